From an optimization exercise on the open Yosys and OpenROAD flow, aimed at small area, a short achievable clock period and few clock cycles per item; shortcuts taken in it are not production practice. At most, simulation tests tie the RTL to the original design; equivalence was not proved. Order is by start time. A run may have started before the one above it ended, and the first run may already hold edits. The series may have gaps, and a smaller design here may also do less where the tests do not look. Only the layout flow was run in runs 2, 16 and 20; the RTL was not checked for function there.

### flow/config.mk
export PLATFORM = sky130hd
export DESIGN_NAME = neuron_visit
export DESIGN_NICKNAME = neuron_visit
export VERILOG_FILES = /design/flow/design.v
export SDC_FILE = /design/flow/constraint.sdc
export NUM_CORES = 4
export LEC_CHECK = 0
export CAP_MARGIN = 20
export CORE_MARGIN = 2
export CORE_UTILIZATION = 40
export SLEW_MARGIN = 20
### flow/constraint.sdc
create_clock -name core_clock -period 24.0 [get_ports {clk}]
set_input_delay 4.8000 -clock core_clock [delete_from_list [all_inputs] [get_ports {clk}]]
set_output_delay 4.8000 -clock core_clock [all_outputs]
set_load 0.01 [all_outputs]
### flow/design.v
module neuron_visit (
    input  wire        clk,
    input  wire        rst,
    input  wire        cfg_wide,       
    input  wire [6:0]  cfg_step,       
    input  wire        pop_reset,      
    input  wire        pop_clocked,    
    input  wire [3:0]  pop_refract,    
    input  wire [22:0] pop_theta,      
    input  wire [23:0] pop_rest,       
    input  wire [7:0]  pop_d,          
    input  wire [15:0] pop_bias,       
    input  wire        pop_gated,      
    output wire [6:0]  f_addr,
    input  wire [24:0] f_data,
    input  wire        in_valid,
    output wire        in_ready,
    input  wire [63:0] in_rec,
    input  wire [31:0] in_acc,
    input  wire [31:0] in_late,
    input  wire        in_touched,
    output wire        out_valid,
    input  wire        out_ready,
    output wire [63:0] out_rec,
    output wire [3:0]  out_n,
    output wire        out_rest,
    output wire        out_refr_drop,
    output wire        out_gated,
    output wire        out_sat,
    output wire        out_clip
);
    localparam S_IDLE  = 3'd0;
    localparam S_FETCH = 3'd1;
    localparam S_LEAK  = 3'd2;
    localparam S_DIV   = 3'd3;
    localparam S_OUT   = 3'd4;
    reg [2:0] state;
    reg [1:0] div_i;
    reg signed [23:0] v_r;        
    reg signed [15:0] rbias_r;    
    reg signed [31:0] acc_r;
    reg signed [31:0] late_r;
    reg        [3:0]  refrac_r;
    reg               rested_r;   
    reg               touched_r;
    reg        [6:0]  k_r;
    reg signed [23:0] vs_r;       
    reg        [3:0]  refrac_n_r;
    reg               sat_r;
    reg               rest_cnt_r;
    reg               refr_drop_r;
    reg               gated_r;
    reg        [22:0] rem_r;
    reg        [3:0]  q_r;
    reg               fire_r;
    wire        [1:0] in_age   = in_rec[1:0];
    wire        [6:0] in_lt    = in_rec[15:9];
    wire        [3:0] in_refr  = in_rec[8:5];
    wire        [6:0] in_j     = cfg_step - in_lt;
    wire              in_aged  = in_age[1] | (in_age == 2'd1 && !in_j[6]);
    wire signed [23:0] in_v    = cfg_wide ? in_rec[63:40] : {{8{in_rec[31]}}, in_rec[31:16]};
    wire signed [15:0] in_rb   = cfg_wide ? in_rec[39:24] : 16'sd0;
    reg               rest_seen_r;   
    wire signed [25:0] f_s      = {1'b0, f_data};
    wire signed [49:0] leak_p   = v_r * f_s;
    wire signed [49:0] leak_pr  = leak_p + (leak_p[49] ? 50'sd16777215 : 50'sd0);
    wire signed [25:0] leak_v   = leak_pr[49:24];
    wire signed [23:0] rest_s   = pop_rest;
    wire signed [23:0] vmin     = cfg_wide ? 24'sh800000 : 24'shFF8000;
    wire signed [23:0] vmax     = cfg_wide ? 24'sh7FFFFF : 24'sh007FFF;
    wire signed [23:0] rest_sat = (rest_s < vmin) ? vmin : (rest_s > vmax) ? vmax : rest_s;
    wire signed [23:0] v_leak   = rested_r ? rest_sat : leak_v[23:0];
    wire        [7:0]  k_eff    = rested_r ? 8'd128 : {1'b0, k_r};
    wire        [3:0]  refr_eff = rested_r ? 4'd0 : refrac_r;
    wire signed [40:0] late_p   = late_r * $signed({1'b0, pop_d});
    wire signed [40:0] late_pr  = late_p + (late_p[40] ? 41'sd255 : 41'sd0);
    wire signed [32:0] late_v   = late_pr[40:8];
    wire signed [35:0] bias_sum = pop_clocked ?
                                  ($signed(pop_bias) + (cfg_wide ? rbias_r : 16'sd0)) : 36'sd0;
    wire signed [35:0] inp_full = acc_r + late_v + bias_sum;
    wire               refr_hit = (refr_eff != 4'd0) && (k_eff <= {4'd0, refr_eff});
    wire signed [35:0] inp      = refr_hit ? 36'sd0 : inp_full;
    wire        [3:0]  refr_nx  = refr_hit ? (refr_eff - k_eff[3:0]) : 4'd0;
    wire               test_a   = !refr_hit && !pop_gated;
    wire signed [35:0] t_sum    = v_leak + inp;
    wire               t_lo     = t_sum < vmin;
    wire               t_hi     = t_sum > vmax;
    wire signed [23:0] t_sat    = t_lo ? vmin : t_hi ? vmax : t_sum[23:0];
    wire        [25:0] div_sub  = {3'd0, pop_theta} << (3 - div_i);
    wire               div_ge   = {3'd0, rem_r} >= div_sub;
    wire        [25:0] div_rem  = {3'd0, rem_r} - div_sub;
    always @(posedge clk) begin
        if (rst) begin
            state <= S_IDLE;
            div_i <= 2'd0;
            k_r   <= 7'd0;
        end else begin
            case (state)
            S_IDLE: begin
                if (in_valid) begin
                    v_r       <= in_v;
                    rbias_r   <= in_rb;
                    acc_r     <= in_acc;
                    late_r    <= in_late;
                    refrac_r  <= in_refr;
                    rested_r  <= in_aged;
                    rest_seen_r <= (in_age == 2'd1) && !in_j[6];
                    touched_r <= in_touched;
                    k_r       <= in_j;
                    state     <= S_FETCH;
                end
            end
            S_FETCH: begin
                state <= S_LEAK;
            end
            S_LEAK: begin
                vs_r        <= t_sat;
                sat_r       <= t_lo | t_hi;
                refrac_n_r  <= refr_nx;
                rest_cnt_r  <= rest_seen_r;
                refr_drop_r <= refr_hit && touched_r;
                gated_r     <= !refr_hit && pop_gated && touched_r;
                fire_r      <= test_a && (t_sat >= $signed({1'b0, pop_theta}));
                rem_r       <= t_sat[22:0];
                q_r         <= 4'd0;
                div_i       <= 2'd0;
                state       <= S_DIV;
            end
            S_DIV: begin
                if (div_ge) begin
                    rem_r <= div_rem[22:0];
                    q_r   <= q_r | (4'b1000 >> div_i);
                end
                div_i <= div_i + 2'd1;
                if (div_i == 2'd3)
                    state <= S_OUT;
            end
            S_OUT: begin
                if (out_ready)
                    state <= S_IDLE;
            end
            default: state <= S_IDLE;
            endcase
        end
    end
    wire signed [23:0] v_new   = !fire_r   ? vs_r :
                                 !pop_reset ? 24'sd0 : {1'b0, rem_r};
    wire        [3:0]  n_new   = !fire_r ? 4'd0 : !pop_reset ? 4'd1 : q_r;
    wire               clip    = fire_r && pop_reset && (rem_r >= pop_theta);
    wire        [3:0]  refr_o  = fire_r ? pop_refract : refrac_n_r;
    wire        [15:0] low16   = {cfg_step, refr_o, 2'b00, sat_r, 2'b00};
    assign out_rec = cfg_wide ? {v_new, rbias_r, 8'd0, low16}
                              : {32'd0, v_new[15:0], low16};
    assign out_n         = n_new;
    assign out_clip      = clip;
    assign out_rest      = rest_cnt_r;
    assign out_refr_drop = refr_drop_r;
    assign out_gated     = gated_r;
    assign out_sat       = sat_r;
    assign out_valid     = (state == S_OUT);
    assign in_ready      = (state == S_IDLE);
    assign f_addr        = k_r;
endmodule
### flow/run.sh
#!/bin/bash
# synth_recipe.tcl (not shown) runs the flow's synth.tcl, then flattens the netlist and writes it again
# the make line also repeats each setting of config.mk as NAME=value (left out here)
make -C /OpenROAD-flow-scripts/flow DESIGN_CONFIG=/design/flow/config.mk WORK_HOME=/design/flow/orfs CLKGATE_MAP_FILE= SYNTH_SCRIPT=/design/flow/synth_recipe.tcl finish
==> flow_summary.json, run 1 <==
{
  "num-nets-final": 7036,
  "drt_iter0_drc": 2020,
  "ys_seq_area_share_pct": 11.42,
  "rows": 125,
  "grt.total_usage_pct": 21.68,
  "drive_gt1_share_pct": 3.848,
  "h-tree-depth": 4,
  "slew_viol_final": 0,
  "cp_slowest_cell": "clkdlybuf4s50_1",
  "synthArstFlopShare_pct": 0,
  "clk_latency_ns": 0.55,
  "vias_per_cell": 5.188,
  "grt_start_max_net_pins": 64,
  "gr-total-overflow": 0,
  "crit_path_end_kind": "flip-flop",
  "drc": 0,
  "cts.clk_slew.worst_paths_ns": 0.10,
  "finalSetupViolCount": 0,
  "die_w_um": 347.1,
  "cts-hold-fix-buffers": 0,
  "final.setup_skew_ns": 0.03046,
  "wl_met3_mm": 6.381,
  "worstHoldPathType": "flip-flop to flip-flop",
  "period_share_pct": 94.96,
  "synth-seq-cells": 183,
  "clock_path_buffers": 2,
  "worstSetupPathType": "input port to flip-flop",
  "grt_setup_unrepaired": "no",
  "nFillCells": 11430,
  "root_buffer": "clkbuf_16",
  "m1WireLength_mm": 56.60,
  "pin_count": 326,
  "synth_compound_area_share_pct": 10.29,
  "avgRoutedWirePerCell_um": 17.94,
  "fin_setup_tns_ns": 0,
  "wl_met2_mm": 61.68,
  "gp_congestion": 0.9009,
  "synth_simple_gate_area_share_pct": 17.69,
  "place_hpwl_mm": 107.5,
  "cts_made_buffers": 17,
  "post_cts.repair.setup_buffers": 0,
  "cap_violations": 0,
  "ant_nets": 0,
  "topRoutingLayerUsed": "met5",
  "synthAdderAreaFrac_pct": 44.87,
  "ctsResizeCount": 0,
  "grt_pass1_wl_mm": 207.9,
  "synth-edff-count": 171,
  "synth_cells": 5330,
  "core_area_mm2": 0.1165,
  "yosys_warnings": 1,
  "synth_flop_cell": "edfxtp_1",
  "synthDistinctLibCells": 89,
  "firstDrtPassIters": 6,
  "port_buffers": 318,
  "max_stage_delay_ns": 0.81,
  "routed-via-count": 36800,
  "antenna_found_initial": 15,
  "maxSlewHeadroom_pct": 25.84,
  "synth_area_mm2": 0.04708,
  "syn-mean-instance-area_um2": 8.834,
  "outcome": "no timing/DRC/antenna violations",
  "cp.required_ns": 24.28,
  "hold_viol_final": 0,
  "drt_wl_total_mm": 127.2,
  "areaGrowthSynthToFinish_pct": 11.96,
  "fp.dieH_um": 347.1,
  "worstMarginPinSlew_ns": 1.112,
  "initial_core_util_pct": 40.41,
  "synth_mux_area_share_pct": 1.826,
  "critPathMaxFanout": 10,
  "startpoint_type": "input port",
  "clock.fmax_mhz": 43.88,
  "synth_comb_area_leader": "adder cells",
  "fp.dieArea_mm2": 0.1205,
  "synth_xor_area_share_pct": 3.906,
  "cts_tree": "built",
  "grt_pass1_vias": 38330,
  "cpMostUsedCell": "fa_1",
  "clock-sinks": 183,
  "period_minus_slack_ns": 22.79,
  "crit_arrival_ns": 23.06
}
[per-layer routing]
metal  up-vias  global-route usage (%)
met2       783                   36.50
li1      17400                       -
met3       142                   3.284
met1     18460                   29.21
met4         8                   5.359
met5         -                       0
[synth_stat cells, drive strengths merged, types with 18 or more instances]
library cell	count	share of area (%)
inv	1019	8.1
fa	741	32
nand2	597	4.8
ha	503	13
and2	479	6.4
nor2	231	1.8
a21oi	201	2.1
clkbuf	182	1.5
edfxtp	171	11
xnor2	147	2.7
o21ai	132	1.4
a21o	95	1.5
nor2b	63	0.84
xor2	63	1.2
nor3	50	0.53
nand3	48	0.51
o21a	45	0.72
o21bai	38	0.61
nand2b	37	0.49
nand4	37	0.49
and3	35	0.47
mux2	32	0.77
a22oi	30	0.48
buf	29	0.41
o211ai	26	0.41
nor4	24	0.32
a31oi	23	0.35
a211oi	19	0.32
o31ai	19	0.30
mux4	18	0.86
[state kept, by name, summed over array words and instances (netlist names), 7 cells and up]
name / cells
rbias_r: 16
v_r: 24
rem_r: 23
late_r: 32
vs_r: 24
acc_r: 32
k_r: 7
[layout by cell type (no fill, tap or decap), drive strengths merged, types with 17 or more instances in the layout]
master and n:
o211ai 26, nor4 24, fa 741, nor3 50, a21o 95, inv 1032, and2 479, o21ai 132
nand4 37, xnor2 147, a21oi 201, nor2b 63, a31oi 23, clkbuf 17, ha 503, nor2 231
edfxtp 171, o31ai 19, buf 90, mux2 32, a22oi 30, nand2 597, clkdlybuf4s50 314, o21a 45
o21bai 38, nand2b 37, xor2 63, nand3 48, a211oi 19, mux4 18, and3 35
[kinds of logic after synthesis]
logic type	after synthesis
AND/OR/NAND/NOR	1666
adder cells (fa/ha/maj)	1244
buffers and inverters	1231
AO/OA/AOI/OAI	736
XOR/XNOR	210
flip-flops	183
multiplexers	59
other	1
[worst max-delay path: cells and delay by family]
kind / cells / cell delay, ns
XOR/XNOR: 2 / 0.33
adder cells (fa/ha/maj): 12 / 5.13
AO/OA/AOI/OAI: 32 / 6.90
AND/OR/NAND/NOR: 22 / 3.47
multiplexers: 2 / 0.76
buffers and inverters: 7 / 1.65
[layout make-up]
type	count	area (um^2)	area share, %
clock inverters	15	234.0	0.4439
inverters	1020	3829	7.263
clock buffers	17	425.4	0.8070
well taps	1524	1907	3.617
multi-input cells	3919	37070	70.32
flip-flops and latches	183	5375	10.20
diodes	7	17.52	0.03323
repair buffers	407	3856	7.315
[final timing paths]
path,startpoint,to,slack (ns),depth (start not counted)
setup / recovery,f_data[12],fire_r$_DFFE_PP_,1.21,77
hold / removal,rest_seen_r$_DFFE_PP_,rest_cnt_r$_DFFE_PP_,0.43,0
setup reg to reg,v_r[6]$_DFFE_PP_,fire_r$_DFFE_PP_,5.24,77
hold reg to reg,rest_seen_r$_DFFE_PP_,rest_cnt_r$_DFFE_PP_,0.43,0
[metrics by stage]
| step | cell area, um^2 | std cells | utilization, % | hold WS, ns | setup WS, ns |
|---|---|---|---|---|---|
| 2_1_floorplan | 47100 | 5333 | - | 0.4003 | 2.802 |
| 3_3_place_gp | 52010 | 7053 | 44.64 | 0.4036 | 0.8703 |
| 3_5_place_dp | 52010 | 7053 | 44.64 | 0.4110 | 0.7509 |
| 4_1_cts | 52670 | 7085 | 45.20 | 0.4352 | 1.222 |
| 5_1_grt | 52710 | 7091 | 45.24 | 0.4448 | 0.07865 |
| 6_report | 52710 | 7092 | 45.24 | 0.4312 | 1.211 |
Testbench counts, summed over its fixed seeds: cycles 128,000, items 16,000.
Power of run 1 is not shown: default switching activity piles up to over one toggle a cycle in this logic, so the estimate is an artifact.
==> run 2: too many edits to list; what changed since run 1 <==
flow/design.v: 163 -> 1910 lines; modules unchanged: 0
  neuron_visit: edited, 163 -> 1910 lines, shown in part
==> module neuron_visit as of run 2, first 53 of 1910 lines <==
module neuron_visit (
    input  wire        clk,
    input  wire        rst,
    input  wire        cfg_wide,       
    input  wire [6:0]  cfg_step,       
    input  wire        pop_reset,      
    input  wire        pop_clocked,    
    input  wire [3:0]  pop_refract,    
    input  wire [22:0] pop_theta,      
    input  wire [23:0] pop_rest,       
    input  wire [7:0]  pop_d,          
    input  wire [15:0] pop_bias,       
    input  wire        pop_gated,      
    output wire [6:0]  f_addr,
    input  wire [24:0] f_data,
    input  wire        in_valid,
    output wire        in_ready,
    input  wire [63:0] in_rec,
    input  wire [31:0] in_acc,
    input  wire [31:0] in_late,
    input  wire        in_touched,
    output wire        out_valid,
    input  wire        out_ready,
    output wire [63:0] out_rec,
    output wire [3:0]  out_n,
    output wire        out_rest,
    output wire        out_refr_drop,
    output wire        out_gated,
    output wire        out_sat,
    output wire        out_clip
);
    reg               c_wide;
    reg        [6:0]  c_step;
    reg               c_reset;
    reg               c_clocked;
    reg        [3:0]  c_refract;
    reg        [22:0] c_theta;
    reg        [24:0] c_th3;       
    reg        [23:0] c_rest;
    reg        [7:0]  c_d;
    reg        [15:0] c_bias;      
    reg               c_gated;
    reg               c_vge;       
    always @(posedge clk) begin
        c_wide    <= cfg_wide;
        c_step    <= cfg_step;
        c_reset   <= pop_reset;
        c_clocked <= pop_clocked;
        c_refract <= pop_refract;
        c_theta   <= pop_theta;
        c_th3     <= {2'b00, c_theta} + {1'b0, c_theta, 1'b0};
        c_rest    <= pop_rest;
        c_d       <= pop_d;
--- a/flow/config.mk
+++ b/flow/config.mk
@@ -6,4 +6,5 @@
 export NUM_CORES = 4
 export LEC_CHECK = 0
+export ABC_CLOCK_PERIOD_IN_PS = 6000
 export CAP_MARGIN = 20
 export CORE_MARGIN = 2
==> flow_summary.json, run 2 <==
{
  "synth_flop_cell": "edfxtp_1",
  "final_common_cell": "inv_1",
  "cts_tree": "built",
  "diodes": 0,
  "rows": 138,
  "synth-edff-count": 513,
  "clock-sinks": 634,
  "synth_cells": 5439,
  "avgRoutedWirePerCell_um": 22.36,
  "grt_pass1_vias": 42820,
  "ys_seq_area_share_pct": 31.39,
  "layout_common_cells": "inv_1, fa_1, edfxtp_1",
  "routed-via-count": 41580,
  "synth.most_common_cell": "inv_1",
  "antenna_found_initial": 3,
  "vias_per_cell": 5.445,
  "cts_made_buffers": 74,
  "cts.clk_slew.worst_paths_ns": 0.07,
  "synth_area_mm2": 0.05680,
  "cts-hold-fix-buffers": 0,
  "gr-total-overflow": 0,
  "pin_count": 326,
  "max_stage_delay_ns": 0.83,
  "place_hpwl_mm": 126.9,
  "worstHoldPathType": "flip-flop to flip-flop",
  "areaGrowthSynthToFinish_pct": 13.66,
  "netlist.area_leader.share_pct": 27.12,
  "ys_top_cells_by_area": "edfxtp_1, fa_1, ha_1",
  "startpoint_type": "flip-flop",
  "hold_viol_final": 0,
  "port_buffers": 318,
  "period_share_pct": 41.82,
  "grt_start_max_net_pins": 83,
  "cap_violations": 0,
  "h-tree-depth": 3,
  "grt.total_usage_pct": 23.43,
  "clock_path_buffers": 3,
  "synth-seq-cells": 634,
  "clk_latency_ns": 0.69,
  "cp.required_ns": 24.38,
  "yosysTopAreaCell": "edfxtp_1",
  "core_area_mm2": 0.1412,
  "drive_gt1_share_pct": 6.195,
  "finalSetupViolCount": 0,
  "grt_setup_unrepaired": "no",
  "drc": 0,
  "initial_core_util_pct": 40.21,
  "worstSetupPathType": "flip-flop to flip-flop",
  "drt_wl_total_mm": 170.8,
  "outcome": "no timing/DRC/antenna violations",
  "maxSlewHeadroom_pct": 19.41,
  "reg_top3": "o_hi x48, s_hi x48, p4_t x35",
  "fin_setup_tns_ns": 0,
  "critPathMaxFanout": 22,
  "fp.dieH_um": 380.8,
  "root_buffer": "clkbuf_16",
  "ctsResizeCount": 0,
  "post_cts.repair.setup_buffers": 0,
  "clock.fmax_mhz": 99.63,
  "die_w_um": 380.8,
  "cpMostUsedCell": "nand2b_1",
  "ant_nets": 0,
  "slew_viol_final": 0,
  "crit_path_end_kind": "flip-flop",
  "syn-mean-instance-area_um2": 10.44,
  "drt_iter0_drc": 3715,
  "synth_common_cells": "inv_1, fa_1, edfxtp_1",
  "firstDrtPassIters": 6,
  "gp_congestion": 0.9354,
  "fp.dieArea_mm2": 0.1450,
  "worstMarginPinSlew_ns": 1.198,
  "num-nets-final": 6907,
  "period_minus_slack_ns": 10.04,
  "synthArstFlopShare_pct": 0,
  "final.setup_skew_ns": 0.03307,
  "synthDistinctLibCells": 89,
  "grt_pass1_wl_mm": 260.8,
  "yosys_warnings": 1,
  "crit_arrival_ns": 10.42,
  "cp_slowest_cell": "o21ai_1",
  "r2r_setup_slack_ns": 13.96
}
[run 2: metal layers]
metal / vias to the layer above / share of wire, % / track usage (%)
met5: - / 0.0059 / 0
met1: 20510 / 43 / 31.22
li1: 19030 / - / -
met3: 324 / 7.2 / 4.067
met2: 1710 / 47 / 38.73
met4: 2 / 3.3 / 7.429
[run 2: logic make-up (layout without fill, tap and decap cells)]
logic type,after synthesis,count (layout),synth area share (%)
compound gates,1150,1150,13.65
xor+xnor,486,486,7.494
fa+ha+maj,977,977,29.00
buf+inv,985,1290,6.635
flops,634,634,31.39
mux,100,100,1.947
other cells,1,4,0.006602
simple gates,1106,1106,9.875
[run 2: critical path: cells and delay by family, from the launching register on]
family,cells,cell delay (ns)
buf+inv,2,0.78
simple gates,10,2.55
flops,1,0.56
fa+ha+maj,2,0.68
compound gates,12,5.09
[run 2: final timing paths]
path	startpoint	endpoint	depth (start not counted)
worst min-delay path	p2_inp[11]$_SDFFCE_PP0P_	p3_inp[11]$_DFFE_PP_	0
worst max register to register	c_wide$_DFF_P_	o_hi[3]$_DFFE_PP_	26
worst min register to register	p2_inp[11]$_SDFFCE_PP0P_	p3_inp[11]$_DFFE_PP_	0
worst max-delay path	c_wide$_DFF_P_	o_hi[3]$_DFFE_PP_	26
[run 2: area by class of cell]
type                       count  area [um^2]
fill                       13320        76680
clock buffer                 103         2095
multi-input combinational   3823        35270
clock inverter                34        317.8
inverter                     737         2766
timing repair buffer         416         3914
sequential                   634        17830
tap                         1890         2365
[run 2: through the flow]
stage          cells  utilization (%)  worst slack, ns  hold WS, ns  instance area (um^2)
2_1_floorplan   5442                -            14.58       0.4003                 56810
3_3_place_gp    7500            44.00            14.44       0.4006                 62140
3_5_place_dp    7500            44.00            14.38       0.4045                 62140
4_1_cts         7637            45.71            14.31       0.4094                 64560
5_1_grt         7637            45.71            13.50       0.4159                 64560
6_report        7637            45.71            13.96       0.4110                 64560
Power of run 2 is left out for the same reason.
## Run 3: large edit since run 2, in outline
flow/design.v: 1910 -> 1852 lines; modules unchanged: 0
  neuron_visit: edited, 1910 -> 1852 lines, shown in part
==> module neuron_visit as of run 3, first 53 of 1852 lines <==
module neuron_visit (
    input  wire        clk,
    input  wire        rst,
    input  wire        cfg_wide,       
    input  wire [6:0]  cfg_step,       
    input  wire        pop_reset,      
    input  wire        pop_clocked,    
    input  wire [3:0]  pop_refract,    
    input  wire [22:0] pop_theta,      
    input  wire [23:0] pop_rest,       
    input  wire [7:0]  pop_d,          
    input  wire [15:0] pop_bias,       
    input  wire        pop_gated,      
    output wire [6:0]  f_addr,
    input  wire [24:0] f_data,
    input  wire        in_valid,
    output wire        in_ready,
    input  wire [63:0] in_rec,
    input  wire [31:0] in_acc,
    input  wire [31:0] in_late,
    input  wire        in_touched,
    output wire        out_valid,
    input  wire        out_ready,
    output wire [63:0] out_rec,
    output wire [3:0]  out_n,
    output wire        out_rest,
    output wire        out_refr_drop,
    output wire        out_gated,
    output wire        out_sat,
    output wire        out_clip
);
    reg               c_wide;
    reg        [6:0]  c_step;
    reg               c_reset;
    reg               c_clocked;
    reg        [3:0]  c_refract;
    reg        [22:0] c_theta;
    reg        [24:0] c_th3;       
    reg        [23:0] c_rest;
    reg        [23:0] c_rsat;      
    reg        [7:0]  c_d;
    reg        [15:0] c_bias;      
    reg               c_gated;
    reg               c_vge;       
    always @(posedge clk) begin
        c_wide    <= cfg_wide;
        c_step    <= cfg_step;
        c_reset   <= pop_reset;
        c_clocked <= pop_clocked;
        c_refract <= pop_refract;
        c_theta   <= pop_theta;
        c_th3     <= {2'b00, c_theta} + {1'b0, c_theta, 1'b0};
        c_rest    <= pop_rest;
--- a/flow/config.mk
+++ b/flow/config.mk
@@ -9,4 +9,4 @@
 export CAP_MARGIN = 20
 export CORE_MARGIN = 2
-export CORE_UTILIZATION = 40
+export CORE_UTILIZATION = 50
 export SLEW_MARGIN = 20
==> flow_summary.json, run 3 <==
{
  "cts-hold-fix-buffers": 0,
  "crit_arrival_ns": 10.71,
  "clock-sinks": 673,
  "regToRegStartpoint": "c_wide$_DFF_P_",
  "synthArstFlopShare_pct": 0,
  "grt_setup_unrepaired": "no",
  "slew_viol_final": 0,
  "drive_gt1_share_pct": 6.070,
  "layout_common_cells": "inv_1, fa_1, edfxtp_1",
  "synth_comb_area_leader": "adder cells",
  "clock_path_buffers": 3,
  "synth_area_mm2": 0.05835,
  "cts.clk_slew.worst_paths_ns": 0.06,
  "max_stage_delay_ns": 0.73,
  "period_share_pct": 42.57,
  "gr-total-overflow": 0,
  "port_buffers": 318,
  "cpMostUsedCell": "o21ai_0",
  "synth_common_cells": "inv_1, fa_1, edfxtp_1",
  "core_area_mm2": 0.1160,
  "clk_latency_ns": 0.70,
  "place_hpwl_mm": 127.8,
  "yosysTopAreaCell": "edfxtp_1",
  "die_w_um": 345.6,
  "root_buffer": "clkbuf_16",
  "critPathMaxFanout": 33,
  "cp.required_ns": 24.49,
  "maxSlewHeadroom_pct": 23.07,
  "worstSetupPathType": "flip-flop to flip-flop",
  "synth_cells": 5568,
  "grt_pass1_vias": 43280,
  "final_common_cell": "inv_1",
  "synth_mux_area_share_pct": 1.561,
  "routed-via-count": 42380,
  "worstHoldPathType": "flip-flop to flip-flop",
  "antenna_found_initial": 7,
  "yosys_warnings": 1,
  "firstDrtPassIters": 6,
  "outcome": "no timing/DRC/antenna violations",
  "hp-start": "p3_rb[15]$_DFFE_PP_",
  "num-nets-final": 7007,
  "synth_simple_gate_area_share_pct": 10.35,
  "synth-edff-count": 528,
  "cts_tree": "built",
  "syn-mean-instance-area_um2": 10.48,
  "post_cts.repair.setup_buffers": 0,
  "final.setup_skew_ns": 0.04237,
  "synthAdderAreaFrac_pct": 27.87,
  "period_minus_slack_ns": 10.22,
  "fin_setup_tns_ns": 0,
  "synthDistinctLibCells": 100,
  "avgRoutedWirePerCell_um": 23.19,
  "h-tree-depth": 3,
  "drt_iter0_drc": 3843,
  "worstPathCellList": "clkinv_1 -> buf_4 -> nor3_1 -> a21o_1 -> ha_1 -> a21oi_1 -> o21ai_0 -> nor3_1 -> o211ai_1 -> nand2_1 -> nor2_1 -> o311ai_0 -> o21ai_0 -> ha_1 -> o21a_1 -> o31a_1 -> o311ai_1 -> nand4b_1 -> a221oi_2 -> a21o_1 -> nand3_1 -> a221oi_1 -> a21oi_1 -> o21ai_0",
  "synth_xor_area_share_pct": 7.249,
  "vias_per_cell": 5.734,
  "cts_made_buffers": 78,
  "cp_slowest_cell": "nor3_1",
  "reg_top3": "o_hi x48, s_hi x48, p4_t x35",
  "drt_wl_total_mm": 171.4,
  "rows": 125,
  "grt_start_max_net_pins": 166,
  "synth-seq-cells": 673,
  "synth.most_common_cell": "inv_1",
  "grt.total_usage_pct": 28.75,
  "crit_path_end_kind": "flip-flop",
  "ctsResizeCount": 0,
  "finalSetupViolCount": 0,
  "netlist.area_leader.share_pct": 27.17,
  "fp.dieArea_mm2": 0.1195,
  "fp.dieH_um": 345.6,
  "areaGrowthSynthToFinish_pct": 13.02,
  "ys_seq_area_share_pct": 32.15,
  "gp_congestion": 0.9653,
  "crit_path_start": "c_wide$_DFF_P_",
  "synth_compound_area_share_pct": 14.37,
  "synth_flop_cell": "edfxtp_1",
  "startpoint_type": "flip-flop",
  "ant_nets": 0,
  "cap_violations": 0,
  "drc": 0,
  "grt_pass1_wl_mm": 263.0,
  "ys_top_cells_by_area": "edfxtp_1, fa_1, ha_1",
  "pin_count": 326,
  "clock.fmax_mhz": 97.88,
  "initial_core_util_pct": 50.28,
  "worstMarginPinSlew_ns": 1.147,
  "hold_viol_final": 0
}
-- run 3: changes by cell type after synthesis, moves of 19 or more --
cell,delta
clkbuf_1,+31
nand2_1,-73
and2_1,+94
xnor2_1,-19
dfxtp_1,+24
o21ai_0,+35
a21oi_1,-35
-- run 3: metrics by stage --
step	cell area (um^2)	setup WS [ns]	hold slack, ns	utilization (%)	std cells
2_1_floorplan	58360	13.11	0.4003	-	5571
3_3_place_gp	63180	14.20	0.4003	54.44	7243
3_5_place_dp	63180	14.15	0.4045	54.44	7243
4_1_cts	65940	14.10	0.4143	56.82	7389
5_1_grt	65950	13.36	0.4215	56.83	7389
6_report	65950	13.78	0.4136	56.83	7390
-- run 3: routing by layer --
metal | vias to the layer above | global-route usage (%) | share of wire, %
met3 | 320 | 5.492 | 7.1
met4 | 2 | 10.07 | 3.5
met1 | 20930 | 38.40 | 43
met2 | 1568 | 46.93 | 47
met5 | - | 0 | 0.0099
li1 | 19560 | - | -
-- run 3: cell families (layout without fill, tap and decap cells) --
logic type | Yosys count | in the layout
AND/OR/NAND/NOR | 1152 | 1152
XOR/XNOR | 483 | 483
flip-flops | 673 | 673
AO/OA/AOI/OAI | 1220 | 1220
buffers and inverters | 993 | 1287
other | 1 | 5
multiplexers | 82 | 82
adder cells (fa/ha/maj) | 964 | 964
-- run 3: path summary, 6_finish.rpt --
path         slack [ns]                   to  cells after the start
max               13.78   o_hi[38]$_DFFE_PP_                     24
min                0.41  p4_rb[15]$_DFFE_PP_                      0
max reg2reg       13.78   o_hi[38]$_DFFE_PP_                     24
min reg2reg        0.41  p4_rb[15]$_DFFE_PP_                      0
-- run 3: critical path, delay by kind of cell, from the launching register on --
family | cells | cell delay, ns
flip-flops | 1 | 0.32
buffers and inverters | 2 | 0.71
adder cells (fa/ha/maj) | 2 | 0.87
AO/OA/AOI/OAI | 14 | 5.27
AND/OR/NAND/NOR | 6 | 2.79
-- run 3: final cells by class --
cell class / count / area (um^2)
Multi-Input combinational cell: 3905 / 35880
Tap cell: 1524 / 1907
Clock inverter: 50 / 616.8
Clock buffer: 96 / 2143
Fill cell: 10160 / 50100
Sequential cell: 673 / 18760
Timing Repair Buffer: 414 / 3911
Antenna cell: 1 / 2.502
Inverter: 727 / 2729
Testbench counts for the RTL of run 3, summed over its fixed seeds: cycles 16,320, items 16,000.
Power of run 3 is left out for the same reason.
==> inputs of run 4 (changes only) <==
==> flow/flow/run.sh (new file) <==
#!/bin/bash
# Standard layout, with repair_timing asked for extra setup slack so that the
# layout is optimised toward the period the design can reach (the SDC is unchanged).
set -euo pipefail
MARGIN=$(cat flow/margin.txt)
bash standard.sh SETUP_SLACK_MARGIN=$MARGIN finish > flow_standard.log 2>&1
==> flow/flow/margin.txt (new file) <==
17
==> flow/standard.sh (new file) <==
#!/bin/bash
# synth_recipe.tcl (not shown) runs the flow's synth.tcl, then flattens the netlist and writes it again
# the make line also repeats each setting of config.mk as NAME=value (left out here)
make -C /OpenROAD-flow-scripts/flow DESIGN_CONFIG=/design/flow/config.mk WORK_HOME=/design/flow/orfs CLKGATE_MAP_FILE= SYNTH_SCRIPT=/design/flow/synth_recipe.tcl "${@:-finish}"
removed: flow/run.sh
==> flow_summary.json, run 4 <==
{
  "critPathMaxFanout": 13,
  "cts_tree": "built",
  "synth-seq-cells": 673,
  "hold_viol_final": 0,
  "cts_made_buffers": 79,
  "synth_common_cells": "inv_1, fa_1, edfxtp_1",
  "layout_common_cells": "inv_1, fa_1, edfxtp_1",
  "cts.clk_slew.worst_paths_ns": 0.06,
  "cp_top_family": "compound AO/OA/AOI/OAI gates",
  "syn-mean-instance-area_um2": 10.48,
  "startpoint_type": "flip-flop",
  "ff_latch_area_mm2": 0.01877,
  "worstSetupPathType": "flip-flop to flip-flop",
  "areaGrowthSynthToFinish_pct": 20.61,
  "cts-hold-fix-buffers": 0,
  "h-tree-depth": 3,
  "gp_congestion": 0.9683,
  "synthArstFlopShare_pct": 0,
  "outcome": "no timing/DRC/antenna violations",
  "crit_path_end_kind": "flip-flop",
  "synth.most_common_cell": "inv_1",
  "grt.total_usage_pct": 29.85,
  "worstMarginPinSlew_ns": 1.107,
  "rows": 125,
  "netlist.area_leader.share_pct": 27.17,
  "cap_violations": 0,
  "reg_top3": "o_hi x48, s_hi x48, p4_t x35",
  "period_share_pct": 29.44,
  "ant_nets": 0,
  "final_common_cell": "inv_1",
  "port_buffers": 318,
  "synth_area_mm2": 0.05835,
  "clock_path_buffers": 3,
  "max_stage_delay_ns": 0.54,
  "clock-sinks": 673,
  "grt_setup_unrepaired": "yes",
  "grt_pass1_vias": 44350,
  "nFillCells": 9834,
  "synth_flop_cell": "edfxtp_1",
  "gr-total-overflow": 0,
  "routed-via-count": 43960,
  "post-route-util_pct": 60.65,
  "synth-edff-count": 528,
  "worstHoldPathType": "flip-flop to flip-flop",
  "yosysTopAreaCell": "edfxtp_1",
  "r2r_setup_slack_ns": 16.93,
  "multiInputGateArea_mm2": 0.03811,
  "clk_latency_ns": 0.68,
  "period_minus_slack_ns": 7.065,
  "vias_per_cell": 5.783,
  "pin_count": 326,
  "avgRoutedWirePerCell_um": 23.74,
  "cpMostUsedCell": "a21oi_4",
  "place_hpwl_mm": 127.8,
  "yosys_warnings": 1,
  "ys_seq_area_share_pct": 32.15,
  "initial_core_util_pct": 50.28,
  "fp.dieH_um": 345.6,
  "cp_slowest_cell": "or4_4",
  "grt_pass1_wl_mm": 271.7,
  "final.setup_skew_ns": 0.04141,
  "firstDrtPassIters": 6,
  "drc": 0,
  "synth_cells": 5568,
  "finalSetupViolCount": 0,
  "drt_iter0_drc": 3801,
  "fin_setup_tns_ns": 0,
  "core_area_mm2": 0.1160,
  "crit_arrival_ns": 7.55,
  "num-nets-final": 7220,
  "clock.fmax_mhz": 141.5,
  "die_w_um": 345.6,
  "slew_viol_final": 0,
  "drive_gt1_share_pct": 13.58,
  "antenna_found_initial": 4,
  "ys_top_cells_by_area": "edfxtp_1, fa_1, ha_1",
  "maxSlewHeadroom_pct": 26.11,
  "fp.dieArea_mm2": 0.1195,
  "grt_start_max_net_pins": 161,
  "cp.required_ns": 24.49,
  "synthDistinctLibCells": 100,
  "drt_wl_total_mm": 180.4,
  "root_buffer": "clkbuf_16",
  "cp_num_buf_inv": 5
}
-- run 4: cell counts after synthesis --
Identical to the previous run, type by type.
-- run 4: final timing paths --
kind,end,cells after the start,startpoint
hold / removal,p4_rb[3]$_DFFE_PP_,0,p3_rb[3]$_DFFE_PP_
hold reg to reg,p4_rb[3]$_DFFE_PP_,0,p3_rb[3]$_DFFE_PP_
setup / recovery,o_hi[29]$_DFFE_PP_,29,p4_t[21]$_DFFE_PP_
setup reg to reg,o_hi[29]$_DFFE_PP_,29,p4_t[21]$_DFFE_PP_
-- run 4: cells by family after synthesis --
group,Yosys count,synth area share (%)
fa+ha+maj,964,27.87
simple gates,1152,10.35
buf+inv,993,6.445
other cells,1,0.006426
flops,673,32.15
compound gates,1220,14.37
mux,82,1.561
xor+xnor,483,7.249
-- run 4: per-stage QoR --
step | instances | instance area, um^2 | setup slack [ns] | hold slack, ns
detailed placement | 7244 | 63180 | 13.38 | 0.4045
floorplan | 5571 | 58370 | 17.04 | 0.4003
global placement | 7244 | 63180 | 13.47 | 0.4003
finish | 7602 | 70380 | 16.93 | 0.3959
CTS | 7489 | 68350 | 17.00 | 0.3939
global route | 7601 | 70380 | 16.80 | 0.4214
-- run 4: final cells by class --
type	count	area share [%]
Clock inverter	46	0.8142
Tap cell	1524	2.709
Sequential cell	673	26.66
Multi-Input combinational cell	3907	54.15
Antenna cell	1	0.003556
Clock buffer	100	3.024
Timing Repair Buffer	624	8.716
Inverter	727	3.916
-- run 4: layer usage --
| metal | up-vias | track usage, % | routed length (um) |
|---|---|---|---|
| met2 | 1867 | 48.34 | 83550 |
| met3 | 434 | 6.336 | 15240 |
| met1 | 21680 | 39.34 | 73500 |
| met5 | - | 0 | 0 |
| li1 | 19980 | - | - |
| met4 | 0 | 11.50 | 8156 |
-- run 4: what timing repair did --
| action | in CTS | in global routing |
|---|---|---|
| gates resized for setup | 289 | 203 |
| pin swaps | 68 | 120 |
| cloned | 12 | 4 |
| setup buffers | 87 | 107 |
| endpoints found under the setup margin | 110 | 93 |
Power of run 4 is left out for the same reason.
==> run 5: too many edits to list; what changed since run 4 <==
flow/design.v: 1852 -> 1800 lines; modules unchanged: 0
  neuron_visit: edited, 1852 -> 1800 lines, shown in part
==> module neuron_visit, changes in run 5, first 46 of 2690 lines <==
@@ -37,10 +37,20 @@
     reg        [22:0] c_theta;
     reg        [24:0] c_th3;       
-    reg        [23:0] c_rest;
     reg        [23:0] c_rsat;      
-    reg        [7:0]  c_d;
+    reg        [3:0]  c_bo, c_bt, c_bn;    
+    reg               c_d7;                
     reg        [15:0] c_bias;      
     reg               c_gated;
     reg               c_vge;       
+    wire [8:0] dx = {pop_d, 1'b0};
+    wire [3:0] d_bo, d_bt, d_bn;
+    genvar di;
+    generate
+        for (di = 0; di < 4; di = di + 1) begin : g_dbooth
+            assign d_bo[di] = dx[2*di+1] ^ dx[2*di];
+            assign d_bt[di] = (dx[2*di+2] & ~dx[2*di+1] & ~dx[2*di]) | (~dx[2*di+2] & dx[2*di+1] & dx[2*di]);
+            assign d_bn[di] = dx[2*di+2] & ~(dx[2*di+1] & dx[2*di]);
+        end
+    endgenerate
     always @(posedge clk) begin
         c_wide    <= cfg_wide;
@@ -51,7 +61,10 @@
         c_theta   <= pop_theta;
         c_th3     <= {2'b00, c_theta} + {1'b0, c_theta, 1'b0};
-        c_rest    <= pop_rest;
-        c_rsat    <= rest_sat;
-        c_d       <= pop_d;
+        c_rsat    <= (cfg_wide || pop_rest[23:15] == 9'h000 || pop_rest[23:15] == 9'h1FF) ? pop_rest :
+                     pop_rest[23] ? 24'hFF8000 : 24'h007FFF;
+        c_bo      <= d_bo;
+        c_bt      <= d_bt;
+        c_bn      <= d_bn;
+        c_d7      <= pop_d[7];
         c_bias    <= pop_clocked ? pop_bias : 16'd0;
         c_gated   <= pop_gated;
@@ -61,8 +74,7 @@
     reg ir_r;       
     reg o_v, s_v;   
-    reg p1_ok, p2_ok, p3_ok, p4_ok;
+    reg p1_ok, p2_ok, p3_ok, p4_ok, p5_ok;
     wire pop    = o_v & out_ready;
-    wire push   = adv_r & p4_ok;
-    wire accept = adv_r;    
+    wire push   = adv_r & p5_ok;
==> flow/flow/margin.txt (replaced) <==
17.7
==> flow_summary.json, run 5 <==
{
  "ff2ff_path_depth": 24,
  "num-nets-final": 7059,
  "synthArstFlopShare_pct": 0,
  "drt_iter0_drc": 3540,
  "outcome": "no timing/DRC/antenna violations",
  "firstDrtPassIters": 6,
  "areaGrowthSynthToFinish_pct": 16.42,
  "place_hpwl_mm": 122.5,
  "ff_latch_area_mm2": 0.02076,
  "clk_latency_ns": 0.70,
  "diodes": 0,
  "finalSetupViolCount": 0,
  "startpoint_type": "input port",
  "cap_violations": 0,
  "period_minus_slack_ns": 6.244,
  "synth-edff-count": 606,
  "worst_hold_path.endpoint": "p2_rb[7]$_DFFE_PP_",
  "initial_core_util_pct": 50.38,
  "clock-sinks": 733,
  "fp.dieH_um": 348.9,
  "drive_gt1_share_pct": 11.44,
  "hold_viol_final": 0,
  "clock_path_buffers": 3,
  "ys_seq_area_share_pct": 34.87,
  "antenna_found_initial": 2,
  "reg_top3": "o_hi x48, s_hi x48",
  "vias_per_cell": 5.819,
  "cts_tree": "built",
  "hp-start": "p1_rb[7]$_SDFFCE_PN0P_",
  "ys_top_cells_by_area": "edfxtp_1, fa_1, ha_1",
  "grt_start_max_net_pins": 154,
  "synth-seq-cells": 733,
  "worstSetupPathType": "input port to flip-flop",
  "final.setup_skew_ns": 0.03812,
  "crit_arrival_ns": 6.80,
  "cts.clk_slew.worst_paths_ns": 0.06,
  "worstHoldPathType": "flip-flop to flip-flop",
  "grt_setup_unrepaired": "yes",
  "whs_path_depth": 0,
  "grt_pass1_wl_mm": 258.6,
  "yosysTopAreaCell": "edfxtp_1",
  "ant_nets": 0,
  "synth_flop_cell": "edfxtp_1",
  "die_w_um": 348.9,
  "rr_endpoint": "o_hi[14]$_DFFE_PP_",
  "core_area_mm2": 0.1181,
  "final_common_cell": "edfxtp_1",
  "h-tree-depth": 3,
  "multiInputGateArea_mm2": 0.03628,
  "cts-hold-fix-buffers": 0,
  "grt.total_usage_pct": 27.59,
  "crit_path_end_kind": "flip-flop",
  "synth_area_mm2": 0.05949,
  "rows": 126,
  "synth.most_common_cell": "edfxtp_1",
  "root_buffer": "clkbuf_16",
  "critPathMaxFanout": 11,
  "gr-total-overflow": 0,
  "gp_congestion": 0.9586,
  "synth_cells": 5607,
  "maxSlewHeadroom_pct": 23.97,
  "worstMarginPinSlew_ns": 1.140,
  "grt_pass1_vias": 43870,
  "cp.required_ns": 24.56,
  "layout_common_cells": "edfxtp_1, inv_1, xnor2_1",
  "netlist.area_leader.share_pct": 30.59,
  "regToRegStartpoint": "c_theta[1]$_DFF_P_",
  "cts_made_buffers": 82,
  "slew_viol_final": 0,
  "period_share_pct": 26.02,
  "pin_count": 326,
  "fp.dieArea_mm2": 0.1217,
  "clock.fmax_mhz": 160.2,
  "avgRoutedWirePerCell_um": 22.53,
  "routed-via-count": 43950,
  "syn-mean-instance-area_um2": 10.61,
  "yosys_warnings": 1,
  "r2r_setup_slack_ns": 17.76,
  "synth_common_cells": "edfxtp_1, inv_1, xnor2_1",
  "synthDistinctLibCells": 96,
  "drt_wl_total_mm": 170.2,
  "nFillCells": 10120,
  "port_buffers": 318,
  "drc": 0,
  "fin_setup_tns_ns": 0
}
-- run 5: cell types whose count changed after synthesis, moves of 78 or more --
cell      before  now
and2_1       347  110
xnor2_1      314  461
a22oi_1      294  419
inv_1        724  600
fa_1         560  453
edfxtp_1     528  606
-- run 5: how the worst max path moves through the flow --
stage | depth (start not counted) | from | slack (ns) | to
after floorplan | 7 | pop_rest[18] | 17.56 | c_rsat[10]$_DFF_P_
after global routing | 28 | p5_vs[2]$_SDFFCE_PP0P_ | 17.60 | o_hi[14]$_DFFE_PP_
after global placement | 22 | c_theta[1]$_DFF_P_ | 15.85 | s_hi[10]$_DFFE_PP_
after CTS | 29 | c_theta[11]$_DFF_P_ | 17.63 | o_hi[14]$_DFFE_PP_
after detailed placement | 22 | c_theta[1]$_DFF_P_ | 15.89 | s_hi[30]$_DFFE_PP_
final | 6 | pop_rest[23] | 17.76 | c_rsat[12]$_DFF_P_
-- run 5: per-stage QoR --
stage | cell area, um^2 | setup WS (ns) | std cells | util [%] | hold slack, ns
6_report | 69250 | 17.76 | 7552 | 58.65 | 0.4011
5_1_grt | 69250 | 17.60 | 7552 | 58.65 | 0.4145
3_3_place_gp | 64150 | 15.85 | 7237 | 54.33 | 0.4011
4_1_cts | 67910 | 17.63 | 7470 | 57.51 | 0.4089
3_5_place_dp | 64150 | 15.89 | 7237 | 54.33 | 0.4045
2_1_floorplan | 59530 | 17.56 | 5610 | - | 0.4003
-- run 5: worst max-delay path, cell delays in order --
cell and delay (ns):
clkdlybuf4s50_1 0.80, or4_1 0.21, nor3_2 0.05, buf_4 0.14, or3_2 0.57, a21o_1 0.24
-- run 5: kinds of logic (layout without fill, tap and decap cells) --
| kind of cell | count (synthesis) | count (layout) | share of synthesized area [%] |
|---|---|---|---|
| AND/OR/NAND/NOR | 994 | 995 | 8.338 |
| buffers and inverters | 939 | 1343 | 5.974 |
| XOR/XNOR | 635 | 635 | 9.349 |
| other | 1 | 4 | 0.006304 |
| adder cells (fa/ha/maj) | 867 | 867 | 23.95 |
| flip-flops | 733 | 733 | 34.87 |
| AO/OA/AOI/OAI | 1331 | 1332 | 15.53 |
| multiplexers | 107 | 107 | 1.986 |
-- run 5: what timing repair did --
action	4_1_cts	5_1_grt
cloned	3	2
endpoints found under the setup margin	182	113
setup buffers	78	80
resized for setup	209	151
pin swaps	23	42
-- run 5: per-layer routing --
| metal | GRT usage (%) | wire length (um) | vias to the layer above |
|---|---|---|---|
| li1 | - | - | 20340 |
| met5 | 0 | 0 | - |
| met2 | 44.98 | 79980 | 1661 |
| met1 | 36.32 | 70820 | 21560 |
| met3 | 4.450 | 11340 | 386 |
| met4 | 12.23 | 8013 | 0 |
-- run 5: layout make-up --
| class | instances | area share, % |
|---|---|---|
| clock buffers | 105 | 3.118 |
| clock inverters | 47 | 0.7914 |
| inverters | 611 | 3.393 |
| multi-input cells | 3940 | 52.40 |
| flip-flops and latches | 733 | 29.98 |
| well taps | 1536 | 2.775 |
| repair buffers | 580 | 7.543 |
Testbench counts for the RTL of run 5, summed over its fixed seeds: cycles 16,384, items 16,000.
Power of run 5 is left out for the same reason.
==> inputs of run 6 (changes only) <==
==> flow/flow/run.sh (replaced) <==
#!/bin/bash
# Standard layout, with two changes to how it is made (the SDC is unchanged):
# repair_timing is asked for extra setup slack so that the layout is optimised
# toward the period the design can reach, and the port buffers are plain
# buffers (buf_1) rather than the smallest-drive cell buffer_ports picks.
set -euo pipefail
MARGIN=$(cat flow/margin.txt)
bash standard.sh SETUP_SLACK_MARGIN=$MARGIN "BUFFER_PORTS_ARGS=-buffer_cell sky130_fd_sc_hd__buf_1" finish > flow_standard.log 2>&1
==> flow_summary.json, run 6 <==
{
  "synth-edff-count": 606,
  "cp_slowest_cell": "edfxtp_1",
  "synthDistinctLibCells": 96,
  "maxSlewHeadroom_pct": 24.23,
  "critPathMaxFanout": 7,
  "layout_common_cells": "edfxtp_1, inv_1, xnor2_1",
  "grt_start_max_net_pins": 81,
  "pin_count": 326,
  "avgRoutedWirePerCell_um": 22.22,
  "period_minus_slack_ns": 6.216,
  "port_buffers": 318,
  "worstHoldPathType": "flip-flop to flip-flop",
  "cts.clk_slew.worst_paths_ns": 0.06,
  "cts_tree": "built",
  "antenna_found_initial": 3,
  "synth_cells": 5607,
  "max_stage_delay_ns": 0.44,
  "synthArstFlopShare_pct": 0,
  "drc": 0,
  "period_share_pct": 25.90,
  "synth_common_cells": "edfxtp_1, inv_1, xnor2_1",
  "syn-mean-instance-area_um2": 10.61,
  "grt_setup_unrepaired": "yes",
  "vias_per_cell": 5.799,
  "gr-total-overflow": 0,
  "grt_pass1_wl_mm": 254.6,
  "h-tree-depth": 3,
  "ys_seq_area_share_pct": 34.87,
  "outcome": "no timing/DRC/antenna violations",
  "drive_gt1_share_pct": 11.68,
  "die_w_um": 348.9,
  "firstDrtPassIters": 6,
  "final_common_cell": "edfxtp_1",
  "reg_top3": "o_hi x48, s_hi x48",
  "clock-sinks": 733,
  "yosysTopAreaCell": "edfxtp_1",
  "place_hpwl_mm": 118.8,
  "rows": 126,
  "clock_path_buffers": 3,
  "finalSetupViolCount": 0,
  "num-nets-final": 7058,
  "grt_pass1_vias": 43250,
  "nFillCells": 10220,
  "clock.fmax_mhz": 160.9,
  "fin_setup_tns_ns": 0,
  "synth-seq-cells": 733,
  "areaGrowthSynthToFinish_pct": 13.59,
  "crit_path_end_kind": "flip-flop",
  "cp_top_family": "compound AO/OA/AOI/OAI gates",
  "synth_area_mm2": 0.05949,
  "initial_core_util_pct": 50.38,
  "cap_violations": 0,
  "root_buffer": "clkbuf_16",
  "worstMarginPinSlew_ns": 1.136,
  "cts_made_buffers": 83,
  "netlist.area_leader.share_pct": 30.59,
  "drt_wl_total_mm": 167.8,
  "final.setup_skew_ns": 0.09367,
  "synth_flop_cell": "edfxtp_1",
  "cp_num_buf_inv": 2,
  "crit_arrival_ns": 6.68,
  "stdcell_area_mm2": 0.06757,
  "worstPathCellList": "ha_1 -> nor2b_4 -> o31a_1 -> o41a_1 -> nor2_2 -> o211ai_1 -> buf_4 -> a41o_4 -> o311ai_4 -> a21boi_4 -> ha_4 -> nor2b_4 -> o31a_1 -> o41ai_4 -> o21ai_2 -> a221o_1 -> a41o_4 -> a21oi_4 -> buf_6 -> nor2_1 -> a311oi_4 -> o31ai_2 -> mux2_2",
  "slew_viol_final": 0,
  "drt_iter0_drc": 3724,
  "fp.dieArea_mm2": 0.1217,
  "gp_congestion": 0.9569,
  "worstSetupPathType": "flip-flop to flip-flop",
  "yosys_warnings": 1,
  "hold_viol_final": 0,
  "routed-via-count": 43810,
  "startpoint_type": "flip-flop",
  "synth.most_common_cell": "edfxtp_1",
  "grt.total_usage_pct": 27.16,
  "core_area_mm2": 0.1181,
  "ant_nets": 0,
  "cp.required_ns": 24.46,
  "ys_top_cells_by_area": "edfxtp_1, fa_1, ha_1",
  "clk_latency_ns": 0.71,
  "dpl_cell_area_mm2": 0.06217,
  "cts-hold-fix-buffers": 0,
  "fp.dieH_um": 348.9
}
run 6: cell count changes in the layout (fill, tap and decap cells not counted), sizes merged, moves of 4 or more:
cell | before | now
buf | 261 | 573
bufinv | 8 | 3
clkbuf | 106 | 113
clkdlybuf4s50 | 236 | 0
clkinv | 29 | 37
clkinvlp | 19 | 15
dlygate4sd2 | 80 | 0
run 6: cell families after synthesis:
group / Yosys count / share of synthesized area, %
other: 1 / 0.006304
flip-flops: 733 / 34.87
buffers and inverters: 939 / 5.974
XOR/XNOR: 635 / 9.349
multiplexers: 107 / 1.986
adder cells (fa/ha/maj): 867 / 23.95
AND/OR/NAND/NOR: 994 / 8.338
AO/OA/AOI/OAI: 1331 / 15.53
run 6: path summary, 6_finish.rpt:
path	depth (start not counted)	slack (ns)	end	from
max	23	17.78	o_hi[15]$_DFFE_PP_	p5_vs[4]$_SDFFCE_PP0P_
min	0	0.40	p4_a[28]$_DFFE_PP_	p3_inp[28]$_DFFE_PP_
max reg2reg	23	17.78	o_hi[15]$_DFFE_PP_	p5_vs[4]$_SDFFCE_PP0P_
min reg2reg	0	0.40	p4_a[28]$_DFFE_PP_	p3_inp[28]$_DFFE_PP_
run 6: metrics by stage:
step                hold WS (ns)  std cells  setup WS, ns  utilization [%]
floorplan                 0.4003       5610         17.56                -
global placement          0.4010       7239         15.75            52.65
detailed placement        0.4045       7239         15.73            52.65
CTS                       0.4020       7474         17.70            56.12
global route              0.3927       7553         17.60            57.22
finish                    0.4024       7554         17.78            57.22
run 6: area by class of cell:
type / instances / area (um^2) / area share (%)
Inverter: 611 / 2327 / 3.444
Timing Repair Buffer: 578 / 3349 / 4.957
Clock inverter: 46 / 516.7 / 0.7648
Multi-Input combinational cell: 3940 / 36330 / 53.76
Tap cell: 1536 / 1922 / 2.844
Clock buffer: 109 / 2359 / 3.490
Antenna cell: 1 / 2.502 / 0.003703
Sequential cell: 733 / 20770 / 30.73
run 6: timing repair:
| action | 4_1_cts | 5_1_grt |
|---|---|---|
| setup buffers | 74 | 79 |
| endpoints found under the setup margin | 85 | 86 |
| gates cloned | 6 | 0 |
| resized for setup | 139 | 142 |
| pin swaps | 35 | 49 |
run 6: layer usage:
layer  vias to the layer above  track usage [%]  part of all wire (%)
met5                         -                0                     0
met2                      1684            43.49                    46
met1                     21370            36.70                    43
met3                       399            4.237                   6.7
met4                         0            11.67                   4.6
li1                      20360                -                     -
Power of run 6 is left out for the same reason.
==> inputs of run 7 (changes only) <==
==> flow/flow/margin.txt (replaced) <==
18.1
==> flow_summary.json, run 7 <==
{
  "die_w_um": 348.9,
  "root_buffer": "clkbuf_16",
  "cp_slowest_cell": "edfxtp_1",
  "layout_common_cells": "edfxtp_1, inv_1, xnor2_1",
  "clk_latency_ns": 0.70,
  "ys_seq_area_share_pct": 34.87,
  "grt_start_max_net_pins": 149,
  "synth_cells": 5607,
  "synth_area_mm2": 0.05949,
  "ys_top_cells_by_area": "edfxtp_1, fa_1, ha_1",
  "final_common_cell": "edfxtp_1",
  "port_buffers": 318,
  "initial_core_util_pct": 50.38,
  "clock-sinks": 733,
  "place_hpwl_mm": 122.2,
  "hp-start": "p1_rb[13]$_SDFFCE_PN0P_",
  "areaGrowthSynthToFinish_pct": 17.28,
  "synth-edff-count": 606,
  "period_share_pct": 25.76,
  "worstPathCellList": "buf_1",
  "fp.dieH_um": 348.9,
  "cp.required_ns": 19.20,
  "fin_setup_tns_ns": 0,
  "nFillCells": 10010,
  "pin_count": 326,
  "hold_viol_final": 0,
  "grt_pass1_wl_mm": 263.2,
  "dpl_cell_area_mm2": 0.06228,
  "synth.most_common_cell": "edfxtp_1",
  "cts.clk_slew.worst_paths_ns": 0.06,
  "synth-seq-cells": 733,
  "crit_path_start": "o_hi[16]$_DFFE_PP_",
  "critPathMaxFanout": 1,
  "cap_violations": 0,
  "cp_top_family": "flip-flops",
  "drc": 0,
  "slew_viol_final": 0,
  "grt_pass1_vias": 44460,
  "vias_per_cell": 5.843,
  "gp_congestion": 0.9565,
  "worstHoldPathType": "flip-flop to flip-flop",
  "clock.fmax_mhz": 161.8,
  "grt.total_usage_pct": 28.17,
  "cts_made_buffers": 81,
  "cts_tree": "built",
  "reg_top3": "o_hi x48, s_hi x48",
  "clock_path_buffers": 3,
  "h-tree-depth": 3,
  "worstSetupPathType": "flip-flop to output pin",
  "yosys_warnings": 1,
  "finalSetupViolCount": 0,
  "drt_wl_total_mm": 174.0,
  "firstDrtPassIters": 6,
  "num-nets-final": 7155,
  "routed-via-count": 44690,
  "synthArstFlopShare_pct": 0,
  "synth_common_cells": "edfxtp_1, inv_1, xnor2_1",
  "maxSlewHeadroom_pct": 21.66,
  "drive_gt1_share_pct": 16.82,
  "period_minus_slack_ns": 6.181,
  "netlist.area_leader.share_pct": 30.59,
  "outcome": "no timing/DRC/antenna violations",
  "crit_arrival_ns": 1.38,
  "avgRoutedWirePerCell_um": 22.76,
  "startpoint_type": "flip-flop",
  "antenna_found_initial": 7,
  "regToRegStartpoint": "p5_vs[5]$_SDFFCE_PP0P_",
  "syn-mean-instance-area_um2": 10.61,
  "fp.dieArea_mm2": 0.1217,
  "drt_iter0_drc": 3967,
  "worstMarginPinSlew_ns": 1.175,
  "grt_setup_unrepaired": "yes",
  "synthDistinctLibCells": 96,
  "crit_path_end_kind": "output pin",
  "rows": 126,
  "core_area_mm2": 0.1181,
  "stdcell_area_mm2": 0.06976,
  "ant_nets": 0,
  "max_stage_delay_ns": 0.51,
  "synth_flop_cell": "edfxtp_1",
  "final.setup_skew_ns": 0.04233,
  "yosysTopAreaCell": "edfxtp_1",
  "gr-total-overflow": 0,
  "cp_num_buf_inv": 1
}
run 7: cell counts after synthesis:
Identical to the previous run, type by type.
run 7: per-stage QoR:
stage                     utilization, %  hold slack [ns]  setup slack [ns]  instances
after floorplan                        -           0.4003             17.56       5610
after global routing               59.08           0.4086             17.67       7647
after detailed placement           52.74           0.4045             16.07       7238
final                              59.08           0.4014             17.82       7648
after CTS                          57.31           0.3979             17.70       7558
after global placement             52.74           0.4023             16.10       7238
run 7: kinds of logic (layout without fill, tap and decap cells):
| logic type | Yosys count | after routing | share of synthesized area, % |
|---|---|---|---|
| adders and majority gates | 867 | 867 | 23.95 |
| and+or+nand+nor | 994 | 997 | 8.338 |
| DFF | 733 | 733 | 34.87 |
| muxes | 107 | 107 | 1.986 |
| AOI/OAI and AO/OA | 1331 | 1333 | 15.53 |
| buffers and inverters | 939 | 1435 | 5.974 |
| xor gates and xnor gates | 635 | 635 | 9.349 |
| other | 1 | 5 | 0.006304 |
run 7: worst paths after layout:
| path | slack (ns) | end | depth (start not counted) |
|---|---|---|---|
| setup / recovery | 17.82 | out_rec[32] | 1 |
| hold / removal | 0.40 | p2_rb[13]$_DFFE_PP_ | 0 |
| setup reg to reg | 17.84 | o_hi[15]$_DFFE_PP_ | 26 |
| hold reg to reg | 0.40 | p2_rb[13]$_DFFE_PP_ | 0 |
run 7: area by class of cell:
type / count / area [um^2] / share of cell area, %
Antenna cell: 1 / 2.502 / 0.003587
Clock inverter: 39 / 451.7 / 0.6475
Sequential cell: 733 / 20780 / 29.79
Tap cell: 1536 / 1922 / 2.755
Clock buffer: 111 / 2342 / 3.357
Inverter: 611 / 2369 / 3.395
Timing Repair Buffer: 674 / 4611 / 6.609
Multi-Input combinational cell: 3943 / 37280 / 53.44
run 7: repair_timing:
action	in CTS	in global routing
gates resized for setup	298	330
hold buffers	0	0
pin swaps	97	134
setup endpoints to repair	187	198
setup buffers	160	87
gates cloned	10	2
run 7: worst reg2reg max path, delay by kind of cell, from the launching register on:
family,cells,cell delay [ns]
buffers and inverters,4,0.60
DFF,1,0.45
and+or+nand+nor,3,0.32
muxes,1,0.28
adders and majority gates,2,0.55
AOI/OAI and AO/OA,16,3.68
run 7: per-layer routing:
layer | part of all wire [%] | up-vias | global-route usage (%)
met3 | 7.0 | 399 | 4.790
met1 | 42 | 21910 | 37.72
li1 | - | 20550 | -
met5 | 0.021 | - | 0
met4 | 4.5 | 6 | 12.26
met2 | 46 | 1826 | 45.12
Power of run 7 is left out for the same reason.
==> inputs of run 8 (changes only) <==
--- a/flow/design.v
+++ b/flow/design.v
@@ -37,4 +37,5 @@
     reg        [22:0] c_theta;
     reg        [24:0] c_th3;       
+    reg        [23:0] c_rest;
     reg        [23:0] c_rsat;      
     reg        [3:0]  c_bo, c_bt, c_bn;    
@@ -61,6 +62,7 @@
         c_theta   <= pop_theta;
         c_th3     <= {2'b00, c_theta} + {1'b0, c_theta, 1'b0};
-        c_rsat    <= (cfg_wide || pop_rest[23:15] == 9'h000 || pop_rest[23:15] == 9'h1FF) ? pop_rest :
-                     pop_rest[23] ? 24'hFF8000 : 24'h007FFF;
+        c_rest    <= pop_rest;
+        c_rsat    <= (c_wide || c_rest[23:15] == 9'h000 || c_rest[23:15] == 9'h1FF) ? c_rest :
+                     c_rest[23] ? 24'hFF8000 : 24'h007FFF;
         c_bo      <= d_bo;
         c_bt      <= d_bt;
@@ -1712,5 +1714,6 @@
     wire signed [23:0] vmin  = c_wide ? 24'sh800000 : 24'shFF8000;
     wire signed [23:0] vmax  = c_wide ? 24'sh7FFFFF : 24'sh007FFF;
-    wire        [34:0] t     = p4_a + p4_b + {34'd0, p4_c};
+    wire        [35:0] t_x   = {p4_a, 1'b1} + {p4_b, p4_c};
+    wire        [34:0] t     = t_x[35:1];
     wire               all0  = c_wide ? ~|t[34:23] : ~|t[34:15];
     wire               all1  = c_wide ?  &t[34:23] :  &t[34:15];
@@ -1719,6 +1722,12 @@
     wire        [23:0] vs    = t_lo ? vmin : t_hi ? vmax : t[23:0];
     wire               fire  = p4_test & ~t[34] & (t_hi ? c_vge : (t[22:0] >= c_theta));
+    wire        [22:0] va    = t_hi ? vmax[22:0] : t[22:0];
+    wire               ga1   = {4'd0, va} >= {2'd0, c_theta, 2'd0};
+    wire               ga2   = {4'd0, va} >= {1'd0, c_theta, 3'd0};
+    wire               ga3   = {5'd0, va} >= {1'b0, c_th3, 2'd0};
+    wire               ga4   = {4'd0, va} >= {c_theta, 4'd0};
     reg        [23:0] p5_vs;
-    reg               p5_fr, p5_fire, p5_sat;
+    reg        [1:0]  p5_qa;
+    reg               p5_fr, p5_fire, p5_sat, p5_clip;
     reg        [15:0] p5_rb;
     reg               p5_restf, p5_drop, p5_gtd;
@@ -1727,7 +1736,9 @@
         if (adv_r) begin
             p5_vs    <= vs;
+            p5_qa    <= ga3 ? 2'd3 : ga2 ? 2'd2 : ga1 ? 2'd1 : 2'd0;
             p5_fr    <= fire & c_reset;
             p5_fire  <= fire;
             p5_sat   <= t_lo | t_hi;
+            p5_clip  <= fire & c_reset & ga4;
             p5_rb    <= p4_rb;
             p5_restf <= p4_restf;
@@ -1737,17 +1748,9 @@
         end
     end
-    wire        [22:0] va    = p5_vs[22:0];    
-    wire        [26:0] m4    = {2'd0, c_theta, 2'd0};
-    wire        [26:0] m8    = {1'd0, c_theta, 3'd0};
-    wire        [27:0] m12   = {1'b0, c_th3, 2'd0};
-    wire        [26:0] da1   = {4'd0, va} - m4;
-    wire        [26:0] da2   = {4'd0, va} - m8;
-    wire        [27:0] da3   = {5'd0, va} - m12;
-    wire               ga1   = ~da1[26];
-    wire               ga2   = ~da2[26];
-    wire               ga3   = ~da3[27];
-    wire        [1:0]  qa    = ga3 ? 2'd3 : ga2 ? 2'd2 : ga1 ? 2'd1 : 2'd0;
-    wire        [22:0] ra    = ga3 ? da3[22:0] : ga2 ? da2[22:0] : ga1 ? da1[22:0] : va;
-    wire               clip  = {4'd0, va} >= {c_theta, 4'd0};
+    wire        [22:0] va5   = p5_vs[22:0];    
+    wire        [24:0] ma    = p5_qa == 2'd3 ? {c_th3[22:0], 2'd0} :
+                               p5_qa == 2'd2 ? {c_theta[21:0], 3'd0} :
+                               p5_qa == 2'd1 ? {c_theta[22:0], 2'd0} : 25'd0;
+    wire        [22:0] ra    = va5 - ma[22:0];    
     wire        [25:0] db1   = {3'd0, ra} - {3'd0, c_theta};
     wire        [25:0] db2   = {3'd0, ra} - {2'd0, c_theta, 1'b0};
@@ -1759,6 +1762,5 @@
     wire        [22:0] rb_   = gb3 ? db3[22:0] : gb2 ? db2[22:0] : gb1 ? db1[22:0] : ra;
     wire        [23:0] v_new = p5_fr ? {1'b0, rb_} : p5_fire ? 24'd0 : p5_vs;
-    wire        [3:0]  n_new = p5_fr ? {qa, qb} : {3'd0, p5_fire};
-    wire               clip_new = p5_fr & clip;
+    wire        [3:0]  n_new = p5_fr ? {p5_qa, qb} : {3'd0, p5_fire};
     wire        [47:0] hi_new = c_wide ? {v_new, p5_rb, 8'd0} : {32'd0, v_new[15:0]};
     reg        [47:0] o_hi, s_hi;
@@ -1773,5 +1775,5 @@
             s_n    <= n_new;
             s_sat  <= p5_sat;
-            s_clip <= clip_new;
+            s_clip <= p5_clip;
             s_rest <= p5_restf;
             s_drop <= p5_drop;
@@ -1783,5 +1785,5 @@
             o_n    <= s_v ? s_n    : n_new;
             o_sat  <= s_v ? s_sat  : p5_sat;
-            o_clip <= s_v ? s_clip : clip_new;
+            o_clip <= s_v ? s_clip : p5_clip;
             o_rest <= s_v ? s_rest : p5_restf;
             o_drop <= s_v ? s_drop : p5_drop;
==> flow/flow/margin.txt (replaced) <==
17.7
==> flow_summary.json, run 8 <==
{
  "outcome": "no timing/DRC/antenna violations",
  "grt_start_max_net_pins": 189,
  "max_stage_delay_ns": 0.58,
  "period_minus_slack_ns": 6.129,
  "clock_path_buffers": 3,
  "synth_mux_area_share_pct": 1.798,
  "synthAdderAreaFrac_pct": 24.36,
  "worst_slack_ns": 17.87,
  "dp.cells": 7172,
  "rows": 126,
  "finalSetupViolCount": 0,
  "core_area_mm2": 0.1178,
  "cts_made_buffers": 85,
  "cp_num_buf_inv": 0,
  "root_buffer": "clkbuf_16",
  "cap_violations": 0,
  "initial_core_util_pct": 50.34,
  "clock.fmax_mhz": 163.2,
  "syn-mean-instance-area_um2": 10.70,
  "startpoint_type": "flip-flop",
  "num-nets-final": 6891,
  "avgRoutedWirePerCell_um": 22.18,
  "reg_top3": "o_hi x48, s_hi x48",
  "yosys_warnings": 1,
  "drive_gt1_share_pct": 7.779,
  "cp_top_family": "simple AND/OR/NAND/NOR gates",
  "synth_compound_area_share_pct": 14.52,
  "firstDrtPassIters": 6,
  "layout_common_cells": "edfxtp_1, inv_1, xnor2_1",
  "critPathMaxFanout": 8,
  "die_w_um": 348.3,
  "slew_viol_final": 0,
  "ant_nets": 0,
  "synth_simple_gate_area_share_pct": 8.363,
  "synth-edff-count": 609,
  "fin_setup_tns_ns": 0,
  "h-tree-depth": 3,
  "final_common_cell": "edfxtp_1",
  "grt_pass1_wl_mm": 249.2,
  "worstMarginPinSlew_ns": 1.196,
  "routed-via-count": 42480,
  "clock-sinks": 760,
  "cp_slowest_cell": "or4_4",
  "gr-total-overflow": 0,
  "synth.most_common_cell": "inv_1",
  "vias_per_cell": 5.761,
  "drt_iter0_drc": 3532,
  "cts-hold-fix-buffers": 0,
  "gp_congestion": 0.9095,
  "synthArstFlopShare_pct": 0,
  "crit_arrival_ns": 6.64,
  "worstPathCellList": "ha_2 -> a21o_1 -> or3_4 -> o21ai_4 -> a211oi_2 -> or4_4 -> and3_4 -> a2111oi_4 -> nand4_4 -> or2_4 -> and2_1 -> o21ai_0 -> ha_1 -> nand4_1 -> or2_2 -> nor3_1 -> nand3_1 -> nor4b_1 -> o211a_1",
  "pin_count": 326,
  "antenna_found_initial": 1,
  "synth_cells": 5538,
  "synth-seq-cells": 760,
  "drc": 0,
  "synth_common_cells": "inv_1, edfxtp_1, xnor2_1",
  "yosysTopAreaCell": "edfxtp_1",
  "drt_wl_total_mm": 163.5,
  "fp.dieArea_mm2": 0.1213,
  "cp.required_ns": 24.51,
  "netlist.area_leader.share_pct": 30.85,
  "grt.total_usage_pct": 26.62,
  "port_buffers": 318,
  "maxSlewHeadroom_pct": 20.26,
  "worstHoldPathType": "flip-flop to flip-flop",
  "grt_setup_unrepaired": "no",
  "final.setup_skew_ns": 0.03806,
  "synth_xor_area_share_pct": 9.013,
  "grt_pass1_vias": 41920,
  "areaGrowthSynthToFinish_pct": 10.65,
  "fp.dieH_um": 348.3,
  "cts.clk_slew.worst_paths_ns": 0.06,
  "crit_path_end_kind": "flip-flop",
  "synth_area_mm2": 0.05928,
  "synth_flop_cell": "edfxtp_1",
  "hold_viol_final": 0,
  "cts_tree": "built",
  "worstSetupPathType": "flip-flop to flip-flop",
  "place_hpwl_mm": 118.1,
  "ys_seq_area_share_pct": 35.95,
  "period_share_pct": 25.54,
  "final_cell_count_no_fill": 7373,
  "synth_comb_area_leader": "adder cells",
  "pre_cts_slack_ns": 15.70,
  "synthDistinctLibCells": 96,
  "clk_latency_ns": 0.71,
  "ys_top_cells_by_area": "edfxtp_1, fa_1, ha_1"
}
==> run 8: kinds of logic (layout without fill, tap and decap cells) <==
logic type | Yosys count | in the layout
buf+inv | 938 | 1231
fa+ha+maj | 884 | 884
flops | 760 | 760
simple gates | 981 | 982
mux | 95 | 95
xor+xnor | 610 | 610
compound gates | 1269 | 1270
other cells | 1 | 5
==> run 8: path summary, 6_finish.rpt <==
| kind | from | end | slack [ns] | cells past startpoint |
|---|---|---|---|---|
| max reg2reg | p4_a[4]$_DFFE_PP_ | p5_clip$_DFFE_PP_ | 17.87 | 19 |
| max | p4_a[4]$_DFFE_PP_ | p5_clip$_DFFE_PP_ | 17.87 | 19 |
| min reg2reg | p3_rb[13]$_DFFE_PP_ | p4_rb[13]$_DFFE_PP_ | 0.40 | 0 |
| min | p3_rb[13]$_DFFE_PP_ | p4_rb[13]$_DFFE_PP_ | 0.40 | 0 |
==> run 8: metal layers <==
layer	vias up	track usage (%)	wire length, um
li1	19750	-	-
met2	1633	43.66	77270
met4	2	10.32	6911
met1	20750	35.66	68800
met5	-	0	8
met3	345	3.954	10540
==> run 8: what timing repair did <==
item / 4_1_cts / 5_1_grt
setup buffers: 9 / 26
gates cloned: 1 / 3
endpoints found under the setup margin: 96 / 94
gates resized for setup: 40 / 61
pin swaps: 4 / 25
==> run 8: layout make-up <==
type / count / area (um^2)
Fill cell: 10340 / 52170
Clock inverter: 42 / 526.8
Timing Repair Buffer: 451 / 2276
Antenna cell: 1 / 2.502
Inverter: 620 / 2335
Tap cell: 1536 / 1922
Clock buffer: 118 / 2332
Sequential cell: 760 / 21320
Multi-Input combinational cell: 3845 / 34880
==> run 8: metrics by stage <==
step	hold slack (ns)	cell area, um^2	util [%]
2_1_floorplan	0.3810	59300	-
3_3_place_gp	0.4001	61930	52.58
3_5_place_dp	0.4045	61930	52.59
4_1_cts	0.4094	65050	55.24
5_1_grt	0.4178	65590	55.70
6_report	0.4008	65600	55.70
Testbench counts for the RTL of run 8, summed over its fixed seeds: cycles 16,384, items 16,000.
Power of run 8 is left out for the same reason.
==> inputs of run 9 (changes only) <==
==> flow/flow/margin.txt (replaced) <==
18.0
--- a/flow/config.mk
+++ b/flow/config.mk
@@ -9,4 +9,4 @@
 export CAP_MARGIN = 20
 export CORE_MARGIN = 2
-export CORE_UTILIZATION = 50
+export CORE_UTILIZATION = 60
 export SLEW_MARGIN = 20
==> flow_summary.json, run 9 <==
{
  "ff2ff_path_depth": 27,
  "grt_setup_unrepaired": "yes",
  "cap_violations": 0,
  "drc": 0,
  "drive_gt1_share_pct": 11.54,
  "avgRoutedWirePerCell_um": 22.93,
  "synth-seq-cells": 760,
  "crit_arrival_ns": 1.33,
  "reg_top3": "o_hi x48, s_hi x48",
  "worstSetupPathType": "flip-flop to output pin",
  "initial_core_util_pct": 60.41,
  "cp_num_buf_inv": 1,
  "final.setup_skew_ns": 0.05306,
  "cp_top_family": "flip-flops",
  "synth-edff-count": 609,
  "synth_flop_cell": "edfxtp_1",
  "finalSetupViolCount": 0,
  "max_stage_delay_ns": 0.48,
  "syn-mean-instance-area_um2": 10.70,
  "whs_path_depth": 0,
  "r2r_setup_slack_ns": 18.07,
  "cts.clk_slew.worst_paths_ns": 0.06,
  "netlist.area_leader.share_pct": 30.85,
  "nFillCells": 7691,
  "worstHoldPathType": "flip-flop to flip-flop",
  "maxSlewHeadroom_pct": 13.50,
  "regToRegStartpoint": "p5_qa[0]$_SDFFCE_PP1P_",
  "fp.dieH_um": 318.3,
  "antenna_found_initial": 6,
  "worstPathCellList": "buf_1",
  "period_minus_slack_ns": 6.128,
  "root_buffer": "clkbuf_16",
  "ys_seq_area_share_pct": 35.95,
  "fp.dieArea_mm2": 0.1013,
  "ant_nets": 0,
  "fin_setup_tns_ns": 0,
  "firstDrtPassIters": 8,
  "num-nets-final": 6960,
  "worstMarginPinSlew_ns": 1.298,
  "period_share_pct": 25.53,
  "clock.fmax_mhz": 163.2,
  "final_common_cell": "edfxtp_1",
  "routed-via-count": 43660,
  "drt_wl_total_mm": 164.8,
  "synth_area_mm2": 0.05928,
  "core_area_mm2": 0.09813,
  "synth_cells": 5538,
  "layout_common_cells": "edfxtp_1, inv_1, xnor2_1",
  "place_hpwl_mm": 117.4,
  "clk_latency_ns": 0.68,
  "pin_count": 326,
  "synth.most_common_cell": "inv_1",
  "grt.total_usage_pct": 32.06,
  "grt_start_max_net_pins": 145,
  "gp_congestion": 0.9467,
  "clock-sinks": 760,
  "grt_pass1_wl_mm": 250.5,
  "areaGrowthSynthToFinish_pct": 12.28,
  "drt_iter0_drc": 4392,
  "h-tree-depth": 3,
  "rr_endpoint": "o_hi[12]$_DFFE_PP_",
  "cp.required_ns": 19.20,
  "slew_viol_final": 0,
  "die_w_um": 318.3,
  "synthDistinctLibCells": 96,
  "startpoint_type": "flip-flop",
  "critPathMaxFanout": 2,
  "crit_path_end_kind": "output pin",
  "port_buffers": 318,
  "ys_top_cells_by_area": "edfxtp_1, fa_1, ha_1",
  "outcome": "no timing/DRC/antenna violations",
  "grt_pass1_vias": 43260,
  "hp-start": "p2_restf$_DFFE_PP_",
  "hold_viol_final": 0,
  "worst_hold_path.endpoint": "p3_restf$_DFFE_PP_",
  "yosysTopAreaCell": "edfxtp_1",
  "gr-total-overflow": 0,
  "synthArstFlopShare_pct": 0,
  "cp_slowest_cell": "edfxtp_1",
  "synth_common_cells": "inv_1, edfxtp_1, xnor2_1",
  "yosys_warnings": 1,
  "rows": 115,
  "cts_tree": "built",
  "cts_made_buffers": 81,
  "vias_per_cell": 6.074,
  "clock_path_buffers": 3
}
==> run 9: cell counts after synthesis <==
Identical to the previous run, type by type.
==> run 9: repair_timing <==
action | 4_1_cts | 5_1_grt
endpoints found under the setup margin | 169 | 166
resized for setup | 124 | 211
gates cloned | 5 | 3
pin swaps | 20 | 72
hold buffers | 0 | 0
setup buffers | 43 | 54
==> run 9: through the flow <==
stage          std cells  instance area, um^2  setup slack (ns)  hold WS, ns  util, %
2_1_floorplan       5541                59330             17.88       0.3810        -
3_3_place_gp        6931                61710             16.20       0.4005    62.89
3_5_place_dp        6931                61710             16.27       0.4045    62.89
4_1_cts             7131                65270             17.81       0.4105    66.52
5_1_grt             7189                66560             17.81       0.4167    67.83
6_report            7189                66560             17.87       0.4026    67.83
==> run 9: logic make-up (layout without fill, tap and decap cells) <==
family                     count (synthesis)  count (layout)  synth area share [%]
other                                      1               5              0.006326
adders and majority gates                884             884                 24.36
DFF                                      760             760                 35.95
muxes                                     95              95                 1.798
buffers and inverters                    938            1297                 5.992
xor gates and xnor gates                 610             610                 9.013
AOI/OAI and AO/OA                       1269            1270                 14.52
and+or+nand+nor                          981             981                 8.363
==> run 9: cell type report <==
| cell class | count | area, um^2 | share of cell area, % |
|---|---|---|---|
| inverter | 620 | 2350 | 3.530 |
| tap | 1287 | 1610 | 2.419 |
| multi-input combinational | 3844 | 35520 | 53.37 |
| timing repair buffer | 525 | 3109 | 4.671 |
| antenna | 1 | 2.502 | 0.003760 |
| sequential | 760 | 21330 | 32.04 |
| clock inverter | 42 | 442.9 | 0.6654 |
| clock buffer | 110 | 2196 | 3.299 |
==> run 9: worst max path at each step <==
stage                                start  slack [ns]                end  depth (start not counted)
floorplan                      cfg_step[0]       17.88  p1_k[6]$_DFFE_PP_                          9
global placement    p5_qa[0]$_SDFFCE_PP1P_       16.20  o_hi[9]$_DFFE_PP_                         21
detailed placement  p5_qa[0]$_SDFFCE_PP1P_       16.27  o_hi[9]$_DFFE_PP_                         22
CTS                        o_sat$_DFFE_PP_       17.81            out_sat                          1
global route               o_sat$_DFFE_PP_       17.81            out_sat                          1
finish                     o_sat$_DFFE_PP_       17.87         out_rec[2]                          1
==> run 9: per-layer routing <==
metal	vias to the layer above	GRT usage (%)	wire length [um]
li1	19880	-	-
met1	21230	42.85	66550
met2	2083	50.36	75160
met3	468	5.081	12970
met4	0	17.65	10140
met5	-	0	0
Power of run 9 is left out for the same reason.
==> inputs of run 10 (changes only) <==
==> flow/flow/margin.txt (replaced) <==
17.85
--- a/flow/config.mk
+++ b/flow/config.mk
@@ -9,4 +9,4 @@
 export CAP_MARGIN = 20
 export CORE_MARGIN = 2
-export CORE_UTILIZATION = 60
+export CORE_UTILIZATION = 50
 export SLEW_MARGIN = 20
==> flow_summary.json, run 10 <==
{
  "pin_count": 326,
  "synth_xor_area_share_pct": 9.013,
  "dp.cells": 7170,
  "ys_top_cells_by_area": "edfxtp_1, fa_1, ha_1",
  "ant_nets": 0,
  "finalSetupViolCount": 0,
  "synth-seq-cells": 760,
  "worstPathCellList": "clkbuf_2",
  "core_area_mm2": 0.1178,
  "startpoint_type": "flip-flop",
  "cp_slowest_cell": "edfxtp_1",
  "nFillCells": 10190,
  "worstSetupPathType": "flip-flop to output pin",
  "synthDistinctLibCells": 96,
  "hold_ws_ns": 0.3889,
  "endpoint": "out_rec[56]",
  "rr_endpoint": "o_hi[8]$_DFFE_PP_",
  "slew_viol_final": 0,
  "crit_path_start": "o_hi[40]$_DFFE_PP_",
  "outcome": "no timing/DRC/antenna violations",
  "crit_cells": 1,
  "drt_wl_total_mm": 164.0,
  "cap_violations": 0,
  "initial_core_util_pct": 50.34,
  "num-nets-final": 6901,
  "areaGrowthSynthToFinish_pct": 11.38,
  "top_usage_layer": "met2",
  "cts_made_buffers": 82,
  "clk_latency_ns": 0.70,
  "gp_congestion": 0.9209,
  "synth_simple_gate_area_share_pct": 8.363,
  "use_met3_pct": 3.773,
  "clock.fmax_mhz": 163.9,
  "netlist.area_leader.share_pct": 30.85,
  "clock-sinks": 760,
  "synth_common_cells": "inv_1, edfxtp_1, xnor2_1",
  "avgRoutedWirePerCell_um": 22.23,
  "synth_compound_area_share_pct": 14.52,
  "routed-via-count": 42570,
  "fp.dieH_um": 348.3,
  "yosys_warnings": 1,
  "final_cell_count_no_fill": 7378,
  "drt_iter0_drc": 3487,
  "met2_usage_pct": 44.61,
  "reg_top3": "o_hi x48, s_hi x48",
  "synth_mux_area_share_pct": 1.798,
  "synthAdderAreaFrac_pct": 24.36,
  "regToRegStartpoint": "p5_qa[1]$_SDFFCE_PP1P_",
  "grt_start_max_net_pins": 156,
  "max_stage_delay_ns": 0.46,
  "drc": 0,
  "place_hpwl_mm": 118.1,
  "h-tree-depth": 3,
  "crit_arrival_ns": 1.30,
  "period_minus_slack_ns": 6.102,
  "vias_per_cell": 5.769,
  "firstDrtPassIters": 6,
  "layout_common_cells": "edfxtp_1, inv_1, xnor2_1",
  "grt_pass1_wl_mm": 249.9,
  "cp_top_family": "flip-flops",
  "worstHoldPathType": "flip-flop to flip-flop",
  "synthArstFlopShare_pct": 0,
  "fin_setup_tns_ns": 0,
  "cts-hold-fix-buffers": 0,
  "synth_cells": 5538,
  "drive_gt1_share_pct": 9.142,
  "cts.clk_slew.worst_paths_ns": 0.06,
  "r2r_setup_slack_ns": 18.01,
  "synth.most_common_cell": "inv_1",
  "grt.total_usage_pct": 26.70,
  "root_buffer": "clkbuf_16",
  "rows": 126,
  "clock_path_buffers": 3,
  "grt_setup_unrepaired": "yes",
  "die_w_um": 348.3,
  "hold_viol_final": 0,
  "crit_path_end_kind": "output pin",
  "port_buffers": 318,
  "ys_seq_area_share_pct": 35.95,
  "gr-total-overflow": 0,
  "final.setup_skew_ns": 0.03405,
  "use_met1_pct": 35.31,
  "synth_area_mm2": 0.05928,
  "maxSlewHeadroom_pct": 23.12,
  "grt_pass1_vias": 42320,
  "cp_num_buf_inv": 1,
  "syn-mean-instance-area_um2": 10.70,
  "critPathMaxFanout": 1,
  "worst_slack_ns": 17.90,
  "period_share_pct": 25.42,
  "yosysTopAreaCell": "edfxtp_1",
  "synth-edff-count": 609,
  "antenna_found_initial": 5,
  "pre_cts_slack_ns": 15.63,
  "cp.required_ns": 19.20,
  "ff2ff_path_depth": 22,
  "fp.dieArea_mm2": 0.1213,
  "synth_comb_area_leader": "adder cells",
  "cts_tree": "built",
  "worstMarginPinSlew_ns": 1.153,
  "synth_flop_cell": "edfxtp_1",
  "final_common_cell": "edfxtp_1"
}
## run 10: cell counts after synthesis
No cell type changed its count.
## run 10: how the worst min path moves through the flow
stage                                   startpoint                   end  slack (ns)  cells after the start
after floorplan                 c_rest[23]$_DFF_P_    c_rsat[23]$_DFF_P_        0.38                      0
after global placement    p2_refr[3]$_SDFFCE_PN0P_  p3_refr[3]$_DFFE_PP_        0.40                      0
after detailed placement   p1_rb[12]$_SDFFCE_PN0P_   p2_rb[12]$_DFFE_PP_        0.40                      0
after CTS                   p1_rb[7]$_SDFFCE_PN0P_    p2_rb[7]$_DFFE_PP_        0.39                      0
after global routing        p1_rb[7]$_SDFFCE_PN0P_    p2_rb[7]$_DFFE_PP_        0.41                      0
final                       p1_rb[7]$_SDFFCE_PN0P_    p2_rb[7]$_DFFE_PP_        0.39                      0
## run 10: area by class of cell
class                           count  area, um^2  share of cell area (%)
Clock inverter                     47       555.5                  0.8414
Sequential cell                   760       21330                   32.30
Multi-Input combinational cell   3847       35300                   53.46
Inverter                          620        2338                   3.542
Antenna cell                        1       2.502                0.003790
Tap cell                         1536        1922                   2.911
Clock buffer                      105        2220                   3.362
Timing Repair Buffer              462        2360                   3.574
## run 10: through the flow
step / area [um^2] / util [%]
2_1_floorplan: 59310 / -
3_3_place_gp: 61930 / 52.59
3_5_place_dp: 61930 / 52.59
4_1_cts: 65140 / 55.32
5_1_grt: 66020 / 56.06
6_report: 66020 / 56.06
## run 10: per-layer routing
metal	wire length [um]	share of wire, %	vias to the layer above
met5	0	0	-
met4	6687	4.1	0
met3	10520	6.4	315
met2	78530	48	1635
met1	68300	42	20850
li1	-	-	19770
## run 10: timing repair
item / CTS / global route
endpoints found under the setup margin: 100 / 97
pin swaps: 5 / 37
gates cloned: 2 / 3
gates resized for setup: 59 / 126
setup buffers: 18 / 32
## run 10: cells by family after synthesis
group                      after synthesis
AOI/OAI and AO/OA                     1269
xor gates and xnor gates               610
adders and majority gates              884
buffers and inverters                  938
DFF                                    760
muxes                                   95
other                                    1
and+or+nand+nor                        981
Power of run 10 is left out for the same reason.
==> inputs of run 11 (changes only) <==
--- a/flow/design.v
+++ b/flow/design.v
@@ -37,5 +37,4 @@
     reg        [22:0] c_theta;
     reg        [24:0] c_th3;       
-    reg        [23:0] c_rest;
     reg        [23:0] c_rsat;      
     reg        [3:0]  c_bo, c_bt, c_bn;    
@@ -54,4 +53,5 @@
         end
     endgenerate
+    wire rs_clamp = ~cfg_wide & ~(&pop_rest[23:15]) & (|pop_rest[23:15]);
     always @(posedge clk) begin
         c_wide    <= cfg_wide;
@@ -62,7 +62,6 @@
         c_theta   <= pop_theta;
         c_th3     <= {2'b00, c_theta} + {1'b0, c_theta, 1'b0};
-        c_rest    <= pop_rest;
-        c_rsat    <= (c_wide || c_rest[23:15] == 9'h000 || c_rest[23:15] == 9'h1FF) ? c_rest :
-                     c_rest[23] ? 24'hFF8000 : 24'h007FFF;
+        c_rsat    <= {rs_clamp ? {9{pop_rest[23]}}  : pop_rest[23:15],
+                      rs_clamp ? {15{~pop_rest[23]}} : pop_rest[14:0]};
         c_bo      <= d_bo;
         c_bt      <= d_bt;
@@ -120,10 +119,15 @@
             p1_late <= in_late;
             p1_tch  <= in_touched;
-            p1_k    <= cfg_step - in_rec[15:9];
+            p1_k    <= k_in;
             p1_refr <= in_rec[8:5];
             p1_age  <= in_rec[1:0];
         end
     end
-    assign f_addr = p1_k;
+    wire [6:0] k_in = cfg_step - in_rec[15:9];
+    wire       adv_n = ~cnt_n[1];
+    reg  [6:0] fa_r;
+    always @(posedge clk)
+        fa_r <= adv_n ? (adv_r ? k_in : p1_k) : (adv_r ? p1_k : p2_k);
+    assign f_addr = fa_r;
     wire        restf   = (p1_age == 2'd1) & ~p1_k[6];
     wire        rested  = p1_age[1] | restf;
@@ -566,6 +570,5 @@
     reg               p2_restf, p2_drop, p2_gtd, p2_test, p2_rst, p2_hit;
     reg        [3:0]  p2_refr;
-    reg        [24:0] p2_f;        
-    reg               p2_fv;
+    reg        [6:0]  p2_k;
     always @(posedge clk) begin
         if (adv_r) begin
@@ -580,10 +583,5 @@
             p2_test  <= ~hit & ~c_gated;
             p2_refr  <= refr_n;
-        end
-        if (adv_r)
-            p2_fv <= 1'b0;
-        else if (!p2_fv) begin
-            p2_fv <= 1'b1;
-            p2_f  <= f_data;
+            p2_k     <= p1_k;
         end
     end
@@ -731,5 +729,5 @@
             p3_vs    <= p2_v[23];
             p3_vsx   <= p2_v[23] & ~bn[11];
-            p3_f     <= p2_fv ? p2_f : f_data;
+            p3_f     <= f_data;
             p3_rb    <= p2_rb;
             p3_inp   <= ip_sum;
==> flow/flow/margin.txt (replaced) <==
17.75
--- a/flow/config.mk
+++ b/flow/config.mk
@@ -10,3 +10,4 @@
 export CORE_MARGIN = 2
 export CORE_UTILIZATION = 50
+export CTS_BUF_LIST = sky130_fd_sc_hd__clkbuf_4 sky130_fd_sc_hd__clkbuf_8
 export SLEW_MARGIN = 20
==> flow_summary.json, run 11 <==
{
  "final.setup_skew_ns": 0.09881,
  "num-nets-final": 6878,
  "topRoutingLayerUsed": "met5",
  "yosysTopAreaCell": "edfxtp_1",
  "final_common_cell": "inv_1",
  "finalSetupViolCount": 0,
  "worstMarginPinSlew_ns": 1.309,
  "pin_count": 326,
  "max_stage_delay_ns": 0.45,
  "m1WireLength_mm": 68.00,
  "clock-sinks": 724,
  "wl_met3_mm": 9.772,
  "hp-start": "p4_rb[1]$_DFFE_PP_",
  "firstDrtPassIters": 6,
  "ant_nets": 0,
  "synth.most_common_cell": "inv_1",
  "gr-total-overflow": 0,
  "synth_cells": 5474,
  "clk_latency_ns": 0.88,
  "synthDistinctLibCells": 93,
  "fp.dieH_um": 345.3,
  "fp.dieArea_mm2": 0.1192,
  "synthArstFlopShare_pct": 0,
  "die_w_um": 345.3,
  "cap_violations": 0,
  "fin_setup_tns_ns": 0,
  "maxSlewHeadroom_pct": 12.75,
  "areaGrowthSynthToFinish_pct": 11.05,
  "ys_seq_area_share_pct": 34.80,
  "ys_top_cells_by_area": "edfxtp_1, fa_1, ha_1",
  "grt.total_usage_pct": 26.05,
  "critPathMaxFanout": 2,
  "cp_num_buf_inv": 1,
  "worstSetupPathType": "flip-flop to output pin",
  "vias_per_cell": 5.690,
  "crit_path_end_kind": "output pin",
  "layout_common_cells": "inv_1, edfxtp_1, xnor2_1",
  "cts_made_buffers": 121,
  "place_hpwl_mm": 113.9,
  "gp_congestion": 0.9350,
  "reg_top3": "o_hi x48, s_hi x48",
  "slew_viol_final": 0,
  "ff_latch_area_mm2": 0.02029,
  "multiInputGateArea_mm2": 0.03499,
  "hold_viol_final": 0,
  "period_minus_slack_ns": 6.225,
  "clock_path_buffers": 3,
  "crit_path_start": "o_sat$_DFFE_PP_",
  "synth_flop_cell": "edfxtp_1",
  "grt_pass1_vias": 42290,
  "antenna_found_initial": 4,
  "cts-hold-fix-buffers": 0,
  "wl_met2_mm": 73.12,
  "cts_tree": "built",
  "grt_pass1_wl_mm": 242.9,
  "synth_common_cells": "inv_1, edfxtp_1, xnor2_1",
  "outcome": "no timing/DRC/antenna violations",
  "core_area_mm2": 0.1159,
  "port_buffers": 318,
  "drive_gt1_share_pct": 10.35,
  "drc": 0,
  "cp.required_ns": 19.20,
  "avgRoutedWirePerCell_um": 21.31,
  "h-tree-depth": 3,
  "regToRegStartpoint": "p5_qa[0]$_SDFFCE_PP1P_",
  "period_share_pct": 25.94,
  "routed-via-count": 42020,
  "drt_iter0_drc": 3343,
  "synth-edff-count": 577,
  "grt_start_max_net_pins": 159,
  "netlist.area_leader.share_pct": 29.75,
  "hold_ws_ns": 0.3348,
  "root_buffer": "clkbuf_8",
  "crit_arrival_ns": 1.43,
  "nFillCells": 10190,
  "synth_area_mm2": 0.05824,
  "synth-seq-cells": 724,
  "cp_top_family": "flip-flops",
  "cp_slowest_cell": "edfxtp_1",
  "syn-mean-instance-area_um2": 10.64,
  "clock.fmax_mhz": 160.6,
  "yosys_warnings": 1,
  "drt_wl_total_mm": 157.3,
  "cts.clk_slew.worst_paths_ns": 0.07,
  "initial_core_util_pct": 50.25,
  "grt_setup_unrepaired": "yes",
  "stdcell_area_mm2": 0.06467,
  "rows": 125,
  "final_cell_count_no_fill": 7384,
  "startpoint_type": "flip-flop",
  "dpl_cell_area_mm2": 0.06107,
  "dp.cells": 7108,
  "worstPathCellList": "clkbuf_2",
  "worstHoldPathType": "flip-flop to flip-flop"
}
==> run 11: metrics by stage <==
step	utilization, %	setup WS (ns)
after floorplan	-	17.62
after global placement	52.68	16.63
after detailed placement	52.70	16.56
after CTS	55.33	17.65
after global routing	55.80	17.67
final	55.81	17.77
==> run 11: kinds of logic (layout without fill, tap and decap cells) <==
group,Yosys count,after routing,synth area share (%)
xor+xnor,617,617,9.292
fa+ha+maj,884,884,24.79
mux,96,96,1.824
flops,724,724,34.80
compound gates,1216,1217,14.43
simple gates,1015,1015,8.858
other cells,1,7,0.006439
buf+inv,921,1300,5.998
==> run 11: worst register-to-register path, cell delays in order (launching register included) <==
cell       delay, ns
edfxtp_1        0.37
buf_4           0.24
nor2b_4         0.20
buf_6           0.17
a22oi_2         0.11
fa_2            0.40
a21o_1          0.19
a21o_1          0.21
a21oi_2         0.21
o2111ai_2       0.20
a41oi_2         0.26
o21ai_1         0.18
a21o_1          0.21
a21oi_1         0.23
xnor2_2         0.16
buf_12          0.16
ha_1            0.32
nand2_1         0.08
nor3_1          0.05
a221o_1         0.40
a41o_4          0.38
and2_1          0.26
a222oi_1        0.42
buf_4           0.26
o21ai_0         0.11
==> run 11: final timing paths <==
kind / endpoint / slack [ns] / cells after the start
worst min-delay path: p5_rb[1]$_DFFE_PP_ / 0.33 / 0
worst max-delay path: out_sat / 17.77 / 1
worst min register to register: p5_rb[1]$_DFFE_PP_ / 0.33 / 0
worst max register to register: o_hi[33]$_DFFE_PP_ / 17.91 / 24
==> run 11: metal layers <==
layer	global-route usage, %	up-vias
li1	-	19590
met4	10.44	2
met2	42.27	1572
met5	0	-
met1	35.10	20540
met3	4.018	319
==> run 11: what timing repair did <==
item,in CTS,in global routing
resized for setup,81,77
setup buffers,11,28
setup endpoints to repair,121,113
cloned,1,2
pin swaps,7,15
==> run 11: final cells by class <==
class	count	share of cell area, %
clock buffer	161	3.165
tap	1524	2.948
antenna	3	0.01161
clock inverter	69	0.9576
inverter	611	3.589
sequential	724	31.37
timing repair buffer	459	3.858
multi-input combinational	3833	54.11
Testbench counts for the RTL of run 11, summed over its fixed seeds: cycles 16,384, items 16,000.
Power of run 11 is left out for the same reason.
==> inputs of run 12 (changes only) <==
--- a/flow/config.mk
+++ b/flow/config.mk
@@ -10,4 +10,3 @@
 export CORE_MARGIN = 2
 export CORE_UTILIZATION = 50
-export CTS_BUF_LIST = sky130_fd_sc_hd__clkbuf_4 sky130_fd_sc_hd__clkbuf_8
 export SLEW_MARGIN = 20
==> flow_summary.json, run 12 <==
{
  "outcome": "no timing/DRC/antenna violations",
  "firstDrtPassIters": 8,
  "synth_common_cells": "inv_1, edfxtp_1, xnor2_1",
  "routed-via-count": 41820,
  "drive_gt1_share_pct": 8.632,
  "cts-hold-fix-buffers": 0,
  "maxSlewHeadroom_pct": 14.15,
  "die_w_um": 345.3,
  "final.setup_skew_ns": 0.03570,
  "worstPathCellList": "buf_1 -> inv_8 -> ha_4 -> fa_2 -> nor2b_1 -> o21ai_1 -> nand2b_1 -> a21o_1 -> a21oi_2 -> xnor2_1 -> nand2_1 -> o21ai_1 -> mux2_4",
  "clock.fmax_mhz": 163.7,
  "ys_top_cells_by_area": "edfxtp_1, fa_1, ha_1",
  "h-tree-depth": 3,
  "synth_area_mm2": 0.05824,
  "grt_start_max_net_pins": 159,
  "clk_latency_ns": 0.70,
  "slew_viol_final": 0,
  "fp.dieH_um": 345.3,
  "avgRoutedWirePerCell_um": 21.52,
  "worst_slack_ns": 17.89,
  "rows": 125,
  "worstHoldPathType": "flip-flop to flip-flop",
  "worstMarginPinSlew_ns": 1.288,
  "cts.clk_slew.worst_paths_ns": 0.06,
  "final_common_cell": "inv_1",
  "synth-edff-count": 577,
  "startpoint_type": "input port",
  "cts_tree": "built",
  "core_area_mm2": 0.1159,
  "period_minus_slack_ns": 6.107,
  "num-nets-final": 6840,
  "synthDistinctLibCells": 93,
  "gr-total-overflow": 0,
  "crit_arrival_ns": 6.68,
  "vias_per_cell": 5.724,
  "reg_top3": "o_hi x48, s_hi x48",
  "cp_slowest_cell": "fa_2",
  "synth.most_common_cell": "inv_1",
  "yosys_warnings": 1,
  "grt.total_usage_pct": 25.99,
  "drc": 0,
  "areaGrowthSynthToFinish_pct": 11.41,
  "gp_congestion": 0.9350,
  "hold_viol_final": 0,
  "initial_core_util_pct": 50.25,
  "ff2ff_path_depth": 25,
  "cap_violations": 0,
  "synthArstFlopShare_pct": 0,
  "whs_path_depth": 0,
  "drt_iter0_drc": 3297,
  "yosysTopAreaCell": "edfxtp_1",
  "grt_pass1_wl_mm": 242.1,
  "root_buffer": "clkbuf_16",
  "worstSetupPathType": "input port to flip-flop",
  "fin_setup_tns_ns": 0,
  "cp_top_family": "adder cells",
  "period_share_pct": 25.45,
  "antenna_found_initial": 4,
  "layout_common_cells": "inv_1, edfxtp_1, xnor2_1",
  "clock-sinks": 724,
  "port_buffers": 318,
  "finalSetupViolCount": 0,
  "crit_cells": 13,
  "netlist.area_leader.share_pct": 29.75,
  "critPathMaxFanout": 2,
  "cp_num_buf_inv": 2,
  "synth-seq-cells": 724,
  "grt_setup_unrepaired": "yes",
  "synth_cells": 5474,
  "max_stage_delay_ns": 0.37,
  "clock_path_buffers": 3,
  "grt_pass1_vias": 42040,
  "r2r_setup_slack_ns": 17.93,
  "cts_made_buffers": 82,
  "syn-mean-instance-area_um2": 10.64,
  "cpMostUsedCell": "o21ai_1",
  "fp.dieArea_mm2": 0.1192,
  "crit_path_end_kind": "flip-flop",
  "drt_wl_total_mm": 157.2,
  "synth_flop_cell": "edfxtp_1",
  "place_hpwl_mm": 113.9,
  "pre_cts_slack_ns": 16.56,
  "pin_count": 326,
  "ys_seq_area_share_pct": 34.80,
  "ant_nets": 0,
  "cp.required_ns": 24.57
}
## run 12: cell counts after synthesis
No cell type changed its count.
## run 12: per-stage QoR
| stage | hold slack (ns) | cells | utilization (%) | area [um^2] |
|---|---|---|---|---|
| floorplan | 0.4003 | 5477 | - | 58390 |
| finish | 0.4134 | 7306 | 55.98 | 64880 |
| global route | 0.4207 | 7305 | 55.98 | 64880 |
| global placement | 0.4006 | 7107 | 52.68 | 61050 |
| detailed placement | 0.4045 | 7108 | 52.70 | 61070 |
| CTS | 0.4153 | 7270 | 55.51 | 64330 |
## run 12: path summary, 6_finish.rpt
kind	endpoint	startpoint
worst max register to register	o_hi[33]$_DFFE_PP_	p5_qa[1]$_SDFFCE_PP1P_
worst min register to register	p5_rb[9]$_DFFE_PP_	p4_rb[9]$_DFFE_PP_
worst min-delay path	p5_rb[9]$_DFFE_PP_	p4_rb[9]$_DFFE_PP_
worst max-delay path	fa_r[6]$_DFF_P_	cfg_step[0]
## run 12: logic make-up (layout without fill, tap and decap cells)
group / count (synthesis) / count (layout) / share of synthesized area, %
adders and majority gates: 884 / 884 / 24.79
muxes: 96 / 96 / 1.824
AOI/OAI and AO/OA: 1216 / 1218 / 14.43
buffers and inverters: 921 / 1223 / 5.998
xor gates and xnor gates: 617 / 617 / 9.292
and+or+nand+nor: 1015 / 1015 / 8.858
DFF: 724 / 724 / 34.80
other: 1 / 5 / 0.006439
## run 12: metal layers
layer | wire length (um) | share of wire (%) | global-route usage [%]
met3 | 9172 | 5.8 | 3.722
met5 | 19 | 0.012 | 0
met4 | 7159 | 4.6 | 10.96
met1 | 68160 | 43 | 35.35
met2 | 72710 | 46 | 41.75
## run 12: worst register-to-register path, stage by stage (launching register included)
cell,delay (ns)
edfxtp_1,0.38
buf_12,0.21
nor2b_1,0.19
buf_6,0.21
a22oi_2,0.13
fa_2,0.40
a21o_1,0.19
a21o_1,0.20
a21oi_2,0.20
inv_1,0.07
a21oi_2,0.20
nor2_1,0.06
nor2_1,0.16
xnor2_2,0.20
ha_1,0.32
nand4_1,0.10
nor2_1,0.09
and3_1,0.20
a211oi_4,0.29
nand3_1,0.15
a221o_1,0.38
a41o_4,0.38
and2_1,0.26
a222oi_1,0.44
buf_4,0.25
o21ai_0,0.12
## run 12: what timing repair did
action,in CTS,in global routing
cloned,0,2
gates resized for setup,50,59
setup endpoints to repair,87,99
setup buffers,9,32
pin swaps,6,16
## run 12: layout make-up
cell class              count  area [um^2]
multi-input cells        3834        35020
flip-flops and latches    724        20280
diodes                      1        2.502
clock inverters            49        737.0
clock buffers             104         2208
well taps                1524         1907
inverters                 611         2313
repair buffers            459         2412
fillers                 10090        51010
Power of run 12 is left out for the same reason.
==> inputs of run 13 (changes only) <==
==> flow/flow/margin.txt (replaced) <==
17.85
==> flow_summary.json, run 13 <==
{
  "outcome": "no timing/DRC/antenna violations",
  "firstDrtPassIters": 7,
  "synth.most_common_cell": "inv_1",
  "netlist.area_leader.share_pct": 29.75,
  "core_area_mm2": 0.1159,
  "worstMarginPinSlew_ns": 1.291,
  "period_share_pct": 25.49,
  "worstPathCellList": "clkbuf_2",
  "reg_top3": "o_hi x48, s_hi x48",
  "clock.fmax_mhz": 163.5,
  "root_buffer": "clkbuf_16",
  "grt_start_max_net_pins": 79,
  "fp.dieH_um": 345.3,
  "maxSlewHeadroom_pct": 13.94,
  "antenna_found_initial": 8,
  "hold_viol_final": 0,
  "final_common_cell": "inv_1",
  "syn-mean-instance-area_um2": 10.64,
  "crit_arrival_ns": 1.32,
  "fp.dieArea_mm2": 0.1192,
  "layout_common_cells": "inv_1, edfxtp_1, xnor2_1",
  "crit_path_end_kind": "output pin",
  "vias_per_cell": 5.762,
  "cp_num_buf_inv": 1,
  "synth-edff-count": 577,
  "post-route-util_pct": 55.91,
  "cts-hold-fix-buffers": 0,
  "pin_count": 326,
  "worstHoldPathType": "flip-flop to flip-flop",
  "whs_path_depth": 0,
  "ys_top_cells_by_area": "edfxtp_1, fa_1, ha_1",
  "rows": 125,
  "cp.required_ns": 19.20,
  "synth_cells": 5474,
  "ant_nets": 0,
  "grt_pass1_wl_mm": 243.2,
  "nFillCells": 10190,
  "drt_iter0_drc": 3531,
  "cap_violations": 0,
  "cp_top_family": "flip-flops",
  "max_stage_delay_ns": 0.46,
  "finalSetupViolCount": 0,
  "synthDistinctLibCells": 93,
  "synth_area_mm2": 0.05824,
  "grt.total_usage_pct": 26.15,
  "hp-start": "p3_rb[3]$_DFFE_PP_",
  "startpoint_type": "flip-flop",
  "regToRegStartpoint": "p3_bn[3]$_DFFE_PP_",
  "num-nets-final": 6837,
  "ys_seq_area_share_pct": 34.80,
  "areaGrowthSynthToFinish_pct": 11.26,
  "drc": 0,
  "slew_viol_final": 0,
  "synth_common_cells": "inv_1, edfxtp_1, xnor2_1",
  "synthArstFlopShare_pct": 0,
  "place_hpwl_mm": 114.4,
  "die_w_um": 345.3,
  "avgRoutedWirePerCell_um": 21.74,
  "cts_made_buffers": 81,
  "critPathMaxFanout": 1,
  "crit_path_start": "o_hi[14]$_DFFE_PP_",
  "final.setup_skew_ns": 0.07050,
  "clock-sinks": 724,
  "yosysTopAreaCell": "edfxtp_1",
  "cp_slowest_cell": "edfxtp_1",
  "crit_cells": 1,
  "synth-seq-cells": 724,
  "routed-via-count": 42080,
  "port_buffers": 318,
  "period_minus_slack_ns": 6.117,
  "h-tree-depth": 3,
  "yosys_warnings": 1,
  "initial_core_util_pct": 50.25,
  "gr-total-overflow": 0,
  "drt_wl_total_mm": 158.7,
  "grt_setup_unrepaired": "yes",
  "gp_congestion": 0.9182,
  "worstSetupPathType": "flip-flop to output pin",
  "synth_flop_cell": "edfxtp_1",
  "cts_tree": "built",
  "drive_gt1_share_pct": 8.985,
  "clk_latency_ns": 0.69,
  "ff2ff_path_depth": 16,
  "fin_setup_tns_ns": 0,
  "cts.clk_slew.worst_paths_ns": 0.07,
  "grt_pass1_vias": 41880,
  "clock_path_buffers": 3
}
[run 13: cell count changes in the layout (fill, tap and decap cells not counted), moves of 6 or more]
cell	change
buf_1	-6
buf_2	+6
clkbuf_1	+6
xnor2_1	-6
xnor2_2	+6
[run 13: cell families after synthesis]
kind of cell | share of synthesized area, %
AO/OA/AOI/OAI | 14.43
AND/OR/NAND/NOR | 8.858
buffers and inverters | 5.998
adder cells (fa/ha/maj) | 24.79
flip-flops | 34.80
XOR/XNOR | 9.292
multiplexers | 1.824
other | 0.006439
[run 13: layout make-up]
| cell class | count | area [um^2] | share of cell area (%) |
|---|---|---|---|
| repair buffers | 456 | 2342 | 3.615 |
| multi-input cells | 3835 | 35130 | 54.21 |
| inverters | 611 | 2310 | 3.564 |
| clock inverters | 40 | 604.3 | 0.9326 |
| clock buffers | 110 | 2217 | 3.422 |
| diodes | 2 | 5.005 | 0.007724 |
| flip-flops and latches | 724 | 20290 | 31.31 |
| well taps | 1524 | 1907 | 2.943 |
[run 13: timing repair]
item	4_1_cts	5_1_grt
pin swaps	8	19
setup buffers	8	38
gates cloned	0	4
setup endpoints to repair	97	107
resized for setup	52	92
[run 13: through the flow]
stage	hold WS, ns	cell area [um^2]	instances	setup WS [ns]
final	0.3610	64800	7302	17.88
after global routing	0.3802	64790	7300	17.75
after CTS	0.3600	64090	7257	17.80
after detailed placement	0.4045	60990	7099	16.83
after global placement	0.4007	60980	7099	16.84
after floorplan	0.4003	58410	5477	17.62
[run 13: routing by layer]
metal	global-route usage [%]	vias up	wire length (um)
met5	0	-	0
met4	10.96	0	6735
met3	3.582	389	11320
met2	42.47	1733	73900
met1	35.31	20470	66790
li1	-	19480	-
[run 13: worst reg2reg max path, cell delays in order (launching register included)]
cell and delay, ns:
edfxtp_1 0.97, inv_2 0.56, xnor2_1 0.30, fa_1 0.54
inv_1 0.05, fa_1 0.49, fa_1 0.47, fa_1 0.54
inv_1 0.06, fa_1 0.50, inv_1 0.05, ha_1 0.31
a21o_1 0.17, a21oi_1 0.16, nor2b_1 0.06, o21ai_0 0.24
a31oi_1 0.22
[run 13: worst paths after layout]
path	end	slack, ns
min reg2reg	p4_rb[3]$_DFFE_PP_	0.36
min	p4_rb[3]$_DFFE_PP_	0.36
max reg2reg	p4_c$_DFFE_PP_	18.02
max	out_rec[30]	17.88
Power of run 13 is left out for the same reason.
==> inputs of run 14 (changes only) <==
--- a/flow/config.mk
+++ b/flow/config.mk
@@ -10,3 +10,4 @@
 export CORE_MARGIN = 2
 export CORE_UTILIZATION = 50
+export PLACE_DENSITY = 0.75
 export SLEW_MARGIN = 20
==> flow_summary.json, run 14 <==
{
  "hold_viol_final": 0,
  "grt_setup_unrepaired": "no",
  "synth-edff-count": 577,
  "synth_flop_cell": "edfxtp_1",
  "max_stage_delay_ns": 0.45,
  "crit_arrival_ns": 1.29,
  "final_common_cell": "inv_1",
  "dp.cells": 7082,
  "worstMarginPinSlew_ns": 1.298,
  "final_cell_count_no_fill": 7277,
  "cp.required_ns": 19.20,
  "synth_common_cells": "inv_1, edfxtp_1, xnor2_1",
  "fp.dieArea_mm2": 0.1192,
  "multiInputGateArea_mm2": 0.03511,
  "grt_pass1_wl_mm": 238.6,
  "ys_top_cells_by_area": "edfxtp_1, fa_1, ha_1",
  "areaGrowthSynthToFinish_pct": 10.86,
  "antenna_found_initial": 2,
  "post-route-util_pct": 55.71,
  "drc": 0,
  "crit_path_end_kind": "output pin",
  "ff_latch_area_mm2": 0.02029,
  "netlist.area_leader.share_pct": 29.75,
  "outcome": "no timing/DRC/antenna violations",
  "critPathMaxFanout": 1,
  "avgRoutedWirePerCell_um": 21.18,
  "grt_pass1_vias": 42980,
  "yosysTopAreaCell": "edfxtp_1",
  "yosys_warnings": 1,
  "port_buffers": 318,
  "r2r_setup_slack_ns": 17.94,
  "firstDrtPassIters": 6,
  "diodes": 0,
  "slew_viol_final": 0,
  "drt_iter0_drc": 4120,
  "root_buffer": "clkbuf_16",
  "synthDistinctLibCells": 93,
  "clock.fmax_mhz": 164.1,
  "reg_top3": "o_hi x48, s_hi x48",
  "nFillCells": 9778,
  "worstSetupPathType": "flip-flop to output pin",
  "cts-hold-fix-buffers": 0,
  "vias_per_cell": 5.873,
  "pin_count": 326,
  "clk_latency_ns": 0.71,
  "ys_seq_area_share_pct": 34.80,
  "period_share_pct": 25.39,
  "synth.most_common_cell": "inv_1",
  "drive_gt1_share_pct": 8.674,
  "synth_cells": 5474,
  "die_w_um": 345.3,
  "gr-total-overflow": 0,
  "num-nets-final": 6816,
  "cp_top_family": "flip-flops",
  "period_minus_slack_ns": 6.095,
  "clock-sinks": 724,
  "cp_num_buf_inv": 1,
  "layout_common_cells": "inv_1, edfxtp_1, xnor2_1",
  "cap_violations": 0,
  "cp_slowest_cell": "edfxtp_1",
  "final.setup_skew_ns": 0.03612,
  "grt.total_usage_pct": 25.33,
  "rows": 125,
  "clock_path_buffers": 3,
  "drt_wl_total_mm": 154.1,
  "place_hpwl_mm": 110.9,
  "worstHoldPathType": "flip-flop to flip-flop",
  "fin_setup_tns_ns": 0,
  "cts_made_buffers": 80,
  "cts.clk_slew.worst_paths_ns": 0.06,
  "synth_area_mm2": 0.05824,
  "core_area_mm2": 0.1159,
  "worstPathCellList": "clkbuf_2",
  "synthArstFlopShare_pct": 0,
  "gp_congestion": 0.9366,
  "initial_core_util_pct": 50.25,
  "finalSetupViolCount": 0,
  "ant_nets": 0,
  "h-tree-depth": 3,
  "synth-seq-cells": 724,
  "cts_tree": "built",
  "grt_start_max_net_pins": 159,
  "syn-mean-instance-area_um2": 10.64,
  "fp.dieH_um": 345.3,
  "routed-via-count": 42740,
  "startpoint_type": "flip-flop",
  "maxSlewHeadroom_pct": 13.49
}
-- run 14: layer usage --
| metal | share of wire, % | up-vias | GRT usage [%] |
|---|---|---|---|
| met5 | 0 | - | 0 |
| met4 | 4.8 | 0 | 10.89 |
| met3 | 8.4 | 476 | 4.636 |
| met2 | 47 | 2126 | 41.48 |
| met1 | 40 | 20700 | 33.02 |
| li1 | - | 19440 | - |
-- run 14: final timing paths --
check	start	to	cells after the start
setup / recovery	o_hi[16]$_DFFE_PP_	out_rec[32]	1
hold / removal	p1_rb[0]$_SDFFCE_PN0P_	p2_rb[0]$_DFFE_PP_	0
setup reg to reg	p3_f[15]$_DFFE_PP_	p4_c$_DFFE_PP_	18
hold reg to reg	p1_rb[0]$_SDFFCE_PN0P_	p2_rb[0]$_DFFE_PP_	0
-- run 14: repair_timing --
action | 4_1_cts | 5_1_grt
gates resized for setup | 50 | 85
gates cloned | 0 | 2
setup buffers | 12 | 33
endpoints found under the setup margin | 89 | 104
pin swaps | 5 | 24
-- run 14: cell type report --
class / instances / share of cell area (%)
multi-input combinational: 3833 / 54.37
tap: 1524 / 2.953
inverter: 611 / 3.583
timing repair buffer: 438 / 3.457
clock buffer: 100 / 3.345
clock inverter: 47 / 0.8623
sequential: 724 / 31.43
-- run 14: kinds of logic after synthesis --
family / synth area share [%]
compound gates: 14.43
simple gates: 8.858
buf+inv: 5.998
fa+ha+maj: 24.79
flops: 34.80
xor+xnor: 9.292
mux: 1.824
other cells: 0.006439
-- run 14: per-stage QoR --
step | area, um^2 | worst slack (ns) | hold WS (ns)
2_1_floorplan | 58410 | 17.62 | 0.4003
3_3_place_gp | 60870 | 16.98 | 0.4003
3_5_place_dp | 60870 | 16.89 | 0.4045
4_1_cts | 63900 | 17.85 | 0.4084
5_1_grt | 64570 | 17.80 | 0.4215
6_report | 64570 | 17.91 | 0.4005
Power of run 14 is left out for the same reason.
==> inputs of run 15 (changes only) <==
--- a/flow/config.mk
+++ b/flow/config.mk
@@ -7,7 +7,6 @@
 export LEC_CHECK = 0
 export ABC_CLOCK_PERIOD_IN_PS = 6000
-export CAP_MARGIN = 20
+export CAP_MARGIN = 10
 export CORE_MARGIN = 2
 export CORE_UTILIZATION = 50
-export PLACE_DENSITY = 0.75
-export SLEW_MARGIN = 20
+export SLEW_MARGIN = 10
==> flow_summary.json, run 15 <==
{
  "antenna_found_initial": 6,
  "reg_top3": "o_hi x48, s_hi x48",
  "wl_met3_mm": 11.00,
  "r2r_setup_slack_ns": 18.00,
  "synth.most_common_cell": "inv_1",
  "cap_violations": 0,
  "drt_wl_total_mm": 159.2,
  "cts.clk_slew.worst_paths_ns": 0.06,
  "synth_area_mm2": 0.05824,
  "nFillCells": 10160,
  "startpoint_type": "flip-flop",
  "avgRoutedWirePerCell_um": 21.77,
  "drc": 0,
  "grt_pass1_vias": 41930,
  "maxSlewHeadroom_pct": 11.14,
  "num-nets-final": 6846,
  "stdcell_area_mm2": 0.06500,
  "rows": 125,
  "core_area_mm2": 0.1159,
  "slew_viol_final": 0,
  "period_share_pct": 25.37,
  "synth_cells": 5474,
  "firstDrtPassIters": 6,
  "ant_nets": 0,
  "h-tree-depth": 3,
  "clock-sinks": 724,
  "synth-seq-cells": 724,
  "vias_per_cell": 5.786,
  "crit_arrival_ns": 1.29,
  "max_stage_delay_ns": 0.45,
  "worstSetupPathType": "flip-flop to output pin",
  "grt_pass1_wl_mm": 243.4,
  "yosys_warnings": 1,
  "cts-hold-fix-buffers": 0,
  "ys_seq_area_share_pct": 34.80,
  "cp.required_ns": 19.20,
  "cts_tree": "built",
  "final_common_cell": "inv_1",
  "synthDistinctLibCells": 93,
  "finalSetupViolCount": 0,
  "grt_setup_unrepaired": "yes",
  "crit_path_end_kind": "output pin",
  "outcome": "no timing/DRC/antenna violations",
  "synth_flop_cell": "edfxtp_1",
  "clock_path_buffers": 3,
  "drt_iter0_drc": 3731,
  "root_buffer": "clkbuf_16",
  "fin_setup_tns_ns": 0,
  "initial_core_util_pct": 50.25,
  "cp_slowest_cell": "edfxtp_1",
  "pin_count": 326,
  "m1WireLength_mm": 67.01,
  "port_buffers": 318,
  "worstMarginPinSlew_ns": 1.333,
  "cts_made_buffers": 82,
  "gp_congestion": 0.9182,
  "clock.fmax_mhz": 164.2,
  "die_w_um": 345.3,
  "synthArstFlopShare_pct": 0,
  "netlist.area_leader.share_pct": 29.75,
  "yosysTopAreaCell": "edfxtp_1",
  "hold_viol_final": 0,
  "ys_top_cells_by_area": "edfxtp_1, fa_1, ha_1",
  "worstPathCellList": "clkbuf_2",
  "fp.dieArea_mm2": 0.1192,
  "drive_gt1_share_pct": 9.261,
  "layout_common_cells": "inv_1, edfxtp_1, xnor2_1",
  "place_hpwl_mm": 114.5,
  "clk_latency_ns": 0.69,
  "critPathMaxFanout": 1,
  "final.setup_skew_ns": 0.03164,
  "fp.dieH_um": 345.3,
  "worstHoldPathType": "flip-flop to flip-flop",
  "cp_num_buf_inv": 1,
  "synth-edff-count": 577,
  "routed-via-count": 42320,
  "synth_common_cells": "inv_1, edfxtp_1, xnor2_1",
  "syn-mean-instance-area_um2": 10.64,
  "cp_top_family": "flip-flops",
  "grt.total_usage_pct": 26.14,
  "gr-total-overflow": 0,
  "period_minus_slack_ns": 6.089,
  "dpl_cell_area_mm2": 0.06098,
  "wl_met2_mm": 74.25,
  "grt_start_max_net_pins": 79,
  "topRoutingLayerUsed": "met5",
  "areaGrowthSynthToFinish_pct": 11.60
}
run 15: cell counts after synthesis:
No cell type changed its count.
run 15: final cells by class:
| type | instances | area (um^2) | share of cell area, % |
|---|---|---|---|
| multi-input cells | 3835 | 35240 | 54.22 |
| flip-flops and latches | 724 | 20290 | 31.21 |
| repair buffers | 464 | 2445 | 3.761 |
| inverters | 611 | 2310 | 3.554 |
| clock buffers | 108 | 2231 | 3.432 |
| well taps | 1524 | 1907 | 2.934 |
| clock inverters | 46 | 570.5 | 0.8778 |
| diodes | 2 | 5.005 | 0.007700 |
run 15: kinds of logic (layout without fill, tap and decap cells):
kind of cell	after synthesis	count (layout)	share of synthesized area (%)
AOI/OAI and AO/OA	1216	1219	14.43
adders and majority gates	884	884	24.79
other	1	6	0.006439
and+or+nand+nor	1015	1015	8.858
DFF	724	724	34.80
muxes	96	96	1.824
buffers and inverters	921	1229	5.998
xor gates and xnor gates	617	617	9.292
run 15: path summary, 6_finish.rpt:
check,depth (start not counted),endpoint,from
worst min-delay path,0,p4_refr[3]$_DFFE_PP_,p3_refr[3]$_DFFE_PP_
worst min register to register,0,p4_refr[3]$_DFFE_PP_,p3_refr[3]$_DFFE_PP_
worst max-delay path,1,out_rec[30],o_hi[14]$_DFFE_PP_
worst max register to register,25,o_hi[36]$_DFFE_PP_,p5_qa[1]$_SDFFCE_PP1P_
run 15: what timing repair did:
item,in CTS,in global routing
gates cloned,0,6
setup endpoints to repair,95,102
gates resized for setup,57,111
setup buffers,7,46
pin swaps,9,34
run 15: per-stage QoR:
| step | utilization [%] | setup WS, ns | cells | hold slack (ns) |
|---|---|---|---|---|
| after CTS | 55.30 | 17.83 | 7260 | 0.4148 |
| after global placement | 52.62 | 16.84 | 7099 | 0.4007 |
| after detailed placement | 52.62 | 16.78 | 7099 | 0.4045 |
| after global routing | 56.08 | 17.75 | 7312 | 0.4177 |
| final | 56.08 | 17.91 | 7314 | 0.4159 |
| after floorplan | - | 17.62 | 5477 | 0.4003 |
run 15: per-layer routing:
layer	vias to the layer above	track usage, %
li1	19520	-
met1	20660	35.38
met2	1734	42.34
met3	404	3.980
met4	2	10.30
met5	-	0
Power of run 15 is left out for the same reason.
==> inputs of run 16 (changes only) <==
--- a/flow/design.v
+++ b/flow/design.v
@@ -32,7 +32,5 @@
     reg               c_wide;
     reg        [6:0]  c_step;
-    reg               c_reset;
     reg               c_clocked;
-    reg        [3:0]  c_refract;
     reg        [22:0] c_theta;
     reg        [24:0] c_th3;       
@@ -41,5 +39,4 @@
     reg               c_d7;                
     reg        [15:0] c_bias;      
-    reg               c_gated;
     reg               c_vge;       
     wire [8:0] dx = {pop_d, 1'b0};
@@ -57,7 +54,5 @@
         c_wide    <= cfg_wide;
         c_step    <= cfg_step;
-        c_reset   <= pop_reset;
         c_clocked <= pop_clocked;
-        c_refract <= pop_refract;
         c_theta   <= pop_theta;
         c_th3     <= {2'b00, c_theta} + {1'b0, c_theta, 1'b0};
@@ -69,5 +64,4 @@
         c_d7      <= pop_d[7];
         c_bias    <= pop_clocked ? pop_bias : 16'd0;
-        c_gated   <= pop_gated;
         c_vge     <= cfg_wide | (pop_theta[22:15] == 8'd0);
     end
@@ -580,6 +574,6 @@
             p2_rst   <= rested;
             p2_drop  <= hit & p1_tch;
-            p2_gtd   <= ~hit & c_gated & p1_tch;
-            p2_test  <= ~hit & ~c_gated;
+            p2_gtd   <= ~hit & pop_gated & p1_tch;
+            p2_test  <= ~hit & ~pop_gated;
             p2_refr  <= refr_n;
             p2_k     <= p1_k;
@@ -1735,13 +1729,13 @@
             p5_vs    <= vs;
             p5_qa    <= ga3 ? 2'd3 : ga2 ? 2'd2 : ga1 ? 2'd1 : 2'd0;
-            p5_fr    <= fire & c_reset;
+            p5_fr    <= fire & pop_reset;
             p5_fire  <= fire;
             p5_sat   <= t_lo | t_hi;
-            p5_clip  <= fire & c_reset & ga4;
+            p5_clip  <= fire & pop_reset & ga4;
             p5_rb    <= p4_rb;
             p5_restf <= p4_restf;
             p5_drop  <= p4_drop;
             p5_gtd   <= p4_gtd;
-            p5_refr  <= fire ? c_refract : p4_refr;
+            p5_refr  <= fire ? pop_refract : p4_refr;
         end
     end
--- a/flow/config.mk
+++ b/flow/config.mk
@@ -7,6 +7,6 @@
 export LEC_CHECK = 0
 export ABC_CLOCK_PERIOD_IN_PS = 6000
-export CAP_MARGIN = 10
+export CAP_MARGIN = 20
 export CORE_MARGIN = 2
 export CORE_UTILIZATION = 50
-export SLEW_MARGIN = 10
+export SLEW_MARGIN = 20
==> flow_summary.json, run 16 <==
{
  "pin_count": 326,
  "port_buffers": 318,
  "synth_simple_gate_area_share_pct": 8.876,
  "startpoint_type": "flip-flop",
  "initial_core_util_pct": 50.22,
  "worst_slack_ns": 17.88,
  "worst_hold_path.endpoint": "p4_drop$_DFFE_PP_",
  "cap_violations": 0,
  "clk_latency_ns": 0.71,
  "cts_made_buffers": 84,
  "synth_flop_cell": "edfxtp_1",
  "final_cell_count_no_fill": 7314,
  "worstSetupPathType": "flip-flop to output pin",
  "synth_xor_area_share_pct": 9.311,
  "vias_per_cell": 5.749,
  "synthDistinctLibCells": 93,
  "cp_slowest_cell": "edfxtp_1",
  "drive_gt1_share_pct": 9.433,
  "r2r_setup_slack_ns": 18.02,
  "synth_area_mm2": 0.05812,
  "worstMarginPinSlew_ns": 1.217,
  "regToRegStartpoint": "p5_qa[1]$_SDFFCE_PP1P_",
  "final_common_cell": "inv_1",
  "gp_congestion": 0.9069,
  "nFillCells": 10280,
  "rows": 125,
  "clock-sinks": 718,
  "yosysTopAreaCell": "edfxtp_1",
  "whs_path_depth": 0,
  "hp-start": "p3_drop$_DFFE_PP_",
  "netlist.area_leader.share_pct": 29.81,
  "ys_top_cells_by_area": "edfxtp_1, fa_1, ha_1",
  "die_w_um": 344.9,
  "firstDrtPassIters": 8,
  "synthArstFlopShare_pct": 0,
  "ff2ff_path_depth": 28,
  "ys_seq_area_share_pct": 34.67,
  "period_minus_slack_ns": 6.117,
  "worstHoldPathType": "flip-flop to flip-flop",
  "clock.fmax_mhz": 163.5,
  "slew_viol_final": 0,
  "grt.total_usage_pct": 26.67,
  "period_share_pct": 25.49,
  "synth_compound_area_share_pct": 14.46,
  "routed-via-count": 42050,
  "worstPathCellList": "buf_6",
  "h-tree-depth": 3,
  "crit_path_end_kind": "output pin",
  "num-nets-final": 6847,
  "cp_num_buf_inv": 1,
  "syn-mean-instance-area_um2": 10.63,
  "gr-total-overflow": 0,
  "synth-seq-cells": 718,
  "cp_top_family": "flip-flops",
  "synth_comb_area_leader": "adder cells",
  "avgRoutedWirePerCell_um": 21.93,
  "synth.most_common_cell": "inv_1",
  "crit_arrival_ns": 1.32,
  "grt_start_max_net_pins": 76,
  "place_hpwl_mm": 114.2,
  "root_buffer": "clkbuf_16",
  "maxSlewHeadroom_pct": 18.85,
  "grt_setup_unrepaired": "yes",
  "drc": 0,
  "fp.dieH_um": 344.9,
  "max_stage_delay_ns": 0.44,
  "antenna_found_initial": 4,
  "reg_top3": "o_hi x48, s_hi x48",
  "cts_tree": "built",
  "critPathMaxFanout": 1,
  "clock_path_buffers": 3,
  "drt_wl_total_mm": 160.4,
  "core_area_mm2": 0.1157,
  "finalSetupViolCount": 0,
  "hold_viol_final": 0,
  "rr_endpoint": "o_hi[26]$_DFFE_PP_",
  "synth-edff-count": 577,
  "areaGrowthSynthToFinish_pct": 11.80,
  "fin_setup_tns_ns": 0,
  "synth_common_cells": "inv_1, edfxtp_1, xnor2_1",
  "drt_iter0_drc": 3713,
  "outcome": "no timing/DRC/antenna violations",
  "layout_common_cells": "inv_1, edfxtp_1, xnor2_1",
  "ant_nets": 0,
  "yosys_warnings": 1,
  "grt_pass1_wl_mm": 243.5,
  "dp.cells": 7094,
  "final.setup_skew_ns": 0.04019,
  "cp.required_ns": 19.20,
  "synth_mux_area_share_pct": 1.828,
  "cts.clk_slew.worst_paths_ns": 0.06,
  "grt_pass1_vias": 41250,
  "synth_cells": 5468,
  "synthAdderAreaFrac_pct": 24.84,
  "pre_cts_slack_ns": 16.21,
  "fp.dieArea_mm2": 0.1190
}
run 16: cell types whose count changed after synthesis, sizes merged:
cell | previous run | this run
dfxtp | 147 | 141
clkbuf | 251 | 249
buf | 59 | 61
run 16: worst max-delay path by stage:
stage                                start  cells past startpoint  slack (ns)            endpoint
global route        p5_qa[1]$_SDFFCE_PP1P_                     28       17.76  o_hi[37]$_DFFE_PP_
detailed placement  p5_qa[1]$_SDFFCE_PP1P_                     23       16.21   o_hi[0]$_DFFE_PP_
global placement    p5_qa[1]$_SDFFCE_PP1P_                     23       16.25   o_hi[0]$_DFFE_PP_
finish                  o_hi[46]$_DFFE_PP_                      1       17.88         out_rec[62]
floorplan                      cfg_step[0]                     12       17.62     fa_r[6]$_DFF_P_
CTS                       o_clip$_DFFE_PP_                      1       17.82            out_clip
run 16: final cells by class:
type | count | area, um^2 | share of cell area [%]
Inverter | 611 | 2310 | 3.555
Tap cell | 1524 | 1907 | 2.935
Clock inverter | 35 | 439.2 | 0.6759
Timing Repair Buffer | 469 | 2526 | 3.888
Antenna cell | 2 | 5.005 | 0.007702
Multi-Input combinational cell | 3835 | 35250 | 54.25
Clock buffer | 120 | 2372 | 3.651
Sequential cell | 718 | 20170 | 31.04
run 16: per-stage QoR:
step	hold slack, ns	area [um^2]	utilization, %
global route	0.4208	64980	56.14
global placement	0.4012	60870	52.59
CTS	0.4085	64060	55.35
finish	0.4131	64980	56.14
floorplan	0.4003	58290	-
detailed placement	0.4045	60880	52.60
run 16: cell families after synthesis:
kind of cell | count (synthesis)
muxes | 96
and+or+nand+nor | 1015
DFF | 718
xor gates and xnor gates | 617
buffers and inverters | 921
AOI/OAI and AO/OA | 1216
other | 1
adders and majority gates | 884
run 16: per-layer routing:
layer	up-vias	wire, um	global-route usage [%]
met2	1618	75540	43.24
met4	0	6230	10.23
met5	-	0	0
met3	342	10880	3.897
li1	19490	-	-
met1	20600	67730	36.25
run 16: timing repair:
item,4_1_cts,5_1_grt
resized for setup,66,119
hold buffers,0,0
setup buffers,9,48
endpoints found under the setup margin,96,117
cloned,1,5
pin swaps,7,31
Power of run 16 is left out for the same reason.
==> inputs of run 17 (changes only) <==
--- a/flow/design.v
+++ b/flow/design.v
@@ -32,5 +32,7 @@
     reg               c_wide;
     reg        [6:0]  c_step;
+    reg               c_reset;
     reg               c_clocked;
+    reg        [3:0]  c_refract;
     reg        [22:0] c_theta;
     reg        [24:0] c_th3;       
@@ -39,4 +41,5 @@
     reg               c_d7;                
     reg        [15:0] c_bias;      
+    reg               c_gated;
     reg               c_vge;       
     wire [8:0] dx = {pop_d, 1'b0};
@@ -54,5 +57,7 @@
         c_wide    <= cfg_wide;
         c_step    <= cfg_step;
+        c_reset   <= pop_reset;
         c_clocked <= pop_clocked;
+        c_refract <= pop_refract;
         c_theta   <= pop_theta;
         c_th3     <= {2'b00, c_theta} + {1'b0, c_theta, 1'b0};
@@ -64,4 +69,5 @@
         c_d7      <= pop_d[7];
         c_bias    <= pop_clocked ? pop_bias : 16'd0;
+        c_gated   <= pop_gated;
         c_vge     <= cfg_wide | (pop_theta[22:15] == 8'd0);
     end
@@ -574,6 +580,6 @@
             p2_rst   <= rested;
             p2_drop  <= hit & p1_tch;
-            p2_gtd   <= ~hit & pop_gated & p1_tch;
-            p2_test  <= ~hit & ~pop_gated;
+            p2_gtd   <= ~hit & c_gated & p1_tch;
+            p2_test  <= ~hit & ~c_gated;
             p2_refr  <= refr_n;
             p2_k     <= p1_k;
@@ -1729,13 +1735,13 @@
             p5_vs    <= vs;
             p5_qa    <= ga3 ? 2'd3 : ga2 ? 2'd2 : ga1 ? 2'd1 : 2'd0;
-            p5_fr    <= fire & pop_reset;
+            p5_fr    <= fire & c_reset;
             p5_fire  <= fire;
             p5_sat   <= t_lo | t_hi;
-            p5_clip  <= fire & pop_reset & ga4;
+            p5_clip  <= fire & c_reset & ga4;
             p5_rb    <= p4_rb;
             p5_restf <= p4_restf;
             p5_drop  <= p4_drop;
             p5_gtd   <= p4_gtd;
-            p5_refr  <= fire ? pop_refract : p4_refr;
+            p5_refr  <= fire ? c_refract : p4_refr;
         end
     end
==> flow/flow/margin.txt (replaced) <==
17.95
--- a/flow/config.mk
+++ b/flow/config.mk
@@ -10,3 +10,5 @@
 export CORE_MARGIN = 2
 export CORE_UTILIZATION = 50
+export CTS_CLUSTER_DIAMETER = 60
+export CTS_CLUSTER_SIZE = 10
 export SLEW_MARGIN = 20
==> flow_summary.json, run 17 <==
{
  "synthArstFlopShare_pct": 0,
  "synth-seq-cells": 724,
  "cp.required_ns": 19.20,
  "worstSetupPathType": "flip-flop to output pin",
  "grt.total_usage_pct": 26.21,
  "period_minus_slack_ns": 6.137,
  "areaGrowthSynthToFinish_pct": 12.47,
  "synthAdderAreaFrac_pct": 24.79,
  "cp_top_family": "flip-flops",
  "gp_congestion": 0.9079,
  "synth_compound_area_share_pct": 14.43,
  "diodes": 0,
  "synth_mux_area_share_pct": 1.824,
  "hold_viol_final": 0,
  "core_area_mm2": 0.1159,
  "drive_gt1_share_pct": 10.60,
  "place_hpwl_mm": 113.5,
  "grt_pass1_wl_mm": 244.3,
  "final_cell_count_no_fill": 7354,
  "synth_comb_area_leader": "adder cells",
  "synth.most_common_cell": "inv_1",
  "clock-sinks": 724,
  "outcome": "no timing/DRC/antenna violations",
  "maxSlewHeadroom_pct": 13.85,
  "routed-via-count": 42270,
  "avgRoutedWirePerCell_um": 21.56,
  "cts_tree": "built",
  "cp_num_buf_inv": 1,
  "initial_core_util_pct": 50.25,
  "fin_setup_tns_ns": 0,
  "dp.cells": 7102,
  "finalSetupViolCount": 0,
  "die_w_um": 345.3,
  "gr-total-overflow": 0,
  "clock_path_buffers": 3,
  "firstDrtPassIters": 6,
  "port_buffers": 318,
  "root_buffer": "clkbuf_16",
  "syn-mean-instance-area_um2": 10.64,
  "synth_xor_area_share_pct": 9.292,
  "drt_wl_total_mm": 158.6,
  "clk_latency_ns": 0.71,
  "h-tree-depth": 3,
  "critPathMaxFanout": 1,
  "num-nets-final": 6876,
  "grt_start_max_net_pins": 86,
  "synth_cells": 5474,
  "synth_flop_cell": "edfxtp_1",
  "final.setup_skew_ns": 0.02983,
  "max_stage_delay_ns": 0.46,
  "synth-edff-count": 577,
  "cts.clk_slew.worst_paths_ns": 0.06,
  "synth_area_mm2": 0.05824,
  "fp.dieArea_mm2": 0.1192,
  "fp.dieH_um": 345.3,
  "worstMarginPinSlew_ns": 1.260,
  "clock.fmax_mhz": 163.0,
  "cp_slowest_cell": "edfxtp_1",
  "crit_path_end_kind": "output pin",
  "synthDistinctLibCells": 93,
  "ys_top_cells_by_area": "edfxtp_1, fa_1, ha_1",
  "worstPathCellList": "buf_1",
  "synth_common_cells": "inv_1, edfxtp_1, xnor2_1",
  "yosys_warnings": 1,
  "regToRegStartpoint": "p4_a[4]$_DFFE_PP_",
  "netlist.area_leader.share_pct": 29.75,
  "crit_arrival_ns": 1.34,
  "pin_count": 326,
  "crit_path_start": "o_hi[45]$_DFFE_PP_",
  "hp-start": "p3_rb[13]$_DFFE_PP_",
  "antenna_found_initial": 2,
  "grt_setup_unrepaired": "yes",
  "cap_violations": 0,
  "reg_top3": "o_hi x48, s_hi x48",
  "ant_nets": 0,
  "cts-hold-fix-buffers": 0,
  "grt_pass1_vias": 42140,
  "layout_common_cells": "inv_1, edfxtp_1, xnor2_1",
  "slew_viol_final": 0,
  "synth_simple_gate_area_share_pct": 8.858,
  "drc": 0,
  "startpoint_type": "flip-flop",
  "rows": 125,
  "drt_iter0_drc": 3548,
  "r2r_setup_slack_ns": 18.03,
  "ys_seq_area_share_pct": 34.80,
  "period_share_pct": 25.57,
  "final_common_cell": "inv_1",
  "worstHoldPathType": "flip-flop to flip-flop",
  "cts_made_buffers": 97,
  "yosysTopAreaCell": "edfxtp_1",
  "vias_per_cell": 5.748
}
==> run 17: worst paths after layout <==
path	to	cells past startpoint
max reg2reg	p5_clip$_DFFE_PP_	24
max	out_rec[61]	1
min	p4_rb[13]$_DFFE_PP_	0
min reg2reg	p4_rb[13]$_DFFE_PP_	0
==> run 17: kinds of logic after synthesis <==
family	after synthesis
XOR/XNOR	617
adder cells (fa/ha/maj)	884
buffers and inverters	921
AO/OA/AOI/OAI	1216
flip-flops	724
AND/OR/NAND/NOR	1015
multiplexers	96
other	1
==> run 17: cell type report <==
class,count,area (um^2)
fill,10080,50390
inverter,611,2321
tap,1524,1907
timing repair buffer,480,2725
multi-input combinational,3834,35250
sequential,724,20290
clock inverter,33,371.6
clock buffer,148,2639
==> run 17: metal layers <==
metal	GRT usage (%)	up-vias	wire, um
met5	0	-	0
li1	-	19600	-
met2	42.56	1622	73630
met1	35.00	20680	67070
met4	10.65	0	6831
met3	4.416	376	11040
==> run 17: through the flow <==
step,cell area [um^2],hold slack [ns],utilization [%],worst slack (ns)
6_report,65500,0.4118,56.52,17.86
5_1_grt,65500,0.4142,56.52,17.82
4_1_cts,64610,0.4088,55.75,17.80
3_5_place_dp,61030,0.4045,52.66,16.23
3_3_place_gp,61030,0.4007,52.66,16.25
2_1_floorplan,58430,0.4003,-,17.62
==> run 17: what timing repair did <==
item / in CTS / in global routing
pin swaps: 14 / 36
cloned: 1 / 6
gates resized for setup: 121 / 134
endpoints found under the setup margin: 148 / 172
setup buffers: 21 / 40
Testbench counts for the RTL of run 17, summed over its fixed seeds: cycles 16,384, items 16,000.
Power of run 17 is left out for the same reason.
==> inputs of run 18 (changes only) <==
--- a/flow/config.mk
+++ b/flow/config.mk
@@ -10,5 +10,5 @@
 export CORE_MARGIN = 2
 export CORE_UTILIZATION = 50
-export CTS_CLUSTER_DIAMETER = 60
-export CTS_CLUSTER_SIZE = 10
+export CTS_CLUSTER_DIAMETER = 80
+export CTS_CLUSTER_SIZE = 25
 export SLEW_MARGIN = 20
==> flow_summary.json, run 18 <==
{
  "num-nets-final": 6822,
  "fp.dieH_um": 345.3,
  "gp_congestion": 0.9079,
  "synthDistinctLibCells": 93,
  "worstHoldPathType": "flip-flop to flip-flop",
  "cap_violations": 0,
  "rows": 125,
  "outcome": "no timing/DRC/antenna violations",
  "place_hpwl_mm": 113.5,
  "cts.clk_slew.worst_paths_ns": 0.10,
  "cts_tree": "built",
  "routed-via-count": 41790,
  "finalSetupViolCount": 0,
  "ant_nets": 0,
  "grt.total_usage_pct": 25.86,
  "vias_per_cell": 5.759,
  "cp_num_buf_inv": 1,
  "firstDrtPassIters": 6,
  "maxSlewHeadroom_pct": 19.78,
  "pre_cts_slack_ns": 16.23,
  "synth.most_common_cell": "inv_1",
  "cp_slowest_cell": "edfxtp_1",
  "period_minus_slack_ns": 6.116,
  "h-tree-depth": 2,
  "grt_pass1_vias": 41580,
  "pin_count": 326,
  "crit_arrival_ns": 1.32,
  "worstPathCellList": "buf_1",
  "yosysTopAreaCell": "edfxtp_1",
  "gr-total-overflow": 0,
  "synthAdderAreaFrac_pct": 24.79,
  "synth-edff-count": 577,
  "diodes": 0,
  "synth_compound_area_share_pct": 14.43,
  "synth_area_mm2": 0.05824,
  "avgRoutedWirePerCell_um": 21.67,
  "startpoint_type": "flip-flop",
  "port_buffers": 318,
  "critPathMaxFanout": 1,
  "fp.dieArea_mm2": 0.1192,
  "ys_top_cells_by_area": "edfxtp_1, fa_1, ha_1",
  "crit_path_end_kind": "output pin",
  "ys_seq_area_share_pct": 34.80,
  "cp.required_ns": 19.20,
  "worstSetupPathType": "flip-flop to output pin",
  "die_w_um": 345.3,
  "yosys_warnings": 1,
  "synth_comb_area_leader": "adder cells",
  "synth_flop_cell": "edfxtp_1",
  "clock_path_buffers": 3,
  "areaGrowthSynthToFinish_pct": 10.19,
  "synth_cells": 5474,
  "clock.fmax_mhz": 163.5,
  "final.setup_skew_ns": 0.03549,
  "max_stage_delay_ns": 0.47,
  "cp_top_family": "flip-flops",
  "clock-sinks": 724,
  "cts_made_buffers": 48,
  "drive_gt1_share_pct": 9.648,
  "final_common_cell": "inv_1",
  "synth_mux_area_share_pct": 1.824,
  "drc": 0,
  "initial_core_util_pct": 50.25,
  "hold_viol_final": 0,
  "worstMarginPinSlew_ns": 1.203,
  "core_area_mm2": 0.1159,
  "synth_common_cells": "inv_1, edfxtp_1, xnor2_1",
  "drt_iter0_drc": 3563,
  "synth_xor_area_share_pct": 9.292,
  "synth-seq-cells": 724,
  "slew_viol_final": 0,
  "fin_setup_tns_ns": 0,
  "antenna_found_initial": 4,
  "reg_top3": "o_hi x48, s_hi x48",
  "layout_common_cells": "inv_1, edfxtp_1, xnor2_1",
  "clk_latency_ns": 0.68,
  "period_share_pct": 25.48,
  "syn-mean-instance-area_um2": 10.64,
  "netlist.area_leader.share_pct": 29.75,
  "grt_start_max_net_pins": 86,
  "worst_slack_ns": 17.88,
  "root_buffer": "clkbuf_16",
  "grt_pass1_wl_mm": 241.9,
  "synthArstFlopShare_pct": 0,
  "grt_setup_unrepaired": "yes",
  "synth_simple_gate_area_share_pct": 8.858,
  "drt_wl_total_mm": 157.2
}
-- run 18: cell families after synthesis --
kind of cell               Yosys count
adders and majority gates          884
xor gates and xnor gates           617
and+or+nand+nor                   1015
buffers and inverters              921
other                                1
muxes                               96
DFF                                724
AOI/OAI and AO/OA                 1216
-- run 18: layout make-up --
class	instances	area [um^2]
Clock inverter	27	417.9
Clock buffer	61	1270
Timing Repair Buffer	474	2664
Sequential cell	724	20290
Fill cell	10160	51720
Tap cell	1524	1907
Multi-Input combinational cell	3835	35310
Inverter	611	2321
-- run 18: what timing repair did --
action	4_1_cts	5_1_grt
resized for setup	123	130
cloned	1	6
pin swaps	13	34
endpoints found under the setup margin	142	166
hold buffers	0	0
setup buffers	18	38
-- run 18: per-layer routing --
| metal | vias up | GRT usage (%) | part of all wire, % |
|---|---|---|---|
| li1 | 19420 | - | - |
| met1 | 20490 | 35.05 | 43 |
| met2 | 1552 | 42.37 | 47 |
| met3 | 328 | 3.184 | 6.3 |
| met4 | 0 | 10.25 | 4.2 |
| met5 | - | 0 | 0 |
-- run 18: metrics by stage --
step | hold WS, ns | util, % | instance area, um^2 | std cells
floorplan | 0.4003 | - | 58430 | 5477
global placement | 0.4007 | 52.66 | 61030 | 7102
detailed placement | 0.4045 | 52.66 | 61030 | 7102
CTS | 0.3983 | 54.60 | 63270 | 7209
global route | 0.4088 | 55.37 | 64180 | 7256
finish | 0.4013 | 55.37 | 64180 | 7256
-- run 18: worst paths after layout --
path | cells after the start | slack (ns) | to | start
worst min register to register | 0 | 0.40 | p2_rb[10]$_DFFE_PP_ | p1_rb[10]$_SDFFCE_PN0P_
worst min-delay path | 0 | 0.40 | p2_rb[10]$_DFFE_PP_ | p1_rb[10]$_SDFFCE_PN0P_
worst max register to register | 26 | 18.07 | o_hi[43]$_DFFE_PP_ | p5_qa[1]$_SDFFCE_PP1P_
worst max-delay path | 1 | 17.88 | out_rec[61] | o_hi[45]$_DFFE_PP_
Power of run 18 is left out for the same reason.
==> inputs of run 19 (changes only) <==
--- a/flow/config.mk
+++ b/flow/config.mk
@@ -10,5 +10,5 @@
 export CORE_MARGIN = 2
 export CORE_UTILIZATION = 50
-export CTS_CLUSTER_DIAMETER = 80
-export CTS_CLUSTER_SIZE = 25
+export CTS_CLUSTER_DIAMETER = 100
+export CTS_CLUSTER_SIZE = 30
 export SLEW_MARGIN = 20
==> flow_summary.json, run 19 <==
{
  "synth_mux_area_share_pct": 1.824,
  "ys_top_cells_by_area": "edfxtp_1, fa_1, ha_1",
  "synth_common_cells": "inv_1, edfxtp_1, xnor2_1",
  "worstPathCellList": "buf_1",
  "startpoint_type": "flip-flop",
  "grt_pass1_wl_mm": 241.0,
  "avgRoutedWirePerCell_um": 21.64,
  "h-tree-depth": 2,
  "synth_simple_gate_area_share_pct": 8.858,
  "place_hpwl_mm": 113.5,
  "cts.clk_slew.worst_paths_ns": 0.11,
  "clock.fmax_mhz": 163.9,
  "drt_iter0_drc": 3412,
  "worstMarginPinSlew_ns": 1.200,
  "cp_slowest_cell": "edfxtp_1",
  "routed-via-count": 41530,
  "synth-seq-cells": 724,
  "yosysTopAreaCell": "edfxtp_1",
  "clock_path_buffers": 3,
  "port_buffers": 318,
  "hold_viol_final": 0,
  "grt_setup_unrepaired": "yes",
  "areaGrowthSynthToFinish_pct": 9.201,
  "yosys_warnings": 1,
  "synth_comb_area_leader": "adder cells",
  "crit_arrival_ns": 1.30,
  "vias_per_cell": 5.744,
  "syn-mean-instance-area_um2": 10.64,
  "core_area_mm2": 0.1159,
  "grt.total_usage_pct": 25.81,
  "fin_setup_tns_ns": 0,
  "slew_viol_final": 0,
  "reg_top3": "o_hi x48, s_hi x48",
  "outcome": "no timing/DRC/antenna violations",
  "firstDrtPassIters": 7,
  "maxSlewHeadroom_pct": 17.92,
  "final_cell_count_no_fill": 7229,
  "final.setup_skew_ns": 0.06123,
  "synth_flop_cell": "edfxtp_1",
  "drt_wl_total_mm": 156.4,
  "rows": 125,
  "ys_seq_area_share_pct": 34.80,
  "layout_common_cells": "inv_1, edfxtp_1, xnor2_1",
  "worstSetupPathType": "flip-flop to output pin",
  "root_buffer": "clkbuf_16",
  "grt_start_max_net_pins": 86,
  "synthArstFlopShare_pct": 0,
  "finalSetupViolCount": 0,
  "critPathMaxFanout": 1,
  "worstHoldPathType": "flip-flop to flip-flop",
  "grt_pass1_vias": 41430,
  "post-route-util_pct": 54.88,
  "die_w_um": 345.3,
  "drc": 0,
  "period_minus_slack_ns": 6.101,
  "cp_num_buf_inv": 1,
  "synth_xor_area_share_pct": 9.292,
  "diodes": 0,
  "synth_cells": 5474,
  "max_stage_delay_ns": 0.48,
  "cts_tree": "built",
  "fp.dieH_um": 345.3,
  "cts_made_buffers": 39,
  "clock-sinks": 724,
  "netlist.area_leader.share_pct": 29.75,
  "pin_count": 326,
  "dp.cells": 7102,
  "final_common_cell": "inv_1",
  "cap_violations": 0,
  "gp_congestion": 0.9079,
  "period_share_pct": 25.42,
  "antenna_found_initial": 3,
  "clk_latency_ns": 0.67,
  "synth-edff-count": 577,
  "synthAdderAreaFrac_pct": 24.79,
  "fp.dieArea_mm2": 0.1192,
  "synthDistinctLibCells": 93,
  "synth.most_common_cell": "inv_1",
  "num-nets-final": 6804,
  "gr-total-overflow": 0,
  "initial_core_util_pct": 50.25,
  "nFillCells": 10210,
  "ant_nets": 0,
  "cp.required_ns": 19.20,
  "drive_gt1_share_pct": 9.132,
  "crit_path_end_kind": "output pin",
  "synth_area_mm2": 0.05824,
  "cp_top_family": "flip-flops",
  "synth_compound_area_share_pct": 14.43
}
## run 19: cell count changes in the layout (fill, tap and decap cells not counted), sizes merged
cell / delta
a31o: -1
inv: -2
clkbuf: -9
clkinv: -4
buf: -11
## run 19: per-layer routing
layer	up-vias	track usage, %	routed length, um
li1	19370	-	-
met3	303	3.701	9881
met5	-	0	0
met2	1446	42.31	73150
met4	0	9.398	5902
met1	20400	34.96	67520
## run 19: cell families (layout without fill, tap and decap cells)
logic type	count (synthesis)	after routing
AO/OA/AOI/OAI	1216	1217
XOR/XNOR	617	617
adder cells (fa/ha/maj)	884	884
buffers and inverters	921	1147
flip-flops	724	724
multiplexers	96	96
other	1	4
AND/OR/NAND/NOR	1015	1016
## run 19: worst paths after layout
path                                from                  to  slack, ns  cells after the start
setup / recovery      o_hi[45]$_DFFE_PP_         out_rec[61]      17.90                      1
hold / removal        p2_restf$_DFFE_PP_  p3_restf$_DFFE_PP_       0.41                      0
setup reg to reg  p5_qa[1]$_SDFFCE_PP1P_  o_hi[43]$_DFFE_PP_      18.09                     27
hold reg to reg       p2_restf$_DFFE_PP_  p3_restf$_DFFE_PP_       0.41                      0
## run 19: through the flow
step	area, um^2	hold slack (ns)	setup WS, ns
3_5_place_dp	61030	0.4045	16.23
6_report	63600	0.4148	17.90
3_3_place_gp	61030	0.4007	16.25
4_1_cts	62860	0.4127	17.81
2_1_floorplan	58430	0.4003	17.62
5_1_grt	63600	0.4275	17.82
## run 19: layout make-up
cell class                 count  area [um^2]  area share, %
clock buffer                  49         1013          1.594
multi-input combinational   3834        35190          55.33
timing repair buffer         466         2580          4.057
tap                         1524         1907          2.998
sequential                   724        20290          31.90
clock inverter                21        305.3         0.4800
inverter                     611         2317          3.644
## run 19: repair_timing
action / CTS / global route
gates cloned: 1 / 3
setup endpoints to repair: 139 / 169
pin swaps: 11 / 27
setup buffers: 20 / 30
hold buffers: 0 / 0
resized for setup: 107 / 132
Power of run 19 is left out for the same reason.
==> inputs of run 20 (changes only) <==
--- a/flow/design.v
+++ b/flow/design.v
@@ -32,7 +32,5 @@
     reg               c_wide;
     reg        [6:0]  c_step;
-    reg               c_reset;
     reg               c_clocked;
-    reg        [3:0]  c_refract;
     reg        [22:0] c_theta;
     reg        [24:0] c_th3;       
@@ -41,5 +39,4 @@
     reg               c_d7;                
     reg        [15:0] c_bias;      
-    reg               c_gated;
     reg               c_vge;       
     wire [8:0] dx = {pop_d, 1'b0};
@@ -57,7 +54,5 @@
         c_wide    <= cfg_wide;
         c_step    <= cfg_step;
-        c_reset   <= pop_reset;
         c_clocked <= pop_clocked;
-        c_refract <= pop_refract;
         c_theta   <= pop_theta;
         c_th3     <= {2'b00, c_theta} + {1'b0, c_theta, 1'b0};
@@ -69,5 +64,4 @@
         c_d7      <= pop_d[7];
         c_bias    <= pop_clocked ? pop_bias : 16'd0;
-        c_gated   <= pop_gated;
         c_vge     <= cfg_wide | (pop_theta[22:15] == 8'd0);
     end
@@ -580,6 +574,6 @@
             p2_rst   <= rested;
             p2_drop  <= hit & p1_tch;
-            p2_gtd   <= ~hit & c_gated & p1_tch;
-            p2_test  <= ~hit & ~c_gated;
+            p2_gtd   <= ~hit & pop_gated & p1_tch;
+            p2_test  <= ~hit & ~pop_gated;
             p2_refr  <= refr_n;
             p2_k     <= p1_k;
@@ -1735,13 +1729,13 @@
             p5_vs    <= vs;
             p5_qa    <= ga3 ? 2'd3 : ga2 ? 2'd2 : ga1 ? 2'd1 : 2'd0;
-            p5_fr    <= fire & c_reset;
+            p5_fr    <= fire & pop_reset;
             p5_fire  <= fire;
             p5_sat   <= t_lo | t_hi;
-            p5_clip  <= fire & c_reset & ga4;
+            p5_clip  <= fire & pop_reset & ga4;
             p5_rb    <= p4_rb;
             p5_restf <= p4_restf;
             p5_drop  <= p4_drop;
             p5_gtd   <= p4_gtd;
-            p5_refr  <= fire ? c_refract : p4_refr;
+            p5_refr  <= fire ? pop_refract : p4_refr;
         end
     end
==> flow_summary.json, run 20 <==
{
  "cp_num_buf_inv": 1,
  "gp_congestion": 0.9062,
  "worstMarginPinSlew_ns": 1.224,
  "cp.required_ns": 19.20,
  "synth_cells": 5468,
  "final_common_cell": "inv_1",
  "crit_arrival_ns": 1.32,
  "place_hpwl_mm": 114.6,
  "syn-mean-instance-area_um2": 10.63,
  "layout_common_cells": "inv_1, edfxtp_1, xnor2_1",
  "pin_count": 326,
  "die_w_um": 344.9,
  "ant_nets": 0,
  "critPathMaxFanout": 1,
  "cts.clk_slew.worst_paths_ns": 0.11,
  "vias_per_cell": 5.795,
  "grt_start_max_net_pins": 170,
  "fin_setup_tns_ns": 0,
  "synthArstFlopShare_pct": 0,
  "clk_latency_ns": 0.67,
  "cp_top_family": "flip-flops",
  "synth-edff-count": 577,
  "cts_made_buffers": 39,
  "root_buffer": "clkbuf_16",
  "grt_pass1_wl_mm": 240.5,
  "netlist.area_leader.share_pct": 29.81,
  "cts_tree": "built",
  "synthDistinctLibCells": 93,
  "fp.dieArea_mm2": 0.1190,
  "slew_viol_final": 0,
  "reg_top3": "o_hi x48, s_hi x48",
  "final.setup_skew_ns": 0.03684,
  "num-nets-final": 6822,
  "synth_area_mm2": 0.05812,
  "worstPathCellList": "buf_1",
  "outcome": "no timing/DRC/antenna violations",
  "drt_iter0_drc": 3563,
  "gr-total-overflow": 0,
  "core_area_mm2": 0.1157,
  "routed-via-count": 42010,
  "h-tree-depth": 2,
  "clock.fmax_mhz": 163.5,
  "ys_top_cells_by_area": "edfxtp_1, fa_1, ha_1",
  "dp.cells": 7094,
  "fp.dieH_um": 344.9,
  "clock_path_buffers": 3,
  "finalSetupViolCount": 0,
  "drc": 0,
  "hold_viol_final": 0,
  "drt_wl_total_mm": 159.4,
  "firstDrtPassIters": 6,
  "areaGrowthSynthToFinish_pct": 9.989,
  "avgRoutedWirePerCell_um": 21.99,
  "antenna_found_initial": 4,
  "initial_core_util_pct": 50.22,
  "drive_gt1_share_pct": 9.818,
  "yosys_warnings": 1,
  "grt_pass1_vias": 41180,
  "synth.most_common_cell": "inv_1",
  "max_stage_delay_ns": 0.48,
  "yosysTopAreaCell": "edfxtp_1",
  "worstHoldPathType": "flip-flop to flip-flop",
  "cap_violations": 0,
  "cp_slowest_cell": "edfxtp_1",
  "rows": 125,
  "period_share_pct": 25.48,
  "grt_setup_unrepaired": "yes",
  "port_buffers": 318,
  "synth_common_cells": "inv_1, edfxtp_1, xnor2_1",
  "ys_seq_area_share_pct": 34.67,
  "synth_flop_cell": "edfxtp_1",
  "synth-seq-cells": 718,
  "grt.total_usage_pct": 26.23,
  "worstSetupPathType": "flip-flop to output pin",
  "crit_path_end_kind": "output pin",
  "maxSlewHeadroom_pct": 18.39,
  "period_minus_slack_ns": 6.116,
  "final_cell_count_no_fill": 7249,
  "clock-sinks": 718,
  "startpoint_type": "flip-flop"
}
## run 20: cell types whose count changed after synthesis, sizes merged
cell / change
buf: +2
clkbuf: -2
dfxtp: -6
## run 20: repair_timing
| action | in CTS | in global routing |
|---|---|---|
| cloned | 1 | 8 |
| setup endpoints to repair | 142 | 158 |
| setup buffers | 16 | 56 |
| resized for setup | 107 | 153 |
| pin swaps | 10 | 37 |
| hold buffers | 0 | 0 |
## run 20: through the flow
stage	hold slack, ns	utilization [%]	instance area [um^2]	setup WS [ns]
floorplan	0.4003	-	58310	17.62
global placement	0.4013	52.62	60900	16.64
detailed placement	0.4045	52.62	60900	16.61
CTS	0.4155	54.28	62820	17.83
global route	0.4317	55.23	63920	17.82
finish	0.4191	55.23	63930	17.88
## run 20: cell families after synthesis
kind of cell	synth area share (%)
buffers and inverters	6.011
adders and majority gates	24.84
muxes	1.828
AOI/OAI and AO/OA	14.46
other	0.006452
xor gates and xnor gates	9.311
DFF	34.67
and+or+nand+nor	8.876
## run 20: per-layer routing
layer | global-route usage (%) | wire, um | vias up
met5 | 0 | 0 | -
met4 | 10.57 | 6788 | 0
met3 | 3.111 | 10750 | 359
met2 | 42.57 | 74120 | 1653
met1 | 35.87 | 67760 | 20600
li1 | - | - | 19390
## run 20: cell type report
class,count,area (um^2)
diodes,1,2.502
clock buffers,48,1020
clock inverters,23,405.4
fillers,10260,51810
inverters,611,2328
multi-input cells,3835,35290
flip-flops and latches,718,20160
well taps,1524,1907
repair buffers,489,2806
## run 20: worst paths after layout
check | slack, ns | endpoint | cells past startpoint | startpoint
worst min register to register | 0.42 | p2_rb[7]$_DFFE_PP_ | 0 | p1_rb[7]$_SDFFCE_PN0P_
worst max-delay path | 17.88 | out_rec[45] | 1 | o_hi[29]$_DFFE_PP_
worst max register to register | 18.12 | o_hi[7]$_DFFE_PP_ | 26 | p5_qa[1]$_SDFFCE_PP1P_
worst min-delay path | 0.42 | p2_rb[7]$_DFFE_PP_ | 0 | p1_rb[7]$_SDFFCE_PN0P_
Power of run 20 is left out for the same reason.

==> port drivers added, routing unchanged <==
How much do the figures lean on ideal ports? The routed layouts below were timed once more, with nothing changed but the port constraints.
Step 1, drivers: a clkbuf_16 drives clk and a buf_2 each remaining input, both assumed.
Step 2 adds t to the input delays and takes it off the output delays; t is the mean of the earliest and latest rising clock arrival at the registers after step 1. Input paths then give back, and output paths get back, about the clock's delay inside the block.
Slacks: no drivers / after step 1 / after step 2; pairs: no drivers / after step 1.
| run | t, ns | setup WS [ns] | latest minus earliest clock arrival (ns) | worst data-port slew with drivers (ns) |
|---|---|---|---|---|
| run 1 | 0.607 | 1.211 / 1.254 / 0.646 | 0.031 / 0.031 | 0.17 |
| run 2 | 0.750 | 13.962 / 13.962 / 13.962 | 0.033 / 0.033 | 0.10 |
| run 3 | 0.756 | 13.784 / 13.784 / 13.784 | 0.044 / 0.044 | 0.08 |
| run 4 | 0.737 | 16.935 / 16.935 / 16.816 | 0.046 / 0.046 | 0.07 |
| run 5 | 0.753 | 17.756 / 17.699 / 17.056 | 0.040 / 0.040 | 0.08 |
| run 6 | 0.742 | 17.784 / 17.784 / 17.173 | 0.095 / 0.095 | 0.08 |
| run 7 | 0.752 | 17.819 / 17.742 / 17.355 | 0.045 / 0.046 | 0.08 |
| run 8 | 0.764 | 17.871 / 17.807 / 17.572 | 0.041 / 0.042 | 0.08 |
| run 9 | 0.739 | 17.873 / 17.798 / 17.530 | 0.076 / 0.076 | 0.08 |
| run 10 | 0.762 | 17.898 / 17.820 / 17.600 | 0.038 / 0.037 | 0.08 |
| run 11 | 0.903 | 17.775 / 17.698 / 17.159 | 0.099 / 0.099 | 0.10 |
| run 12 | 0.758 | 17.893 / 17.827 / 17.192 | 0.037 / 0.037 | 0.10 |
| run 13 | 0.732 | 17.883 / 17.807 / 17.285 | 0.072 / 0.073 | 0.05 |
| run 14 | 0.764 | 17.905 / 17.830 / 17.256 | 0.041 / 0.041 | 0.05 |
| run 15 | 0.752 | 17.911 / 17.834 / 17.266 | 0.033 / 0.033 | 0.05 |
| run 16 | 0.768 | 17.883 / 17.806 / 17.244 | 0.040 / 0.041 | 0.08 |
| run 17 | 0.771 | 17.863 / 17.786 / 17.330 | 0.030 / 0.030 | 0.06 |
| run 18 | 0.742 | 17.884 / 17.805 / 17.355 | 0.037 / 0.037 | 0.06 |
| run 19 | 0.722 | 17.899 / 17.821 / 17.375 | 0.064 / 0.063 | 0.06 |
| run 20 | 0.728 | 17.884 / 17.807 / 17.349 | 0.045 / 0.045 | 0.07 |
After both steps setup and hold are still met in every run listed. The setup slack of run 12, which loses most, moves by -0.066 ns with the drivers and by -0.701 ns with both steps.
